Source: an optimization exercise on an open RTL-to-GDS flow (aim: small area, a short achievable clock period and few clock cycles). Production flows keep margins and buffers that such runs may drop.
In this exercise RTL edits were held to simulation tests only and were not proved equivalent to the original.
Order is by start time. A run may have started before the one above it ended, and the first run may already hold edits.
The series may have gaps, and a smaller design here may also do less where the tests do not look.
Power figures rest on the tool's default switching activity, not on a simulated workload.

==> flow/design.v <==
module auction_unit (
    input  wire         clk,
    input  wire         rst,
    input  wire         bid_valid,
    output wire         bid_ready,
    input  wire [15:0]  bid_qid,
    input  wire [3:0]   bid_booth,
    input  wire [2:0]   bid_origin,
    input  wire [31:0]  bid_score,
    input  wire [47:0]  bid_item,
    input  wire         cmd_valid,
    output wire         cmd_ready,
    input  wire [1:0]   cmd_op,
    input  wire [15:0]  cmd_qid,
    input  wire [3:0]   cmd_booth,
    input  wire [7:0]   cmd_k,
    input  wire         cmd_mode,
    input  wire         cmd_dir,
    output reg          out_valid,
    input  wire         out_ready,
    output reg          out_last,
    output wire [127:0] out_data,
    output wire         idle,
    output wire         au_heaps,
    output wire [7:0]   au_pool,
    output reg  [15:0]  au_bids,
    output reg  [15:0]  au_dropunk,
    output reg  [15:0]  au_droplate,
    output reg  [15:0]  au_dropfor,
    output reg  [15:0]  au_badbid,
    output reg  [15:0]  au_opens,
    output reg  [15:0]  au_closes,
    output reg  [25:0]  au_lastdrop
);
    localparam NS = 17;          
    localparam OP_OPEN  = 2'd0;
    localparam OP_CLOSE = 2'd1;
    localparam OP_FREE  = 2'd2;
    localparam ST_OK      = 2'd0;
    localparam ST_NOPERM  = 2'd1;
    localparam ST_BADPAR  = 2'd2;
    localparam ST_RESSHRT = 2'd3;
    reg        h_used;       
    reg        h_open;       
    reg [15:0] h_qid;
    reg [3:0]  h_booth;
    reg [4:0]  h_k;          
    reg        h_mode;
    reg        h_dir;
    reg [4:0]  h_n;
    reg        h_full;       
    reg [15:0] h_applied;
    reg [31:0] e_key   [0:NS-1];
    reg        e_negz  [0:NS-1];
    reg [47:0] e_item  [0:NS-1];
    reg [2:0]  e_org   [0:NS-1];
    reg [4:0]  ord     [0:15];   
    reg [4:0]  spare;            
    reg        rdy;
    reg        s_b;              
    reg [15:0] s_qid;
    reg [3:0]  s_booth;
    reg [2:0]  s_org;
    reg [31:0] s_key;            
    reg        s_negz;           
    reg        s_nan;            
    reg [47:0] s_item;
    reg        s_c;              
    reg [1:0]  s_op;
    reg [15:0] s_cqid;
    reg [3:0]  s_cbooth;
    reg [7:0]  s_k;
    reg        s_mode;
    reg        s_dir;
    reg          p_v;            
    reg [NS-1:0] p_ahead;        
    reg        listing;
    reg [4:0]  l_left;           
    reg [82:0] o_data;
    assign bid_ready = rdy;
    assign cmd_ready = rdy;
    assign out_data  = {45'd0, o_data};
    assign idle      = !s_b && !s_c && !p_v && !listing && !out_valid;
    assign au_heaps  = h_used;
    assign au_pool   = (h_used && h_open) ? {3'd0, h_k} : 8'd0;
    wire c_hit = h_used && (h_qid == s_cqid);
    reg  [1:0] c_status;
    always @(*) begin
        if (s_op == 2'd3)
            c_status = ST_BADPAR;
        else if (c_hit && h_booth != s_cbooth)
            c_status = ST_NOPERM;
        else if (s_op == OP_OPEN) begin
            if (s_k == 8'd0 || s_k > 8'd16 || c_hit)
                c_status = ST_BADPAR;
            else if (h_used)
                c_status = ST_RESSHRT;
            else
                c_status = ST_OK;
        end else if (s_op == OP_CLOSE) begin
            if (!c_hit || !h_open)
                c_status = ST_BADPAR;
            else
                c_status = ST_OK;
        end else
            c_status = ST_OK;
    end
    wire out_free  = !out_valid || out_ready;
    wire c_exec    = s_c && !s_b && !p_v && !listing && out_free;
    wire c_ok      = (c_status == ST_OK);
    wire do_open   = c_exec && c_ok && (s_op == OP_OPEN);
    wire do_close  = c_exec && c_ok && (s_op == OP_CLOSE);
    wire do_free   = c_exec && c_ok && (s_op == OP_FREE) && c_hit;
    wire open_ok = s_c && c_ok && (s_op == OP_OPEN);
    wire nx_mode = open_ok ? s_mode : h_mode;
    wire nx_dir  = open_ok ? s_dir  : h_dir;
    wire in_z    = (bid_score[30:0] == 31'd0);
    wire in_flip = !nx_mode && bid_score[31] && !in_z;      
    wire in_inv  = in_flip ^ !nx_dir;
    wire in_top  = nx_mode ? !bid_score[31] : (!bid_score[31] || in_z);
    wire [31:0] in_key = {in_top ^ !nx_dir, bid_score[30:0] ^ {31{in_inv}}};
    function [31:0] raw_of;
        input [31:0] key;
        input        negz;
        input        mode;
        input        dir;
        reg   [31:0] o;
        begin
            o = dir ? key : ~key;
            if (mode)
                raw_of = {!o[31], o[30:0]};
            else if (negz)
                raw_of = 32'h8000_0000;
            else if (o[31])
                raw_of = {1'b0, o[30:0]};
            else
                raw_of = ~o;
        end
    endfunction
    function lt80;
        input [79:0] a;
        input [79:0] b;
        reg   [79:0] l;
        reg   [79:0] e;
        integer i, w;
        begin
            l = ~a & b;
            e = ~(a ^ b);
            for (w = 80; w > 1; w = (w + 1) / 2) begin
                for (i = 0; i < w / 2; i = i + 1) begin
                    l[i] = l[2*i+1] | (e[2*i+1] & l[2*i]);
                    e[i] = e[2*i+1] & e[2*i];
                end
                if (w % 2) begin
                    l[w/2] = l[w-1];
                    e[w/2] = e[w-1];
                end
            end
            lt80 = l[0];
        end
    endfunction
    wire [79:0] bid_rk = {s_key, s_item};
    reg [NS-1:0] ahead;          
    integer i;
    always @(*) begin
        for (i = 0; i < NS; i = i + 1)
            ahead[i] = lt80(bid_rk, {e_key[i], e_item[i]});
    end
    wire b_hit = h_used && (h_qid == s_qid);
    reg  [2:0] drop;
    always @(*) begin
        if (!b_hit)
            drop = 3'd1;
        else if (!h_open)
            drop = 3'd2;
        else if (s_booth != h_booth)
            drop = 3'd3;
        else if (!h_mode && s_nan)
            drop = 3'd4;
        else
            drop = 3'd0;
    end
    wire apply = s_b && (drop == 3'd0);
    reg [15:0] ahead_r;
    always @(*) begin
        for (i = 0; i < 16; i = i + 1)
            ahead_r[i] = (i >= h_n) || p_ahead[ord[i]];
    end
    wire [4:0] worst    = ord[h_k - 5'd1];
    wire       ranks_in = !h_full || p_ahead[worst];
    wire       insert   = p_v && ranks_in;
    wire [4:0] nx_spare = !insert ? spare :
                          h_full  ? worst : h_n + 5'd1;
    always @(posedge clk) begin
        for (i = 0; i < NS; i = i + 1) begin
            if (nx_spare == i) begin
                e_key[i]  <= s_key;
                e_negz[i] <= s_negz;
                e_item[i] <= s_item;
                e_org[i]  <= s_org;
            end
        end
    end
    wire l_step = listing && out_free;
    always @(posedge clk) begin
        for (i = 0; i < 16; i = i + 1) begin
            if (l_step) begin
                if (i < 15)
                    ord[i] <= ord[i+1];
            end else if (insert && ahead_r[i]) begin
                if (i == 0 || !ahead_r[i-1])
                    ord[i] <= spare;
                else
                    ord[i] <= ord[i-1];
            end
        end
    end
    function [15:0] sat_inc;
        input [15:0] c;
        begin
            sat_inc = (c == 16'hFFFF) ? c : c + 16'd1;
        end
    endfunction
    wire acc_b = bid_valid && rdy;
    wire acc_c = cmd_valid && rdy;
    wire nx_sc      = acc_c || (s_c && !c_exec);
    wire nx_listing = listing ? !(l_step && l_left == 5'd1)
                              : (do_close && h_n != 5'd0);
    wire nx_ovalid  = c_exec || l_step || (out_valid && !out_ready);
    always @(posedge clk) begin
        if (rst) begin
            rdy         <= 1'b1;
            s_b         <= 1'b0;
            s_c         <= 1'b0;
            p_v         <= 1'b0;
            listing     <= 1'b0;
            out_valid   <= 1'b0;
            h_used      <= 1'b0;
            au_bids     <= 16'd0;
            au_dropunk  <= 16'd0;
            au_droplate <= 16'd0;
            au_dropfor  <= 16'd0;
            au_badbid   <= 16'd0;
            au_opens    <= 16'd0;
            au_closes   <= 16'd0;
            au_lastdrop <= 26'd0;
        end else begin
            rdy       <= !nx_sc || (!acc_b && !apply && !nx_listing && !nx_ovalid);
            s_b       <= acc_b;
            s_c       <= nx_sc;
            p_v       <= apply;
            listing   <= nx_listing;
            out_valid <= nx_ovalid;
            if (s_b) begin
                if (drop == 3'd0)
                    au_bids <= sat_inc(au_bids);
                else begin
                    au_lastdrop <= {drop, s_booth, s_org, s_qid};
                    case (drop)
                        3'd1: au_dropunk  <= sat_inc(au_dropunk);
                        3'd2: au_droplate <= sat_inc(au_droplate);
                        3'd3: au_dropfor  <= sat_inc(au_dropfor);
                        default: au_badbid <= sat_inc(au_badbid);
                    endcase
                end
            end
            if (do_open) begin
                h_used   <= 1'b1;
                au_opens <= sat_inc(au_opens);
            end
            if (do_close)
                au_closes <= sat_inc(au_closes);
            if (do_free)
                h_used <= 1'b0;
        end
    end
    always @(posedge clk) begin
        if (rdy) begin
            s_qid   <= bid_qid;
            s_booth <= bid_booth;
            s_org   <= bid_origin;
            s_key   <= in_key;
            s_negz  <= bid_score[31] && in_z;
            s_nan   <= (bid_score[30:23] == 8'hFF) && (bid_score[22:0] != 23'd0);
            s_item  <= bid_item;
            s_op     <= cmd_op;
            s_cqid   <= cmd_qid;
            s_cbooth <= cmd_booth;
            s_k      <= cmd_k;
            s_mode   <= cmd_mode;
            s_dir    <= cmd_dir;
        end
        p_ahead <= ahead;
        spare   <= do_open ? 5'd0 : nx_spare;
        if (apply)
            h_applied <= sat_inc(h_applied);
        if (p_v && !h_full) begin
            h_n    <= h_n + 5'd1;
            h_full <= (h_n + 5'd1 == h_k);
        end
        if (do_open) begin
            h_open    <= 1'b1;
            h_qid     <= s_cqid;
            h_booth   <= s_cbooth;
            h_k       <= s_k[4:0];
            h_mode    <= s_mode;
            h_dir     <= s_dir;
            h_n       <= 5'd0;
            h_full    <= 1'b0;
            h_applied <= 16'd0;
        end
        if (do_close)
            h_open <= 1'b0;
        if (c_exec) begin
            o_data          <= 83'd0;
            o_data[15:0]    <= s_cqid;
            o_data[17:16]   <= c_status;
            out_last        <= 1'b1;
            if (do_close) begin
                o_data[28:24]   <= h_k;
                o_data[36:32]   <= h_n;
                o_data[40]      <= h_mode;
                o_data[41]      <= h_dir;
                o_data[79:64]   <= h_applied;
                out_last        <= (h_n == 5'd0);
                l_left          <= h_n;
            end
        end else if (l_step) begin
            o_data   <= {e_org[ord[0]], e_item[ord[0]],
                         raw_of(e_key[ord[0]], e_negz[ord[0]], h_mode, h_dir)};
            out_last <= (l_left == 5'd1);
            l_left   <= l_left - 5'd1;
        end
    end
endmodule
==> flow/run.sh <==
#!/bin/bash
# synth_recipe.tcl (not shown) runs the flow's synth.tcl, then flattens the netlist and writes it again
# the make line also repeats each setting of config.mk as NAME=value (left out here)
make -C /OpenROAD-flow-scripts/flow DESIGN_CONFIG=/design/flow/config.mk WORK_HOME=/design/flow/orfs CLKGATE_MAP_FILE= SYNTH_SCRIPT=/design/flow/synth_recipe.tcl finish
==> flow/config.mk <==
export PLATFORM = sky130hd
export DESIGN_NAME = auction_unit
export DESIGN_NICKNAME = auction_unit
export VERILOG_FILES = /design/flow/design.v
export SDC_FILE = /design/flow/constraint.sdc
export NUM_CORES = 4
export LEC_CHECK = 0
export ABC_CLOCK_PERIOD_IN_PS = 4000
export CAP_MARGIN = 20
export CORE_MARGIN = 2
export CORE_UTILIZATION = 45
export PLACE_DENSITY = 0.6
export SETUP_SLACK_MARGIN = 5
export SLEW_MARGIN = 20
==> flow/constraint.sdc <==
create_clock -name core_clock -period 10.0 [get_ports {clk}]
set_input_delay 2.0000 -clock core_clock [delete_from_list [all_inputs] [get_ports {clk}]]
set_output_delay 2.0000 -clock core_clock [all_outputs]
set_load 0.01 [all_outputs]
==> notes.md, run 1 <==
status - timing/DRC/antenna clean
share of cells above drive strength 1 - 0.0969
multi-input combinational cell area - 48000 um^2
initial antenna violation count - 26
CP cell instances - inv_1 > ha_1 > nand4_1 > nor2_1 > nand2_1 > or3_1 > a211oi_1 > o21ai_0 > a21oi_1 > or3b_2
CTS clk-pin slew, worst paths - 0.06 ns
crit end category - register
Area Growth Syn to Fin - 16.3%
vias in the first global route - 79700
setup_tns - 0 ns
Pre-Repair DR Iteration Count - 7
Mapped Avg Cell Area - 12.5 um^2
root buffer cell - clkbuf_16
CTS Sinks - 1951
I/O Pins - 420
initial core utilization - 0.453
Leak - 46.9 nW
routed len/inst - 36.2 um
Die X - 488 um
Ys Warns - 7
Yosys reg bits - 1951
Max Clk Rate - 0.202 GHz
CTS Buf Count - 214
critical path startpoint category - register
Critical Path RT - 10.81 ns
unrepaired setup endpoints after global routing - no
Reg area - 56300 um^2
relative slew slack - 0.156
Final Skew - 0.0625 ns
Crit Path Category - register to register
EDFF count, synth - 1724
Netlist cell types - 96
period utilization - 0.495
nets - 10500
Max-Cap Viols - 0
Final Max Slew Viols - 0
Largest stage delay, worst path - 0.79 ns
drt drc - 0
Final Hold Viols - 0
total grt overflow - 0
Peak VDD IR - 0.149 mV
vias post-DR - 81800
Die Ht - 488 um
area of the die - 239000 um^2
CP max stage cell - edfxtp_1
post-layout util - 0.527
Finish-stage setup viols - 0
# fillers - 19800
ANT nets after route - 0
Mapped Cells - 8427
WP data arrival - 5.75 ns
post-layout min period - 4.95 ns
dpl cell area - 114000 um^2
WL final - 446000 um
CTS H-tree lvls - 4
Buffers on Ports - 371
Hold Buf Count CTS - 0
CP max FO - 18
Skew-Pair Late Insertion Delay - 0.91 ns
RePlAce Congestion - 0.972
sequential-to-total area share from yosys stat - 0.533
post-synthesis cell area - 106000 um^2
CTS tree - done
vias per cell - 6.63
Async S/R FF share, synth - 0
FF-to-FF setup slack - 5.05 ns
clock tree buffer depth - 3
ys flop type - edfxtp_1
Total GRT Usage - 0.364
Worst Tran Pin Value - 1.27 ns
largest net degree at the start of global routing - 85
core area - 233000 um^2
power per cell area - 168 nW/um^2
first-pass GRT wire length - 612000 um
Detail Placement HPWL - 304000 um
row count - 177
DRT iter0 DRCs - 10400
Hold/Removal Path Class - register to register
Final Cell Area - 123000 um^2
-- repair_timing --
action / CTS / global route
resized for setup: 58 / 31
setup buffers: 42 / 43
pin swaps: 4 / 4
cloned: 3 / 5
endpoints found under the setup margin: 1284 / 903
-- per-stage QoR --
step | hold slack, ns | power (mW) | cells | setup WS, ns
6_report | 0.449 | 20.7 | 12300 | 5.05
5_1_grt | 0.495 | 21.2 | 12300 | 4.98
4_1_cts | 0.452 | 20.6 | 12300 | 4.96
3_5_place_dp | 0.444 | 12.3 | 11800 | 3.68
3_3_place_gp | 0.438 | 12.3 | 11800 | 3.61
2_1_floorplan | 0.427 | 11.0 | 8474 | 4.00
-- where the power goes --
part / switching [mW] / internal [mW]
registers: 0.308 / 9.21
logic: 1.79 / 0.996
clock network: 3.59 / 4.77
total: 5.68 / 15.0
-- registers in the layout, summed over array words and instances (netlist names), 17 cells and up --
signal / cells
e_item: 816
o_data: 83
au_lastdrop: 26
p_ahead: 17
ord: 80
e_key: 544
e_negz: 17
s_key: 32
s_item: 48
e_org: 51
-- cell usage in the layout, fill, tap and decap left out, types with 43 or more instances in the layout --
| cell | instances |
|---|---|
| edfxtp_1 | 1724 |
| ha_1 | 1356 |
| a22oi_1 | 557 |
| nand2_1 | 453 |
| a21o_1 | 445 |
| a21oi_1 | 418 |
| o21ai_0 | 396 |
| nor2_1 | 378 |
| clkdlybuf4s50_1 | 370 |
| nand4_1 | 363 |
| buf_4 | 259 |
| dfxtp_1 | 224 |
| clkbuf_16 | 220 |
| nand3_1 | 175 |
| xnor2_1 | 127 |
| nor2b_1 | 116 |
| inv_1 | 112 |
| nor3_1 | 101 |
| mux2i_1 | 92 |
| nand2b_1 | 89 |
| xor2_1 | 87 |
| mux4_2 | 82 |
| a222oi_1 | 52 |
| conb_1 | 48 |
| clkinv_2 | 48 |
| nor4_1 | 44 |
| or3_1 | 44 |
| o21a_1 | 43 |
| clkbuf_1 | 43 |
-- layout make-up --
| cell class | instances | share of cell area |
|---|---|---|
| clock inverters | 114 | 0.0106 |
| diodes | 11 | 0.000224 |
| repair buffers | 681 | 0.0541 |
| inverters | 128 | 0.00434 |
| multi-input cells | 6022 | 0.391 |
| flip-flops and latches | 1951 | 0.459 |
| clock buffers | 295 | 0.0494 |
| well taps | 3132 | 0.0319 |
-- per-layer routing --
layer / track usage / wire (um) / vias to the layer above / share of wire
met3: 0.0806 / 45900 / 1221 / 0.10
met1: 0.459 / 166000 / 40800 / 0.37
met5: 0 / 94 / - / 0.00021
met4: 0.220 / 32400 / 16 / 0.073
met2: 0.570 / 201000 / 5092 / 0.45
li1: - / - / 34700 / -
-- worst max-delay path: cells and delay by family (launching register included) --
kind	cells	cell delay [ns]
AND/OR/NAND/NOR	5	1.34
flip-flops	1	0.79
adder cells (fa/ha/maj)	1	0.52
AO/OA/AOI/OAI	3	1.56
buffers and inverters	1	0.63
-- cells in the mapped netlist (13+ instances only) --
library cell / instances / area (um^2)
edfxtp_1: 1724 / 51800
ha_1: 1356 / 17000
a22oi_1: 557 / 4180
nand2_1: 454 / 1700
a21o_1: 445 / 3340
a21oi_1: 418 / 2090
o21ai_0: 397 / 1990
nor2_1: 391 / 1470
nand4_1: 363 / 2270
clkbuf_1: 246 / 923
dfxtp_1: 227 / 4540
nand3_1: 177 / 886
xnor2_1: 129 / 1130
inv_1: 127 / 477
nor2b_1: 116 / 726
nor3_1: 108 / 541
mux2i_1: 95 / 951
nand2b_1: 90 / 563
xor2_1: 87 / 762
mux4_2: 82 / 1850
a222oi_1: 52 / 521
buf_1: 50 / 188
buf_4: 50 / 375
nor4_1: 50 / 313
a2111oi_0: 45 / 394
or3_1: 44 / 275
a211oi_1: 43 / 323
o21a_1: 43 / 323
and3_1: 41 / 257
a221oi_1: 37 / 324
a31oi_1: 30 / 188
buf_2: 24 / 120
o211ai_1: 23 / 173
and4_1: 20 / 175
o31ai_1: 16 / 120
o221ai_1: 15 / 131
nand3b_1: 14 / 105
a211o_1: 13 / 114
a22o_1: 13 / 114
and3b_1: 13 / 114
o32ai_1: 13 / 114
-- path summary, 6_finish.rpt --
path                                start                            to  cells after the start
max reg2reg          s_item[42]$_DFFE_PP_            p_ahead[6]$_DFF_P_                     10
min reg2reg  au_lastdrop[23]$_SDFFE_PP0P_  au_lastdrop[23]$_SDFFE_PP0P_                      2
min          au_lastdrop[23]$_SDFFE_PP0P_  au_lastdrop[23]$_SDFFE_PP0P_                      2
max                  s_item[42]$_DFFE_PP_            p_ahead[6]$_DFF_P_                     10
-- kinds of logic after synthesis --
family,Yosys count,share of synthesized area
compound gates,2253,0.145
xor+xnor,216,0.0179
fa+ha+maj,1356,0.161
buf+inv,503,0.0202
flops,1951,0.533
mux,194,0.0285
other cells,1,0.0000355
simple gates,1953,0.0946
Testbench counts, summed over its fixed seeds: cycles 15,788.
==> run 2: changes to the inputs <==
--- a/flow/design.v
+++ b/flow/design.v
@@ -73,7 +73,12 @@
     reg        s_mode;
     reg        s_dir;
     reg          p_v;            
-    reg [NS-1:0] p_ahead;        
+    reg [NS-1:0] p_lt;           
+    reg [NS-1:0] p_t;            
+    reg          p_tie;          
+    reg [47:0]   p_item;         
+    reg [NS-1:0] used;           
+    reg [NS-1:0] rsel;           
     reg        listing;
     reg [4:0]  l_left;           
     reg [82:0] o_data;
@@ -137,16 +142,34 @@
                 raw_of = ~o;
         end
     endfunction
-    function lt80;
-        input [79:0] a;
-        input [79:0] b;
-        reg   [79:0] l;
-        reg   [79:0] e;
+    function [1:0] cmp32;
+        input [31:0] a;
+        input [31:0] b;
+        reg   [31:0] l;
+        reg   [31:0] e;
         integer i, w;
         begin
             l = ~a & b;
             e = ~(a ^ b);
-            for (w = 80; w > 1; w = (w + 1) / 2) begin
+            for (w = 32; w > 1; w = w / 2) begin
+                for (i = 0; i < w / 2; i = i + 1) begin
+                    l[i] = l[2*i+1] | (e[2*i+1] & l[2*i]);
+                    e[i] = e[2*i+1] & e[2*i];
+                end
+            end
+            cmp32 = {l[0], e[0]};
+        end
+    endfunction
+    function lt48;
+        input [47:0] a;
+        input [47:0] b;
+        reg   [47:0] l;
+        reg   [47:0] e;
+        integer i, w;
+        begin
+            l = ~a & b;
+            e = ~(a ^ b);
+            for (w = 48; w > 1; w = (w + 1) / 2) begin
                 for (i = 0; i < w / 2; i = i + 1) begin
                     l[i] = l[2*i+1] | (e[2*i+1] & l[2*i]);
                     e[i] = e[2*i+1] & e[2*i];
@@ -156,15 +179,21 @@
                     e[w/2] = e[w-1];
                 end
             end
-            lt80 = l[0];
+            lt48 = l[0];
         end
     endfunction
-    wire [79:0] bid_rk = {s_key, s_item};
-    reg [NS-1:0] ahead;          
+    function [NS-1:0] low1;
+        input [NS-1:0] m;
+        begin
+            low1 = m & (~m + 1'b1);
+        end
+    endfunction
+    reg [NS-1:0] k_lt;           
+    reg [NS-1:0] k_eq;           
     integer i;
     always @(*) begin
         for (i = 0; i < NS; i = i + 1)
-            ahead[i] = lt80(bid_rk, {e_key[i], e_item[i]});
+            {k_lt[i], k_eq[i]} = cmp32(s_key, e_key[i]);
     end
     wire b_hit = h_used && (h_qid == s_qid);
     reg  [2:0] drop;
@@ -180,20 +209,52 @@
         else
             drop = 3'd0;
     end
-    wire apply = s_b && (drop == 3'd0);
+    reg [31:0] r_key;
+    reg        r_negz;
+    reg [47:0] r_item;
+    reg [2:0]  r_org;
+    always @(*) begin
+        r_key  = 32'd0;
+        r_negz = 1'b0;
+        r_item = 48'd0;
+        r_org  = 3'd0;
+        for (i = 0; i < NS; i = i + 1) begin
+            r_key  = r_key  | (e_key[i]  & {32{rsel[i]}});
+            r_negz = r_negz | (e_negz[i] & rsel[i]);
+            r_item = r_item | (e_item[i] & {48{rsel[i]}});
+            r_org  = r_org  | (e_org[i]  & {3{rsel[i]}});
+        end
+    end
+    wire p_res  = p_v && p_tie;           
+    wire p_dec  = p_v && !p_tie;          
+    wire adv    = !p_res;                 
+    wire b_go   = s_b && adv;
+    wire apply  = b_go && (drop == 3'd0);
+    wire r_lt   = lt48(p_item, r_item);   
     reg [15:0] ahead_r;
     always @(*) begin
         for (i = 0; i < 16; i = i + 1)
-            ahead_r[i] = (i >= h_n) || p_ahead[ord[i]];
+            ahead_r[i] = (i >= h_n) || p_lt[ord[i]];
     end
     wire [4:0] worst    = ord[h_k - 5'd1];
-    wire       ranks_in = !h_full || p_ahead[worst];
-    wire       insert   = p_v && ranks_in;
+    wire       ranks_in = !h_full || p_lt[worst];
+    wire       insert   = p_dec && ranks_in;
     wire [4:0] nx_spare = !insert ? spare :
                           h_full  ? worst : h_n + 5'd1;
+    reg [NS-1:0] nx_used;
+    always @(*) begin
+        nx_used = used;
+        if (insert) begin
+            if (h_full)
+                nx_used[worst] = 1'b0;
+            nx_used[spare] = 1'b1;
+        end
+    end
+    wire [NS-1:0] b_t   = k_eq & nx_used;
+    wire [NS-1:0] p_t_r = p_t & ~rsel;    
     always @(posedge clk) begin
         for (i = 0; i < NS; i = i + 1) begin
-            if (nx_spare == i) begin
+            if (adv && nx_spare == i) begin
                 e_key[i]  <= s_key;
                 e_negz[i] <= s_negz;
                 e_item[i] <= s_item;
@@ -223,7 +284,10 @@
     endfunction
     wire acc_b = bid_valid && rdy;
     wire acc_c = cmd_valid && rdy;
+    wire nx_sb      = acc_b || (s_b && !adv);
     wire nx_sc      = acc_c || (s_c && !c_exec);
+    wire nx_pv      = apply || p_res;
+    wire nx_ptie    = p_res ? (p_t_r != 0) : (apply && b_t != 0);
     wire nx_listing = listing ? !(l_step && l_left == 5'd1)
                               : (do_close && h_n != 5'd0);
     wire nx_ovalid  = c_exec || l_step || (out_valid && !out_ready);
@@ -245,13 +309,14 @@
             au_closes   <= 16'd0;
             au_lastdrop <= 26'd0;
         end else begin
-            rdy       <= !nx_sc || (!acc_b && !apply && !nx_listing && !nx_ovalid);
-            s_b       <= acc_b;
+            rdy       <= (!nx_sb || !(nx_pv && nx_ptie)) &&
+                         (!nx_sc || (!nx_sb && !nx_pv && !nx_listing && !nx_ovalid));
+            s_b       <= nx_sb;
             s_c       <= nx_sc;
-            p_v       <= apply;
+            p_v       <= nx_pv;
             listing   <= nx_listing;
             out_valid <= nx_ovalid;
-            if (s_b) begin
+            if (b_go) begin
                 if (drop == 3'd0)
                     au_bids <= sat_inc(au_bids);
                 else begin
@@ -290,11 +355,27 @@
             s_mode   <= cmd_mode;
             s_dir    <= cmd_dir;
         end
-        p_ahead <= ahead;
-        spare   <= do_open ? 5'd0 : nx_spare;
+        if (p_res) begin
+            p_lt  <= p_lt | (rsel & {NS{r_lt}});
+            p_t   <= p_t_r;
+            p_tie <= (p_t_r != 0);
+        end else begin
+            p_lt   <= k_lt;
+            p_t    <= b_t;
+            p_tie  <= apply && (b_t != 0);
+            p_item <= s_item;
+        end
+        if (p_res)
+            rsel <= low1(p_t_r);
+        else if (apply)
+            rsel <= low1(b_t);
+        else if (do_close || l_step)
+            rsel <= {{(NS-1){1'b0}}, 1'b1} << ord[do_close ? 0 : 1];
+        spare <= do_open ? 5'd0 : nx_spare;
+        used  <= do_open ? {NS{1'b0}} : nx_used;
         if (apply)
             h_applied <= sat_inc(h_applied);
-        if (p_v && !h_full) begin
+        if (p_dec && !h_full) begin
             h_n    <= h_n + 5'd1;
             h_full <= (h_n + 5'd1 == h_k);
         end
@@ -326,8 +407,7 @@
                 l_left          <= h_n;
             end
         end else if (l_step) begin
-            o_data   <= {e_org[ord[0]], e_item[ord[0]],
-                         raw_of(e_key[ord[0]], e_negz[ord[0]], h_mode, h_dir)};
+            o_data   <= {r_org, r_item, raw_of(r_key, r_negz, h_mode, h_dir)};
             out_last <= (l_left == 5'd1);
             l_left   <= l_left - 5'd1;
         end
==> notes.md, run 2 <==
Largest stage delay, worst path - 0.40 ns (-0.39 ns)
largest net degree at the start of global routing - 88 (+3.5%)
Largest regs - e_item: 816 flops, e_key: 544 flops, o_data: 83 flops
I/O Pins - 420 (unchanged)
area leader, netlist - edfxtp_1
Hold Crit Start - o_data[31]$_SDFFE_PP0P_
Top reg by flops - e_item
Top delay family on crit path - compound AO/OA/AOI/OAI gates
Final Hold Viols - 0 (unchanged)
crit end category - register
sequential-to-total area share from yosys stat - 0.623 (+0.0902)
Mapped Cells - 7047 (-16%)
Async S/R FF share, synth - 0 (unchanged)
Total GRT Usage - 0.312 (-0.0517)
most instantiated library cell after synthesis - edfxtp_1
Hold Path Stages - 2 (unchanged)
period utilization - 0.489 (-0.00554)
Leak - 38.8 nW (-17%)
CTS Buf Count - 214 (unchanged)
Finish-stage setup viols - 0 (unchanged)
Die X - 462 um (-5.3%)
RePlAce Congestion - 0.954 (-1.8%)
Netlist cell types - 101 (+5.2%)
Max Clk Rate - 0.204 GHz (+1.1%)
CP max FO - 37 (+19)
worst reg2reg path endpoint - p_lt[13]$_DFF_P_
Mapped Avg Cell Area - 13.4 um^2 (+7.1%)
Final Max Slew Viols - 0 (unchanged)
root buffer cell - clkbuf_16
CP cell instances - buf_4 > buf_8 > a22oi_1 > nand2_1 > a221oi_1 > nand3_1 > ha_1 > a31o_2 > a21o_1 > a21oi_1 > o21ai_0 > a221oi_2 > o221ai_2 > a21o_4 > a211oi_1 > a21oi_1
clock tree buffer depth - 3 (unchanged)
Buffers on Ports - 371 (unchanged)
vias per cell - 6.40 (-3.5%)
post-layout min period - 4.89 ns (-0.0554 ns)
routed len/inst - 32.9 um (-8.9%)
total grt overflow - 0 (unchanged)
Detail Placement HPWL - 219000 um (-28%)
WP data arrival - 5.61 ns (-0.14 ns)
power per cell area - 192 nW/um^2 (+14%)
EDFF count, synth - 1789 (+3.8%)
synth top area cells - edfxtp_1 57%, ha_1 8.1%, dfxtp_1 5.5%
vias in the first global route - 65200 (-18%)
nets - 8273 (-21%)
row count - 168 (-5.1%)
Ys Warns - 7 (unchanged)
area of the die - 214000 um^2 (-10%)
CTS clk-pin slew, worst paths - 0.06 ns (about the same)
CTS Sinks - 2051 (+5.1%)
Area Growth Syn to Fin - 16.9%
Worst Tran Pin Value - 1.30 ns (+0.0389 ns)
Critical Path RT - 10.72 ns (-0.09 ns)
post-synthesis cell area - 94600 um^2 (-10%)
ANT nets after route - 0 (unchanged)
critical path startpoint category - register
FF-to-FF path depth - 16 (+6)
Sequential Power Share - 0.489 (+0.028)
Hold/Removal Path Class - register to register
Switching Power - 5.78 mW (+1.8%)
FF-to-FF setup slack - 5.11 ns (+0.06 ns)
share of cells above drive strength 1 - 0.100 (+0.00334)
Die Ht - 462 um (-5.3%)
Final Skew - 0.101 ns (+0.0382 ns)
Clk network pwr share - 0.378 (-0.027)
Pre-Repair DR Iteration Count - 8 (+1)
status - timing/DRC/antenna clean
cell mode on critical path - a21oi_1
P_int - 15.5 mW (+3.5%)
drt drc - 0 (unchanged)
Max-Cap Viols - 0 (unchanged)
DRT iter0 DRCs - 9111 (-12%)
relative slew slack - 0.121 (-0.0351)
setup_tns - 0 ns (unchanged)
setup ws final - 5.11 ns (+0.0554 ns)
worst reg2reg path startpoint - rsel[2]$_DFFE_PP_
dpl ws - 3.12 ns (-0.557 ns)
CTS tree - done
Peak VDD IR - 0.203 mV (+36%)
Synth top area share - 0.568 (+0.0778)
number of flip-flops in the largest register - 816 (unchanged)
initial antenna violation count - 8 (-69%)
Crit Path Category - register to register
unrepaired setup endpoints after global routing - yes
WHS Endpoint - o_data[31]$_SDFFE_PP0P_
most frequent cells in the layout - 1789 x edfxtp_1, 609 x ha_1, 484 x a22oi_1
Skew-Pair Late Insertion Delay - 0.90 ns (about the same)
vias post-DR - 67300 (-18%)
CTS H-tree lvls - 4 (unchanged)
CP max stage cell - a221oi_2
switching share of total power - 0.272 (-0.00320)
first-pass GRT wire length - 483000 um (-21%)
WL final - 346000 um (-22%)
top cells by count, synth - 1789 x edfxtp_1, 610 x ha_1, 484 x a22oi_1
ys flop type - edfxtp_1
commonest non-fill, non-tap cell in the layout - edfxtp_1
Yosys reg bits - 2051 (+5.1%)
Gate power share - 0.133 (-0.002)
initial core utilization - 0.452 (-0.00153)
Buf/Inv on CP - 2 (+1)
worst hold margin - 0.447 ns (-0.00220 ns)
core area - 209000 um^2 (-10%)
## run 2: cell families after synthesis
logic type | share of synthesized area
compound gates | 0.122
xor+xnor | 0.0208
fa+ha+maj | 0.0807
buf+inv | 0.0241
flops | 0.623
mux | 0.0342
other cells | 0.0000396
simple gates | 0.0946
## run 2: how the worst max path moves through the flow
stage | startpoint | endpoint | slack [ns] | cells past startpoint
floorplan | h_k[1]$_DFFE_PP_ | e_item[16][0]$_DFFE_PP_ | 3.73 | 16
global placement | h_k[0]$_DFFE_PP_ | e_key[0][21]$_DFFE_PP_ | 3.10 | 14
detailed placement | h_k[0]$_DFFE_PP_ | e_item[14][30]$_DFFE_PP_ | 3.12 | 14
CTS | h_k[1]$_DFFE_PP_ | e_key[14][20]$_DFFE_PP_ | 4.98 | 16
global route | h_k[1]$_DFFE_PP_ | rsel[8]$_DFFE_PP_ | 4.94 | 16
finish | rsel[2]$_DFFE_PP_ | p_lt[13]$_DFF_P_ | 5.11 | 16
## run 2: per-layer routing
layer	vias up	track usage	wire length, um
met5	-	0	70
met4	6	0.154	20200
met2	3908	0.492	156000
li1	28700	-	-
met1	33900	0.411	135000
met3	820	0.0645	35000
## run 2: cell type report
class / count / area, um^2
Fill cell: 17600 / 98800
Multi-Input combinational cell: 4506 / 34100
Clock inverter: 122 / 1240
Inverter: 145 / 567
Tap cell: 2805 / 3510
Antenna cell: 1 / 2.50
Clock buffer: 279 / 5840
Timing Repair Buffer: 605 / 6360
Sequential cell: 2051 / 59000
## run 2: metrics by stage
step	cells	area [um^2]	total power [mW]	util
after floorplan	7094	95100	11.9	-
after detailed placement	10000	102000	13.2	0.487
after CTS	10500	110000	21.2	0.525
final	10500	111000	21.3	0.528
after global routing	10500	111000	21.9	0.528
after global placement	10000	102000	13.1	0.487
## run 2: tightest hold or removal path, delay by kind of cell (launching register included)
kind	cells	cell delay, ns
flops	1	0.31
simple gates	2	0.10
## run 2: timing repair
action,in CTS,in global routing
hold buffers,0,0
setup buffers,43,23
pin swaps,17,9
resized for setup,80,48
gates cloned,9,10
endpoints found under the setup margin,1465,1294
endpoints found under the hold margin,0,0
## run 2: power by group through the flow
stage / Clock [mW] / Sequential, mW / Combinational, mW
5_1_grt: 8.43 / 10.4 / 3.02
4_1_cts: 8.10 / 10.4 / 2.73
2_1_floorplan: 0 / 10.4 / 1.50
3_5_place_dp: 0 / 10.6 / 2.61
6_report: 8.04 / 10.4 / 2.84
3_3_place_gp: 0 / 10.6 / 2.55
Testbench counts for the RTL of run 2, summed over its fixed seeds: cycles 15,788.
==> run 3: changes to the inputs <==
--- a/flow/design.v
+++ b/flow/design.v
@@ -55,7 +55,13 @@
     reg [47:0] e_item  [0:NS-1];
     reg [2:0]  e_org   [0:NS-1];
     reg [4:0]  ord     [0:15];   
+    reg [15:0] vr;               
+    reg [15:0] emp;              
     reg [4:0]  spare;            
+    reg [NS-1:0] spare_oh;       
+    reg [NS-1:0] w_oh;           
+    reg [4:0]  pool;             
+    reg        idle_r;
     reg        rdy;
     reg        s_b;              
     reg [15:0] s_qid;
@@ -76,18 +82,21 @@
     reg [NS-1:0] p_lt;           
     reg [NS-1:0] p_t;            
     reg          p_tie;          
+    reg          p_rsv;          
+    reg          p_ltw;          
     reg [47:0]   p_item;         
     reg [NS-1:0] used;           
     reg [NS-1:0] rsel;           
     reg        listing;
     reg [4:0]  l_left;           
+    reg [3:0]  l_pos;            
     reg [82:0] o_data;
     assign bid_ready = rdy;
     assign cmd_ready = rdy;
     assign out_data  = {45'd0, o_data};
-    assign idle      = !s_b && !s_c && !p_v && !listing && !out_valid;
+    assign idle      = idle_r;
     assign au_heaps  = h_used;
-    assign au_pool   = (h_used && h_open) ? {3'd0, h_k} : 8'd0;
+    assign au_pool   = {3'd0, pool};
     wire c_hit = h_used && (h_qid == s_cqid);
     reg  [1:0] c_status;
     always @(*) begin
@@ -188,6 +197,12 @@
             low1 = m & (~m + 1'b1);
         end
     endfunction
+    function [NS-1:0] onehot;
+        input [4:0] s;
+        begin
+            onehot = {{(NS-1){1'b0}}, 1'b1} << s;
+        end
+    endfunction
     reg [NS-1:0] k_lt;           
     reg [NS-1:0] k_eq;           
     integer i;
@@ -231,30 +246,23 @@
     wire b_go   = s_b && adv;
     wire apply  = b_go && (drop == 3'd0);
     wire r_lt   = lt48(p_item, r_item);   
+    wire r_do   = p_res && p_rsv;         
     reg [15:0] ahead_r;
     always @(*) begin
         for (i = 0; i < 16; i = i + 1)
-            ahead_r[i] = (i >= h_n) || p_lt[ord[i]];
-    end
-    wire [4:0] worst    = ord[h_k - 5'd1];
-    wire       ranks_in = !h_full || p_lt[worst];
-    wire       insert   = p_dec && ranks_in;
-    wire [4:0] nx_spare = !insert ? spare :
-                          h_full  ? worst : h_n + 5'd1;
-    reg [NS-1:0] nx_used;
-    always @(*) begin
-        nx_used = used;
-        if (insert) begin
-            if (h_full)
-                nx_used[worst] = 1'b0;
-            nx_used[spare] = 1'b1;
-        end
+            ahead_r[i] = vr[i] && (emp[i] || p_lt[ord[i]]);
     end
+    wire       insert   = p_dec && (!h_full || p_ltw);
+    wire [4:0]    nx_spare    = !insert ? spare    : h_full ? ord[15] : spare + 5'd1;
+    wire [NS-1:0] nx_spare_oh = !insert ? spare_oh : h_full ? w_oh    : {spare_oh[NS-2:0], 1'b0};
+    wire [NS-1:0] nx_w_oh     = !insert ? w_oh : ahead_r[14] ? onehot(ord[14]) : spare_oh;
+    wire [NS-1:0] nx_used     = (used | (insert ? spare_oh : {NS{1'b0}})) &
+                                ~((insert && h_full) ? w_oh : {NS{1'b0}});
     wire [NS-1:0] b_t   = k_eq & nx_used;
     wire [NS-1:0] p_t_r = p_t & ~rsel;    
     always @(posedge clk) begin
         for (i = 0; i < NS; i = i + 1) begin
-            if (adv && nx_spare == i) begin
+            if (adv && nx_spare_oh[i]) begin
                 e_key[i]  <= s_key;
                 e_negz[i] <= s_negz;
                 e_item[i] <= s_item;
@@ -262,13 +270,9 @@
             end
         end
     end
-    wire l_step = listing && out_free;
     always @(posedge clk) begin
         for (i = 0; i < 16; i = i + 1) begin
-            if (l_step) begin
-                if (i < 15)
-                    ord[i] <= ord[i+1];
-            end else if (insert && ahead_r[i]) begin
+            if (insert && ahead_r[i]) begin
                 if (i == 0 || !ahead_r[i-1])
                     ord[i] <= spare;
                 else
@@ -282,24 +286,27 @@
             sat_inc = (c == 16'hFFFF) ? c : c + 16'd1;
         end
     endfunction
+    wire l_step = listing && out_free;
     wire acc_b = bid_valid && rdy;
     wire acc_c = cmd_valid && rdy;
     wire nx_sb      = acc_b || (s_b && !adv);
     wire nx_sc      = acc_c || (s_c && !c_exec);
     wire nx_pv      = apply || p_res;
-    wire nx_ptie    = p_res ? (p_t_r != 0) : (apply && b_t != 0);
+    wire nx_ptie    = p_res ? (!p_rsv || p_t_r != 0) : (apply && b_t != 0);
     wire nx_listing = listing ? !(l_step && l_left == 5'd1)
                               : (do_close && h_n != 5'd0);
     wire nx_ovalid  = c_exec || l_step || (out_valid && !out_ready);
     always @(posedge clk) begin
         if (rst) begin
             rdy         <= 1'b1;
+            idle_r      <= 1'b1;
             s_b         <= 1'b0;
             s_c         <= 1'b0;
             p_v         <= 1'b0;
             listing     <= 1'b0;
             out_valid   <= 1'b0;
             h_used      <= 1'b0;
+            pool        <= 5'd0;
             au_bids     <= 16'd0;
             au_dropunk  <= 16'd0;
             au_droplate <= 16'd0;
@@ -311,6 +318,7 @@
         end else begin
             rdy       <= (!nx_sb || !(nx_pv && nx_ptie)) &&
                          (!nx_sc || (!nx_sb && !nx_pv && !nx_listing && !nx_ovalid));
+            idle_r    <= !nx_sb && !nx_sc && !nx_pv && !nx_listing && !nx_ovalid;
             s_b       <= nx_sb;
             s_c       <= nx_sc;
             p_v       <= nx_pv;
@@ -331,12 +339,17 @@
             end
             if (do_open) begin
                 h_used   <= 1'b1;
+                pool     <= s_k[4:0];
                 au_opens <= sat_inc(au_opens);
             end
-            if (do_close)
+            if (do_close) begin
+                pool      <= 5'd0;
                 au_closes <= sat_inc(au_closes);
-            if (do_free)
+            end
+            if (do_free) begin
                 h_used <= 1'b0;
+                pool   <= 5'd0;
+            end
         end
     end
     always @(posedge clk) begin
@@ -356,28 +369,38 @@
             s_dir    <= cmd_dir;
         end
         if (p_res) begin
-            p_lt  <= p_lt | (rsel & {NS{r_lt}});
-            p_t   <= p_t_r;
-            p_tie <= (p_t_r != 0);
+            p_rsv <= 1'b1;
+            if (p_rsv) begin
+                p_lt  <= p_lt | (rsel & {NS{r_lt}});
+                p_ltw <= p_ltw | ((rsel & w_oh) != 0 && r_lt);
+                p_t   <= p_t_r;
+            end
         end else begin
             p_lt   <= k_lt;
+            p_ltw  <= (k_lt & nx_w_oh) != 0;
             p_t    <= b_t;
-            p_tie  <= apply && (b_t != 0);
+            p_rsv  <= 1'b0;
             p_item <= s_item;
         end
+        p_tie <= nx_ptie;
         if (p_res)
-            rsel <= low1(p_t_r);
-        else if (apply)
-            rsel <= low1(b_t);
+            rsel <= low1(p_rsv ? p_t_r : p_t);
         else if (do_close || l_step)
-            rsel <= {{(NS-1){1'b0}}, 1'b1} << ord[do_close ? 0 : 1];
-        spare <= do_open ? 5'd0 : nx_spare;
-        used  <= do_open ? {NS{1'b0}} : nx_used;
+            rsel <= onehot(ord[do_close ? 4'd0 - h_k[3:0] : l_pos + 4'd1]);
+        if (do_close)
+            l_pos <= 4'd0 - h_k[3:0];
+        else if (l_step)
+            l_pos <= l_pos + 4'd1;
+        spare    <= do_open ? 5'd0 : nx_spare;
+        spare_oh <= do_open ? {{(NS-1){1'b0}}, 1'b1} : nx_spare_oh;
+        w_oh     <= nx_w_oh;
+        used     <= do_open ? {NS{1'b0}} : nx_used;
         if (apply)
             h_applied <= sat_inc(h_applied);
         if (p_dec && !h_full) begin
             h_n    <= h_n + 5'd1;
             h_full <= (h_n + 5'd1 == h_k);
+            emp    <= {emp[14:0], 1'b0};
         end
         if (do_open) begin
             h_open    <= 1'b1;
@@ -389,6 +412,10 @@
             h_n       <= 5'd0;
             h_full    <= 1'b0;
             h_applied <= 16'd0;
+            for (i = 0; i < 16; i = i + 1) begin
+                vr[i]  <= (i + s_k[4:0] >= 16);
+                emp[i] <= (i + s_k[4:0] >= 16);
+            end
         end
         if (do_close)
             h_open <= 1'b0;
==> flow/flow/run.sh (new file) <==
#!/bin/bash
set -euo pipefail
bash standard.sh SETUP_SLACK_MARGIN=6.6 finish > standard_flow.log 2>&1
==> flow/standard.sh (new file) <==
#!/bin/bash
# synth_recipe.tcl (not shown) runs the flow's synth.tcl, then flattens the netlist and writes it again
# the make line also repeats each setting of config.mk as NAME=value (left out here)
make -C /OpenROAD-flow-scripts/flow DESIGN_CONFIG=/design/flow/config.mk WORK_HOME=/design/flow/orfs CLKGATE_MAP_FILE= SYNTH_SCRIPT=/design/flow/synth_recipe.tcl "${@:-finish}"
--- a/flow/config.mk
+++ b/flow/config.mk
@@ -5,7 +5,7 @@
 export SDC_FILE = /design/flow/constraint.sdc
 export NUM_CORES = 4
 export LEC_CHECK = 0
-export ABC_CLOCK_PERIOD_IN_PS = 4000
+export ABC_CLOCK_PERIOD_IN_PS = 3500
 export CAP_MARGIN = 20
 export CORE_MARGIN = 2
 export CORE_UTILIZATION = 45
removed: flow/run.sh
==> notes.md, run 3 <==
CTS Buf Count - 221 (+3.3%)
CTS tree - done
Mapped Avg Cell Area - 13.5 um^2 (+0.89%)
fin cells - 11000 (+4.6%)
Final Cell Area - 119000 um^2 (+7.7%)
RePlAce Congestion - 0.972 (+1.9%)
multi-input combinational cell area - 36100 um^2 (+6.0%)
most instantiated library cell after synthesis - edfxtp_1
Total GRT Usage - 0.339 (+0.0274)
CTS clk-pin slew, worst paths - 0.06 ns (about the same)
Levels on crit path - 17 (+1)
Async S/R FF share, synth - 0 (unchanged)
critical path startpoint category - register
vias in the first global route - 68200 (+4.6%)
Crit Path Category - register to register
Synth top area share - 0.572 (+0.00408)
Yosys reg bits - 2129 (+3.8%)
Final Hold Viols - 0 (unchanged)
power per cell area - 235 nW/um^2 (+22%)
WP data arrival - 4.65 ns (-0.96 ns)
Top reg by flops - e_item
Die X - 468 um (+1.1%)
Mapped Cells - 7144 (+1.4%)
initial antenna violation count - 14 (+6)
Die Ht - 468 um (+1.1%)
synth top area cells - edfxtp_1 57%, ha_1 7.8%, dfxtp_1 5.9%
post-layout util - 0.556 (+0.0278)
ys flop type - edfxtp_1
# placed instances - 10100 (+0.93%)
initial core utilization - 0.452 (about the same)
root buffer cell - clkbuf_16
total grt overflow - 0 (unchanged)
Leak - 44.0 nW (+13%)
WL final - 381000 um (+10%)
FF-to-FF path depth - 17 (+1)
Worst Tran Pin Value - 1.34 ns (+0.0340 ns)
drt drc - 0 (unchanged)
# fillers - 17200 (-2.1%)
CTS H-tree lvls - 4 (unchanged)
Hold/Removal Path Class - register to register
routed len/inst - 34.7 um (+5.3%)
ANT nets after route - 0 (unchanged)
Final Max Slew Viols - 0 (unchanged)
EDFF count, synth - 1843 (+3.0%)
worst reg2reg path endpoint - p_lt[8]$_DFFE_PP_
area of the die - 219000 um^2 (+2.3%)
largest net degree at the start of global routing - 94 (+6.8%)
Buffers on Ports - 371 (unchanged)
Max Clk Rate - 0.248 GHz (+21%)
core area - 214000 um^2 (+2.3%)
row count - 170 (+1.2%)
Largest regs - e_item: 816 flops, e_key: 544 flops, o_data: 83 flops
dpl cell area - 104000 um^2 (+2.2%)
Pre-Repair DR Iteration Count - 7 (-1)
CTS Sinks - 2129 (+3.8%)
vias per cell - 6.54 (+2.1%)
post-synthesis cell area - 96700 um^2 (+2.3%)
Critical Path RT - 10.62 ns (-0.10 ns)
unrepaired setup endpoints after global routing - yes
I/O Pins - 420 (unchanged)
clock tree buffer depth - 3 (unchanged)
WHS Endpoint - pool[0]$_SDFFE_PP0P_
Finish-stage setup viols - 0 (unchanged)
post-layout min period - 4.03 ns (-0.858 ns)
share of cells above drive strength 1 - 0.231 (+0.131)
vias post-DR - 71900 (+6.8%)
nets - 8703 (+5.2%)
Hold Crit Start - pool[0]$_SDFFE_PP0P_
Top delay family on crit path - compound AO/OA/AOI/OAI gates
Hold Buf Count CTS - 0 (unchanged)
CP cell instances - buf_12 > a22oi_2 > nand2_1 > a221oi_2 > nand3_2 > ha_4 > a21o_1 > a21o_1 > a21oi_2 > o21ai_2 > a31oi_4 > o21ai_4 > nor3_4 > a21oi_4 > buf_12 > o21ai_1 > a22oi_1
first-pass GRT wire length - 525000 um (+8.7%)
Ys Warns - 7 (unchanged)
Netlist cell types - 81 (-20%)
period utilization - 0.403 (-0.0858)
Hold Path Stages - 2 (unchanged)
commonest non-fill, non-tap cell in the layout - edfxtp_1
Reg area - 61400 um^2 (+4.2%)
Max-Cap Viols - 0 (unchanged)
area leader, netlist - edfxtp_1
Buf/Inv on CP - 2 (unchanged)
most frequent cells in the layout - 1843 x edfxtp_1, 586 x ha_1, 490 x a22oi_1
status - timing/DRC/antenna clean
DRT iter0 DRCs - 10300 (+13%)
FF-to-FF setup slack - 5.97 ns (+0.86 ns)
setup_tns - 0 ns (unchanged)
top cells by count, synth - 1843 x edfxtp_1, 606 x ha_1, 498 x a22oi_1
relative slew slack - 0.0983 (-0.0229)
CP max stage cell - edfxtp_1
Largest stage delay, worst path - 0.44 ns (+0.04 ns)
number of flip-flops in the largest register - 816 (unchanged)
sequential-to-total area share from yosys stat - 0.631 (+0.00781)
crit end category - register
Skew-Pair Late Insertion Delay - 0.93 ns (+0.03 ns)
CP max FO - 54 (+46%)
Detail Placement HPWL - 228000 um (+3.9%)
Area Growth Syn to Fin - 23.1%
Final Skew - 0.103 ns (+0.00225 ns)
Peak VDD IR - 0.271 mV (+33%)
Tot Pwr - 28.0 mW (+32%)
worst reg2reg path startpoint - rsel[6]$_DFFE_PP_
run 3: cell count changes after synthesis, moves of 62 or more:
cell      before  now
nor2b_1      132   58
mux2_2         8   88
o21ai_0      288  220
nand2b_1      90   22
a21o_1       123  185
nor2_1       408  483
run 3: metrics by stage:
| stage | worst slack [ns] | hold slack [ns] |
|---|---|---|
| after floorplan | 5.83 | 0.406 |
| after global placement | 4.16 | 0.449 |
| after detailed placement | 4.08 | 0.457 |
| after CTS | 6.10 | 0.464 |
| after global routing | 5.93 | 0.486 |
| final | 5.97 | 0.460 |
run 3: area by class of cell:
| class | count | area share |
|---|---|---|
| inverter | 140 | 0.00551 |
| clock inverter | 119 | 0.0127 |
| multi-input combinational | 4525 | 0.303 |
| timing repair buffer | 936 | 0.0810 |
| clock buffer | 298 | 0.0512 |
| antenna | 12 | 0.000252 |
| tap | 2838 | 0.0298 |
| sequential | 2129 | 0.516 |
| timing repair inverter | 4 | 0.000263 |
run 3: what timing repair did:
item / in CTS / in global routing
pin swaps: 99 / 77
resized for setup: 1877 / 168
setup buffers: 375 / 43
endpoints found under the setup margin: 2079 / 444
cloned: 36 / 2
run 3: worst max-delay path by stage:
stage | from | endpoint | slack, ns
floorplan | out_ready | rsel[7]$_DFFE_PP_ | 5.83
global placement | out_ready | rsel[14]$_DFFE_PP_ | 4.16
detailed placement | out_ready | rsel[11]$_DFFE_PP_ | 4.08
CTS | rsel[5]$_DFFE_PP_ | p_lt[8]$_DFFE_PP_ | 6.10
global route | s_key[25]$_DFFE_PP_ | p_ltw$_DFFE_PP_ | 5.93
finish | rsel[6]$_DFFE_PP_ | p_lt[8]$_DFFE_PP_ | 5.97
run 3: worst min-delay path, cell delays in order (launching register included):
cell     delay (ns)
dfxtp_1        0.31
nand2_1        0.05
a21oi_1        0.06
run 3: cell families (layout without fill, tap and decap cells):
kind of cell | Yosys count | after routing | share of synthesized area
xor+xnor | 231 | 231 | 0.0209
other cells | 1 | 60 | 0.0000388
fa+ha+maj | 606 | 606 | 0.0784
compound gates | 1731 | 1732 | 0.126
simple gates | 1638 | 1645 | 0.0826
buf+inv | 545 | 1497 | 0.0231
flops | 2129 | 2129 | 0.631
mux | 263 | 263 | 0.0377
run 3: routing by layer:
metal	GRT usage	share of wire	routed length, um
met5	0	0.00019	74
met4	0.174	0.061	23200
met2	0.512	0.44	168000
met3	0.0743	0.12	44000
met1	0.461	0.38	147000
run 3: report_power, final:
group | switching, mW | internal (mW)
Clock | 3.68 | 4.94
Sequential | 1.10 | 11.9
Combinational | 4.18 | 2.20
Testbench counts for the RTL of run 3, summed over its fixed seeds: cycles 15,788.
==> run 4: changes to the inputs <==
--- a/flow/design.v
+++ b/flow/design.v
@@ -63,6 +63,8 @@
     reg [4:0]  pool;             
     reg        idle_r;
     reg        rdy;
+    reg        ld_b;             
+    reg        ld_c;             
     reg        s_b;              
     reg [15:0] s_qid;
     reg [3:0]  s_booth;
@@ -83,6 +85,8 @@
     reg [NS-1:0] p_t;            
     reg          p_tie;          
     reg          p_rsv;          
+    reg          p_hv;           
+    reg          t_lh, t_eh, t_ll;   
     reg          p_ltw;          
     reg [47:0]   p_item;         
     reg [NS-1:0] used;           
@@ -169,16 +173,16 @@
             cmp32 = {l[0], e[0]};
         end
     endfunction
-    function lt48;
-        input [47:0] a;
-        input [47:0] b;
-        reg   [47:0] l;
-        reg   [47:0] e;
+    function [1:0] cmp24;
+        input [23:0] a;
+        input [23:0] b;
+        reg   [23:0] l;
+        reg   [23:0] e;
         integer i, w;
         begin
             l = ~a & b;
             e = ~(a ^ b);
-            for (w = 48; w > 1; w = (w + 1) / 2) begin
+            for (w = 24; w > 1; w = (w + 1) / 2) begin
                 for (i = 0; i < w / 2; i = i + 1) begin
                     l[i] = l[2*i+1] | (e[2*i+1] & l[2*i]);
                     e[i] = e[2*i+1] & e[2*i];
@@ -188,7 +192,7 @@
                     e[w/2] = e[w-1];
                 end
             end
-            lt48 = l[0];
+            cmp24 = {l[0], e[0]};
         end
     endfunction
     function [NS-1:0] low1;
@@ -245,8 +249,10 @@
     wire adv    = !p_res;                 
     wire b_go   = s_b && adv;
     wire apply  = b_go && (drop == 3'd0);
-    wire r_lt   = lt48(p_item, r_item);   
-    wire r_do   = p_res && p_rsv;         
+    wire [1:0] r_hi = cmp24(p_item[47:24], r_item[47:24]);
+    wire [1:0] r_lo = cmp24(p_item[23:0],  r_item[23:0]);
+    wire r_lt   = t_lh || (t_eh && t_ll);    
+    wire r_done = p_res && p_rsv && p_hv;    
     reg [15:0] ahead_r;
     always @(*) begin
         for (i = 0; i < 16; i = i + 1)
@@ -292,13 +298,15 @@
     wire nx_sb      = acc_b || (s_b && !adv);
     wire nx_sc      = acc_c || (s_c && !c_exec);
     wire nx_pv      = apply || p_res;
-    wire nx_ptie    = p_res ? (!p_rsv || p_t_r != 0) : (apply && b_t != 0);
+    wire nx_ptie    = p_res ? (!r_done || p_t_r != 0) : (apply && b_t != 0);
     wire nx_listing = listing ? !(l_step && l_left == 5'd1)
                               : (do_close && h_n != 5'd0);
     wire nx_ovalid  = c_exec || l_step || (out_valid && !out_ready);
     always @(posedge clk) begin
         if (rst) begin
             rdy         <= 1'b1;
+            ld_b        <= 1'b1;
+            ld_c        <= 1'b1;
             idle_r      <= 1'b1;
             s_b         <= 1'b0;
             s_c         <= 1'b0;
@@ -318,6 +326,8 @@
         end else begin
             rdy       <= (!nx_sb || !(nx_pv && nx_ptie)) &&
                          (!nx_sc || (!nx_sb && !nx_pv && !nx_listing && !nx_ovalid));
+            ld_b      <= !nx_sb || !(nx_pv && nx_ptie);
+            ld_c      <= !nx_sc || (!nx_sb && !nx_pv && !nx_listing && !nx_ovalid);
             idle_r    <= !nx_sb && !nx_sc && !nx_pv && !nx_listing && !nx_ovalid;
             s_b       <= nx_sb;
             s_c       <= nx_sc;
@@ -353,7 +363,7 @@
         end
     end
     always @(posedge clk) begin
-        if (rdy) begin
+        if (ld_b) begin
             s_qid   <= bid_qid;
             s_booth <= bid_booth;
             s_org   <= bid_origin;
@@ -361,6 +371,8 @@
             s_negz  <= bid_score[31] && in_z;
             s_nan   <= (bid_score[30:23] == 8'hFF) && (bid_score[22:0] != 23'd0);
             s_item  <= bid_item;
+        end
+        if (ld_c) begin
             s_op     <= cmd_op;
             s_cqid   <= cmd_qid;
             s_cbooth <= cmd_booth;
@@ -370,7 +382,10 @@
         end
         if (p_res) begin
             p_rsv <= 1'b1;
-            if (p_rsv) begin
+            p_hv  <= p_rsv && !p_hv;
+            {t_lh, t_eh} <= r_hi;
+            t_ll  <= r_lo[1];
+            if (r_done) begin
                 p_lt  <= p_lt | (rsel & {NS{r_lt}});
                 p_ltw <= p_ltw | ((rsel & w_oh) != 0 && r_lt);
                 p_t   <= p_t_r;
@@ -383,7 +398,7 @@
             p_item <= s_item;
         end
         p_tie <= nx_ptie;
-        if (p_res)
+        if (p_res && (!p_rsv || p_hv))
             rsel <= low1(p_rsv ? p_t_r : p_t);
         else if (do_close || l_step)
             rsel <= onehot(ord[do_close ? 4'd0 - h_k[3:0] : l_pos + 4'd1]);
==> flow/flow/run.sh (replaced) <==
#!/bin/bash
set -euo pipefail
bash standard.sh SETUP_SLACK_MARGIN=6.4 finish > standard_flow.log 2>&1
--- a/flow/config.mk
+++ b/flow/config.mk
@@ -8,7 +8,9 @@
 export ABC_CLOCK_PERIOD_IN_PS = 3500
 export CAP_MARGIN = 20
 export CORE_MARGIN = 2
-export CORE_UTILIZATION = 45
-export PLACE_DENSITY = 0.6
+export CORE_UTILIZATION = 55
+export CTS_CLUSTER_DIAMETER = 60
+export CTS_CLUSTER_SIZE = 30
+export PLACE_DENSITY = 0.68
 export SETUP_SLACK_MARGIN = 5
 export SLEW_MARGIN = 20
==> notes.md, run 4 <==
CP max FO - 5 (-91%)
ys flop type - edfxtp_1
Final Skew - 0.0576 ns (-0.0454 ns)
Tot Pwr - 19.7 mW (-30%)
Synth top area share - 0.575 (+0.00319)
setup ws final - 6.09 ns (+0.123 ns)
critical path startpoint category - input pin
drt drc - 0 (unchanged)
initial antenna violation count - 29 (+15)
power per cell area - 172 nW/um^2 (-27%)
mux share of post-synthesis cell area - 0.0338 (-0.00388)
CTS tree - done
commonest non-fill, non-tap cell in the layout - edfxtp_1
period utilization - 0.391 (-0.0123)
synth top area cells - edfxtp_1 58%, ha_1 7.8%, dfxtp_1 5.6%
Top reg by flops - e_item
Netlist cell types - 93 (+15%)
vias per cell - 7.06 (+7.9%)
setup_tns - 0 ns (unchanged)
Leak - 43.7 nW (-0.85%)
post-synthesis simple-gate area fraction - 0.0886 (+0.00603)
Skew-Pair Late Insertion Delay - 0.88 ns (-0.05 ns)
Area Growth Syn to Fin - 17.7%
Max Clk Rate - 0.256 GHz (+3.2%)
Buffers on Ports - 371 (unchanged)
EDFF count, synth - 1864 (+1.1%)
status - timing/DRC/antenna clean
Largest stage delay, worst path - 0.41 ns (-0.03 ns)
dpl ws - 3.40 ns (-0.680 ns)
most instantiated library cell after synthesis - edfxtp_1
largest net degree at the start of global routing - 92 (-2.1%)
Buf/Inv on CP - 5 (+3)
Yosys reg bits - 2135 (+0.28%)
Die Ht - 425 um (-9.2%)
Peak VDD IR - 0.188 mV (-31%)
sequential-to-total area share from yosys stat - 0.631 (about the same)
# fillers - 12700 (-26%)
adder-cell share of the synthesized area - 0.0779 (-0.000450)
Top delay family on crit path - simple AND/OR/NAND/NOR gates
Final Max Slew Viols - 0 (unchanged)
Finish-stage setup viols - 0 (unchanged)
Max-Cap Viols - 0 (unchanged)
Die X - 425 um (-9.2%)
relative slew slack - 0.203 (+0.105)
first-pass GRT wire length - 504000 um (-4.0%)
CTS Buf Count - 145 (-34%)
CP cell instances - buf_8 > nor4_4 > buf_4 > nand4_1 > nor2_4 > and3_4 > nand2b_4 > nor2_4 > xnor2_2 > mux2i_4 > buf_12 > buf_12 > buf_16 > xnor2_2
area leader, netlist - edfxtp_1
CTS Sinks - 2135 (+0.28%)
I/O Pins - 420 (unchanged)
Async S/R FF share, synth - 0 (unchanged)
main combinational cell family by area after synthesis - compound AO/OA/AOI/OAI gates
Critical Path RT - 10.58 ns (-0.04 ns)
vias post-DR - 72600 (+0.93%)
Detail Placement HPWL - 217000 um (-4.6%)
vias in the first global route - 67400 (-1.1%)
area of the die - 180000 um^2 (-18%)
CTS clk-pin slew, worst paths - 0.08 ns (+0.02 ns)
worst hold margin - 0.444 ns (-0.0164 ns)
Mapped Avg Cell Area - 13.5 um^2 (-0.58%)
xor/xnor share of the synthesized area - 0.0198 (-0.00111)
share of cells above drive strength 1 - 0.158 (-0.0734)
Ys Warns - 7 (unchanged)
nets - 8560 (-1.6%)
crit end category - register
most frequent cells in the layout - 1864 x edfxtp_1, 596 x ha_1, 483 x a22oi_1
number of flip-flops in the largest register - 816 (unchanged)
WL final - 368000 um (-3.6%)
Hold Path Stages - 2 (unchanged)
root buffer cell - clkbuf_16
Mapped Cells - 7227 (+1.2%)
CTS H-tree lvls - 4 (unchanged)
ANT nets after route - 0 (unchanged)
clock tree buffer depth - 3 (unchanged)
Pre-Repair DR Iteration Count - 10 (+3)
total grt overflow - 0 (unchanged)
Worst Tran Pin Value - 1.19 ns (-0.144 ns)
post-layout util - 0.651 (+0.0948)
initial core utilization - 0.553 (+0.101)
WP data arrival - 4.49 ns (-0.16 ns)
post-layout min period - 3.91 ns (-0.123 ns)
post-synthesis cell area - 97300 um^2 (+0.58%)
core area - 176000 um^2 (-18%)
DRT iter0 DRCs - 12700 (+23%)
Total GRT Usage - 0.394 (+0.0547)
unrepaired setup endpoints after global routing - yes
Hold/Removal Path Class - register to register
RePlAce Congestion - 0.972 (unchanged)
Largest regs - e_item: 816 flops, e_key: 544 flops, o_data: 83 flops
top cells by count, synth - 1864 x edfxtp_1, 606 x ha_1, 491 x a22oi_1
CP max stage cell - nor4_4
row count - 154 (-9.4%)
Final Hold Viols - 0 (unchanged)
FF-to-FF path depth - 15 (-2)
Compound-Gate Fraction of Synth Area - 0.125 (-0.000583)
routed len/inst - 35.7 um (+3.1%)
Hold Buf Count CTS - 0 (unchanged)
Crit Path Category - input pin to register
Levels on crit path - 14 (-3)
==> run 4: kinds of logic after synthesis <==
kind of cell | after synthesis
DFF | 2135
and+or+nand+nor | 1752
AOI/OAI and AO/OA | 1723
adders and majority gates | 606
buffers and inverters | 554
muxes | 236
xor gates and xnor gates | 220
other | 1
==> run 4: timing repair <==
| action | 4_1_cts | 5_1_grt |
|---|---|---|
| pin swaps | 43 | 66 |
| setup buffers | 156 | 94 |
| gates cloned | 41 | 10 |
| resized for setup | 750 | 206 |
| endpoints found under the setup margin | 1274 | 466 |
==> run 4: worst register-to-register path: cells and delay by family (launching register included) <==
kind / cells / cell delay, ns
AOI/OAI and AO/OA: 10 / 2.09
adders and majority gates: 1 / 0.27
and+or+nand+nor: 2 / 0.36
buffers and inverters: 2 / 0.33
DFF: 1 / 0.46
==> run 4: worst paths after layout <==
path / start / end / slack (ns)
min: o_data[31]$_SDFFE_PP0P_ / o_data[31]$_SDFFE_PP0P_ / 0.44
max: bid_score[0] / s_key[19]$_DFFE_PP_ / 6.09
max reg2reg: rsel[5]$_DFFE_PP_ / t_ll$_DFFE_PP_ / 6.22
min reg2reg: o_data[31]$_SDFFE_PP0P_ / o_data[31]$_SDFFE_PP0P_ / 0.44
==> run 4: layout make-up <==
cell class	instances	area, um^2	area share
diodes	10	25.0	0.000219
clock buffers	164	3870	0.0338
clock inverters	106	1230	0.0107
inverters	136	593	0.00518
multi-input cells	4589	35600	0.311
flip-flops and latches	2135	61500	0.537
well taps	2340	2930	0.0256
repair buffers	806	8750	0.0764
repair inverters	1	7.51	0.0000656
==> run 4: layer usage <==
layer / GRT usage / part of all wire
met1: 0.525 / 0.35
met2: 0.584 / 0.43
met3: 0.114 / 0.14
met4: 0.215 / 0.066
met5: 0 / 0.00038
==> run 4: report_power, final <==
group	switching [mW]	internal [mW]
Clock	3.49	3.09
Combinational	1.35	0.830
Sequential	0.483	10.4
Total	5.32	14.4
==> run 4: through the flow <==
step | cells | area, um^2
2_1_floorplan | 7274 | 97800
5_1_grt | 10300 | 114000
4_1_cts | 10200 | 113000
3_5_place_dp | 9705 | 104000
3_3_place_gp | 9702 | 104000
6_report | 10300 | 114000
Testbench counts for the RTL of run 4, summed over its fixed seeds: cycles 15,788.
==> run 5: changes to the inputs <==
--- a/flow/design.v
+++ b/flow/design.v
@@ -86,9 +86,9 @@
     reg          p_tie;          
     reg          p_rsv;          
     reg          p_hv;           
-    reg          t_lh, t_eh, t_ll;   
+    reg [3:0]    t_l, t_e;       
     reg          p_ltw;          
-    reg [47:0]   p_item;         
+    reg [55:0]   p_rest;         
     reg [NS-1:0] used;           
     reg [NS-1:0] rsel;           
     reg        listing;
@@ -133,10 +133,12 @@
     wire nx_mode = open_ok ? s_mode : h_mode;
     wire nx_dir  = open_ok ? s_dir  : h_dir;
     wire in_z    = (bid_score[30:0] == 31'd0);
-    wire in_flip = !nx_mode && bid_score[31] && !in_z;      
-    wire in_inv  = in_flip ^ !nx_dir;
+    wire in_neg  = !nx_mode && bid_score[31];                
+    wire in_inv  = in_neg ^ !nx_dir;
+    wire in_nz   = in_neg && in_z;                           
     wire in_top  = nx_mode ? !bid_score[31] : (!bid_score[31] || in_z);
-    wire [31:0] in_key = {in_top ^ !nx_dir, bid_score[30:0] ^ {31{in_inv}}};
+    wire [30:0] in_low = bid_score[30:0] ^ {31{in_inv}};
+    wire [31:0] in_key = {in_top ^ !nx_dir, in_low ^ {31{in_nz}}};
     function [31:0] raw_of;
         input [31:0] key;
         input        negz;
@@ -155,34 +157,38 @@
                 raw_of = ~o;
         end
     endfunction
-    function [1:0] cmp32;
-        input [31:0] a;
-        input [31:0] b;
-        reg   [31:0] l;
-        reg   [31:0] e;
+    function [1:0] cmp24;
+        input [23:0] a;
+        input [23:0] b;
+        reg   [23:0] l;
+        reg   [23:0] e;
         integer i, w;
         begin
             l = ~a & b;
             e = ~(a ^ b);
-            for (w = 32; w > 1; w = w / 2) begin
+            for (w = 24; w > 1; w = (w + 1) / 2) begin
                 for (i = 0; i < w / 2; i = i + 1) begin
                     l[i] = l[2*i+1] | (e[2*i+1] & l[2*i]);
                     e[i] = e[2*i+1] & e[2*i];
                 end
+                if (w % 2) begin
+                    l[w/2] = l[w-1];
+                    e[w/2] = e[w-1];
+                end
             end
-            cmp32 = {l[0], e[0]};
+            cmp24 = {l[0], e[0]};
         end
     endfunction
-    function [1:0] cmp24;
-        input [23:0] a;
-        input [23:0] b;
-        reg   [23:0] l;
-        reg   [23:0] e;
+    function [1:0] cmp14;
+        input [13:0] a;
+        input [13:0] b;
+        reg   [13:0] l;
+        reg   [13:0] e;
         integer i, w;
         begin
             l = ~a & b;
             e = ~(a ^ b);
-            for (w = 24; w > 1; w = (w + 1) / 2) begin
+            for (w = 14; w > 1; w = (w + 1) / 2) begin
                 for (i = 0; i < w / 2; i = i + 1) begin
                     l[i] = l[2*i+1] | (e[2*i+1] & l[2*i]);
                     e[i] = e[2*i+1] & e[2*i];
@@ -192,7 +198,7 @@
                     e[w/2] = e[w-1];
                 end
             end
-            cmp24 = {l[0], e[0]};
+            cmp14 = {l[0], e[0]};
         end
     endfunction
     function [NS-1:0] low1;
@@ -212,7 +218,7 @@
     integer i;
     always @(*) begin
         for (i = 0; i < NS; i = i + 1)
-            {k_lt[i], k_eq[i]} = cmp32(s_key, e_key[i]);
+            {k_lt[i], k_eq[i]} = cmp24(s_key[31:8], e_key[i][31:8]);
     end
     wire b_hit = h_used && (h_qid == s_qid);
     reg  [2:0] drop;
@@ -249,9 +255,13 @@
     wire adv    = !p_res;                 
     wire b_go   = s_b && adv;
     wire apply  = b_go && (drop == 3'd0);
-    wire [1:0] r_hi = cmp24(p_item[47:24], r_item[47:24]);
-    wire [1:0] r_lo = cmp24(p_item[23:0],  r_item[23:0]);
-    wire r_lt   = t_lh || (t_eh && t_ll);    
+    wire [55:0] r_rest = {r_key[7:0], r_item};
+    reg  [3:0] r_ql, r_qe;
+    always @(*) begin
+        for (i = 0; i < 4; i = i + 1)
+            {r_ql[i], r_qe[i]} = cmp14(p_rest[14*i +: 14], r_rest[14*i +: 14]);
+    end
+    wire r_lt   = t_l[3] || (t_e[3] && (t_l[2] || (t_e[2] && (t_l[1] || (t_e[1] && t_l[0])))));
     wire r_done = p_res && p_rsv && p_hv;    
     reg [15:0] ahead_r;
     always @(*) begin
@@ -383,8 +393,8 @@
         if (p_res) begin
             p_rsv <= 1'b1;
             p_hv  <= p_rsv && !p_hv;
-            {t_lh, t_eh} <= r_hi;
-            t_ll  <= r_lo[1];
+            t_l   <= r_ql;
+            t_e   <= r_qe;
             if (r_done) begin
                 p_lt  <= p_lt | (rsel & {NS{r_lt}});
                 p_ltw <= p_ltw | ((rsel & w_oh) != 0 && r_lt);
@@ -395,7 +405,7 @@
             p_ltw  <= (k_lt & nx_w_oh) != 0;
             p_t    <= b_t;
             p_rsv  <= 1'b0;
-            p_item <= s_item;
+            p_rest <= {s_key[7:0], s_item};
         end
         p_tie <= nx_ptie;
         if (p_res && (!p_rsv || p_hv))
==> notes.md, run 5 <==
CP cell instances - inv_1 > buf_6 > ha_1 > a21o_1 > a21o_1 > a221oi_1 > a21oi_1 > a211oi_2 > nor2b_1 > a21oi_1 > and4_1 > a41oi_1
CP max FO - 16 (+11)
relative slew slack - 0.201 (-0.00167)
routed len/inst - 35.0 um (-2.1%)
Die Ht - 420 um (-1.2%)
vias per cell - 6.86 (-2.8%)
post-layout util - 0.645 (-0.00545)
clock tree buffer depth - 3 (unchanged)
Buf/Inv on CP - 2 (-3)
largest net degree at the start of global routing - 85 (-7.6%)
Hold/Removal Path Class - register to register
most frequent cells in the layout - 1876 x edfxtp_1, 478 x a22oi_1, 470 x ha_1
first-pass GRT wire length - 471000 um (-6.5%)
Final Max Slew Viols - 0 (unchanged)
vias post-DR - 67800 (-6.6%)
CTS tree - done
most instantiated library cell after synthesis - edfxtp_1
crit end category - register
nets - 8060 (-5.8%)
Sequential Power Share - 0.556 (about the same)
Met1 Wirelength - 125000 um (-4.1%)
CTS clk-pin slew, worst paths - 0.08 ns (about the same)
ys flop type - edfxtp_1
EDFF count, synth - 1876 (+0.64%)
Final Skew - 0.0514 ns (-0.00622 ns)
met2 wire len - 154000 um (-3.7%)
total grt overflow - 0 (unchanged)
Top reg by flops - e_item
Synth top area share - 0.593 (+0.0176)
Ys Warns - 7 (unchanged)
worst hold margin - 0.459 ns (+0.0156 ns)
CTS H-tree lvls - 4 (unchanged)
ANT nets after route - 0 (unchanged)
Final Hold Viols - 0 (unchanged)
Critical Path RT - 10.55 ns (-0.03 ns)
DRT iter0 DRCs - 11000 (-13%)
status - timing/DRC/antenna clean
vias in the first global route - 63300 (-6.1%)
Peak VDD IR - 0.183 mV (-2.3%)
Total GRT Usage - 0.378 (-0.0157)
met3 WL - 44500 um (-16%)
Yosys reg bits - 2147 (+0.56%)
CTS Sinks - 2147 (+0.56%)
unrepaired setup endpoints after global routing - yes
WP data arrival - 4.39 ns (-0.10 ns)
# placed instances - 9356 (-3.6%)
setup_tns - 0 ns (unchanged)
share of cells above drive strength 1 - 0.150 (-0.00742)
Largest stage delay, worst path - 0.65 ns (+0.24 ns)
Buffers on Ports - 371 (unchanged)
Mapped Cells - 6909 (-4.4%)
I/O Pins - 420 (unchanged)
area leader, netlist - edfxtp_1
critical path startpoint category - register
Area Growth Syn to Fin - 16.5%
fin cells - 9881 (-3.9%)
Max-Cap Viols - 0 (unchanged)
CP max stage cell - a221oi_1
Finish-stage setup viols - 0 (unchanged)
Crit Path Category - register to register
Tot Pwr - 20.2 mW (+2.7%)
post-layout min period - 3.83 ns (-0.0779 ns)
power per cell area - 183 nW/um^2 (+6.2%)
top sig layer - met5
Max Clk Rate - 0.261 GHz (+2.0%)
row count - 152 (-1.3%)
Skew-Pair Late Insertion Delay - 0.85 ns (-0.03 ns)
RePlAce Congestion - 1.03 (+6.1%)
Switching Power - 5.55 mW (+4.4%)
CTS Buf Count - 144 (-0.69%)
Netlist cell types - 93 (unchanged)
synth top area cells - edfxtp_1 59%, ha_1 6.3%, dfxtp_1 5.7%
sequential-to-total area share from yosys stat - 0.650 (+0.0189)
area of the die - 176000 um^2 (-2.3%)
Die X - 420 um (-1.2%)
commonest non-fill, non-tap cell in the layout - edfxtp_1
root buffer cell - clkbuf_16
Worst Tran Pin Value - 1.20 ns (+0.00415 ns)
switching share of total power - 0.274 (+0.00439)
Mapped Avg Cell Area - 13.8 um^2 (+2.2%)
core area - 172000 um^2 (-2.5%)
period utilization - 0.383 (-0.00779)
WL final - 346000 um (-5.9%)
Leak - 41.8 nW (-4.3%)
post-synthesis cell area - 95000 um^2 (-2.3%)
Gate power share - 0.118 (+0.007)
Detail Placement HPWL - 207000 um (-4.7%)
P_int - 14.7 mW (+2.1%)
Pre-Repair DR Iteration Count - 9 (-1)
number of flip-flops in the largest register - 816 (unchanged)
Top delay family on crit path - compound AO/OA/AOI/OAI gates
initial core utilization - 0.554 (+0.000815)
Async S/R FF share, synth - 0 (unchanged)
Hold Buf Count CTS - 0 (unchanged)
initial antenna violation count - 19 (-34%)
Largest regs - e_item: 816 flops, e_key: 544 flops, o_data: 83 flops
drt drc - 0 (unchanged)
Clk network pwr share - 0.326 (-0.008)
top cells by count, synth - 1876 x edfxtp_1, 485 x a22oi_1, 478 x ha_1
-- run 5: cell types whose count changed in the layout (fill, tap and decap cells not counted), sizes merged, moves of 41 or more --
cell / before / now
a21oi: 291 / 250
xor2: 75 / 144
xnor2: 145 / 92
dlygate4sd2: 181 / 139
nor2: 414 / 478
nand2: 444 / 346
ha: 606 / 478
nand4: 230 / 166
-- run 5: power by group through the flow --
stage	logic, mW	registers (mW)	clock network [mW]
6_report	2.39	11.2	6.60
5_1_grt	2.52	11.3	6.91
4_1_cts	2.27	11.2	6.61
3_5_place_dp	2.04	11.5	0
3_3_place_gp	2.00	11.5	0
2_1_floorplan	1.25	11.2	0
-- run 5: logic make-up (layout without fill, tap and decap cells) --
| logic type | count (synthesis) | count (layout) | share of synthesized area |
|---|---|---|---|
| AO/OA/AOI/OAI | 1620 | 1620 | 0.122 |
| XOR/XNOR | 236 | 236 | 0.0218 |
| adder cells (fa/ha/maj) | 478 | 478 | 0.0629 |
| buffers and inverters | 554 | 1154 | 0.0244 |
| flip-flops | 2147 | 2147 | 0.650 |
| multiplexers | 238 | 238 | 0.0349 |
| other | 1 | 55 | 0.0000395 |
| AND/OR/NAND/NOR | 1635 | 1643 | 0.0842 |
-- run 5: path summary, 6_finish.rpt --
| path | from | end | slack [ns] | depth (start not counted) |
|---|---|---|---|---|
| setup / recovery | s_key[25]$_DFFE_PP_ | p_ltw$_DFFE_PP_ | 6.17 | 12 |
| hold / removal | pool[2]$_SDFFE_PP0P_ | pool[2]$_SDFFE_PP0P_ | 0.46 | 2 |
| setup reg to reg | s_key[25]$_DFFE_PP_ | p_ltw$_DFFE_PP_ | 6.17 | 12 |
| hold reg to reg | pool[2]$_SDFFE_PP0P_ | pool[2]$_SDFFE_PP0P_ | 0.46 | 2 |
-- run 5: timing repair --
item                                     CTS  global route
cloned                                    18            18
gates resized for setup                  677           212
endpoints found under the setup margin  1771           615
pin swaps                                 36            61
setup buffers                            147            66
-- run 5: tightest hold or removal path: cells and delay by family (launching register included) --
family / cells / cell delay (ns)
compound gates: 1 / 0.05
flops: 1 / 0.31
simple gates: 1 / 0.05
-- run 5: final cells by class --
| type | instances | area, um^2 |
|---|---|---|
| Inverter | 132 | 583 |
| Fill cell | 12700 | 60800 |
| Clock inverter | 109 | 1380 |
| Antenna cell | 7 | 17.5 |
| Multi-Input combinational cell | 4263 | 32500 |
| Timing Repair Buffer | 754 | 7740 |
| Tap cell | 2310 | 2890 |
| Sequential cell | 2147 | 61800 |
| Clock buffer | 159 | 3780 |
-- run 5: metrics by stage --
step | setup slack, ns | instance area, um^2
after floorplan | 5.83 | 95500
after global placement | 4.10 | 101000
after detailed placement | 4.08 | 101000
after CTS | 6.37 | 109000
after global routing | 6.22 | 111000
final | 6.17 | 111000
-- run 5: routing by layer --
metal,vias up,track usage
met3,947,0.0889
met4,14,0.199
li1,28200,-
met5,-,0
met1,33600,0.505
met2,4954,0.578
Testbench counts for the RTL of run 5, summed over its fixed seeds: cycles 15,788.
==> run 6: changes to the inputs <==
--- a/flow/config.mk
+++ b/flow/config.mk
@@ -8,9 +8,9 @@
 export ABC_CLOCK_PERIOD_IN_PS = 3500
 export CAP_MARGIN = 20
 export CORE_MARGIN = 2
-export CORE_UTILIZATION = 55
+export CORE_UTILIZATION = 60
 export CTS_CLUSTER_DIAMETER = 60
 export CTS_CLUSTER_SIZE = 30
-export PLACE_DENSITY = 0.68
+export PLACE_DENSITY = 0.72
 export SETUP_SLACK_MARGIN = 5
 export SLEW_MARGIN = 20
==> notes.md, run 6 <==
status - timing/DRC/antenna clean
Hold Buf Count CTS - 0 (unchanged)
critical path startpoint category - register
setup ws final - 6.18 ns (+0.0112 ns)
relative slew slack - 0.240 (+0.0384)
CP max stage cell - mux2i_1
period utilization - 0.382 (-0.00112)
Finish-stage setup viols - 0 (unchanged)
dpl cell area - 101000 um^2 (-0.29%)
Async S/R FF share, synth - 0 (unchanged)
# fillers - 10700 (-16%)
Hold/Removal Path Class - register to register
Sequential Power Share - 0.562 (+0.006)
Final Hold Viols - 0 (unchanged)
vias in the first global route - 64400 (+1.7%)
Critical Path RT - 10.52 ns (-0.03 ns)
CP max FO - 25 (+9)
Switching Power - 5.44 mW (-2.0%)
RePlAce Congestion - 1.03 (-0.59%)
synth top area cells - edfxtp_1 59%, ha_1 6.3%, dfxtp_1 5.7%
Pre-Repair DR Iteration Count - 9 (unchanged)
drt drc - 0 (unchanged)
post-synthesis cell area - 95000 um^2 (unchanged)
unrepaired setup endpoints after global routing - yes
CTS Buf Count - 141 (-2.1%)
Netlist cell types - 93 (unchanged)
CTS Sinks - 2147 (unchanged)
commonest non-fill, non-tap cell in the layout - edfxtp_1
Leak - 41.8 nW (about the same)
area leader, netlist - edfxtp_1
Synth top area share - 0.593 (unchanged)
met3 Use GR - 0.120 (+0.0308)
Final Cell Area - 110000 um^2 (-0.37%)
share of cells above drive strength 1 - 0.150 (-0.000443)
Total GRT Usage - 0.410 (+0.0319)
post-layout min period - 3.82 ns (-0.0112 ns)
post-layout util - 0.699 (+0.0535)
Yosys reg bits - 2147 (unchanged)
initial antenna violation count - 21 (+2)
Peak VDD IR - 0.193 mV (+5.2%)
Area Growth Syn to Fin - 16.1%
WP data arrival - 4.34 ns (-0.05 ns)
Largest stage delay, worst path - 0.52 ns (-0.13 ns)
root buffer cell - clkbuf_16
most frequent cells in the layout - 1876 x edfxtp_1, 476 x a22oi_1, 466 x ha_1
Gate power share - 0.120 (+0.002)
Ys Warns - 7 (unchanged)
Max Clk Rate - 0.262 GHz (+0.29%)
Skew-Pair Late Insertion Delay - 0.83 ns (-0.02 ns)
setup_tns - 0 ns (unchanged)
multi-input combinational cell area - 32500 um^2 (about the same)
dpl ws - 4.25 ns (+0.167 ns)
fin cells - 9658 (-2.3%)
Largest regs - e_item: 816 flops, e_key: 544 flops, o_data: 83 flops
top cells by count, synth - 1876 x edfxtp_1, 485 x a22oi_1, 478 x ha_1
initial core utilization - 0.602 (+0.0481)
Buf/Inv on CP - 4 (+2)
CP cell instances - buf_12 > buf_16 > buf_16 > buf_12 > a22o_1 > a221oi_1 > nand4_1 > nor2_1 > xnor2_1 > mux2i_1 > a21oi_1
WL final - 344000 um (-0.42%)
routed len/inst - 35.7 um (+1.9%)
clock tree buffer depth - 3 (unchanged)
first-pass GRT wire length - 473000 um (+0.31%)
Final Max Slew Viols - 0 (unchanged)
nets - 8075 (+0.19%)
DRT iter0 DRCs - 12500 (+14%)
P_int - 14.6 mW (-0.44%)
Clk network pwr share - 0.318 (-0.008)
CTS H-tree lvls - 4 (unchanged)
GR peak layer - met2
Top delay family on crit path - compound AO/OA/AOI/OAI gates
EDFF count, synth - 1876 (unchanged)
GR Util met1 - 0.537 (+0.0318)
ys flop type - edfxtp_1
Detail Placement HPWL - 206000 um (-0.37%)
vias per cell - 7.16 (+4.3%)
Die Ht - 402 um (-4.2%)
CTS tree - done
area of the die - 162000 um^2 (-8.3%)
row count - 146 (-3.9%)
CTS clk-pin slew, worst paths - 0.09 ns (about the same)
Reg area - 61800 um^2 (about the same)
Mapped Avg Cell Area - 13.8 um^2 (unchanged)
sequential-to-total area share from yosys stat - 0.650 (unchanged)
Max-Cap Viols - 0 (unchanged)
Final Skew - 0.0576 ns (+0.00623 ns)
total grt overflow - 0 (unchanged)
vias post-DR - 69100 (+2.0%)
crit end category - register
Crit Path Category - register to register
Buffers on Ports - 371 (unchanged)
worst hold margin - 0.450 ns (-0.00977 ns)
largest net degree at the start of global routing - 91 (+7.1%)
Tot Pwr - 20.0 mW (-0.86%)
core area - 158000 um^2 (-8.0%)
I/O Pins - 420 (unchanged)
Worst Tran Pin Value - 1.14 ns (-0.0576 ns)
switching share of total power - 0.271 (-0.00304)
Mapped Cells - 6909 (unchanged)
global-route met2 utilization - 0.616 (+0.0378)
most instantiated library cell after synthesis - edfxtp_1
power per cell area - 182 nW/um^2 (-0.49%)
Die X - 402 um (-4.2%)
number of flip-flops in the largest register - 816 (unchanged)
# placed instances - 9119 (-2.5%)
ANT nets after route - 0 (unchanged)
Top reg by flops - e_item
==> run 6: power groups by stage <==
stage / registers, mW / clock network [mW] / logic [mW]
floorplan: 11.2 / 0 / 1.25
finish: 11.3 / 6.37 / 2.41
global placement: 11.5 / 0 / 1.98
global route: 11.3 / 6.67 / 2.52
CTS: 11.2 / 6.38 / 2.27
detailed placement: 11.5 / 0 / 2.04
==> run 6: cells by family after synthesis <==
family	count (synthesis)	synth area share
buffers and inverters	554	0.0244
AO/OA/AOI/OAI	1620	0.122
adder cells (fa/ha/maj)	478	0.0629
other	1	0.0000395
flip-flops	2147	0.650
multiplexers	238	0.0349
AND/OR/NAND/NOR	1635	0.0842
XOR/XNOR	236	0.0218
==> run 6: worst reg2reg max path: cells and delay by family, from the launching register on <==
family / cells / cell delay [ns]
DFF: 1 / 0.42
AOI/OAI and AO/OA: 3 / 0.80
and+or+nand+nor: 2 / 0.74
buffers and inverters: 4 / 0.85
muxes: 1 / 0.52
xor gates and xnor gates: 1 / 0.21
==> run 6: metal layers <==
metal,vias to the layer above,part of all wire,wire length [um]
li1,28200,-,-
met4,20,0.071,24400
met2,5836,0.44,151000
met1,33900,0.34,118000
met5,-,0.00057,195
met3,1163,0.15,50800
==> run 6: final cells by class <==
cell class                      count  area share
Inverter                          132     0.00538
Clock buffer                      156      0.0335
Tap cell                         2072      0.0235
Clock inverter                    103      0.0112
Sequential cell                  2147       0.561
Multi-Input combinational cell   4266       0.294
Antenna cell                       13    0.000295
Timing Repair Buffer              768      0.0710
Timing Repair inverter              1   0.0000794
==> run 6: path summary, 6_finish.rpt <==
kind | slack (ns) | start | end | cells after the start
max | 6.18 | rsel[1]$_DFFE_PP_ | o_data[13]$_DFFE_PP_ | 11
min | 0.45 | o_data[20]$_SDFFE_PP0P_ | o_data[20]$_SDFFE_PP0P_ | 2
max reg2reg | 6.18 | rsel[1]$_DFFE_PP_ | o_data[13]$_DFFE_PP_ | 11
min reg2reg | 0.45 | o_data[20]$_SDFFE_PP0P_ | o_data[20]$_SDFFE_PP0P_ | 2
==> run 6: timing repair <==
item / in CTS / in global routing
setup buffers: 154 / 72
gates cloned: 28 / 11
pin swaps: 42 / 53
endpoints found under the setup margin: 1947 / 559
resized for setup: 592 / 189
==> run 7: changes to the inputs <==
--- a/flow/design.v
+++ b/flow/design.v
@@ -402,7 +402,9 @@
             end
         end else begin
             p_lt   <= k_lt;
-            p_ltw  <= (k_lt & nx_w_oh) != 0;
+            p_ltw  <= !insert     ? (k_lt & w_oh) != 0 :
+                      ahead_r[14] ? (k_lt & onehot(ord[14])) != 0 :
+                                    (k_lt & spare_oh) != 0;
             p_t    <= b_t;
             p_rsv  <= 1'b0;
             p_rest <= {s_key[7:0], s_item};
--- a/flow/config.mk
+++ b/flow/config.mk
@@ -8,9 +8,9 @@
 export ABC_CLOCK_PERIOD_IN_PS = 3500
 export CAP_MARGIN = 20
 export CORE_MARGIN = 2
-export CORE_UTILIZATION = 60
+export CORE_UTILIZATION = 55
 export CTS_CLUSTER_DIAMETER = 60
 export CTS_CLUSTER_SIZE = 30
-export PLACE_DENSITY = 0.72
+export PLACE_DENSITY = 0.68
 export SETUP_SLACK_MARGIN = 5
 export SLEW_MARGIN = 20
==> notes.md, run 7 <==
largest net degree at the start of global routing - 92 (+1.1%)
Yosys reg bits - 2147 (unchanged)
I/O Pins - 420 (unchanged)
clock tree buffer depth - 3 (unchanged)
EDFF count, synth - 1893 (+0.91%)
initial core utilization - 0.554 (-0.0479)
Max-Cap Viols - 0 (unchanged)
FF-to-FF setup slack - 5.97 ns (-0.21 ns)
post-layout min period - 4.25 ns (+0.428 ns)
core area - 172000 um^2 (+8.8%)
unrepaired setup endpoints after global routing - yes
worst reg2reg path endpoint - rsel[1]$_DFFE_PP_
synth top area cells - edfxtp_1 60%, ha_1 6.3%, dfxtp_1 5.3%
CP cell instances - buf_6 > nand2b_4 > nand4b_1 > buf_12 > or3_4 > nor3_4 > buf_12 > mux2_4 > a221o_1 > a211o_1 > buf_6 > nor2_4 > o32ai_2
ANT nets after route - 0 (unchanged)
crit end category - register
share of cells above drive strength 1 - 0.150 (about the same)
Final Max Slew Viols - 0 (unchanged)
Die Ht - 420 um (+4.5%)
total grt overflow - 0 (unchanged)
Top delay family on crit path - simple AND/OR/NAND/NOR gates
DRT iter0 DRCs - 11200 (-10%)
Hold/Removal Path Class - register to register
Crit Path Category - input pin to register
number of flip-flops in the largest register - 816 (unchanged)
vias in the first global route - 63900 (-0.72%)
CP max stage cell - a221o_1
Pre-Repair DR Iteration Count - 7 (-2)
Largest stage delay, worst path - 0.37 ns (-0.15 ns)
Skew-Pair Late Insertion Delay - 0.86 ns (+0.03 ns)
initial antenna violation count - 10 (-52%)
setup_tns - 0 ns (unchanged)
relative slew slack - 0.123 (-0.116)
Clk network pwr share - 0.262 (-0.056)
status - timing/DRC/antenna clean
vias per cell - 6.90 (-3.6%)
P_int - 16.7 mW (+14%)
nets - 8072 (-0.037%)
switching share of total power - 0.317 (+0.0452)
Final Hold Viols - 0 (unchanged)
Leak - 40.9 nW (-2.3%)
root buffer cell - clkbuf_16
drt drc - 0 (unchanged)
sequential-to-total area share from yosys stat - 0.651 (+0.000797)
Worst Tran Pin Value - 1.32 ns (+0.174 ns)
Gate power share - 0.214 (+0.094)
WP data arrival - 4.82 ns (+0.48 ns)
Final Skew - 0.0509 ns (-0.00670 ns)
period utilization - 0.425 (+0.0428)
WL final - 351000 um (+1.8%)
Hold Crit Start - o_data[23]$_SDFFE_PP0P_
RePlAce Congestion - 1.00 (-2.1%)
Switching Power - 7.72 mW (+42%)
Area Growth Syn to Fin - 16.9%
Hold Buf Count CTS - 0 (unchanged)
routed len/inst - 35.5 um (-0.52%)
power per cell area - 219 nW/um^2 (+20%)
CTS Sinks - 2147 (unchanged)
WHS Endpoint - o_data[23]$_SDFFE_PP0P_
Peak VDD IR - 0.229 mV (+19%)
Async S/R FF share, synth - 0 (unchanged)
worst hold margin - 0.463 ns (+0.0136 ns)
CTS Buf Count - 142 (+0.71%)
Finish-stage setup viols - 0 (unchanged)
vias post-DR - 68200 (-1.3%)
area of the die - 176000 um^2 (+9.2%)
row count - 152 (+4.1%)
top cells by count, synth - 1893 x edfxtp_1, 485 x a22oi_1, 478 x ha_1
Ys Warns - 7 (unchanged)
Sequential Power Share - 0.524 (-0.038)
FF-to-FF path depth - 10 (-1)
Largest regs - e_item: 816 flops, e_key: 544 flops, o_data: 83 flops
Netlist cell types - 87 (-6.5%)
Mapped Cells - 6870 (-0.56%)
worst reg2reg path startpoint - l_pos[0]$_DFFE_PP_
most instantiated library cell after synthesis - edfxtp_1
CTS H-tree lvls - 4 (unchanged)
critical path startpoint category - input pin
CTS clk-pin slew, worst paths - 0.10 ns (about the same)
Tot Pwr - 24.4 mW (+22%)
CTS tree - done
Die X - 420 um (+4.5%)
dpl ws - 3.84 ns (-0.405 ns)
first-pass GRT wire length - 477000 um (+0.92%)
Hold Path Stages - 2 (unchanged)
Total GRT Usage - 0.384 (-0.0268)
post-synthesis cell area - 95200 um^2 (+0.15%)
Buf/Inv on CP - 4 (unchanged)
commonest non-fill, non-tap cell in the layout - edfxtp_1
post-layout util - 0.648 (-0.0507)
Critical Path RT - 10.57 ns (+0.05 ns)
ys flop type - edfxtp_1
area leader, netlist - edfxtp_1
CP max FO - 8 (-68%)
Mapped Avg Cell Area - 13.9 um^2 (+0.72%)
most frequent cells in the layout - 1893 x edfxtp_1, 483 x a22oi_1, 471 x ha_1
Top reg by flops - e_item
Detail Placement HPWL - 204000 um (-0.92%)
Max Clk Rate - 0.235 GHz (-10%)
Buffers on Ports - 371 (unchanged)
setup ws final - 5.75 ns (-0.428 ns)
Synth top area share - 0.597 (+0.00446)
run 7: changes by cell type in the layout (fill, tap and decap cells not counted), sizes merged, moves of 21 or more:
cell / previous run / this run
nand4: 166 / 191
dlygate4sd2: 201 / 180
nor2: 481 / 455
nand3: 237 / 216
a211oi: 55 / 26
a21o: 118 / 146
run 7: final cells by class:
class	instances	area, um^2
clock inverter	94	1000
timing repair inverter	1	16.3
antenna	6	15.0
multi-input combinational	4226	32400
inverter	143	653
timing repair buffer	793	8450
clock buffer	164	3830
tap	2310	2890
sequential	2147	62000
fill	12500	60400
run 7: cell families after synthesis:
group / after synthesis / synth area share
mux: 244 / 0.0359
compound gates: 1593 / 0.121
other cells: 1 / 0.0000394
fa+ha+maj: 478 / 0.0628
xor+xnor: 236 / 0.0217
simple gates: 1621 / 0.0841
buf+inv: 550 / 0.0241
flops: 2147 / 0.651
run 7: worst reg2reg max path, delay by kind of cell, from the launching register on:
kind,cells,cell delay [ns]
AO/OA/AOI/OAI,7,1.83
adder cells (fa/ha/maj),1,0.81
flip-flops,1,0.66
AND/OR/NAND/NOR,2,0.57
run 7: power groups by stage:
stage               clock network, mW  registers [mW]  logic, mW
floorplan                           0            12.6       2.70
global placement                    0            13.0       4.39
detailed placement                  0            13.1       4.47
CTS                              6.39            12.8       4.90
global route                     6.69            12.9       5.45
finish                           6.38            12.8       5.21
run 7: worst max path at each step:
stage	from	endpoint	slack, ns	cells past startpoint
final	out_ready	rsel[7]$_DFFE_PP_	5.75	13
after floorplan	out_ready	rsel[11]$_DFFE_PP_	5.30	10
after CTS	out_ready	rsel[2]$_DFFE_PP_	5.90	14
after detailed placement	out_ready	rsel[2]$_DFFE_PP_	3.84	13
after global routing	out_ready	rsel[7]$_DFFE_PP_	5.70	13
after global placement	out_ready	rsel[6]$_DFFE_PP_	3.93	13
run 7: through the flow:
step | cells | area, um^2
after floorplan | 6917 | 95900
after global placement | 9312 | 102000
after detailed placement | 9313 | 102000
after CTS | 9781 | 110000
after global routing | 9879 | 111000
final | 9884 | 111000
run 7: timing repair:
item / in CTS / in global routing
endpoints found under the setup margin: 1662 / 198
resized for setup: 633 / 127
pin swaps: 61 / 48
setup buffers: 176 / 82
gates cloned: 34 / 15
run 7: routing by layer:
metal / part of all wire / wire length, um / up-vias / track usage
met5: 0.00034 / 120 / - / 0.00222
met4: 0.073 / 25700 / 12 / 0.233
met3: 0.13 / 44700 / 1009 / 0.0894
met2: 0.44 / 155000 / 5028 / 0.583
met1: 0.36 / 125000 / 34000 / 0.502
li1: - / - / 28200 / -
Testbench counts for the RTL of run 7, summed over its fixed seeds: cycles 15,788.
==> run 8: changes to the inputs <==
--- a/flow/config.mk
+++ b/flow/config.mk
@@ -8,9 +8,9 @@
 export ABC_CLOCK_PERIOD_IN_PS = 3500
 export CAP_MARGIN = 20
 export CORE_MARGIN = 2
-export CORE_UTILIZATION = 55
+export CORE_UTILIZATION = 60
 export CTS_CLUSTER_DIAMETER = 60
 export CTS_CLUSTER_SIZE = 30
-export PLACE_DENSITY = 0.68
+export PLACE_DENSITY = 0.72
 export SETUP_SLACK_MARGIN = 5
 export SLEW_MARGIN = 20
==> notes.md, run 8 <==
worst reg2reg path endpoint - rsel[6]$_DFFE_PP_
area leader, netlist - edfxtp_1
Netlist cell types - 87 (unchanged)
Hold Path Stages - 0 (-2)
Worst Tran Pin Value - 1.16 ns (-0.158 ns)
post-synthesis cell area - 95200 um^2 (unchanged)
dpl ws - 3.63 ns (-0.209 ns)
initial core utilization - 0.602 (+0.0481)
Hold Buf Count CTS - 0 (unchanged)
CTS Sinks - 2147 (unchanged)
CP cell instances - buf_6 > nand2b_4 > nand4b_1 > buf_12 > or3_4 > nor3_4 > buf_6 > buf_12 > buf_4 > buf_6 > mux2_4 > a22o_1 > nor4_4 > buf_6 > or2_4 > o32ai_4
Ys Warns - 7 (unchanged)
initial antenna violation count - 17 (+7)
WP data arrival - 4.82 ns (about the same)
Die X - 402 um (-4.2%)
power per cell area - 220 nW/um^2 (+0.64%)
vias in the first global route - 63800 (-0.24%)
Crit Path Category - input pin to register
Skew-Pair Late Insertion Delay - 0.85 ns (about the same)
Largest stage delay, worst path - 0.35 ns (-0.02 ns)
CTS tree - done
most frequent cells in the layout - 1893 x edfxtp_1, 479 x a22oi_1, 466 x ha_1
routed len/inst - 36.6 um (+3.1%)
Final Skew - 0.0692 ns (+0.0183 ns)
area of the die - 162000 um^2 (-8.3%)
drt drc - 0 (unchanged)
row count - 146 (-3.9%)
DRT iter0 DRCs - 11500 (+3.0%)
I/O Pins - 420 (unchanged)
Hold Crit Start - s_dir$_DFFE_PP_
Max-Cap Viols - 0 (unchanged)
worst hold margin - 0.455 ns (-0.00839 ns)
most instantiated library cell after synthesis - edfxtp_1
setup_tns - 0 ns (unchanged)
vias post-DR - 68900 (+0.98%)
Critical Path RT - 10.54 ns (-0.03 ns)
top cells by count, synth - 1893 x edfxtp_1, 485 x a22oi_1, 478 x ha_1
# fillers - 10600 (-16%)
synth top area cells - edfxtp_1 60%, ha_1 6.3%, dfxtp_1 5.3%
FF-to-FF setup slack - 5.98 ns (about the same)
Die Ht - 402 um (-4.2%)
largest net degree at the start of global routing - 121 (+32%)
RePlAce Congestion - 1.00 (about the same)
share of cells above drive strength 1 - 0.153 (+0.00335)
Mapped Cells - 6870 (unchanged)
vias per cell - 7.14 (+3.4%)
Buf/Inv on CP - 7 (+3)
Buffers on Ports - 371 (unchanged)
root buffer cell - clkbuf_16
CP max FO - 5 (-3)
CTS H-tree lvls - 4 (unchanged)
setup ws final - 5.72 ns (-0.0281 ns)
period utilization - 0.428 (+0.00281)
sequential-to-total area share from yosys stat - 0.651 (unchanged)
EDFF count, synth - 1893 (unchanged)
commonest non-fill, non-tap cell in the layout - edfxtp_1
Largest regs - e_item: 816 flops, e_key: 544 flops, o_data: 83 flops
CTS clk-pin slew, worst paths - 0.08 ns (-0.02 ns)
FF-to-FF path depth - 11 (+1)
post-layout min period - 4.28 ns (+0.0281 ns)
critical path startpoint category - input pin
Detail Placement HPWL - 204000 um (about the same)
Leak - 40.9 nW (+0.16%)
cell mode on critical path - buf_6
Hold/Removal Path Class - register to register
Async S/R FF share, synth - 0 (unchanged)
first-pass GRT wire length - 476000 um (-0.29%)
status - timing/DRC/antenna clean
dpl cell area - 101000 um^2 (-0.34%)
WL final - 353000 um (+0.64%)
Finish-stage setup viols - 0 (unchanged)
Yosys reg bits - 2147 (unchanged)
clock tree buffer depth - 3 (unchanged)
Final Hold Viols - 0 (unchanged)
Total GRT Usage - 0.415 (+0.0320)
Peak VDD IR - 0.237 mV (+3.7%)
WHS Endpoint - h_dir$_DFFE_PP_
Pre-Repair DR Iteration Count - 9 (+2)
relative slew slack - 0.228 (+0.104)
Final Max Slew Viols - 0 (unchanged)
number of flip-flops in the largest register - 816 (unchanged)
nets - 8074 (+0.025%)
total grt overflow - 0 (unchanged)
Top reg by flops - e_item
ys flop type - edfxtp_1
CTS Buf Count - 141 (-0.70%)
Top delay family on crit path - simple AND/OR/NAND/NOR gates
Synth top area share - 0.597 (unchanged)
Max Clk Rate - 0.234 GHz (-0.66%)
Mapped Avg Cell Area - 13.9 um^2 (unchanged)
crit end category - register
Area Growth Syn to Fin - 17.1%
ANT nets after route - 0 (unchanged)
unrepaired setup endpoints after global routing - yes
worst reg2reg path startpoint - h_k[0]$_DFFE_PP_
core area - 158000 um^2 (-8.0%)
CP max stage cell - or3_4
Final Cell Area - 111000 um^2 (+0.12%)
## run 8: cell counts after synthesis
Identical to the previous run, type by type.
## run 8: repair_timing
item / CTS / global route
endpoints found under the setup margin: 1547 / 458
endpoints found under the hold margin: 0 / 0
gates resized for setup: 616 / 158
setup buffers: 188 / 83
cloned: 29 / 17
pin swaps: 77 / 57
## run 8: power by group
part	switching (mW)	total (mW)	internal, mW
clock	3.39	6.42	3.03
combinational	3.46	5.28	1.81
sequential	1.02	12.9	11.8
## run 8: how the worst max path moves through the flow
| stage | slack (ns) | startpoint | depth (start not counted) | end |
|---|---|---|---|---|
| 6_report | 5.72 | out_ready | 16 | rsel[6]$_DFFE_PP_ |
| 5_1_grt | 5.64 | out_ready | 14 | rsel[12]$_DFFE_PP_ |
| 4_1_cts | 5.83 | out_ready | 14 | rsel[12]$_DFFE_PP_ |
| 3_5_place_dp | 3.63 | out_ready | 12 | rsel[4]$_DFFE_PP_ |
| 3_3_place_gp | 3.66 | out_ready | 12 | rsel[4]$_DFFE_PP_ |
| 2_1_floorplan | 5.30 | out_ready | 10 | rsel[11]$_DFFE_PP_ |
## run 8: routing by layer
metal	track usage	vias up	routed length (um)
met4	0.254	14	27900
met1	0.553	33800	121000
li1	-	28200	-
met2	0.619	5673	154000
met3	0.103	1110	49700
met5	0	-	101
## run 8: metrics by stage
stage | cells | utilization | total power, mW
floorplan | 6917 | - | 15.3
global placement | 9067 | 0.641 | 17.4
detailed placement | 9068 | 0.641 | 17.5
CTS | 9544 | 0.694 | 24.2
global route | 9649 | 0.705 | 25.2
finish | 9651 | 0.705 | 24.6
## run 8: kinds of logic after synthesis
family / share of synthesized area
adder cells (fa/ha/maj): 0.0628
XOR/XNOR: 0.0217
flip-flops: 0.651
buffers and inverters: 0.0241
other: 0.0000394
multiplexers: 0.0359
AO/OA/AOI/OAI: 0.121
AND/OR/NAND/NOR: 0.0841
## run 8: area by class of cell
cell class,instances,area [um^2],share of cell area
tap,2072,2590,0.0233
inverter,143,658,0.00591
clock buffer,159,3720,0.0334
sequential,2147,62000,0.556
multi-input combinational,4225,32700,0.293
antenna,7,17.5,0.000157
timing repair buffer,798,8580,0.0770
clock inverter,100,1190,0.0107
==> run 9: changes to the inputs <==
--- a/flow/design.v
+++ b/flow/design.v
@@ -263,6 +263,8 @@
     end
     wire r_lt   = t_l[3] || (t_e[3] && (t_l[2] || (t_e[2] && (t_l[1] || (t_e[1] && t_l[0])))));
     wire r_done = p_res && p_rsv && p_hv;    
+    wire [NS-1:0] rsel_close = onehot(ord[4'd0 - h_k[3:0]]);
+    wire [NS-1:0] rsel_step  = onehot(ord[l_pos + 4'd1]);
     reg [15:0] ahead_r;
     always @(*) begin
         for (i = 0; i < 16; i = i + 1)
@@ -412,8 +414,10 @@
         p_tie <= nx_ptie;
         if (p_res && (!p_rsv || p_hv))
             rsel <= low1(p_rsv ? p_t_r : p_t);
-        else if (do_close || l_step)
-            rsel <= onehot(ord[do_close ? 4'd0 - h_k[3:0] : l_pos + 4'd1]);
+        else if (do_close)
+            rsel <= rsel_close;
+        else if (l_step)
+            rsel <= rsel_step;
         if (do_close)
             l_pos <= 4'd0 - h_k[3:0];
         else if (l_step)
==> notes.md, run 9 <==
row count - 146 (unchanged)
total grt overflow - 0 (unchanged)
routed len/inst - 35.4 um (-3.2%)
crit end category - register
Async S/R FF share, synth - 0 (unchanged)
largest net degree at the start of global routing - 97 (-20%)
drt drc - 0 (unchanged)
sequential-to-total area share from yosys stat - 0.649 (-0.00198)
WL final - 341000 um (-3.5%)
ys flop type - edfxtp_1
critical path startpoint category - register
Peak VDD IR - 0.188 mV (-21%)
clock tree buffer depth - 3 (unchanged)
xor/xnor share of the synthesized area - 0.0214 (-0.000368)
CTS tree - done
vias post-DR - 68800 (-0.048%)
nets - 8049 (-0.31%)
Buffers on Ports - 371 (unchanged)
mux share of post-synthesis cell area - 0.0341 (-0.00184)
CTS H-tree lvls - 4 (unchanged)
fin cells - 9626 (-0.26%)
Netlist cell types - 101 (+16%)
vias in the first global route - 64700 (+1.4%)
initial antenna violation count - 14 (-3)
Pre-Repair DR Iteration Count - 14 (+5)
Ys Warns - 7 (unchanged)
share of cells above drive strength 1 - 0.140 (-0.0129)
power per cell area - 197 nW/um^2 (-11%)
ANT nets after route - 0 (unchanged)
core area - 158000 um^2 (+0.12%)
area leader, netlist - edfxtp_1
unrepaired setup endpoints after global routing - yes
# placed instances - 9138 (+0.77%)
Area Growth Syn to Fin - 15.4%
Critical Path RT - 10.71 ns (+0.17 ns)
Mapped Cells - 6921 (+0.74%)
worst hold margin - 0.453 ns (-0.00128 ns)
Final Cell Area - 110000 um^2 (-1.1%)
CTS Buf Count - 145 (+2.8%)
post-layout min period - 3.85 ns (-0.423 ns)
Final Skew - 0.0601 ns (-0.00913 ns)
Finish-stage setup viols - 0 (unchanged)
adder-cell share of the synthesized area - 0.0637 (+0.000857)
Skew-Pair Late Insertion Delay - 0.84 ns (about the same)
status - timing/DRC/antenna clean
CP max FO - 18 (+13)
most instantiated library cell after synthesis - edfxtp_1
Crit Path Category - register to register
Die X - 403 um (+0.15%)
Max-Cap Viols - 0 (unchanged)
Final Hold Viols - 0 (unchanged)
vias per cell - 7.15 (+0.21%)
WP data arrival - 4.57 ns (-0.25 ns)
root buffer cell - clkbuf_16
period utilization - 0.385 (-0.0423)
CTS Sinks - 2147 (unchanged)
top cells by count, synth - 1893 x edfxtp_1, 486 x ha_1, 475 x a22oi_1
Largest regs - e_item: 816 flops, e_key: 544 flops, o_data: 83 flops
Leak - 41.4 nW (+1.1%)
post-synthesis cell area - 95500 um^2 (+0.31%)
setup_tns - 0 ns (unchanged)
Compound-Gate Fraction of Synth Area - 0.124 (+0.00357)
CTS clk-pin slew, worst paths - 0.09 ns (about the same)
synth top area cells - edfxtp_1 60%, ha_1 6.4%, dfxtp_1 5.3%
Max Clk Rate - 0.259 GHz (+11%)
Yosys reg bits - 2147 (unchanged)
Detail Placement HPWL - 209000 um (+2.0%)
Synth top area share - 0.595 (-0.00182)
Worst Tran Pin Value - 1.16 ns (+0.00626 ns)
RePlAce Congestion - 0.999 (-0.52%)
relative slew slack - 0.223 (-0.00418)
main combinational cell family by area after synthesis - compound AO/OA/AOI/OAI gates
Final Max Slew Viols - 0 (unchanged)
post-synthesis simple-gate area fraction - 0.0834 (-0.000701)
Hold/Removal Path Class - register to register
most frequent cells in the layout - 1893 x edfxtp_1, 480 x ha_1, 473 x a22oi_1
EDFF count, synth - 1893 (unchanged)
Mapped Avg Cell Area - 13.8 um^2 (-0.43%)
# fillers - 11000 (+3.5%)
I/O Pins - 420 (unchanged)
Total GRT Usage - 0.407 (-0.00827)
Top reg by flops - e_item
area of the die - 162000 um^2 (+0.30%)
post-layout util - 0.696 (-0.00875)
commonest non-fill, non-tap cell in the layout - edfxtp_1
first-pass GRT wire length - 471000 um (-1.1%)
dpl cell area - 102000 um^2 (+0.26%)
DRT iter0 DRCs - 12500 (+8.6%)
number of flip-flops in the largest register - 816 (unchanged)
initial core utilization - 0.603 (+0.00114)
Die Ht - 403 um (+0.15%)
run 9: changes by cell type after synthesis, sizes merged, moves of 10 or more:
cell | previous run | this run
nand2 | 354 | 390
nand4 | 191 | 171
a21oi | 234 | 278
mux2i | 87 | 63
a222oi | 87 | 104
and3 | 74 | 84
and4 | 16 | 28
a211oi | 26 | 43
a21o | 146 | 89
nor2 | 452 | 419
xnor2 | 108 | 152
xor2 | 128 | 79
a221oi | 101 | 119
a22oi | 485 | 475
run 9: worst paths after layout:
path	startpoint	cells past startpoint	slack [ns]	to
setup / recovery	s_key[29]$_DFFE_PP_	13	6.15	rdy$_SDFF_PP1_
hold / removal	o_data[23]$_SDFFE_PP0P_	2	0.45	o_data[23]$_SDFFE_PP0P_
setup reg to reg	s_key[29]$_DFFE_PP_	13	6.15	rdy$_SDFF_PP1_
hold reg to reg	o_data[23]$_SDFFE_PP0P_	2	0.45	o_data[23]$_SDFFE_PP0P_
run 9: layout make-up:
class                      count  area [um^2]  area share
antenna                        7         17.5    0.000159
inverter                     152          654     0.00594
clock inverter               119         1670      0.0151
tap                         2072         2590      0.0235
clock buffer                 152         3680      0.0334
multi-input combinational   4258        32400       0.294
sequential                  2147        62000       0.563
timing repair buffer         719         7180      0.0652
run 9: metal layers:
layer  routed length [um]  track usage
met2               152000        0.621
met4                19700        0.193
met1               121000        0.548
met5                  115            0
met3                47800        0.108
run 9: stage by stage:
stage	power [mW]	setup WS, ns
3_5_place_dp	14.8	4.74
6_report	21.7	6.15
2_1_floorplan	13.4	5.65
5_1_grt	22.2	6.08
3_3_place_gp	14.7	4.63
4_1_cts	21.5	6.09
run 9: cells by family (layout without fill, tap and decap cells):
group                    Yosys count  after routing
flip-flops                      2147           2147
AND/OR/NAND/NOR                 1616           1622
multiplexers                     227            227
AO/OA/AOI/OAI                   1644           1644
adder cells (fa/ha/maj)          486            486
other                              1             55
XOR/XNOR                         231            231
buffers and inverters            569           1142
run 9: timing repair:
| action | in CTS | in global routing |
|---|---|---|
| gates resized for setup | 592 | 161 |
| setup endpoints to repair | 1550 | 748 |
| hold buffers | 0 | 0 |
| setup buffers | 124 | 61 |
| pin swaps | 35 | 50 |
| cloned | 14 | 8 |
run 9: worst max-delay path: stages, from the launching register on:
cell	delay, ns
edfxtp_1	0.36
buf_6	0.21
clkinvlp_4	0.17
buf_4	0.25
ha_1	0.35
nand4_1	0.16
nor2_1	0.30
nand4_1	0.49
nor4_2	0.70
a22o_1	0.23
o41ai_2	0.07
nand2_2	0.17
nand2_1	0.08
and2_1	0.15
run 9: power by group:
group / leakage (nW) / total, mW / internal (mW) / switching (mW)
Clock: 2.55 / 6.72 / 3.11 / 3.61
Combinational: 17.4 / 3.09 / 1.11 / 1.98
Sequential: 21.5 / 11.9 / 11.1 / 0.756
Testbench counts for the RTL of run 9, summed over its fixed seeds: cycles 15,788.
==> run 10: changes to the inputs <==
--- a/flow/design.v
+++ b/flow/design.v
@@ -124,7 +124,7 @@
             c_status = ST_OK;
     end
     wire out_free  = !out_valid || out_ready;
-    wire c_exec    = s_c && !s_b && !p_v && !listing && out_free;
+    wire c_exec    = s_c && !s_b && !p_v && !listing && !out_valid;
     wire c_ok      = (c_status == ST_OK);
     wire do_open   = c_exec && c_ok && (s_op == OP_OPEN);
     wire do_close  = c_exec && c_ok && (s_op == OP_CLOSE);
==> notes.md, run 10 <==
post-layout min period - 3.87 ns (+0.0171 ns)
initial antenna violation count - 24 (+10)
most frequent cells in the layout - 1893 x edfxtp_1, 499 x a22oi_1, 480 x ha_1
Largest stage delay, worst path - 0.70 ns (about the same)
EDFF count, synth - 1893 (unchanged)
Final Max Slew Viols - 0 (unchanged)
WP data arrival - 4.53 ns (-0.04 ns)
root buffer cell - clkbuf_16
Max Clk Rate - 0.258 GHz (-0.44%)
dpl ws - 4.75 ns (+0.00401 ns)
post-layout util - 0.691 (-0.00538)
Leak - 39.0 nW (-5.7%)
CTS Sinks - 2147 (unchanged)
Top reg by flops - e_item
largest net degree at the start of global routing - 95 (-2.1%)
ANT nets after route - 0 (unchanged)
Hold/Removal Path Class - register to register
sequential-to-total area share from yosys stat - 0.648 (-0.00118)
Synth top area share - 0.594 (-0.00108)
Finish-stage setup viols - 0 (unchanged)
dpl cell area - 102000 um^2 (about the same)
crit end category - register
Ys Warns - 7 (unchanged)
Final Skew - 0.0582 ns (-0.00183 ns)
setup ws final - 6.13 ns (-0.0171 ns)
power per cell area - 167 nW/um^2 (-15%)
Clk network pwr share - 0.357 (+0.047)
CP cell instances - buf_6 > clkinvlp_4 > buf_4 > ha_1 > nand4_1 > nor4_1 > a22oi_1 > a21oi_1 > nor3b_1 > o31ai_2 > o2111ai_1 > and4_1
CTS H-tree lvls - 4 (unchanged)
Die X - 403 um (about the same)
clock tree buffer depth - 3 (unchanged)
# placed instances - 9132 (-0.066%)
nets - 8016 (-0.41%)
P_int - 13.7 mW (-11%)
number of flip-flops in the largest register - 816 (unchanged)
Tot Pwr - 18.2 mW (-16%)
initial core utilization - 0.604 (about the same)
Final Cell Area - 109000 um^2 (-0.66%)
Final Hold Viols - 0 (unchanged)
FF-to-FF setup slack - 6.13 ns (-0.02 ns)
CP max FO - 18 (unchanged)
I/O Pins - 420 (unchanged)
Sequential Power Share - 0.563 (+0.016)
vias per cell - 7.11 (-0.61%)
Yosys reg bits - 2147 (unchanged)
Die Ht - 403 um (about the same)
Async S/R FF share, synth - 0 (unchanged)
commonest non-fill, non-tap cell in the layout - edfxtp_1
worst hold margin - 0.457 ns (+0.00338 ns)
row count - 146 (unchanged)
unrepaired setup endpoints after global routing - yes
CP max stage cell - a21oi_1
Crit Path Category - register to register
Critical Path RT - 10.66 ns (-0.05 ns)
Mapped Avg Cell Area - 13.8 um^2 (about the same)
Pre-Repair DR Iteration Count - 12 (-2)
Detail Placement HPWL - 209000 um (about the same)
fin cells - 9589 (-0.38%)
CTS clk-pin slew, worst paths - 0.10 ns (about the same)
WL final - 336000 um (-1.4%)
CTS Buf Count - 140 (-3.4%)
area of the die - 163000 um^2 (+0.18%)
Mapped Cells - 6933 (+0.17%)
top cells by count, synth - 1893 x edfxtp_1, 504 x a22oi_1, 486 x ha_1
Max-Cap Viols - 0 (unchanged)
ys flop type - edfxtp_1
vias post-DR - 68200 (-0.99%)
vias in the first global route - 64500 (-0.24%)
post-synthesis cell area - 95600 um^2 (+0.18%)
Gate power share - 0.080 (-0.063)
Total GRT Usage - 0.399 (-0.00786)
first-pass GRT wire length - 465000 um (-1.2%)
Peak VDD IR - 0.211 mV (+12%)
most instantiated library cell after synthesis - edfxtp_1
# fillers - 11000 (+0.36%)
CTS tree - done
RePlAce Congestion - 1.03 (+3.2%)
Switching Power - 4.52 mW (-29%)
share of cells above drive strength 1 - 0.130 (-0.0100)
setup_tns - 0 ns (unchanged)
Skew-Pair Late Insertion Delay - 0.83 ns (about the same)
Largest regs - e_item: 816 flops, e_key: 544 flops, o_data: 83 flops
drt drc - 0 (unchanged)
switching share of total power - 0.248 (-0.0451)
routed len/inst - 35.0 um (-1.0%)
area leader, netlist - edfxtp_1
Area Growth Syn to Fin - 14.4%
period utilization - 0.387 (+0.00171)
synth top area cells - edfxtp_1 59%, ha_1 6.4%, dfxtp_1 5.3%
Worst Tran Pin Value - 1.16 ns (-0.00801 ns)
total grt overflow - 0 (unchanged)
Buffers on Ports - 371 (unchanged)
relative slew slack - 0.229 (+0.00512)
core area - 158000 um^2 (+0.12%)
status - timing/DRC/antenna clean
critical path startpoint category - register
Netlist cell types - 99 (-2.0%)
DRT iter0 DRCs - 11500 (-7.7%)
## run 10: cell types whose count changed in the layout (fill, tap and decap cells not counted), moves of 19 or more
cell | before | now
a21o_1 | 87 | 60
a21oi_1 | 266 | 238
a22oi_1 | 473 | 499
buf_2 | 24 | 2
buf_4 | 237 | 213
dlygate4sd2_1 | 171 | 220
mux2i_1 | 62 | 92
nand2_1 | 383 | 346
nor2_1 | 396 | 432
o21ai_0 | 160 | 211
o31ai_1 | 23 | 4
xnor2_1 | 152 | 128
xor2_1 | 77 | 97
## run 10: cells by family (layout without fill, tap and decap cells)
logic type / after synthesis / count (layout) / share of synthesized area
xor+xnor: 228 / 228 / 0.0214
simple gates: 1582 / 1584 / 0.0812
other cells: 1 / 58 / 0.0000392
compound gates: 1652 / 1652 / 0.124
mux: 260 / 260 / 0.0374
buf+inv: 577 / 1102 / 0.0249
fa+ha+maj: 486 / 486 / 0.0636
flops: 2147 / 2147 / 0.648
## run 10: final timing paths
check,from,to,cells past startpoint
setup / recovery,s_key[14]$_DFFE_PP_,p_ltw$_DFFE_PP_,12
hold / removal,pool[4]$_SDFFE_PP0P_,pool[4]$_SDFFE_PP0P_,2
setup reg to reg,s_key[14]$_DFFE_PP_,p_ltw$_DFFE_PP_,12
hold reg to reg,pool[4]$_SDFFE_PP0P_,pool[4]$_SDFFE_PP0P_,2
## run 10: timing repair
item | CTS | global route
cloned | 7 | 11
pin swaps | 35 | 30
resized for setup | 513 | 127
setup buffers | 127 | 43
setup endpoints to repair | 1431 | 464
hold buffers | 0 | 0
## run 10: per-layer routing
metal	share of wire	vias to the layer above	global-route usage
li1	-	28400	-
met1	0.36	33700	0.538
met2	0.44	5073	0.603
met3	0.13	993	0.0926
met4	0.069	12	0.223
met5	0.00059	-	0
## run 10: final cells by class
type | count | area (um^2) | area share
clock buffer | 158 | 3630 | 0.0332
antenna | 10 | 25.0 | 0.000229
timing repair buffer | 681 | 6730 | 0.0614
inverter | 162 | 724 | 0.00662
tap | 2072 | 2590 | 0.0237
sequential | 2147 | 62000 | 0.567
multi-input combinational | 4258 | 32300 | 0.295
clock inverter | 101 | 1400 | 0.0128
## run 10: worst max-delay path, delay by kind of cell, from the launching register on
kind	cells	cell delay (ns)
AOI/OAI and AO/OA	4	1.10
adders and majority gates	1	0.33
buffers and inverters	3	0.69
DFF	1	0.36
and+or+nand+nor	4	1.21
## run 10: power groups by stage
stage	Sequential, mW	Clock, mW	Combinational (mW)
floorplan	10.4	0	0.772
global placement	10.5	0	1.23
detailed placement	10.5	0	1.25
CTS	10.3	6.51	1.39
global route	10.3	6.80	1.56
finish	10.3	6.50	1.46
Testbench counts for the RTL of run 10, summed over its fixed seeds: cycles 15,836.
==> run 11: changes to the inputs <==
==> flow/flow/run.sh (replaced) <==
#!/bin/bash
set -euo pipefail
bash standard.sh SETUP_SLACK_MARGIN=6.55 finish > standard_flow.log 2>&1
==> notes.md, run 11 <==
DRT iter0 DRCs - 11600 (+0.96%)
CP max stage cell - a221o_1
cell mode on critical path - buf_4
Yosys reg bits - 2147 (unchanged)
power per cell area - 163 nW/um^2 (-2.2%)
routed len/inst - 35.0 um (about the same)
CTS clk-pin slew, worst paths - 0.08 ns (-0.02 ns)
sequential-to-total area share from yosys stat - 0.648 (unchanged)
CP max FO - 18 (unchanged)
initial antenna violation count - 15 (-38%)
RePlAce Congestion - 1.05 (+1.9%)
row count - 146 (unchanged)
Total GRT Usage - 0.403 (+0.00333)
Final Skew - 0.0589 ns (+0.000669 ns)
period utilization - 0.366 (-0.0213)
area leader, netlist - edfxtp_1
Finish-stage setup viols - 0 (unchanged)
WL final - 339000 um (+1.1%)
P_int - 13.5 mW (-1.5%)
critical path startpoint category - register
Final Max Slew Viols - 0 (unchanged)
# fillers - 10700 (-2.3%)
largest net degree at the start of global routing - 93 (-2.1%)
first-pass GRT wire length - 468000 um (+0.61%)
Gate power share - 0.082 (+0.002)
Netlist cell types - 99 (unchanged)
most instantiated library cell after synthesis - edfxtp_1
EDFF count, synth - 1893 (unchanged)
Largest regs - e_item: 816 flops, e_key: 544 flops, o_data: 83 flops
Synth top area share - 0.594 (unchanged)
unrepaired setup endpoints after global routing - yes
dpl ws - 4.74 ns (-0.00408 ns)
Max-Cap Viols - 0 (unchanged)
Hold/Removal Path Class - register to register
top cells by count, synth - 1893 x edfxtp_1, 504 x a22oi_1, 486 x ha_1
vias per cell - 7.09 (-0.25%)
setup ws final - 6.34 ns (+0.213 ns)
Top reg by flops - e_item
Area Growth Syn to Fin - 16.4%
CTS tree - done
Async S/R FF share, synth - 0 (unchanged)
core area - 158000 um^2 (unchanged)
Detail Placement HPWL - 210000 um (+0.66%)
fin cells - 9690 (+1.1%)
drt drc - 0 (unchanged)
Hold Buf Count CTS - 0 (unchanged)
crit end category - register
vias post-DR - 68700 (+0.81%)
commonest non-fill, non-tap cell in the layout - edfxtp_1
Mapped Avg Cell Area - 13.8 um^2 (unchanged)
Skew-Pair Late Insertion Delay - 0.85 ns (+0.02 ns)
Worst Tran Pin Value - 1.16 ns (+0.00800 ns)
Peak VDD IR - 0.195 mV (-7.5%)
setup_tns - 0 ns (unchanged)
CTS Buf Count - 137 (-2.1%)
synth top area cells - edfxtp_1 59%, ha_1 6.4%, dfxtp_1 5.3%
vias in the first global route - 65000 (+0.65%)
most frequent cells in the layout - 1893 x edfxtp_1, 497 x a22oi_1, 476 x ha_1
I/O Pins - 420 (unchanged)
Tot Pwr - 18.1 mW (-0.51%)
Buffers on Ports - 371 (unchanged)
initial core utilization - 0.604 (unchanged)
Ys Warns - 7 (unchanged)
# placed instances - 9143 (+0.12%)
total grt overflow - 0 (unchanged)
Sequential Power Share - 0.566 (+0.003)
Pre-Repair DR Iteration Count - 14 (+2)
area of the die - 163000 um^2 (unchanged)
WP data arrival - 4.22 ns (-0.31 ns)
ys flop type - edfxtp_1
Clk network pwr share - 0.352 (-0.005)
CTS H-tree lvls - 4 (unchanged)
root buffer cell - clkbuf_16
Switching Power - 4.62 mW (+2.4%)
share of cells above drive strength 1 - 0.194 (+0.0640)
number of flip-flops in the largest register - 816 (unchanged)
relative slew slack - 0.224 (-0.00428)
Leak - 39.2 nW (+0.59%)
CTS Sinks - 2147 (unchanged)
clock tree buffer depth - 3 (unchanged)
post-layout min period - 3.66 ns (-0.213 ns)
Mapped Cells - 6933 (unchanged)
Max Clk Rate - 0.273 GHz (+5.8%)
status - timing/DRC/antenna clean
Crit Path Category - register to register
switching share of total power - 0.255 (+0.00716)
CP cell instances - buf_8 > clkinvlp_4 > buf_4 > buf_4 > ha_1 > and3_1 > a221o_1 > a21o_1 > a22o_1 > a211oi_2 > o211ai_1 > nor3_1 > nand4_1 > and4_1
Largest stage delay, worst path - 0.44 ns (-0.26 ns)
Die Ht - 403 um (unchanged)
post-synthesis cell area - 95600 um^2 (unchanged)
worst hold margin - 0.459 ns (+0.00262 ns)
nets - 8118 (+1.3%)
Die X - 403 um (unchanged)
ANT nets after route - 0 (unchanged)
Critical Path RT - 10.56 ns (-0.10 ns)
Final Hold Viols - 0 (unchanged)
## run 11: repair_timing
action	in CTS	in global routing
endpoints found under the hold margin	0	0
gates cloned	11	13
pin swaps	45	74
resized for setup	1280	225
setup buffers	170	87
setup endpoints to repair	1630	496
## run 11: area by class of cell
| cell class | count | area (um^2) | area share |
|---|---|---|---|
| clock buffer | 145 | 3500 | 0.0315 |
| timing repair inverter | 1 | 7.51 | 0.0000674 |
| inverter | 162 | 711 | 0.00638 |
| sequential | 2147 | 62200 | 0.559 |
| multi-input combinational | 4258 | 33000 | 0.296 |
| clock inverter | 110 | 1470 | 0.0132 |
| timing repair buffer | 785 | 7830 | 0.0703 |
| antenna | 10 | 25.0 | 0.000225 |
| tap | 2072 | 2590 | 0.0233 |
## run 11: final timing paths
| path | startpoint | to | slack, ns | depth (start not counted) |
|---|---|---|---|---|
| setup / recovery | s_key[27]$_DFFE_PP_ | p_ltw$_DFFE_PP_ | 6.34 | 14 |
| hold / removal | pool[4]$_SDFFE_PP0P_ | pool[4]$_SDFFE_PP0P_ | 0.46 | 2 |
| setup reg to reg | s_key[27]$_DFFE_PP_ | p_ltw$_DFFE_PP_ | 6.34 | 14 |
| hold reg to reg | pool[4]$_SDFFE_PP0P_ | pool[4]$_SDFFE_PP0P_ | 0.46 | 2 |
## run 11: power by group through the flow
stage / logic, mW / registers, mW / clock network, mW
after floorplan: 0.776 / 10.4 / 0
after global placement: 1.23 / 10.5 / 0
after detailed placement: 1.27 / 10.5 / 0
after CTS: 1.40 / 10.2 / 6.40
after global routing: 1.58 / 10.3 / 6.71
final: 1.49 / 10.3 / 6.39
## run 11: cells by family (layout without fill, tap and decap cells)
group / after synthesis / after routing / synth area share
xor+xnor: 228 / 228 / 0.0214
buf+inv: 577 / 1203 / 0.0249
compound gates: 1652 / 1652 / 0.124
other cells: 1 / 58 / 0.0000392
flops: 2147 / 2147 / 0.648
mux: 260 / 260 / 0.0374
fa+ha+maj: 486 / 486 / 0.0636
simple gates: 1582 / 1584 / 0.0812
## run 11: layer usage
metal  part of all wire  GRT usage  wire length [um]  up-vias
li1                   -          -                 -    28500
met1               0.35      0.534            119000    33900
met2               0.44      0.608            150000     5192
met3               0.14      0.110             47500     1043
met4              0.065      0.217             22200       12
met5            0.00027          0                91        -
## run 11: worst max-delay path: cells and delay by family (launching register included)
kind | cells | cell delay, ns
fa+ha+maj | 1 | 0.30
buf+inv | 4 | 0.65
compound gates | 5 | 1.41
flops | 1 | 0.36
simple gates | 4 | 0.68
## run 11: stage by stage
step / instance area (um^2) / util
final: 111000 / 0.703
after CTS: 109000 / 0.691
after global routing: 111000 / 0.703
after detailed placement: 102000 / 0.644
after global placement: 102000 / 0.643
after floorplan: 96300 / -
==> run 12: changes to the inputs <==
--- a/flow/design.v
+++ b/flow/design.v
@@ -124,7 +124,7 @@
             c_status = ST_OK;
     end
     wire out_free  = !out_valid || out_ready;
-    wire c_exec    = s_c && !s_b && !p_v && !listing && !out_valid;
+    wire c_exec    = s_c && !s_b && !p_v && !listing && out_free;
     wire c_ok      = (c_status == ST_OK);
     wire do_open   = c_exec && c_ok && (s_op == OP_OPEN);
     wire do_close  = c_exec && c_ok && (s_op == OP_CLOSE);
==> notes.md, run 12 <==
unrepaired setup endpoints after global routing - yes
vias per cell - 7.15 (+0.82%)
WP data arrival - 4.45 ns (+0.23 ns)
ys flop type - edfxtp_1
Area Growth Syn to Fin - 17.5%
CTS tree - done
Worst Tran Pin Value - 1.28 ns (+0.116 ns)
WL final - 348000 um (+2.6%)
EDFF count, synth - 1893 (unchanged)
row count - 146 (unchanged)
area of the die - 162000 um^2 (-0.18%)
Die X - 403 um (about the same)
post-synthesis cell area - 95500 um^2 (-0.18%)
Final Max Slew Viols - 0 (unchanged)
CTS Buf Count - 147 (+7.3%)
Max Clk Rate - 0.263 GHz (-3.6%)
Ys Warns - 7 (unchanged)
Final Skew - 0.0577 ns (-0.00121 ns)
Compound-Gate Fraction of Synth Area - 0.124 (+0.000160)
Skew-Pair Late Insertion Delay - 0.84 ns (about the same)
CTS Sinks - 2147 (unchanged)
Die Ht - 403 um (about the same)
CP cell instances - buf_8 > clkinvlp_4 > buf_4 > ha_1 > nand2_1 > o21ai_0 > a21oi_1 > o211ai_1 > a21oi_2 > mux2i_1 > o2bb2ai_1 > nor4_2 > a211oi_1
setup_tns - 0 ns (unchanged)
first-pass GRT wire length - 473000 um (+1.2%)
Yosys reg bits - 2147 (unchanged)
initial core utilization - 0.603 (about the same)
Detail Placement HPWL - 207000 um (-1.5%)
Mapped Cells - 6921 (-0.17%)
root buffer cell - clkbuf_16
number of flip-flops in the largest register - 816 (unchanged)
FF-to-FF path depth - 13 (-1)
ANT nets after route - 0 (unchanged)
Async S/R FF share, synth - 0 (unchanged)
Largest stage delay, worst path - 0.81 ns (+0.37 ns)
vias post-DR - 69600 (+1.4%)
status - timing/DRC/antenna clean
dpl ws - 4.41 ns (-0.330 ns)
Largest regs - e_item: 816 flops, e_key: 544 flops, o_data: 83 flops
crit end category - register
Synth top area share - 0.595 (+0.00108)
post-layout min period - 3.80 ns (+0.138 ns)
Top reg by flops - e_item
total grt overflow - 0 (unchanged)
Leak - 41.7 nW (+6.3%)
worst hold margin - 0.456 ns (-0.00384 ns)
sequential-to-total area share from yosys stat - 0.649 (+0.00118)
Hold/Removal Path Class - register to register
Pre-Repair DR Iteration Count - 9 (-5)
adder-cell share of the synthesized area - 0.0637 (+0.000116)
Final Hold Viols - 0 (unchanged)
vias in the first global route - 65100 (+0.18%)
DRT iter0 DRCs - 12500 (+7.6%)
CP max stage cell - o211ai_1
largest net degree at the start of global routing - 103 (+11%)
Netlist cell types - 101 (+2.0%)
nets - 8158 (+0.49%)
top cells by count, synth - 1893 x edfxtp_1, 486 x ha_1, 475 x a22oi_1
Buffers on Ports - 371 (unchanged)
relative slew slack - 0.147 (-0.0772)
Max-Cap Viols - 0 (unchanged)
area leader, netlist - edfxtp_1
critical path startpoint category - register
Total GRT Usage - 0.409 (+0.00682)
synth top area cells - edfxtp_1 60%, ha_1 6.4%, dfxtp_1 5.3%
Hold Path Stages - 2 (unchanged)
Mapped Avg Cell Area - 13.8 um^2 (about the same)
commonest non-fill, non-tap cell in the layout - edfxtp_1
share of cells above drive strength 1 - 0.205 (+0.0108)
Peak VDD IR - 0.209 mV (+7.1%)
CTS H-tree lvls - 4 (unchanged)
most instantiated library cell after synthesis - edfxtp_1
drt drc - 0 (unchanged)
mux share of post-synthesis cell area - 0.0341 (-0.00330)
Critical Path RT - 10.65 ns (+0.09 ns)
xor/xnor share of the synthesized area - 0.0214 (about the same)
core area - 158000 um^2 (-0.11%)
initial antenna violation count - 14 (-1)
I/O Pins - 420 (unchanged)
main combinational cell family by area after synthesis - compound AO/OA/AOI/OAI gates
routed len/inst - 35.7 um (+2.1%)
post-synthesis simple-gate area fraction - 0.0834 (+0.00222)
clock tree buffer depth - 3 (unchanged)
CTS clk-pin slew, worst paths - 0.09 ns (about the same)
most frequent cells in the layout - 1893 x edfxtp_1, 470 x ha_1, 469 x a22oi_1
period utilization - 0.380 (+0.0138)
setup ws final - 6.20 ns (-0.138 ns)
# fillers - 10700 (-0.68%)
CP max FO - 18 (unchanged)
Hold Buf Count CTS - 0 (unchanged)
Crit Path Category - register to register
RePlAce Congestion - 1.01 (-4.2%)
power per cell area - 195 nW/um^2 (+20%)
Finish-stage setup viols - 0 (unchanged)
[run 12: worst max-delay path, delay by kind of cell (launching register included)]
kind / cells / cell delay, ns
compound gates: 6 / 1.95
buf+inv: 3 / 0.58
flops: 1 / 0.37
fa+ha+maj: 1 / 0.34
mux: 1 / 0.21
simple gates: 2 / 0.14
[run 12: layer usage]
layer	global-route usage	wire, um	up-vias
li1	-	-	28500
met1	0.548	123000	34400
met2	0.621	154000	5566
met3	0.109	49600	1089
met4	0.210	22200	10
met5	0	70	-
[run 12: cell families after synthesis]
logic type,after synthesis
buffers and inverters,569
AND/OR/NAND/NOR,1616
adder cells (fa/ha/maj),486
other,1
multiplexers,227
flip-flops,2147
AO/OA/AOI/OAI,1644
XOR/XNOR,231
[run 12: final cells by class]
type	count	area, um^2	share of cell area
Multi-Input combinational cell	4256	33100	0.295
Timing Repair Buffer	828	8130	0.0725
Tap cell	2072	2590	0.0231
Inverter	152	661	0.00589
Clock inverter	110	1550	0.0138
Antenna cell	10	25.0	0.000223
Sequential cell	2147	62200	0.555
Clock buffer	166	3890	0.0347
[run 12: final timing paths]
path,start,to,slack [ns]
max,s_key[15]$_DFFE_PP_,p_ltw$_DFFE_PP_,6.20
min,pool[4]$_SDFFE_PP0P_,pool[4]$_SDFFE_PP0P_,0.46
max reg2reg,s_key[15]$_DFFE_PP_,p_ltw$_DFFE_PP_,6.20
min reg2reg,pool[4]$_SDFFE_PP0P_,pool[4]$_SDFFE_PP0P_,0.46
[run 12: power by group]
| part | internal, mW | total, mW | switching (mW) |
|---|---|---|---|
| registers | 11.1 | 11.8 | 0.731 |
| clock network | 3.34 | 6.84 | 3.50 |
| logic | 1.13 | 3.18 | 2.06 |
| total | 15.6 | 21.9 | 6.29 |
[run 12: per-stage QoR]
stage | instance area, um^2 | utilization | instances | total power, mW
2_1_floorplan | 96300 | - | 6968 | 13.4
3_3_place_gp | 102000 | 0.644 | 9126 | 14.7
3_5_place_dp | 102000 | 0.644 | 9126 | 14.8
4_1_cts | 110000 | 0.697 | 9599 | 21.6
5_1_grt | 112000 | 0.709 | 9736 | 22.4
6_report | 112000 | 0.709 | 9741 | 21.9
[run 12: repair_timing]
action / in CTS / in global routing
pin swaps: 63 / 76
gates resized for setup: 1228 / 242
setup buffers: 180 / 115
cloned: 17 / 17
setup endpoints to repair: 1777 / 698
Testbench counts for the RTL of run 12, summed over its fixed seeds: cycles 15,788.
==> run 13: changes to the inputs <==
--- a/flow/design.v
+++ b/flow/design.v
@@ -124,7 +124,7 @@
             c_status = ST_OK;
     end
     wire out_free  = !out_valid || out_ready;
-    wire c_exec    = s_c && !s_b && !p_v && !listing && out_free;
+    wire c_exec    = s_c && !s_b && !p_v && !listing && !out_valid;
     wire c_ok      = (c_status == ST_OK);
     wire do_open   = c_exec && c_ok && (s_op == OP_OPEN);
     wire do_close  = c_exec && c_ok && (s_op == OP_CLOSE);
==> flow/flow/run.sh (replaced) <==
#!/bin/bash
set -euo pipefail
bash standard.sh SETUP_SLACK_MARGIN=6.7 finish > standard_flow.log 2>&1
==> notes.md, run 13 <==
synth top area cells - edfxtp_1 59%, ha_1 6.4%, dfxtp_1 5.3%
area of the die - 163000 um^2 (+0.18%)
initial antenna violation count - 14 (unchanged)
relative slew slack - 0.227 (+0.0799)
Ys Warns - 7 (unchanged)
I/O Pins - 420 (unchanged)
most frequent cells in the layout - 1893 x edfxtp_1, 492 x a22oi_1, 462 x buf_4
vias post-DR - 71600 (+2.8%)
Peak VDD IR - 0.200 mV (-4.5%)
Switching Power - 4.67 mW (-26%)
Detail Placement HPWL - 208000 um (+0.65%)
CP max FO - 1 (-17)
Mapped Avg Cell Area - 13.8 um^2 (about the same)
Max Clk Rate - 0.280 GHz (+6.4%)
Hold Buf Count CTS - 0 (unchanged)
Mapped Cells - 6933 (+0.17%)
most instantiated library cell after synthesis - edfxtp_1
first-pass GRT wire length - 488000 um (+3.0%)
commonest non-fill, non-tap cell in the layout - edfxtp_1
crit end category - output port
P_int - 13.7 mW (-12%)
ys flop type - edfxtp_1
drt drc - 0 (unchanged)
CP cell instances - buf_6
setup_tns - 0 ns (unchanged)
clock tree buffer depth - 3 (unchanged)
Pre-Repair DR Iteration Count - 14 (+5)
Finish-stage setup viols - 0 (unchanged)
RePlAce Congestion - 1.07 (+6.3%)
core area - 158000 um^2 (+0.12%)
Area Growth Syn to Fin - 20.8%
CTS tree - done
Final Hold Viols - 0 (unchanged)
dpl ws - 4.93 ns (+0.515 ns)
Hold/Removal Path Class - register to register
Skew-Pair Late Insertion Delay - 0.84 ns (about the same)
vias per cell - 7.22 (+1.0%)
Top delay family on crit path - flip-flops
CTS clk-pin slew, worst paths - 0.08 ns (about the same)
initial core utilization - 0.604 (about the same)
CTS Sinks - 2147 (unchanged)
post-synthesis cell area - 95600 um^2 (+0.18%)
top cells by count, synth - 1893 x edfxtp_1, 504 x a22oi_1, 486 x ha_1
Max-Cap Viols - 0 (unchanged)
WL final - 356000 um (+2.4%)
Async S/R FF share, synth - 0 (unchanged)
root buffer cell - clkbuf_16
area leader, netlist - edfxtp_1
Buf/Inv on CP - 1 (-2)
EDFF count, synth - 1893 (unchanged)
share of cells above drive strength 1 - 0.246 (+0.0404)
period utilization - 0.357 (-0.0227)
Largest stage delay, worst path - 0.56 ns (-0.25 ns)
Worst Tran Pin Value - 1.16 ns (-0.121 ns)
Netlist cell types - 99 (-2.0%)
post-layout min period - 3.57 ns (-0.227 ns)
Largest regs - e_item: 816 flops, e_key: 544 flops, o_data: 83 flops
Die X - 403 um (about the same)
Die Ht - 403 um (about the same)
setup ws final - 6.43 ns (+0.227 ns)
power per cell area - 159 nW/um^2 (-18%)
Critical Path RT - 8.00 ns (-2.65 ns)
Leak - 41.3 nW (-1.1%)
Final Cell Area - 115000 um^2 (+3.0%)
Crit Path Category - register to output port
Sequential Power Share - 0.557 (+0.016)
dpl cell area - 102000 um^2 (about the same)
Clk network pwr share - 0.352 (+0.039)
number of flip-flops in the largest register - 816 (unchanged)
ANT nets after route - 0 (unchanged)
row count - 146 (unchanged)
Yosys reg bits - 2147 (unchanged)
Final Max Slew Viols - 0 (unchanged)
Tot Pwr - 18.4 mW (-16%)
CTS H-tree lvls - 4 (unchanged)
Final Skew - 0.0543 ns (-0.00345 ns)
total grt overflow - 0 (unchanged)
unrepaired setup endpoints after global routing - yes
Gate power share - 0.090 (-0.056)
routed len/inst - 35.9 um (+0.60%)
DRT iter0 DRCs - 13300 (+6.0%)
Total GRT Usage - 0.421 (+0.0115)
largest net degree at the start of global routing - 107 (+3.9%)
CTS Buf Count - 137 (-6.8%)
nets - 8342 (+2.3%)
status - timing/DRC/antenna clean
Synth top area share - 0.594 (-0.00108)
Buffers on Ports - 371 (unchanged)
switching share of total power - 0.254 (-0.0335)
post-layout util - 0.729 (+0.0204)
critical path startpoint category - register
CP max stage cell - edfxtp_1
vias in the first global route - 66700 (+2.5%)
sequential-to-total area share from yosys stat - 0.648 (-0.00118)
WP data arrival - 1.57 ns (-2.88 ns)
Top reg by flops - e_item
## run 13: power groups by stage
stage          Sequential, mW  Combinational [mW]  Clock, mW
3_3_place_gp             10.5                1.24          0
5_1_grt                  10.3                1.75       6.76
4_1_cts                  10.2                1.55       6.45
3_5_place_dp             10.5                1.27          0
6_report                 10.2                1.66       6.47
2_1_floorplan            10.4               0.779          0
## run 13: kinds of logic (layout without fill, tap and decap cells)
family,count (synthesis),count (layout),synth area share
flip-flops,2147,2147,0.648
AO/OA/AOI/OAI,1652,1652,0.124
AND/OR/NAND/NOR,1582,1585,0.0812
buffers and inverters,577,1427,0.0249
adder cells (fa/ha/maj),486,486,0.0636
multiplexers,260,260,0.0374
XOR/XNOR,228,228,0.0214
other,1,55,0.0000392
## run 13: path summary, 6_finish.rpt
kind / endpoint / slack, ns / start / cells past startpoint
worst max register to register: p_ltw$_DFFE_PP_ / 6.47 / s_key[20]$_DFFE_PP_ / 13
worst min register to register: pool[3]$_SDFFE_PP0P_ / 0.47 / pool[3]$_SDFFE_PP0P_ / 2
worst max-delay path: out_data[14] / 6.43 / o_data[14]$_DFFE_PP_ / 1
worst min-delay path: pool[3]$_SDFFE_PP0P_ / 0.47 / pool[3]$_SDFFE_PP0P_ / 2
## run 13: repair_timing
action	CTS	global route
gates resized for setup	1921	307
setup endpoints to repair	2082	718
setup buffers	352	118
gates cloned	29	13
endpoints found under the hold margin	0	0
pin swaps	138	110
## run 13: cell type report
type	instances	area, um^2
clock buffer	153	3650
fill	10100	42900
timing repair buffer	1009	10700
inverter	162	723
clock inverter	103	1390
antenna	7	17.5
sequential	2147	62300
multi-input combinational	4259	34100
tap	2072	2590
## run 13: metal layers
layer	share of wire	GRT usage	wire, um	vias up
li1	-	-	-	29000
met1	0.34	0.562	122000	35200
met2	0.44	0.628	155000	6076
met3	0.15	0.114	52400	1333
met4	0.075	0.238	26600	14
met5	0.00025	0.000892	88	-
## run 13: metrics by stage
stage	instances	hold WS [ns]
after CTS	9773	0.465
after floorplan	6980	0.406
after detailed placement	9136	0.449
after global placement	9134	0.435
after global routing	9905	0.494
final	9912	0.466
Testbench counts for the RTL of run 13, summed over its fixed seeds: cycles 15,836.

-- separate check: timing with driven ports --
The results above use ideal ports. As a check the final layouts listed here were re-extracted and re-timed, cells and wires unchanged.
Step 1 assumes that a clkbuf_16 drives the clock port and a buf_2 every other input.
Step 2 adds t to the input delays and takes it off the output delays; t is the mean of the earliest and latest rising clock arrival at the registers after step 1. Input paths then give back, and output paths get back, about the clock's delay inside the block.
a / b / c = ideal ports / drivers / drivers and shift; a / b = the first two.
run | t (ns) | setup WS [ns] | worst setup path after step 2 | worst slew at a driven data input, ns
run 1 | 0.987 | 5.053 / 5.001 / 4.344 | input to register | 0.14
run 2 | 0.943 | 5.108 / 5.108 / 4.194 | input to register | 0.23
run 3 | 0.970 | 5.966 / 5.966 / 5.347 | input to register | 0.14
run 4 | 0.942 | 6.089 / 6.144 / 5.202 | input to register | 0.18
run 5 | 0.927 | 6.167 / 6.167 / 5.500 | input to register | 0.13
run 6 | 0.891 | 6.178 / 6.178 / 5.605 | input to register | 0.14
run 7 | 0.919 | 5.750 / 5.805 / 4.886 | input to register | 0.10
run 8 | 0.909 | 5.722 / 5.777 / 4.867 | input to register | 0.12
run 9 | 0.901 | 6.145 / 6.145 / 5.486 | input to register | 0.13
run 10 | 0.887 | 6.128 / 6.128 / 5.534 | input to register | 0.23
run 11 | 0.915 | 6.341 / 6.261 / 5.591 | input to register | 0.17
run 12 | 0.907 | 6.203 / 6.203 / 5.482 | input to register | 0.11
run 13 | 0.903 | 6.430 / 6.338 / 5.795 | input to register | 0.19
After both steps setup and hold are still met in every run listed. The setup slack of run 2, which loses most, moves by 0.000 ns with the drivers and by -0.914 ns with both steps.
